Background: an optimization exercise with open tools, aiming at small area, a short achievable clock period and few clock cycles per item. Do not read the settings as production practice. The RTL was checked by simulation tests, not by an equivalence proof against the original design. Runs are listed by start time; runs that overlapped did not see each other's results, and the first one shown may already differ from the original design. Not every run is shown, and edits may drop behaviour that the tests do not exercise. Power figures rest on the tool's default switching activity, not on a simulated workload.

==> flow/design.v <==
module sluice_div (
    input  wire        clk,
    input  wire        rst,
    input  wire        start,
    input  wire [48:0] dividend,
    input  wire [31:0] divisor,
    output reg         busy,
    output reg         done,
    output wire [48:0] quot,
    output wire [31:0] rem
);
    reg [48:0] q_r;
    reg [32:0] r_r;
    reg [31:0] d_r;
    reg [5:0]  cnt;
    wire [32:0] shifted = {r_r[31:0], q_r[48]};
    wire [33:0] diff    = {1'b0, shifted} - {2'b00, d_r};
    assign quot = q_r;
    assign rem  = r_r[31:0];
    always @(posedge clk) begin
        if (rst) begin
            busy <= 1'b0;
            done <= 1'b0;
            cnt  <= 6'd0;
        end else begin
            done <= 1'b0;
            if (start) begin
                q_r  <= dividend;
                r_r  <= 33'd0;
                d_r  <= divisor;
                cnt  <= 6'd49;
                busy <= 1'b1;
            end else if (busy) begin
                if (diff[33]) begin
                    r_r <= shifted;
                    q_r <= {q_r[47:0], 1'b0};
                end else begin
                    r_r <= diff[32:0];
                    q_r <= {q_r[47:0], 1'b1};
                end
                cnt <= cnt - 6'd1;
                if (cnt == 6'd1) begin
                    busy <= 1'b0;
                    done <= 1'b1;
                end
            end
        end
    end
endmodule
module sluice_placer #(
    parameter RES_MAX   = 16,    
    parameter ITEMS_MAX = 1024
) (
    input  wire        clk,
    input  wire        rst,
    input  wire        cmd_valid,
    output wire        cmd_ready,
    input  wire [2:0]  cmd_op,
    input  wire        cmd_lane,
    input  wire [8:0]  cmd_onu,
    input  wire [16:0] cmd_len,
    input  wire [16:0] cmd_pos,
    input  wire [7:0]  cmd_ovh,
    input  wire        cmd_grant,
    input  wire        cmd_torrent,
    input  wire [47:0] cmd_fns,
    input  wire [31:0] cmd_period,
    input  wire [31:0] cmd_phase,
    output reg         rsp_valid,
    output reg  [1:0]  rsp_status,
    output reg  [16:0] rsp_start,
    output reg  [7:0]  rsp_steps,
    output reg  [16:0] rsp_cur0,
    output reg  [16:0] rsp_cur1
);
    localparam OP_RUN    = 3'd0;
    localparam OP_SETPOS = 3'd1;
    localparam OP_PAD    = 3'd2;
    localparam OP_SYNC   = 3'd3;
    localparam OP_FLOW   = 3'd4;
    localparam OP_FIXED  = 3'd5;
    localparam OP_ALIGN  = 3'd6;
    localparam ST_OK    = 2'd0;
    localparam ST_NOFIT = 2'd1;
    localparam ST_LATE  = 2'd2;
    localparam S_IDLE  = 3'd0;
    localparam S_FCHK  = 3'd1;
    localparam S_FSCAN = 3'd2;
    localparam S_XCHK  = 3'd3;
    localparam S_XSCAN = 3'd4;
    localparam S_ADIV1 = 3'd5;
    localparam S_ADIV2 = 3'd6;
    reg [16:0] fb;           
    reg        torrent;
    reg [16:0] cur [0:1];
    reg [10:0] items [0:1];
    reg [4:0]  res_cnt [0:1];
    reg        last_valid [0:1];
    reg        last_grant [0:1];
    reg [8:0]  last_onu [0:1];
    reg [16:0] last_end [0:1];
    reg [16:0] res_lo [0:2*RES_MAX-1];
    reg [16:0] res_hi [0:2*RES_MAX-1];
    reg [2:0]  state;
    reg [2:0]  op_r;
    reg        lane_r;
    reg [8:0]  onu_r;
    reg [16:0] len_r;
    reg [7:0]  ovh_r;
    reg        grant_r;
    reg [31:0] period_r;
    reg [17:0] wcur;         
    reg [7:0]  o_r;          
    reg [31:0] s_r;          
    reg [31:0] g_r;          
    reg [7:0]  steps_r;
    reg [4:0]  idx;
    reg        found;
    reg [16:0] best_lo;
    reg [16:0] best_hi;
    assign cmd_ready = (state == S_IDLE);
    wire accept = cmd_valid && cmd_ready;
    reg         div_start;
    reg  [48:0] div_dividend;
    reg  [31:0] div_divisor;
    wire        div_busy, div_done;
    wire [48:0] div_quot;
    wire [31:0] div_rem;
    sluice_div u_div (
        .clk(clk), .rst(rst), .start(div_start),
        .dividend(div_dividend), .divisor(div_divisor),
        .busy(div_busy), .done(div_done), .quot(div_quot), .rem(div_rem)
    );
    wire [16:0] cur_l     = cur[lane_r];
    wire [4:0]  cnt_l     = res_cnt[lane_r];
    wire [4:0]  ridx      = {lane_r, idx[3:0]};
    wire [16:0] r_lo      = res_lo[ridx];
    wire [16:0] r_hi      = res_hi[ridx];
    wire [9:0]  q         = torrent ? 10'd486 : 10'd243;
    wire [18:0] f_s       = {1'b0, wcur} + {11'd0, o_r};
    wire [19:0] f_end     = {1'b0, f_s} + {3'd0, len_r};
    wire        f_over    = (r_lo < f_end) && ({3'd0, r_hi} > {2'd0, wcur});
    wire [33:0] x_end     = {2'b00, s_r} + {17'd0, len_r};
    wire [33:0] x_lo      = {2'b00, s_r} - {26'd0, ovh_r};    
    wire        x_lo_neg  = x_lo[33];
    wire        x_over    = ({17'd0, r_lo} < x_end) && ({17'd0, r_hi} > x_lo);
    wire [17:0] pad_sum   = {1'b0, cur[cmd_lane]} + {1'b0, cmd_pos};
    wire [16:0] fb_new    = cmd_torrent ? 17'd97200 : 17'd48600;
    wire [16:0] run_first = (cmd_pos > fb_new) ? fb_new : cmd_pos;
    wire [16:0] setpos_v  = (cmd_pos > cur[cmd_lane]) ? cmd_pos : cur[cmd_lane];
    wire [16:0] sync_v    = (cur[0] > cur[1]) ? cur[0] : cur[1];
    wire [48:0] align_x   = {1'b0, cmd_fns} + {17'd0, cmd_period} - {17'd0, cmd_phase};
    wire [31:0] align_g0  = (div_rem == 32'd0) ? 32'd0 : (period_r - div_rem);
    task respond(input [1:0] status, input [16:0] start);
        begin
            rsp_valid  <= 1'b1;
            rsp_status <= status;
            rsp_start  <= start;
            rsp_steps  <= steps_r;
            state      <= S_IDLE;
        end
    endtask
    task start_block_div(input [31:0] g);
        begin
            div_start    <= 1'b1;
            div_dividend <= {9'd0, g} * {39'd0, q} + 49'd624;
            div_divisor  <= 32'd625;
            state        <= S_ADIV2;
        end
    endtask
    task fixed_late;
        begin
            if (op_r == OP_ALIGN) begin
                g_r <= g_r + period_r;
                start_block_div(g_r + period_r);
            end else begin
                respond(ST_LATE, 17'd0);
            end
        end
    endtask
    always @(posedge clk) begin
        if (rst) begin
            state         <= S_IDLE;
            rsp_valid     <= 1'b0;
            rsp_status    <= 2'd0;
            rsp_start     <= 17'd0;
            rsp_steps     <= 8'd0;
            rsp_cur0      <= 17'd0;
            rsp_cur1      <= 17'd0;
            fb            <= 17'd97200;
            torrent       <= 1'b1;
            cur[0]        <= 17'd0;
            cur[1]        <= 17'd0;
            items[0]      <= 11'd0;
            items[1]      <= 11'd0;
            res_cnt[0]    <= 5'd0;
            res_cnt[1]    <= 5'd0;
            last_valid[0] <= 1'b0;
            last_valid[1] <= 1'b0;
            div_start     <= 1'b0;
        end else begin
            rsp_valid <= 1'b0;
            div_start <= 1'b0;
            rsp_cur0  <= cur[0];
            rsp_cur1  <= cur[1];
            case (state)
            S_IDLE: if (accept) begin
                op_r     <= cmd_op;
                lane_r   <= cmd_lane;
                onu_r    <= cmd_onu;
                len_r    <= cmd_len;
                ovh_r    <= cmd_ovh;
                grant_r  <= cmd_grant;
                period_r <= cmd_period;
                steps_r  <= 8'd0;
                case (cmd_op)
                OP_RUN: begin
                    fb            <= fb_new;
                    torrent       <= cmd_torrent;
                    cur[0]        <= run_first;
                    cur[1]        <= run_first;
                    rsp_cur0      <= run_first;
                    rsp_cur1      <= run_first;
                    items[0]      <= 11'd0;
                    items[1]      <= 11'd0;
                    res_cnt[0]    <= 5'd0;
                    res_cnt[1]    <= 5'd0;
                    last_valid[0] <= 1'b0;
                    last_valid[1] <= 1'b0;
                    rsp_valid     <= 1'b1;
                    rsp_status    <= ST_OK;
                    rsp_start     <= 17'd0;
                    rsp_steps     <= 8'd0;
                end
                OP_SETPOS, OP_PAD: begin
                    if (cmd_op == OP_PAD) begin
                        cur[cmd_lane] <= (pad_sum > {1'b0, fb}) ? fb : pad_sum[16:0];
                        if (cmd_lane) rsp_cur1 <= (pad_sum > {1'b0, fb}) ? fb : pad_sum[16:0];
                        else          rsp_cur0 <= (pad_sum > {1'b0, fb}) ? fb : pad_sum[16:0];
                    end else begin
                        cur[cmd_lane] <= (setpos_v > fb) ? fb : setpos_v;
                        if (cmd_lane) rsp_cur1 <= (setpos_v > fb) ? fb : setpos_v;
                        else          rsp_cur0 <= (setpos_v > fb) ? fb : setpos_v;
                    end
                    rsp_valid  <= 1'b1;
                    rsp_status <= ST_OK;
                    rsp_start  <= 17'd0;
                    rsp_steps  <= 8'd0;
                end
                OP_SYNC: begin
                    cur[0]     <= sync_v;
                    cur[1]     <= sync_v;
                    rsp_cur0   <= sync_v;
                    rsp_cur1   <= sync_v;
                    rsp_valid  <= 1'b1;
                    rsp_status <= ST_OK;
                    rsp_start  <= 17'd0;
                    rsp_steps  <= 8'd0;
                end
                OP_FLOW: begin
                    wcur <= {1'b0, cur[cmd_lane]};
                    if (cmd_grant && last_valid[cmd_lane] && last_grant[cmd_lane] &&
                        last_onu[cmd_lane] == cmd_onu && last_end[cmd_lane] == cur[cmd_lane])
                        o_r <= 8'd0;                       
                    else
                        o_r <= cmd_grant ? cmd_ovh : 8'd0;
                    state <= S_FCHK;
                end
                OP_FIXED: begin
                    s_r   <= {15'd0, cmd_pos};
                    state <= S_XCHK;
                end
                OP_ALIGN: begin
                    div_start    <= 1'b1;
                    div_dividend <= align_x;
                    div_divisor  <= cmd_period;
                    state        <= S_ADIV1;
                end
                default: begin
                    rsp_valid  <= 1'b1;
                    rsp_status <= ST_OK;
                    rsp_start  <= 17'd0;
                    rsp_steps  <= 8'd0;
                end
                endcase
            end
            S_FCHK: begin
                if (f_end > {3'd0, fb}) begin
                    respond(ST_NOFIT, 17'd0);
                end else begin
                    idx   <= 5'd0;
                    found <= 1'b0;
                    state <= S_FSCAN;
                end
            end
            S_FSCAN: begin
                if (idx == cnt_l) begin
                    if (found) begin
                        wcur  <= {1'b0, best_hi};
                        o_r   <= grant_r ? ovh_r : 8'd0;
                        state <= S_FCHK;
                    end else if (items[lane_r] == ITEMS_MAX) begin
                        respond(ST_NOFIT, 17'd0);
                    end else begin
                        items[lane_r]      <= items[lane_r] + 11'd1;
                        cur[lane_r]        <= f_end[16:0];
                        last_valid[lane_r] <= 1'b1;
                        last_grant[lane_r] <= grant_r;
                        last_onu[lane_r]   <= onu_r;
                        last_end[lane_r]   <= f_end[16:0];
                        if (lane_r) rsp_cur1 <= f_end[16:0];
                        else        rsp_cur0 <= f_end[16:0];
                        respond(ST_OK, f_s[16:0]);
                    end
                end else begin
                    if (f_over && (!found || r_lo < best_lo)) begin
                        found   <= 1'b1;
                        best_lo <= r_lo;
                        best_hi <= r_hi;
                    end
                    idx <= idx + 5'd1;
                end
            end
            S_XCHK: begin
                if (x_lo_neg || x_lo[31:0] < {15'd0, cur_l} || x_end > {17'd0, fb}) begin
                    fixed_late;
                end else begin
                    idx   <= 5'd0;
                    state <= S_XSCAN;
                end
            end
            S_XSCAN: begin
                if (idx == cnt_l) begin
                    if (items[lane_r] == ITEMS_MAX || cnt_l == RES_MAX) begin
                        respond(ST_NOFIT, 17'd0);
                    end else begin
                        res_lo[{lane_r, cnt_l[3:0]}] <= x_lo[16:0];
                        res_hi[{lane_r, cnt_l[3:0]}] <= x_end[16:0];
                        res_cnt[lane_r] <= cnt_l + 5'd1;
                        items[lane_r]   <= items[lane_r] + 11'd1;
                        respond(ST_OK, s_r[16:0]);
                    end
                end else if (x_over) begin
                    fixed_late;
                end else begin
                    idx <= idx + 5'd1;
                end
            end
            S_ADIV1: if (div_done) begin
                g_r <= align_g0;
                start_block_div(align_g0);
            end
            S_ADIV2: if (div_done) begin
                s_r     <= div_quot[31:0];
                steps_r <= steps_r + 8'd1;
                if ({1'b0, div_quot} + {32'd0, len_r} > {33'd0, fb}) begin
                    rsp_valid  <= 1'b1;
                    rsp_status <= ST_LATE;
                    rsp_start  <= 17'd0;
                    rsp_steps  <= steps_r + 8'd1;
                    state      <= S_IDLE;
                end else begin
                    state <= S_XCHK;
                end
            end
            default: state <= S_IDLE;
            endcase
        end
    end
endmodule
==> flow/run.sh <==
#!/bin/bash
# synth_recipe.tcl (not shown) runs the flow's synth.tcl, then flattens the netlist and writes it again
# the make line also repeats each setting of config.mk as NAME=value (left out here)
make -C /OpenROAD-flow-scripts/flow DESIGN_CONFIG=/design/flow/config.mk WORK_HOME=/design/flow/orfs CLKGATE_MAP_FILE= SYNTH_SCRIPT=/design/flow/synth_recipe.tcl finish
==> flow/config.mk <==
export PLATFORM = sky130hd
export DESIGN_NAME = sluice_placer
export DESIGN_NICKNAME = sluice_placer
export VERILOG_FILES = /design/flow/design.v
export SDC_FILE = /design/flow/constraint.sdc
export NUM_CORES = 4
export LEC_CHECK = 0
export CAP_MARGIN = 20
export CORE_MARGIN = 2
export CORE_UTILIZATION = 40
export SLEW_MARGIN = 20
==> flow/constraint.sdc <==
create_clock -name core_clock -period 11.0 [get_ports {clk}]
set_input_delay 2.2000 -clock core_clock [delete_from_list [all_inputs] [get_ports {clk}]]
set_output_delay 2.2000 -clock core_clock [all_outputs]
set_load 0.01 [all_outputs]
==> summary.txt, run 1 <==
Synth
  • EDFF count, synth: 1610
  • Synth Register Bits: 1689
  • Register area share after synthesis: 0.494
  • Distinct cells, synth: 110
  • Main flop type after synthesis: edfxtp_1
  • Most frequent cell after synthesis: edfxtp_1
  • Top cells by count, synth: 1610 x edfxtp_1, 899 x inv_1, 671 x ha_1
  • Area share of the largest cell type after synthesis: 0.478
  • Largest cells by area after synthesis: edfxtp_1 48%, ha_1 8.3%, fa_1 7.9%, mux4_2 7.4%, inv_1 3.3%
  • Synthesized net count: 9147
  • YS warnings: 2
  • Asr flop ratio synth: 0
  • Mapped Cells: 7903
  • Leading area contributor after synthesis: edfxtp_1
  • Mapped cell area: 0.101 mm²
  • Syn Area/Cell: 12.8 µm²

GRT
  • Antenna violations before repair: 10
  • First-pass GRT wire length: 468000 µm
  • GR Overflow Total: 0
  • GRT Overall Usage: 0.248
  • Pin count of the biggest net entering global routing: 79
  • Vias in the first global route: 67200

Critical path
  • Data required time of the worst path: 11.58 ns
  • Worst Setup End Kind: register
  • CP Capture Point: div_dividend[41]
  • Worst R2R End: div_dividend[41]
  • Crit Path Category: reg2reg
  • CP max stage cell: or4b_2
  • Startpoint Class: register
  • Reg2Reg Setup Slack: 1.05 ns
  • Critical R2R Launch: u_div.r_r[0]
  • Slowest stage delay, CP: 0.60 ns
  • Critical path startpoint: u_div.r_r[0]
  • Crit path max fanout: 6
  • Depth of the worst register-to-register path: 33
  • Arrival @ worst endpoint: 10.53 ns

STA
  • Worst-Margin Slew: 1.19 ns
  • Post-route worst setup slack: 1.05 ns
  • Slew margin rel.: 0.188
  • RSZ-0062 raised after global routing: no
  • Max Slew Vio Count: 0
  • Hold_ws: 0.383 ns
  • Fmax: 100 MHz
  • Fin. Hold Viols: 0
  • Worst Clk Skew: 0.0929 ns
  • Setup Viol. Count Final: 0
  • Clock period minus worst slack: 9.95 ns
  • Period utilisation layout: 0.905
  • Final TNS setup: 0 ns

Floorplan
  • I/O pin cnt: 235
  • Core area: 0.251 mm²
  • Total die area: 0.257 mm²
  • # rows: 184
  • Die X: 507 µm
  • Initial Util: 0.402
  • Die height: 507 µm

Clock tree
  • CTS tree: built
  • H-tree Lvls: 4
  • Clock Latency Late Sink: 0.88 ns
  • CTS clk-pin slew, worst paths: 0.07 ns
  • Cts-stage hold buffer count: 0
  • CTS buffer count: 183
  • Clk sinks: 1689
  • Clock buffer depth: 3
  • Setup bufs post-CTS: 0
  • Root Driver: clkbuf_16
  • Post-CTS sizing: 0

Detailed routing
  • Remaining DRCs: 0
  • Initial drt markers: 7177
  • Final ANT Viol Nets: 0
  • Avg WL per Cell: 27.4 µm
  • Vias: 68000
  • Vias per cell: 5.77
  • Detailed-route wire length: 322000 µm
  • Drt pass-1 iters: 7

Placed design
  • DPL Wire Length: 227000 µm
  • Placer Congestion: 0.975
  • Pre-CTS setup slack: 1.25 ns
  • # port buffers: 234

Status
  • Run status: timing/DRC/antenna clean

Job
  • Max-cap violations: 0

Worst hold path
  • HP Start: div_divisor[11]
  • Worst hold-check path type: reg2reg

Cells and area
  • Layout area overhead: 13.6%
  • Nets: 9504
  • Ratio of cells with drive above 1 in the final layout: 0.125
  • Fillers: 22600
  • Final Core Density: 0.457
-- how the worst min path moves through the flow --
stage,cells after the start,end,slack (ns)
floorplan,0,u_div.d_r[0],0.40
global placement,0,u_div.d_r[21],0.40
detailed placement,0,u_div.d_r[16],0.40
CTS,0,u_div.d_r[11],0.37
global route,0,u_div.d_r[11],0.39
finish,0,u_div.d_r[11],0.38
-- state kept, by name (all words and copies together), names as in the netlist, 34 cells and up, named ones only --
register / count
res_hi: 544
res_lo: 544
div_dividend: 49
u_div.q_r: 49
cur: 34
last_end: 34
-- area by class of cell --
cell class | instances | area (µm²) | share of cell area
inverters | 903 | 3390 | 0.0295
multi-input cells | 5065 | 47400 | 0.413
repair buffers | 418 | 3810 | 0.0332
diodes | 9 | 22.5 | 0.000196
flip-flops and latches | 1689 | 49900 | 0.435
clock inverters | 128 | 1310 | 0.0114
well taps | 3348 | 4190 | 0.0365
clock buffers | 213 | 4790 | 0.0418
-- metrics by stage --
step                      instance area, µm²  std cells
after floorplan                       101000       7903
after CTS                             115000      11800
final                                 115000      11800
after global routing                  115000      11800
after global placement                109000      11400
after detailed placement              109000      11400
-- logic make-up (layout without fill, tap and decap cells) --
group / count (synthesis) / count (layout) / share of synthesized area
adders and majority gates: 1072 / 1072 / 0.162
and+or+nand+nor: 1627 / 1627 / 0.0764
xor gates and xnor gates: 312 / 312 / 0.0270
AOI/OAI and AO/OA: 1501 / 1501 / 0.0999
other: 0 / 9 / 0
muxes: 553 / 553 / 0.0973
DFF: 1689 / 1689 / 0.494
buffers and inverters: 1149 / 1662 / 0.0432
-- placed cells by master, fill, tap and decap left out, types with 46 or more instances in the layout --
| master | netlist | final |
|---|---|---|
| mux2_2 | 87 | 87 |
| xor2_1 | 108 | 98 |
| ha_1 | 671 | 671 |
| mux4_2 | 334 | 334 |
| o21a_1 | 56 | 56 |
| mux2i_1 | 129 | 127 |
| dfxtp_1 | 79 | 75 |
| xnor2_1 | 204 | 186 |
| a22oi_1 | 49 | 49 |
| clkdlybuf4s50_1 | 0 | 232 |
| edfxtp_1 | 1610 | 1610 |
| o21bai_1 | 47 | 47 |
| fa_1 | 401 | 401 |
| nor2_1 | 483 | 446 |
| nor2b_1 | 80 | 80 |
| clkbuf_16 | 0 | 185 |
| a31oi_1 | 53 | 53 |
| a21oi_1 | 387 | 386 |
| o21ai_0 | 296 | 295 |
| nand2b_1 | 55 | 55 |
| nand2_1 | 476 | 475 |
| buf_4 | 3 | 177 |
| o221ai_1 | 46 | 46 |
| nor3_1 | 92 | 87 |
| nand4_1 | 56 | 56 |
| nand3_1 | 121 | 120 |
| a21o_1 | 146 | 146 |
| a211oi_1 | 61 | 61 |
| clkinv_1 | 3 | 47 |
| and3_1 | 48 | 48 |
| inv_1 | 899 | 898 |
-- worst max-delay path, delay by kind of cell (launching register included) --
kind            cells  cell delay (ns)
fa+ha+maj           8             3.29
simple gates        7             1.73
mux                 1             0.18
flops               1             0.48
compound gates     15             3.85
buf+inv             2             0.15
-- metal layers --
| layer | global-route usage | vias up | wire length (µm) |
|---|---|---|---|
| met3 | 0.0367 | 511 | 22100 |
| met2 | 0.390 | 2708 | 148000 |
| met5 | 0 | - | 21 |
| met4 | 0.102 | 4 | 14200 |
| li1 | - | 30000 | - |
| met1 | 0.345 | 34700 | 137000 |
Testbench counts, summed over its fixed seeds: cycles 321,414, items 19,544.
Power of run 1 is not shown: default switching activity piles up to over one toggle a cycle in this logic, so the estimate is an artifact.
==> run 2, diff against run 1 <==
==> flow/design.v (replaced) <==
module sluice_div (
    input  wire [31:0] r,
    input  wire [3:0]  b,
    input  wire [31:0] p,
    output wire [31:0] r_out
);
    function [31:0] rstep(input [31:0] rr, input bi, input [31:0] pp);
        reg [32:0] t;
        reg [33:0] d;
        begin
            t = {rr, bi};
            d = {1'b0, t} - {2'b00, pp};
            rstep = d[33] ? t[31:0] : d[31:0];
        end
    endfunction
    wire [31:0] r1 = rstep(r,  b[3], p);
    wire [31:0] r2 = rstep(r1, b[2], p);
    wire [31:0] r3 = rstep(r2, b[1], p);
    assign r_out   = rstep(r3, b[0], p);
endmodule
module sluice_placer (
    input  wire        clk,
    input  wire        rst,
    input  wire        cmd_valid,
    output wire        cmd_ready,
    input  wire [2:0]  cmd_op,
    input  wire        cmd_lane,
    input  wire [8:0]  cmd_onu,
    input  wire [16:0] cmd_len,
    input  wire [16:0] cmd_pos,
    input  wire [7:0]  cmd_ovh,
    input  wire        cmd_grant,
    input  wire        cmd_torrent,
    input  wire [47:0] cmd_fns,
    input  wire [31:0] cmd_period,
    input  wire [31:0] cmd_phase,
    output reg         rsp_valid,
    output reg  [1:0]  rsp_status,
    output reg  [16:0] rsp_start,
    output reg  [7:0]  rsp_steps,
    output wire [16:0] rsp_cur0,
    output wire [16:0] rsp_cur1
);
    localparam OP_RUN    = 3'd0;
    localparam OP_SETPOS = 3'd1;
    localparam OP_PAD    = 3'd2;
    localparam OP_SYNC   = 3'd3;
    localparam OP_FLOW   = 3'd4;
    localparam OP_FIXED  = 3'd5;
    localparam OP_ALIGN  = 3'd6;
    localparam ST_OK    = 2'd0;
    localparam ST_NOFIT = 2'd1;
    localparam ST_LATE  = 2'd2;
    localparam M_IDLE = 3'd0;    
    localparam M_FIT  = 3'd1;    
    localparam M_MOD  = 3'd2;    
    localparam M_G    = 3'd3;    
    localparam M_S    = 3'd4;    
    localparam M_CHK  = 3'd5;    
    reg [16:0] fb;
    reg        torrent;
    reg [16:0] cur0, cur1;
    reg [10:0] items0, items1;
    reg        contf0, contf1;      
    reg [8:0]  lonu0, lonu1;        
    reg [15:0] rv0, rv1;            
    reg [16:0] rlo0 [0:15];
    reg [16:0] rhi0 [0:15];
    reg [16:0] rlo1 [0:15];
    reg [16:0] rhi1 [0:15];
    assign rsp_cur0 = cur0;
    assign rsp_cur1 = cur1;
    reg        ready_r;
    reg        cv;
    reg [2:0]  c_op;
    reg        c_lane;
    reg [8:0]  c_onu;
    reg [16:0] c_len;
    reg [16:0] c_pos;
    reg [7:0]  c_ovh;
    reg        c_grant;
    reg        c_torrent;
    reg [47:0] c_fns;
    reg [31:0] c_per;
    reg [31:0] c_ph;
    reg [17:0] c_inc;               
    reg [17:0] c_xlo;               
    reg [17:0] c_xend;              
    assign cmd_ready = ready_r;
    wire accept = cmd_valid & ready_r;
    reg [2:0]  mode;
    reg        x_lane;
    reg        x_grant;
    reg [8:0]  x_onu;
    reg [16:0] xw;                  
    reg [8:0]  x_o;                 
    reg [17:0] x_inc;               
    reg        sbig;                
    reg [31:0] r;                   
    reg [3:0]  cnt;                 
    reg [16:0] g;                   
    reg        gbig;
    reg [16:0] p17;
    reg        pbig;
    reg [7:0]  steps;
    reg [2:0]  j_in;
    always @(*) begin
        if      (cmd_period[31:28] != 4'd0) j_in = 3'd7;
        else if (cmd_period[27:24] != 4'd0) j_in = 3'd6;
        else if (cmd_period[23:20] != 4'd0) j_in = 3'd5;
        else if (cmd_period[19:16] != 4'd0) j_in = 3'd4;
        else if (cmd_period[15:12] != 4'd0) j_in = 3'd3;
        else                                j_in = 3'd2;
    end
    reg [31:0] r_in;
    always @(*) begin
        case (j_in)
        3'd7:    r_in = {4'd0,  cmd_fns[47:20]};
        3'd6:    r_in = {8'd0,  cmd_fns[47:24]};
        3'd5:    r_in = {12'd0, cmd_fns[47:28]};
        3'd4:    r_in = {16'd0, cmd_fns[47:32]};
        3'd3:    r_in = {20'd0, cmd_fns[47:36]};
        default: r_in = {24'd0, cmd_fns[47:40]};
        endcase
    end
    wire [3:0] cnt_in = 4'd11 - {1'b0, j_in};
    wire [3:0]  nib = c_fns[{cnt, 2'b00} +: 4];
    wire [31:0] r_next;
    sluice_div u_div (.r(r), .b(nib), .p(c_per), .r_out(r_next));
    wire [32:0] gd  = {1'b0, c_ph} - {1'b0, r};
    wire [31:0] g0  = gd[32] ? (gd[31:0] + c_per) : gd[31:0];
    wire [17:0] g2  = torrent ? {g, 1'b0} : {1'b0, g};
    wire [32:0] g2w = {15'd0, g2};
    wire [32:0] sv  = (g2w << 13) + (g2w << 8) + (g2w << 1) + (g2w >> 3) + (g2w >> 7)
                    - (g2w << 11) - (g2w << 5) - (g2w >> 5) - (g2w >> 9) - (g2w >> 11)
                    + 33'd16378;
    wire [16:0] s_new = sv[30:14];
    wire [17:0] g_add = {1'b0, g} + {1'b0, p17};
    wire        g_nbig = gbig | pbig | g_add[17];
    wire        is_fit  = (mode == M_FIT);
    wire        is_chk  = (mode == M_CHK);
    wire        run_c   = (mode == M_IDLE) & cv;
    wire        lane    = (is_fit | is_chk) ? x_lane : c_lane;
    wire [16:0] cur_l   = lane ? cur1 : cur0;
    wire [10:0] items_l = lane ? items1 : items0;
    wire [15:0] rv_l    = lane ? rv1 : rv0;
    wire        contf_l = c_lane ? contf1 : contf0;
    wire [8:0]  lonu_l  = c_lane ? lonu1 : lonu0;
    wire        cont    = c_grant & contf_l & (lonu_l == c_onu);
    wire        use_ovh = c_grant & ~cont;
    wire [17:0] f_b     = {1'b0, cur_l} + (use_ovh ? c_inc : {1'b0, c_len});
    wire [16:0] f_s     = cur_l + (use_ovh ? {9'd0, c_ovh} : 17'd0);
    wire [17:0] x_b     = {1'b0, xw} + x_inc;
    wire [17:0] x_a     = {1'b0, xw} + {{9{x_o[8]}}, x_o};
    reg  [17:0] A;                  
    reg  [17:0] B;                  
    always @(*) begin
        if (is_fit)              begin A = {1'b0, xw};   B = x_b;   end
        else if (is_chk)         begin A = x_a;          B = x_b;   end
        else if (c_op == OP_FLOW) begin A = {1'b0, cur_l}; B = f_b; end
        else                     begin A = c_xlo;        B = c_xend; end
    end
    reg [15:0] ov0, ov1;
    integer k;
    always @(*) begin
        for (k = 0; k < 16; k = k + 1) begin
            ov0[k] = rv0[k] & ({1'b0, rlo0[k]} < B) & ({1'b0, rhi0[k]} > A);
            ov1[k] = rv1[k] & ({1'b0, rlo1[k]} < B) & ({1'b0, rhi1[k]} > A);
        end
    end
    wire [15:0] ov     = lane ? ov1 : ov0;
    wire        any_ov = |ov;
    wire [15:0] ov_1h  = ov & ~(ov - 16'd1);    
    reg  [16:0] hi_pick;
    always @(*) begin
        hi_pick = 17'd0;
        for (k = 0; k < 16; k = k + 1)
            hi_pick = hi_pick | ({17{ov_1h[k]}} & (lane ? rhi1[k] : rhi0[k]));
    end
    wire        b_over  = B > {1'b0, fb};
    wire        a_late  = A[17] | (A[16:0] < cur_l);
    wire        x_late  = a_late | b_over | any_ov;
    wire        x_nofit = items_l[10] | rv_l[15];
    wire        f_nofit = items_l[10];
    wire [15:0] slot_1h = ~rv_l & {rv_l[14:0], 1'b1};
    wire [16:0] pos_cur = c_lane ? cur1 : cur0;
    wire [17:0] pad_sum = {1'b0, pos_cur} + {1'b0, c_pos};
    wire [16:0] pad_v   = (pad_sum > {1'b0, fb}) ? fb : pad_sum[16:0];
    wire [16:0] setp_m  = (c_pos > pos_cur) ? c_pos : pos_cur;
    wire [16:0] setp_v  = (setp_m > fb) ? fb : setp_m;
    wire        c1_gt   = cur1 > cur0;
    wire [16:0] sync_v  = c1_gt ? cur1 : cur0;
    wire [16:0] fb_in   = c_torrent ? 17'd97200 : 17'd48600;
    wire [16:0] run_v   = (c_pos > fb_in) ? fb_in : c_pos;
    reg [2:0] mode_n;
    reg       consume;
    always @(*) begin
        mode_n  = mode;
        consume = 1'b0;
        case (mode)
        M_IDLE: if (cv) begin
            consume = 1'b1;
            if (c_op == OP_FLOW && !b_over && any_ov) mode_n = M_FIT;
            if (c_op == OP_ALIGN) mode_n = (cnt == 4'd0) ? M_G : M_MOD;
        end
        M_FIT:  if (b_over || !any_ov) mode_n = M_IDLE;
        M_MOD:  if (cnt == 4'd0) mode_n = M_G;
        M_G:    mode_n = M_S;
        M_S:    mode_n = M_CHK;
        M_CHK:  if (sbig || b_over || !x_late) mode_n = M_IDLE;
        default: mode_n = M_IDLE;
        endcase
    end
    wire       cv_n   = accept | (cv & ~consume);
    wire [2:0] op_n   = accept ? cmd_op : c_op;
    wire       ready_n = (mode_n != M_MOD) && (mode_n != M_G) &&
                         (!cv_n || (mode_n == M_IDLE && op_n != OP_ALIGN));
    always @(posedge clk) begin
        if (rst) begin
            ready_r   <= 1'b1;
            cv        <= 1'b0;
            mode      <= M_IDLE;
            rsp_valid <= 1'b0;
        end else begin
            ready_r   <= ready_n;
            cv        <= cv_n;
            mode      <= mode_n;
            rsp_valid <= 1'b0;
        end
        if (accept) begin
            c_op      <= cmd_op;
            c_lane    <= cmd_lane;
            c_onu     <= cmd_onu;
            c_len     <= cmd_len;
            c_pos     <= cmd_pos;
            c_ovh     <= cmd_ovh;
            c_grant   <= cmd_grant;
            c_torrent <= cmd_torrent;
            c_fns     <= cmd_fns;
            c_per     <= cmd_period;
            c_ph      <= cmd_phase;
            c_inc     <= {1'b0, cmd_len} + {10'd0, cmd_ovh};
            c_xlo     <= {1'b0, cmd_pos} - {10'd0, cmd_ovh};
            c_xend    <= {1'b0, cmd_pos} + {1'b0, cmd_len};
            r         <= r_in;
            cnt       <= cnt_in;
        end else if ((run_c && c_op == OP_ALIGN) || mode == M_MOD) begin
            r         <= r_next;
            cnt       <= cnt - 4'd1;
        end
        if (!rst) begin
        case (mode)
        M_IDLE: if (cv) begin
            rsp_start <= 17'd0;
            rsp_steps <= 8'd0;
            rsp_status <= ST_OK;
            case (c_op)
            OP_RUN: begin
                rsp_valid <= 1'b1;
                fb      <= fb_in;
                torrent <= c_torrent;
                cur0    <= run_v;
                cur1    <= run_v;
                items0  <= 11'd0;
                items1  <= 11'd0;
                contf0  <= 1'b0;
                contf1  <= 1'b0;
            end
            OP_SETPOS, OP_PAD: begin
                rsp_valid <= 1'b1;
                if (c_lane) begin
                    cur1   <= (c_op == OP_PAD) ? pad_v : setp_v;
                    if (((c_op == OP_PAD) ? pad_v : setp_v) != cur1) contf1 <= 1'b0;
                end else begin
                    cur0   <= (c_op == OP_PAD) ? pad_v : setp_v;
                    if (((c_op == OP_PAD) ? pad_v : setp_v) != cur0) contf0 <= 1'b0;
                end
            end
            OP_SYNC: begin
                rsp_valid <= 1'b1;
                cur0 <= sync_v;
                cur1 <= sync_v;
                if (c1_gt)        contf0 <= 1'b0;
                if (cur0 > cur1)  contf1 <= 1'b0;
            end
            OP_FLOW: begin
                if (b_over || (!any_ov && f_nofit)) begin
                    rsp_valid  <= 1'b1;
                    rsp_status <= ST_NOFIT;
                end else if (!any_ov) begin
                    rsp_valid <= 1'b1;
                    rsp_start <= f_s;
                    if (c_lane) begin
                        cur1 <= B[16:0]; items1 <= items1 + 11'd1;
                        contf1 <= c_grant; lonu1 <= c_onu;
                    end else begin
                        cur0 <= B[16:0]; items0 <= items0 + 11'd1;
                        contf0 <= c_grant; lonu0 <= c_onu;
                    end
                end
                x_lane  <= c_lane;
                x_grant <= c_grant;
                x_onu   <= c_onu;
                xw      <= hi_pick;
                x_o     <= c_grant ? {1'b0, c_ovh} : 9'd0;
                x_inc   <= c_grant ? c_inc : {1'b0, c_len};
            end
            OP_FIXED: begin
                rsp_valid <= 1'b1;
                if (x_late) begin
                    rsp_status <= ST_LATE;
                end else if (x_nofit) begin
                    rsp_status <= ST_NOFIT;
                end else begin
                    rsp_start <= c_pos;
                    if (c_lane) items1 <= items1 + 11'd1;
                    else        items0 <= items0 + 11'd1;
                end
            end
            OP_ALIGN: begin
                x_lane <= c_lane;
                x_o    <= -{1'b0, c_ovh};
                x_inc  <= {1'b0, c_len};
                steps  <= 8'd0;
            end
            default: rsp_valid <= 1'b1;
            endcase
        end
        M_FIT: begin
            rsp_start <= 17'd0;
            rsp_steps <= 8'd0;
            rsp_status <= ST_OK;
            xw <= hi_pick;
            if (b_over || (!any_ov && f_nofit)) begin
                rsp_valid  <= 1'b1;
                rsp_status <= ST_NOFIT;
            end else if (!any_ov) begin
                rsp_valid <= 1'b1;
                rsp_start <= x_a[16:0];
                if (x_lane) begin
                    cur1 <= B[16:0]; items1 <= items1 + 11'd1;
                    contf1 <= x_grant; lonu1 <= x_onu;
                end else begin
                    cur0 <= B[16:0]; items0 <= items0 + 11'd1;
                    contf0 <= x_grant; lonu0 <= x_onu;
                end
            end
        end
        M_G: begin
            g    <= g0[16:0];
            gbig <= |g0[31:17];
            p17  <= c_per[16:0];
            pbig <= |c_per[31:17];
        end
        M_S: begin
            xw   <= s_new;
            sbig <= gbig;
            g    <= g_add[16:0];
            gbig <= g_nbig;
        end
        M_CHK: begin
            xw    <= s_new;
            sbig  <= gbig;
            g     <= g_add[16:0];
            gbig  <= g_nbig;
            steps <= steps + 8'd1;
            rsp_start <= 17'd0;
            rsp_steps <= steps + 8'd1;
            rsp_status <= ST_OK;
            if (sbig || b_over) begin
                rsp_valid  <= 1'b1;
                rsp_status <= ST_LATE;
            end else if (!x_late) begin
                rsp_valid <= 1'b1;
                if (x_nofit) begin
                    rsp_status <= ST_NOFIT;
                end else begin
                    rsp_start <= xw;
                    if (x_lane) items1 <= items1 + 11'd1;
                    else        items0 <= items0 + 11'd1;
                end
            end
        end
        default: ;
        endcase
        end
    end
    wire res_we = !rst && ((run_c && c_op == OP_FIXED) || is_chk) &&
                  !(is_chk && sbig) && !x_late && !x_nofit;
    always @(posedge clk) begin
        if (!rst && run_c && c_op == OP_RUN) begin
            rv0 <= 16'd0;
            rv1 <= 16'd0;
        end else if (res_we) begin
            if (lane) rv1 <= {rv1[14:0], 1'b1};
            else      rv0 <= {rv0[14:0], 1'b1};
        end
        for (k = 0; k < 16; k = k + 1) begin
            if (res_we && slot_1h[k] && !lane) begin
                rlo0[k] <= A[16:0];
                rhi0[k] <= B[16:0];
            end
            if (res_we && slot_1h[k] && lane) begin
                rlo1[k] <= A[16:0];
                rhi1[k] <= B[16:0];
            end
        end
    end
endmodule
==> summary.txt, run 2 <==
Detailed routing
  • Avg WL per Cell: 28.3 µm (was 27.4 µm)
  • Initial drt markers: 9275 (was 7177)
  • Vias per cell: 6.07 (was 5.77)
  • Final ANT Viol Nets: 0 (unchanged)
  • Detailed-route wire length: 407000 µm (was 322000 µm)
  • Drt pass-1 iters: 6 (was 7)
  • Vias: 87300 (was 68000)
  • Remaining DRCs: 0 (unchanged)

Power and ir drop
  • Flop pwr share: 0.168
  • Logic pwr share: 0.692
  • Peak supply drop: 1.64 mV
  • P_leak: 0.0525 µW
  • Clock power frac: 0.140
  • Sw frac: 0.406
  • Pwr Density: 350 mW/mm²
  • Sw Pwr: 18200 µW
  • Pint: 26600 µW

Placed design
  • Pre-CTS setup slack: -1.04 ns (was 1.25 ns)
  • Placer Congestion: 0.975 (about the same)
  • # port buffers: 234 (unchanged)
  • Placed cell count: 14000 (was 11400)
  • DPL Wire Length: 295000 µm (was 227000 µm)

Critical path
  • Worst Setup End Kind: register (unchanged)
  • Data required time of the worst path: 11.53 ns (was 11.58 ns)
  • CP max stage cell: mux4_2 (was or4b_2)
  • Crit path max fanout: 6 (unchanged)
  • Arrival @ worst endpoint: 12.07 ns (was 10.53 ns)
  • Cell mode on critical path: a21oi_2
  • WP buf/inv: 11 (was 2)
  • Crit Path Category: reg2reg (unchanged)
  • Top Family by Delay on Critical Path: compound AO/OA/AOI/OAI gates (unchanged)
  • Slowest stage delay, CP: 0.53 ns (was 0.60 ns)
  • Startpoint Class: register (unchanged)

Synth
  • YS warnings: 6 (was 2)
  • Leading area contributor after synthesis: edfxtp_1 (unchanged)
  • Asr flop ratio synth: 0 (unchanged)
  • EDFF count, synth: 1549 (was 1610)
  • Register area share after synthesis: 0.442 (was 0.494)
  • Mapped Cells: 9621 (was 7903)
  • Mapped cell area: 0.107 mm² (was 0.101 mm²)
  • Top cells by count, synth: 1563 x ha_1, 1549 x edfxtp_1, 749 x nand2_1 (was 1610 x edfxtp_1, 899 x inv_1, 671 x ha_1)
  • Distinct cells, synth: 95 (was 110)
  • Synth Register Bits: 1590 (was 1689)
  • Synthesized net count: 11500 (was 9147)
  • Most frequent cell after synthesis: ha_1 (was edfxtp_1)
  • Area share of the largest cell type after synthesis: 0.434 (was 0.478)
  • Syn Area/Cell: 11.1 µm² (was 12.8 µm²)
  • Main flop type after synthesis: edfxtp_1 (unchanged)
  • Largest cells by area after synthesis: edfxtp_1 43%, ha_1 18%, a21oi_1 3.3%, nand2_1 2.6%, mux2i_1 2.3% (was edfxtp_1 48%, ha_1 8.3%, fa_1 7.9%, mux4_2 7.4%, inv_1 3.3%)

STA
  • Fin. Hold Viols: 0 (unchanged)
  • Max Slew Vio Count: 0 (unchanged)
  • Worst Clk Skew: 0.101 ns (was 0.0929 ns)
  • Clock period minus worst slack: 11.54 ns (was 9.95 ns)
  • Worst-Margin Slew: 1.25 ns (was 1.19 ns)
  • Fmax: 86.7 MHz (was 100 MHz)
  • RSZ-0062 raised after global routing: yes (was no)
  • Setup Viol. Count Final: 32 (was 0)
  • Period utilisation layout: 1.05 (was 0.905)
  • Post-route worst setup slack: -0.538 ns (was 1.05 ns)
  • Final TNS setup: -14.82 ns (was 0 ns)
  • Slew margin rel.: 0.146 (was 0.188)

Floorplan
  • Die X: 521 µm (was 507 µm)
  • Total die area: 0.272 mm² (was 0.257 mm²)
  • Initial Util: 0.403 (was 0.402)
  • Die height: 521 µm (was 507 µm)
  • # rows: 189 (was 184)
  • Core area: 0.266 mm² (was 0.251 mm²)
  • I/O pin cnt: 235 (unchanged)

GRT
  • Pin count of the biggest net entering global routing: 153 (was 79)
  • Grt met3 use: 0.0485 (was 0.0367)
  • Most Crowded Layer GR: met2 (unchanged)
  • Met1 usage: 0.379 (was 0.345)
  • Met2 usage: 0.466 (was 0.390)
  • GR Overflow Total: 0 (unchanged)
  • Antenna violations before repair: 31 (was 10)
  • First-pass GRT wire length: 585000 µm (was 468000 µm)
  • GRT Overall Usage: 0.291 (was 0.248)
  • Vias in the first global route: 86500 (was 67200)

Clock tree
  • CTS buffer count: 188 (was 183)
  • Clk sinks: 1590 (was 1689)
  • Clock buffer depth: 4 (was 3)
  • Cts-stage hold buffer count: 0 (unchanged)
  • H-tree Lvls: 4 (unchanged)
  • Clock Latency Late Sink: 0.91 ns (was 0.88 ns)
  • CTS tree: built (unchanged)
  • CTS clk-pin slew, worst paths: 0.06 ns (was 0.07 ns)
  • Root Driver: clkbuf_16 (unchanged)

Status
  • Run status: complete, but fails checks (was timing/DRC/antenna clean)
  • Fail Reasons: setup timing

Job
  • Max-cap violations: 0 (unchanged)

Cells and area
  • Most frequent cells in the layout: 1549 x edfxtp_1, 1547 x ha_1, 829 x buf_4 (was 1610 x edfxtp_1, 898 x inv_1, 671 x ha_1)
  • Layout area overhead: 19.5% (was 13.6%)
  • Commonest non-fill, non-tap cell in the layout: edfxtp_1 (unchanged)
  • Nets: 12500 (was 9504)
  • Final non-filler cell total: 14400 (was 11800)
  • Ratio of cells with drive above 1 in the final layout: 0.141 (was 0.125)
  • Fillers: 24000 (was 22600)

Worst hold path
  • Worst hold-check path type: reg2reg (unchanged)
[run 2: changes by cell type in the layout (fill, tap and decap cells not counted), moves of 118 or more]
cell / previous run / this run
fa_1: 401 / 105
nand4_1: 56 / 176
mux4_2: 334 / 12
inv_1: 898 / 489
buf_4: 177 / 829
o21ai_0: 295 / 425
mux2i_1: 127 / 245
nand2_1: 475 / 745
a21oi_1: 386 / 677
a21o_1: 146 / 332
ha_1: 671 / 1547
[run 2: area by class of cell]
| class | count | area, µm² | area share |
|---|---|---|---|
| clock inverters | 96 | 930 | 0.00727 |
| well taps | 3533 | 4420 | 0.0346 |
| diodes | 9 | 22.5 | 0.000176 |
| inverters | 508 | 1920 | 0.0150 |
| flip-flops and latches | 1590 | 47300 | 0.370 |
| clock buffers | 241 | 5060 | 0.0395 |
| repair buffers | 1117 | 9580 | 0.0749 |
| multi-input cells | 7298 | 58600 | 0.458 |
[run 2: logic make-up (layout without fill, tap and decap cells)]
family                     after synthesis  in the layout  share of synthesized area
AOI/OAI and AO/OA                     2607           2608                      0.161
adders and majority gates             1669           1669                      0.202
buffers and inverters                  734           1962                     0.0262
xor gates and xnor gates               306            306                     0.0252
muxes                                  347            347                     0.0348
other                                    0              9                          0
DFF                                   1590           1590                      0.442
and+or+nand+nor                       2368           2368                      0.108
[run 2: metrics by stage]
stage                     hold WS (ns)  area [µm²]   util  power, µW
after floorplan                  0.421      108000      -      23700
after global placement           0.485      121000  0.454      34600
after detailed placement         0.482      121000  0.454      34900
after CTS                        0.497      127000  0.479      43800
after global routing             0.511      128000  0.481      47800
final                            0.491      128000  0.481      44800
[run 2: repair_timing]
action	in CTS	in global routing
pin swaps	31	33
resized for setup	76	54
endpoints found under the setup margin	189	1220
setup buffers	34	25
gates cloned	6	2
[run 2: power by group through the flow]
stage / Combinational [µW] / Sequential [µW] / Clock (µW)
final: 31000 / 7530 / 6250
after global routing: 33800 / 7530 / 6530
after CTS: 29900 / 7530 / 6310
after detailed placement: 27300 / 7660 / 0
after global placement: 27000 / 7660 / 0
after floorplan: 16200 / 7540 / 0
[run 2: routing by layer]
metal / routed length [µm] / up-vias / part of all wire
li1: - / 39300 / -
met1: 164000 / 43000 / 0.40
met2: 185000 / 4016 / 0.45
met3: 34500 / 990 / 0.085
met4: 23900 / 22 / 0.059
met5: 159 / - / 0.00039
[run 2: final timing paths]
kind                            depth (start not counted)  slack (ns)     start       end
worst max-delay path                                   62       -0.54    cnt[0]     r[30]
worst min-delay path                                    0        0.49  c_onu[3]  x_onu[3]
worst max register to register                         62       -0.54    cnt[0]     r[30]
worst min register to register                          0        0.49  c_onu[3]  x_onu[3]
Testbench counts for the RTL of run 2, summed over its fixed seeds: cycles 37,886, items 19,544.
==> run 3, diff against run 2 <==
==> flow/design.v (replaced) <==
module sluice_add #(parameter W = 18) (
    input  wire [W-1:0] a,
    input  wire [W-1:0] b,
    input  wire         ci,
    output wire [W-1:0] s,
    output wire         co
);
    reg [W:0] g, p, G, P;
    integer l, i, j;
    always @(*) begin
        g = {a & b, ci};
        p = {a ^ b, 1'b0};
        G = g;
        P = p;
        for (l = 0; (1 << l) < W + 1; l = l + 1)
            for (i = 0; i < W + 1; i = i + 1)
                if (i & (1 << l)) begin
                    j = ((i >> (l + 1)) << (l + 1)) + (1 << l) - 1;
                    G[i] = G[i] | (P[i] & G[j]);
                    P[i] = P[i] & P[j];
                end
    end
    assign s  = p[W:1] ^ G[W-1:0];
    assign co = G[W];
endmodule
module sluice_lt #(parameter W = 17) (
    input  wire [W-1:0] a,
    input  wire [W-1:0] b,
    output wire         lt
);
    wire [W-1:0] s_unused;
    wire         ge;
    sluice_add #(.W(W)) u (.a(a), .b(~b), .ci(1'b1), .s(s_unused), .co(ge));
    assign lt = ~ge;
endmodule
module sluice_div #(parameter N = 2) (
    input  wire [31:0]    r,
    input  wire [2*N-1:0] b,
    input  wire [31:0]    p,
    input  wire [33:0]    p3,
    output wire [31:0]    r_out
);
    wire [31:0] rr [0:N];
    assign rr[0] = r;
    genvar i;
    generate
        for (i = 0; i < N; i = i + 1) begin : st
            sluice_div4 u (.r(rr[i]), .b(b[2*N-1-2*i -: 2]), .p(p), .p3(p3), .r_out(rr[i+1]));
        end
    endgenerate
    assign r_out = rr[N];
endmodule
module sluice_div4 (
    input  wire [31:0] r,
    input  wire [1:0]  b,
    input  wire [31:0] p,
    input  wire [33:0] p3,
    output wire [31:0] r_out
);
    wire [33:0] t = {r, b};
    wire [33:0] d1, d2, d3;
    wire        ge1, ge2, ge3;
    sluice_add #(.W(34)) u1 (.a(t), .b(~{2'b00, p}),       .ci(1'b1), .s(d1), .co(ge1));
    sluice_add #(.W(34)) u2 (.a(t), .b(~{1'b0, p, 1'b0}),  .ci(1'b1), .s(d2), .co(ge2));
    sluice_add #(.W(34)) u3 (.a(t), .b(~p3),               .ci(1'b1), .s(d3), .co(ge3));
    assign r_out = ge3 ? d3[31:0] : ge2 ? d2[31:0] : ge1 ? d1[31:0] : t[31:0];
endmodule
module sluice_lt3 #(parameter W = 19) (
    input  wire [W-1:0] x,
    input  wire [W-1:0] y,
    input  wire [W-1:0] lo,
    output wire         lt
);
    wire [W-1:0] z = ~lo;
    wire [W-1:0] s = x ^ y ^ z;
    wire [W-1:0] c = (x & y) | (x & z) | (y & z);
    wire [W-1:0] s_unused;
    wire         co;
    sluice_add #(.W(W)) u (.a(s), .b({c[W-2:0], 1'b0}), .ci(1'b0), .s(s_unused), .co(co));
    assign lt = c[W-1] | co;
endmodule
module sluice_placer #(
    parameter NR = 2             
) (
    input  wire        clk,
    input  wire        rst,
    input  wire        cmd_valid,
    output wire        cmd_ready,
    input  wire [2:0]  cmd_op,
    input  wire        cmd_lane,
    input  wire [8:0]  cmd_onu,
    input  wire [16:0] cmd_len,
    input  wire [16:0] cmd_pos,
    input  wire [7:0]  cmd_ovh,
    input  wire        cmd_grant,
    input  wire        cmd_torrent,
    input  wire [47:0] cmd_fns,
    input  wire [31:0] cmd_period,
    input  wire [31:0] cmd_phase,
    output reg         rsp_valid,
    output reg  [1:0]  rsp_status,
    output reg  [16:0] rsp_start,
    output reg  [7:0]  rsp_steps,
    output wire [16:0] rsp_cur0,
    output wire [16:0] rsp_cur1
);
    localparam OP_RUN    = 3'd0;
    localparam OP_SETPOS = 3'd1;
    localparam OP_PAD    = 3'd2;
    localparam OP_SYNC   = 3'd3;
    localparam OP_FLOW   = 3'd4;
    localparam OP_FIXED  = 3'd5;
    localparam OP_ALIGN  = 3'd6;
    localparam ST_OK    = 2'd0;
    localparam ST_NOFIT = 2'd1;
    localparam ST_LATE  = 2'd2;
    localparam M_IDLE = 3'd0;    
    localparam M_FIT0 = 3'd1;    
    localparam M_MOD  = 3'd2;    
    localparam M_G    = 3'd3;    
    localparam M_S    = 3'd4;    
    localparam M_CHK  = 3'd5;    
    localparam M_FIT1 = 3'd6;    
    localparam GB = 2 * NR;      
    localparam NG = 48 / GB;     
    reg [16:0] fb;
    reg        torrent;
    reg [16:0] cur0, cur1;
    reg [10:0] items0, items1;
    reg        contf0, contf1;      
    reg [8:0]  lonu0, lonu1;        
    reg [15:0] rv0, rv1;            
    reg [16:0] rlo0 [0:15];
    reg [16:0] rhi0 [0:15];
    reg [16:0] rlo1 [0:15];
    reg [16:0] rhi1 [0:15];
    assign rsp_cur0 = cur0;
    assign rsp_cur1 = cur1;
    reg        ready_r;
    reg        cv;
    reg [2:0]  c_op;
    reg        c_lane;
    reg [8:0]  c_onu;
    reg [16:0] c_len;
    reg [16:0] c_pos;
    reg [7:0]  c_ovh;
    reg        c_grant;
    reg        c_torrent;
    reg [47:0] c_fns;
    reg [31:0] c_per;
    reg [31:0] c_ph;
    reg [17:0] c_inc;               
    reg [17:0] c_xlo;               
    reg [17:0] c_xend;              
    reg [33:0] c_p3;                
    assign cmd_ready = ready_r;
    wire accept = cmd_valid & ready_r;
    wire [17:0] in_inc, in_xlo, in_xend;
    wire [33:0] in_p3;
    wire        co_u0, co_u1, co_u2, co_u3;
    sluice_add #(.W(18)) u_inc  (.a({1'b0, cmd_len}), .b({10'd0, cmd_ovh}), .ci(1'b0),
                                 .s(in_inc), .co(co_u0));
    sluice_add #(.W(18)) u_xlo  (.a({1'b0, cmd_pos}), .b(~{10'd0, cmd_ovh}), .ci(1'b1),
                                 .s(in_xlo), .co(co_u1));
    sluice_add #(.W(18)) u_xend (.a({1'b0, cmd_pos}), .b({1'b0, cmd_len}), .ci(1'b0),
                                 .s(in_xend), .co(co_u2));
    sluice_add #(.W(34)) u_p3   (.a({2'b00, cmd_period}), .b({1'b0, cmd_period, 1'b0}), .ci(1'b0),
                                 .s(in_p3), .co(co_u3));
    reg [2:0]  mode;
    reg        lane_q;              
    reg        x_lane;
    reg        x_grant;
    reg [8:0]  x_onu;
    reg [16:0] xw;                  
    reg [17:0] xa;                  
    reg [8:0]  x_o;                 
    reg [17:0] x_inc;               
    reg [15:0] ov_r;                
    reg        sbig;                
    reg [31:0] r;                   
    reg [NG-1:0] oh;                
    reg [16:0] g;                   
    reg        gbig;
    reg [16:0] p17;
    reg        pbig;
    reg [7:0]  steps;
    reg [2:0]  j_in;
    always @(*) begin
        if      (cmd_period[31:28] != 4'd0) j_in = 3'd7;
        else if (cmd_period[27:24] != 4'd0) j_in = 3'd6;
        else if (cmd_period[23:20] != 4'd0) j_in = 3'd5;
        else if (cmd_period[19:16] != 4'd0) j_in = 3'd4;
        else if (cmd_period[15:12] != 4'd0) j_in = 3'd3;
        else                                j_in = 3'd2;
    end
    reg [31:0]   r_in;
    reg [NG-1:0] oh_in;
    always @(*) begin
        case (j_in)
        3'd7:    r_in = {4'd0,  cmd_fns[47:20]};
        3'd6:    r_in = {8'd0,  cmd_fns[47:24]};
        3'd5:    r_in = {12'd0, cmd_fns[47:28]};
        3'd4:    r_in = {16'd0, cmd_fns[47:32]};
        3'd3:    r_in = {20'd0, cmd_fns[47:36]};
        default: r_in = {24'd0, cmd_fns[47:40]};
        endcase
        oh_in = {{(NG-1){1'b0}}, 1'b1} << (NG - 1 - (4 * j_in) / GB);
    end
    reg [GB-1:0] grp;
    integer gi;
    always @(*) begin
        grp = {GB{1'b0}};
        for (gi = 0; gi < NG; gi = gi + 1)
            grp = grp | ({GB{oh[gi]}} & c_fns[GB*gi +: GB]);
    end
    wire [31:0] r_next;
    sluice_div #(.N(NR)) u_div (.r(r), .b(grp), .p(c_per), .p3(c_p3), .r_out(r_next));
    wire [32:0] gd;
    wire        gd_ge;
    sluice_add #(.W(33)) u_gd (.a({1'b0, c_ph}), .b(~{1'b0, r}), .ci(1'b1), .s(gd), .co(gd_ge));
    wire [32:0] gp;
    wire        gp_co;
    sluice_add #(.W(33)) u_gp (.a(gd), .b({1'b0, c_per}), .ci(1'b0), .s(gp), .co(gp_co));
    wire [31:0] g0 = gd_ge ? gd[31:0] : gp[31:0];
    wire [17:0] g2  = torrent ? {g, 1'b0} : {1'b0, g};
    wire [32:0] gw  = {15'd0, g2};
    wire [32:0] t0  = gw << 13;
    wire [32:0] t1  = gw << 8;
    wire [32:0] t2  = gw << 1;
    wire [32:0] t3  = gw >> 3;
    wire [32:0] t4  = gw >> 7;
    wire [32:0] t5  = ~(gw << 11);
    wire [32:0] t6  = ~(gw << 5);
    wire [32:0] t7  = ~(gw >> 5);
    wire [32:0] t8  = ~(gw >> 9);
    wire [32:0] t9  = ~(gw >> 11);
    wire [32:0] t10 = 33'd16383;
    wire [32:0] a0 = t0 ^ t1 ^ t2,  a1 = ((t0 & t1) | (t0 & t2) | (t1 & t2)) << 1;
    wire [32:0] a2 = t3 ^ t4 ^ t5,  a3 = ((t3 & t4) | (t3 & t5) | (t4 & t5)) << 1;
    wire [32:0] a4 = t6 ^ t7 ^ t8,  a5 = ((t6 & t7) | (t6 & t8) | (t7 & t8)) << 1;
    wire [32:0] b0 = a0 ^ a1 ^ a2,  b1 = ((a0 & a1) | (a0 & a2) | (a1 & a2)) << 1;
    wire [32:0] b2 = a3 ^ a4 ^ a5,  b3 = ((a3 & a4) | (a3 & a5) | (a4 & a5)) << 1;
    wire [32:0] c0 = b0 ^ b1 ^ b2,  c1 = ((b0 & b1) | (b0 & b2) | (b1 & b2)) << 1;
    wire [32:0] c2 = b3 ^ t9 ^ t10, c3 = ((b3 & t9) | (b3 & t10) | (t9 & t10)) << 1;
    wire [32:0] d0 = c0 ^ c1 ^ c2,  d1 = ((c0 & c1) | (c0 & c2) | (c1 & c2)) << 1;
    wire [32:0] e0 = d0 ^ d1 ^ c3,  e1 = ((d0 & d1) | (d0 & c3) | (d1 & c3)) << 1;
    wire [32:0] sv;
    wire        sv_co;
    sluice_add #(.W(33)) u_sv (.a(e0), .b(e1), .ci(1'b0), .s(sv), .co(sv_co));
    wire [16:0] s_new = sv[30:14];
    wire [32:0] ot = {{10{x_o[8]}}, x_o, 14'd0};
    wire [32:0] f0 = e0 ^ e1 ^ ot,  f1 = ((e0 & e1) | (e0 & ot) | (e1 & ot)) << 1;
    wire [32:0] sa;
    wire        sa_co;
    sluice_add #(.W(33)) u_sa (.a(f0), .b(f1), .ci(1'b0), .s(sa), .co(sa_co));
    wire [17:0] a_new = {sa[32], sa[30:14]};
    wire [17:0] g_add;
    wire        g_add_co;
    sluice_add #(.W(17)) u_gadd (.a(g), .b(p17), .ci(1'b0), .s(g_add[16:0]), .co(g_add_co));
    assign g_add[17] = g_add_co;
    wire        g_nbig = gbig | pbig | g_add[17];
    wire        is_fit  = (mode == M_FIT1);
    wire        is_chk  = (mode == M_CHK);
    wire        run_c   = (mode == M_IDLE) & cv;
    wire        lane    = lane_q;
    wire [16:0] cur_l   = lane ? cur1 : cur0;
    wire [10:0] items_l = lane ? items1 : items0;
    wire [15:0] rv_l    = lane ? rv1 : rv0;
    wire        contf_l = lane ? contf1 : contf0;
    wire [8:0]  lonu_l  = lane ? lonu1 : lonu0;
    reg  [16:0] rlo_l [0:15];
    reg  [16:0] rhi_l [0:15];
    integer k;
    always @(*) begin
        for (k = 0; k < 16; k = k + 1) begin
            rlo_l[k] = lane ? rlo1[k] : rlo0[k];
            rhi_l[k] = lane ? rhi1[k] : rhi0[k];
        end
    end
    wire        cont    = c_grant & contf_l & (lonu_l == c_onu);
    wire        use_ovh = c_grant & ~cont;
    wire        flow_c  = ~is_fit & ~is_chk & (c_op == OP_FLOW);
    wire        use_x   = is_fit | is_chk;
    wire [17:0] A = is_fit ? {1'b0, xw} : is_chk ? xa : flow_c ? {1'b0, cur_l} : c_xlo;
    wire [17:0] X = use_x ? {1'b0, xw} : flow_c ? {1'b0, cur_l} : c_xend;
    wire [17:0] Y = use_x ? x_inc : !flow_c ? 18'd0 : use_ovh ? c_inc : {1'b0, c_len};
    wire [17:0] B;
    wire        co_b;
    sluice_add #(.W(18)) u_b (.a(X), .b(Y), .ci(1'b0), .s(B), .co(co_b));
    wire [16:0] s_fl;
    wire        co_s;
    sluice_add #(.W(17)) u_s (.a(use_x ? xw : cur_l),
                              .b(use_x ? {8'd0, x_o} : use_ovh ? {9'd0, c_ovh} : 17'd0),
                              .ci(1'b0), .s(s_fl), .co(co_s));
    wire [15:0] lo_lt, hi_gt;
    genvar gk;
    generate
        for (gk = 0; gk < 16; gk = gk + 1) begin : cmp
            sluice_lt3 #(.W(19)) u_lo (.x({1'b0, X}), .y({1'b0, Y}), .lo({2'b00, rlo_l[gk]}),
                                       .lt(lo_lt[gk]));
            sluice_lt  #(.W(17)) u_hi (.a(A[16:0]), .b(rhi_l[gk]), .lt(hi_gt[gk]));
        end
    endgenerate
    wire [15:0] ov     = rv_l & lo_lt & hi_gt;
    wire        any_ov = |ov;
    reg  [16:0] hi_pick;            
    reg         found;
    always @(*) begin
        hi_pick = 17'd0;
        found   = 1'b0;
        for (k = 0; k < 16; k = k + 1)
            if (ov_r[k] && !found) begin
                hi_pick = rhi_l[k];
                found   = 1'b1;
            end
    end
    wire        fb_lt_b, a_lt_cur;
    sluice_lt3 #(.W(19)) u_bover (.x({1'b0, X}), .y({1'b0, Y}), .lo({2'b00, fb}), .lt(fb_lt_b));
    sluice_lt  #(.W(17)) u_alate (.a(A[16:0]), .b(cur_l), .lt(a_lt_cur));
    wire        b_over  = fb_lt_b;
    wire        a_late  = A[17] | a_lt_cur;
    wire        x_late  = a_late | b_over | any_ov;
    wire        x_nofit = items_l[10] | rv_l[15];
    wire        f_nofit = items_l[10];
    wire [15:0] slot_1h = ~rv_l & {rv_l[14:0], 1'b1};
    wire [16:0] pos_cur = cur_l;
    wire [17:0] pad_sum;
    wire        co_p;
    sluice_add #(.W(18)) u_pad (.a({1'b0, pos_cur}), .b({1'b0, c_pos}), .ci(1'b0), .s(pad_sum), .co(co_p));
    wire        fb_lt_pad, cur_lt_pos, fb_lt_setp, c0_lt_c1, fbin_lt_pos;
    sluice_lt #(.W(18)) u_padc (.a({1'b0, fb}), .b(pad_sum), .lt(fb_lt_pad));
    sluice_lt #(.W(17)) u_setc (.a(pos_cur), .b(c_pos), .lt(cur_lt_pos));
    wire [16:0] pad_v   = fb_lt_pad ? fb : pad_sum[16:0];
    wire [16:0] setp_m  = cur_lt_pos ? c_pos : pos_cur;
    sluice_lt #(.W(17)) u_setf (.a(fb), .b(setp_m), .lt(fb_lt_setp));
    wire [16:0] setp_v  = fb_lt_setp ? fb : setp_m;
    sluice_lt #(.W(17)) u_sync (.a(cur0), .b(cur1), .lt(c0_lt_c1));
    wire        c1_lt_c0 = ~c0_lt_c1 & (cur0 != cur1);
    wire [16:0] sync_v  = c0_lt_c1 ? cur1 : cur0;
    wire [16:0] fb_in   = c_torrent ? 17'd97200 : 17'd48600;
    sluice_lt #(.W(17)) u_run (.a(fb_in), .b(c_pos), .lt(fbin_lt_pos));
    wire [16:0] run_v   = fbin_lt_pos ? fb_in : c_pos;
    wire [16:0] cpos_v  = (c_op == OP_PAD) ? pad_v : setp_v;
    reg [2:0] mode_n;
    reg       consume;
    always @(*) begin
        mode_n  = mode;
        consume = 1'b0;
        case (mode)
        M_IDLE: if (cv) begin
            consume = 1'b1;
            if (c_op == OP_FLOW && !b_over && any_ov) mode_n = M_FIT0;
            if (c_op == OP_ALIGN) mode_n = oh[0] ? M_G : M_MOD;
        end
        M_FIT0: mode_n = M_FIT1;
        M_FIT1: mode_n = (b_over || !any_ov) ? M_IDLE : M_FIT0;
        M_MOD:  if (oh[0]) mode_n = M_G;
        M_G:    mode_n = M_S;
        M_S:    mode_n = M_CHK;
        M_CHK:  if (sbig || b_over || !x_late) mode_n = M_IDLE;
        default: mode_n = M_IDLE;
        endcase
    end
    wire       cv_n    = accept | (cv & ~consume);
    wire [2:0] op_n    = accept ? cmd_op : c_op;
    wire       ready_n = (mode_n != M_MOD) && (mode_n != M_G) &&
                         (!cv_n || (mode_n == M_IDLE && op_n != OP_ALIGN));
    wire       xl_n    = (run_c && (c_op == OP_FLOW || c_op == OP_ALIGN)) ? c_lane : x_lane;
    wire       cl_n    = accept ? cmd_lane : c_lane;
    wire       lane_n  = (mode_n == M_FIT0 || mode_n == M_FIT1 || mode_n == M_CHK) ? xl_n : cl_n;
    wire flow_ok  = (flow_c & run_c | is_fit) & !b_over & !any_ov & !f_nofit;
    wire fixed_ok = (run_c & (c_op == OP_FIXED) | is_chk & !sbig) & !x_late & !x_nofit;
    always @(posedge clk) begin
        if (rst) begin
            ready_r   <= 1'b1;
            cv        <= 1'b0;
            mode      <= M_IDLE;
            rsp_valid <= 1'b0;
        end else begin
            ready_r   <= ready_n;
            cv        <= cv_n;
            mode      <= mode_n;
            rsp_valid <= 1'b0;
        end
        lane_q <= lane_n;
        if (accept) begin
            c_op      <= cmd_op;
            c_lane    <= cmd_lane;
            c_onu     <= cmd_onu;
            c_len     <= cmd_len;
            c_pos     <= cmd_pos;
            c_ovh     <= cmd_ovh;
            c_grant   <= cmd_grant;
            c_torrent <= cmd_torrent;
            c_fns     <= cmd_fns;
            c_per     <= cmd_period;
            c_ph      <= cmd_phase;
            c_inc     <= in_inc;
            c_xlo     <= in_xlo;
            c_xend    <= in_xend;
            c_p3      <= in_p3;
            r         <= r_in;
            oh        <= oh_in;
        end else if ((run_c && c_op == OP_ALIGN) || mode == M_MOD) begin
            r         <= r_next;
            oh        <= oh >> 1;
        end
        if (run_c && c_op == OP_RUN) begin
            items0 <= 11'd0;
            items1 <= 11'd0;
        end else if (!rst && (flow_ok || fixed_ok)) begin
            if (lane) items1 <= items1 + 11'd1;
            else      items0 <= items0 + 11'd1;
        end
        if (!rst && flow_ok) begin
            if (lane) begin
                cur1 <= B[16:0]; contf1 <= is_fit ? x_grant : c_grant; lonu1 <= is_fit ? x_onu : c_onu;
            end else begin
                cur0 <= B[16:0]; contf0 <= is_fit ? x_grant : c_grant; lonu0 <= is_fit ? x_onu : c_onu;
            end
        end
        if (!rst) begin
        case (mode)
        M_IDLE: if (cv) begin
            rsp_start  <= 17'd0;
            rsp_steps  <= 8'd0;
            rsp_status <= ST_OK;
            case (c_op)
            OP_RUN: begin
                rsp_valid <= 1'b1;
                fb      <= fb_in;
                torrent <= c_torrent;
                cur0    <= run_v;
                cur1    <= run_v;
                contf0  <= 1'b0;
                contf1  <= 1'b0;
            end
            OP_SETPOS, OP_PAD: begin
                rsp_valid <= 1'b1;
                if (c_lane) begin
                    cur1 <= cpos_v;
                    if (cpos_v != cur1) contf1 <= 1'b0;
                end else begin
                    cur0 <= cpos_v;
                    if (cpos_v != cur0) contf0 <= 1'b0;
                end
            end
            OP_SYNC: begin
                rsp_valid <= 1'b1;
                cur0 <= sync_v;
                cur1 <= sync_v;
                if (c0_lt_c1) contf0 <= 1'b0;
                if (c1_lt_c0) contf1 <= 1'b0;
            end
            OP_FLOW: begin
                if (b_over || (!any_ov && f_nofit)) begin
                    rsp_valid  <= 1'b1;
                    rsp_status <= ST_NOFIT;
                end else if (!any_ov) begin
                    rsp_valid <= 1'b1;
                    rsp_start <= s_fl;
                end
                x_lane  <= c_lane;
                x_grant <= c_grant;
                x_onu   <= c_onu;
                ov_r    <= ov;
                x_o     <= c_grant ? {1'b0, c_ovh} : 9'd0;
                x_inc   <= c_grant ? c_inc : {1'b0, c_len};
            end
            OP_FIXED: begin
                rsp_valid <= 1'b1;
                if (x_late) begin
                    rsp_status <= ST_LATE;
                end else if (x_nofit) begin
                    rsp_status <= ST_NOFIT;
                end else begin
                    rsp_start <= c_pos;
                end
            end
            OP_ALIGN: begin
                x_lane <= c_lane;
                x_o    <= -{1'b0, c_ovh};
                x_inc  <= {1'b0, c_len};
                steps  <= 8'd0;
            end
            default: rsp_valid <= 1'b1;
            endcase
        end
        M_FIT0: xw <= hi_pick;
        M_FIT1: begin
            rsp_start  <= 17'd0;
            rsp_steps  <= 8'd0;
            rsp_status <= ST_OK;
            ov_r <= ov;
            if (b_over || (!any_ov && f_nofit)) begin
                rsp_valid  <= 1'b1;
                rsp_status <= ST_NOFIT;
            end else if (!any_ov) begin
                rsp_valid <= 1'b1;
                rsp_start <= s_fl;
            end
        end
        M_G: begin
            g    <= g0[16:0];
            gbig <= |g0[31:17];
            p17  <= c_per[16:0];
            pbig <= |c_per[31:17];
        end
        M_S: begin
            xw   <= s_new;
            xa   <= a_new;
            sbig <= gbig;
            g    <= g_add[16:0];
            gbig <= g_nbig;
        end
        M_CHK: begin
            xw    <= s_new;
            xa    <= a_new;
            sbig  <= gbig;
            g     <= g_add[16:0];
            gbig  <= g_nbig;
            steps <= steps + 8'd1;
            rsp_start  <= 17'd0;
            rsp_steps  <= steps + 8'd1;
            rsp_status <= ST_OK;
            if (sbig || b_over) begin
                rsp_valid  <= 1'b1;
                rsp_status <= ST_LATE;
            end else if (!x_late) begin
                rsp_valid <= 1'b1;
                if (x_nofit) rsp_status <= ST_NOFIT;
                else         rsp_start  <= xw;
            end
        end
        default: ;
        endcase
        end
    end
    wire        res_wr = (run_c && c_op == OP_FIXED) || is_chk;
    wire [16:0] w_lo   = is_chk ? xa[16:0] : c_xlo[16:0];
    wire [16:0] w_hi   = B[16:0];
    always @(posedge clk) begin
        if (!rst && run_c && c_op == OP_RUN) begin
            rv0 <= 16'd0;
            rv1 <= 16'd0;
        end else if (!rst && fixed_ok) begin
            if (lane) rv1 <= {rv1[14:0], 1'b1};
            else      rv0 <= {rv0[14:0], 1'b1};
        end
        for (k = 0; k < 16; k = k + 1) begin
            if (res_wr && slot_1h[k] && !lane) begin
                rlo0[k] <= w_lo;
                rhi0[k] <= w_hi;
            end
            if (res_wr && slot_1h[k] && lane) begin
                rlo1[k] <= w_lo;
                rhi1[k] <= w_hi;
            end
        end
    end
endmodule
--- a/flow/config.mk
+++ b/flow/config.mk
@@ -8,4 +8,5 @@
 export CAP_MARGIN = 20
 export CORE_MARGIN = 2
 export CORE_UTILIZATION = 40
+export SETUP_SLACK_MARGIN = 5
 export SLEW_MARGIN = 20
==> summary.txt, run 3 <==
Synth
  • Simple-gate share of the synthesized area: 0.0777 (was 0.108)
  • Syn Area/Cell: 11.7 µm² (was 11.1 µm²)
  • Largest family of logic cells by synthesized area: adder cells (unchanged)
  • Synthesized net count: 11100 (was 11500)
  • Adder-cell share of the synthesized area: 0.213 (was 0.202)
  • Top cells by count, synth: 1565 x edfxtp_1, 1147 x ha_1, 899 x inv_1 (was 1563 x ha_1, 1549 x edfxtp_1, 749 x nand2_1)
  • Main flop type after synthesis: edfxtp_1 (unchanged)
  • Leading area contributor after synthesis: edfxtp_1 (unchanged)
  • Most frequent cell after synthesis: edfxtp_1 (was ha_1)
  • Post-synthesis mux area share: 0.0716 (was 0.0348)
  • YS warnings: 19 (was 6)
  • Xor/xnor share of the synthesized area: 0.0262 (was 0.0252)
  • Largest cells by area after synthesis: edfxtp_1 43%, ha_1 13%, fa_1 8.3%, mux2i_1 4.9%, inv_1 3.1% (was edfxtp_1 43%, ha_1 18%, a21oi_1 3.3%, nand2_1 2.6%, mux2i_1 2.3%)
  • EDFF count, synth: 1565 (was 1549)
  • Distinct cells, synth: 90 (was 95)
  • Mapped Cells: 9372 (was 9621)
  • Area share of the largest cell type after synthesis: 0.428 (was 0.434)
  • Synth Register Bits: 1666 (was 1590)
  • Asr flop ratio synth: 0 (unchanged)
  • Post-synthesis compound-gate area fraction: 0.124 (was 0.161)
  • Mapped cell area: 0.110 mm² (was 0.107 mm²)
  • Register area share after synthesis: 0.446 (was 0.442)

Floorplan
  • Die X: 528 µm (was 521 µm)
  • Die height: 528 µm (was 521 µm)
  • I/O pin cnt: 235 (unchanged)
  • Initial Util: 0.402 (was 0.403)
  • # rows: 192 (was 189)
  • Total die area: 0.279 mm² (was 0.272 mm²)
  • Core area: 0.273 mm² (was 0.266 mm²)

Clock tree
  • H-tree Lvls: 4 (unchanged)
  • Clk sinks: 1666 (was 1590)
  • Clock Latency Late Sink: 0.92 ns (was 0.91 ns)
  • Clock buffer depth: 4 (unchanged)
  • CTS clk-pin slew, worst paths: 0.06 ns (about the same)
  • CTS buffer count: 195 (was 188)
  • CTS tree: built (unchanged)
  • Root Driver: clkbuf_16 (unchanged)

Placed design
  • DPL Wire Length: 292000 µm (was 295000 µm)
  • Placer Congestion: 0.975 (unchanged)
  • # port buffers: 234 (unchanged)
  • Cell Area, Placed: 0.119 mm² (was 0.121 mm²)

Critical path
  • Reg2Reg Setup Slack: 3.28 ns (was -0.54 ns)
  • Top Family by Delay on Critical Path: compound AO/OA/AOI/OAI gates (unchanged)
  • Startpoint Class: register (unchanged)
  • CP Depth: 31 (was 62)
  • WP buf/inv: 2 (was 11)
  • Critical R2R Launch: oh[5] (was cnt[0])
  • Crit Path Category: reg2reg (unchanged)
  • Data required time of the worst path: 11.54 ns (was 11.53 ns)
  • Worst R2R End: r[29] (was r[30])
  • CP Capture Point: r[29] (was r[30])
  • Critical path startpoint: oh[5] (was cnt[0])
  • Worst Setup End Kind: register (unchanged)
  • CP max stage cell: o41a_1 (was mux4_2)
  • Depth of the worst register-to-register path: 31 (was 62)
  • Slowest stage delay, CP: 0.48 ns (was 0.53 ns)
  • Crit path max fanout: 6 (unchanged)
  • Cell mode on critical path: a21o_1 (was a21oi_2)
  • Arrival @ worst endpoint: 8.26 ns (was 12.07 ns)

Detailed routing
  • Initial drt markers: 7654 (was 9275)
  • Avg WL per Cell: 29.0 µm (was 28.3 µm)
  • Vias: 82600 (was 87300)
  • Drt pass-1 iters: 8 (was 6)
  • Final ANT Viol Nets: 0 (unchanged)
  • Remaining DRCs: 0 (unchanged)
  • Vias per cell: 5.87 (was 6.07)
  • Detailed-route wire length: 408000 µm (was 407000 µm)

GRT
  • First-pass GRT wire length: 579000 µm (was 585000 µm)
  • Pin count of the biggest net entering global routing: 110 (was 153)
  • Vias in the first global route: 83700 (was 86500)
  • Antenna violations before repair: 46 (was 31)
  • GRT Overall Usage: 0.285 (was 0.291)
  • GR Overflow Total: 0 (unchanged)

STA
  • Final TNS setup: 0 ns (was -14.82 ns)
  • Max Slew Vio Count: 0 (unchanged)
  • Clock period minus worst slack: 7.72 ns (was 11.54 ns)
  • Fin. Hold Viols: 0 (unchanged)
  • RSZ-0062 raised after global routing: yes (unchanged)
  • Period utilisation layout: 0.702 (was 1.05)
  • Slew margin rel.: 0.0971 (was 0.146)
  • Fmax: 130 MHz (was 86.7 MHz)
  • Worst Clk Skew: 0.0994 ns (was 0.101 ns)
  • Setup Viol. Count Final: 0 (was 32)
  • Worst-Margin Slew: 1.35 ns (was 1.25 ns)

Cells and area
  • Most frequent cells in the layout: 1565 x edfxtp_1, 1099 x ha_1, 846 x inv_1 (was 1549 x edfxtp_1, 1547 x ha_1, 829 x buf_4)
  • Commonest non-fill, non-tap cell in the layout: edfxtp_1 (unchanged)
  • Ratio of cells with drive above 1 in the final layout: 0.194 (was 0.141)
  • Final Core Density: 0.492 (was 0.481)
  • Nets: 12100 (was 12500)
  • Post-route cell area: 0.134 mm² (was 0.128 mm²)
  • Layout area overhead: 22.5% (was 19.5%)

Status
  • Run status: timing/DRC/antenna clean (was complete, but fails checks)

Worst hold path
  • Worst hold-check path type: reg2reg (unchanged)

Job
  • Max-cap violations: 0 (unchanged)
run 3: changes by cell type in the layout (fill, tap and decap cells not counted), moves of 69 or more:
cell and change:
o21ai_0 -79, nand2_1 -326, a21oi_1 -251, mux2i_1 +254, ha_1 -448, nor2_1 -69, fa_1 +328, nand3_1 -100
inv_1 +357, a21o_1 -94, buf_4 -284, buf_6 +100, mux2_2 +129
run 3: cell type report:
type                            count  area (µm²)
Clock inverter                    114        1150
Fill cell                       24000      139000
Clock buffer                      235        5070
Multi-Input combinational cell   6556       61300
Timing Repair Buffer              995        9910
Tap cell                         3589        4490
Antenna cell                       14        35.0
Inverter                          906        3520
Timing Repair inverter              2        15.0
Sequential cell                  1666       49000
run 3: kinds of logic (layout without fill, tap and decap cells):
family          after synthesis  after routing
flops                      1666           1666
buf+inv                    1157           2252
mux                         758            759
fa+ha+maj                  1600           1600
other cells                   1             15
xor+xnor                    329            330
simple gates               1756           1760
compound gates             2105           2106
run 3: worst min path at each step:
stage / from / end / slack [ns] / depth (start not counted)
after global placement: items1[9] / items1[9] / 0.47 / 2
after floorplan: c_lane / x_lane / 0.41 / 0
after global routing: items0[5] / items0[5] / 0.53 / 2
after detailed placement: items0[9] / items0[9] / 0.49 / 2
after CTS: items0[1] / items0[1] / 0.50 / 2
final: items0[8] / items0[8] / 0.51 / 2
run 3: tightest hold or removal path: stages, from the launching register on:
cell and delay [ns]:
dfxtp_1 0.34, nand2_1 0.06, mux2i_1 0.06
run 3: what timing repair did:
| action | CTS | global route |
|---|---|---|
| hold buffers | 0 | 0 |
| pin swaps | 187 | 239 |
| setup endpoints to repair | 597 | 267 |
| gates cloned | 26 | 7 |
| setup buffers | 311 | 172 |
| resized for setup | 598 | 352 |
run 3: metal layers:
layer | global-route usage | wire length (µm)
met5 | 0 | 307
met4 | 0.188 | 33100
met3 | 0.0482 | 28600
met2 | 0.471 | 191000
met1 | 0.342 | 155000
run 3: metrics by stage:
stage | instances | setup slack (ns) | hold WS (ns)
2_1_floorplan | 9372 | 3.73 | 0.406
3_3_place_gp | 13200 | 1.46 | 0.467
3_5_place_dp | 13200 | 1.30 | 0.489
4_1_cts | 13900 | 3.21 | 0.499
5_1_grt | 14100 | 3.11 | 0.534
6_report | 14100 | 3.28 | 0.506
Testbench counts for the RTL of run 3, summed over its fixed seeds: cycles 38,514, items 19,544.
Power of run 3 is not shown: the default activity estimate is doubtful for this run.
==> run 4, diff against run 3 <==
--- a/flow/design.v
+++ b/flow/design.v
@@ -151,19 +151,17 @@
     reg [31:0] c_ph;
     reg [17:0] c_inc;               
     reg [17:0] c_xlo;               
-    reg [17:0] c_xend;              
     reg [33:0] c_p3;                
+    reg        cont_q;              
     assign cmd_ready = ready_r;
     wire accept = cmd_valid & ready_r;
-    wire [17:0] in_inc, in_xlo, in_xend;
+    wire [17:0] in_inc, in_xlo;
     wire [33:0] in_p3;
-    wire        co_u0, co_u1, co_u2, co_u3;
+    wire        co_u0, co_u1, co_u3;
     sluice_add #(.W(18)) u_inc  (.a({1'b0, cmd_len}), .b({10'd0, cmd_ovh}), .ci(1'b0),
                                  .s(in_inc), .co(co_u0));
     sluice_add #(.W(18)) u_xlo  (.a({1'b0, cmd_pos}), .b(~{10'd0, cmd_ovh}), .ci(1'b1),
                                  .s(in_xlo), .co(co_u1));
-    sluice_add #(.W(18)) u_xend (.a({1'b0, cmd_pos}), .b({1'b0, cmd_len}), .ci(1'b0),
-                                 .s(in_xend), .co(co_u2));
     sluice_add #(.W(34)) u_p3   (.a({2'b00, cmd_period}), .b({1'b0, cmd_period, 1'b0}), .ci(1'b0),
                                  .s(in_p3), .co(co_u3));
     reg [2:0]  mode;
@@ -179,7 +177,7 @@
     reg        sbig;                
     reg [31:0] r;                   
     reg [NG-1:0] oh;                
-    reg [16:0] g;                   
+    reg [17:0] g2;                  
     reg        gbig;
     reg [16:0] p17;
     reg        pbig;
@@ -193,25 +191,32 @@
         else if (cmd_period[15:12] != 4'd0) j_in = 3'd3;
         else                                j_in = 3'd2;
     end
-    reg [31:0]   r_in;
-    reg [NG-1:0] oh_in;
+    reg [31:0] r_j0, r_j1;
     always @(*) begin
         case (j_in)
-        3'd7:    r_in = {4'd0,  cmd_fns[47:20]};
-        3'd6:    r_in = {8'd0,  cmd_fns[47:24]};
-        3'd5:    r_in = {12'd0, cmd_fns[47:28]};
-        3'd4:    r_in = {16'd0, cmd_fns[47:32]};
-        3'd3:    r_in = {20'd0, cmd_fns[47:36]};
-        default: r_in = {24'd0, cmd_fns[47:40]};
+        3'd7:    begin r_j0 = {4'd0,  cmd_fns[47:20]}; r_j1 = cmd_fns[47:16];          end
+        3'd6:    begin r_j0 = {8'd0,  cmd_fns[47:24]}; r_j1 = {4'd0,  cmd_fns[47:20]}; end
+        3'd5:    begin r_j0 = {12'd0, cmd_fns[47:28]}; r_j1 = {8'd0,  cmd_fns[47:24]}; end
+        3'd4:    begin r_j0 = {16'd0, cmd_fns[47:32]}; r_j1 = {12'd0, cmd_fns[47:28]}; end
+        3'd3:    begin r_j0 = {20'd0, cmd_fns[47:36]}; r_j1 = {16'd0, cmd_fns[47:32]}; end
+        default: begin r_j0 = {24'd0, cmd_fns[47:40]}; r_j1 = {20'd0, cmd_fns[47:36]}; end
         endcase
-        oh_in = {{(NG-1){1'b0}}, 1'b1} << (NG - 1 - (4 * j_in) / GB);
     end
-    reg [GB-1:0] grp;
+    wire       j1_ok;
+    sluice_lt #(.W(32)) u_j1 (.a(r_j1), .b(cmd_period), .lt(j1_ok));
+    wire [3:0] jn_in = {1'b0, j_in} + {3'd0, j1_ok};
+    wire [31:0] r_in = j1_ok ? r_j1 : r_j0;
+    wire [NG-1:0] oh_in = {{(NG-1){1'b0}}, 1'b1} << (NG - 1 - (4 * jn_in) / GB);
+    reg [GB-1:0] grp, grp_in, grp_nx;
     integer gi;
     always @(*) begin
-        grp = {GB{1'b0}};
-        for (gi = 0; gi < NG; gi = gi + 1)
-            grp = grp | ({GB{oh[gi]}} & c_fns[GB*gi +: GB]);
+        grp_in = {GB{1'b0}};
+        grp_nx = {GB{1'b0}};
+        for (gi = 0; gi < NG; gi = gi + 1) begin
+            grp_in = grp_in | ({GB{oh_in[gi]}} & cmd_fns[GB*gi +: GB]);
+            if (gi < NG - 1)
+                grp_nx = grp_nx | ({GB{oh[gi+1]}} & c_fns[GB*gi +: GB]);
+        end
     end
     wire [31:0] r_next;
     sluice_div #(.N(NR)) u_div (.r(r), .b(grp), .p(c_per), .p3(c_p3), .r_out(r_next));
@@ -222,7 +227,6 @@
     wire        gp_co;
     sluice_add #(.W(33)) u_gp (.a(gd), .b({1'b0, c_per}), .ci(1'b0), .s(gp), .co(gp_co));
     wire [31:0] g0 = gd_ge ? gd[31:0] : gp[31:0];
-    wire [17:0] g2  = torrent ? {g, 1'b0} : {1'b0, g};
     wire [32:0] gw  = {15'd0, g2};
     wire [32:0] t0  = gw << 13;
     wire [32:0] t1  = gw << 8;
@@ -254,11 +258,14 @@
     wire        sa_co;
     sluice_add #(.W(33)) u_sa (.a(f0), .b(f1), .ci(1'b0), .s(sa), .co(sa_co));
     wire [17:0] a_new = {sa[32], sa[30:14]};
+    wire [16:0] g  = torrent ? g2[17:1] : g2[16:0];
     wire [17:0] g_add;
     wire        g_add_co;
     sluice_add #(.W(17)) u_gadd (.a(g), .b(p17), .ci(1'b0), .s(g_add[16:0]), .co(g_add_co));
     assign g_add[17] = g_add_co;
     wire        g_nbig = gbig | pbig | g_add[17];
+    wire [17:0] g2_add = torrent ? {g_add[16:0], 1'b0} : {1'b0, g_add[16:0]};
+    wire [17:0] g2_0   = torrent ? {g0[16:0], 1'b0} : {1'b0, g0[16:0]};
     wire        is_fit  = (mode == M_FIT1);
     wire        is_chk  = (mode == M_CHK);
     wire        run_c   = (mode == M_IDLE) & cv;
@@ -266,8 +273,6 @@
     wire [16:0] cur_l   = lane ? cur1 : cur0;
     wire [10:0] items_l = lane ? items1 : items0;
     wire [15:0] rv_l    = lane ? rv1 : rv0;
-    wire        contf_l = lane ? contf1 : contf0;
-    wire [8:0]  lonu_l  = lane ? lonu1 : lonu0;
     reg  [16:0] rlo_l [0:15];
     reg  [16:0] rhi_l [0:15];
     integer k;
@@ -277,13 +282,12 @@
             rhi_l[k] = lane ? rhi1[k] : rhi0[k];
         end
     end
-    wire        cont    = c_grant & contf_l & (lonu_l == c_onu);
-    wire        use_ovh = c_grant & ~cont;
+    wire        use_ovh = c_grant & ~cont_q;
     wire        flow_c  = ~is_fit & ~is_chk & (c_op == OP_FLOW);
     wire        use_x   = is_fit | is_chk;
     wire [17:0] A = is_fit ? {1'b0, xw} : is_chk ? xa : flow_c ? {1'b0, cur_l} : c_xlo;
-    wire [17:0] X = use_x ? {1'b0, xw} : flow_c ? {1'b0, cur_l} : c_xend;
-    wire [17:0] Y = use_x ? x_inc : !flow_c ? 18'd0 : use_ovh ? c_inc : {1'b0, c_len};
+    wire [17:0] X = use_x ? {1'b0, xw} : flow_c ? {1'b0, cur_l} : {1'b0, c_pos};
+    wire [17:0] Y = use_x ? x_inc : (flow_c && use_ovh) ? c_inc : {1'b0, c_len};
     wire [17:0] B;
     wire        co_b;
     sluice_add #(.W(18)) u_b (.a(X), .b(Y), .ci(1'b0), .s(B), .co(co_b));
@@ -370,6 +374,23 @@
     wire       lane_n  = (mode_n == M_FIT0 || mode_n == M_FIT1 || mode_n == M_CHK) ? xl_n : cl_n;
     wire flow_ok  = (flow_c & run_c | is_fit) & !b_over & !any_ov & !f_nofit;
     wire fixed_ok = (run_c & (c_op == OP_FIXED) | is_chk & !sbig) & !x_late & !x_nofit;
+    wire       upd0    = flow_ok & !lane;
+    wire       upd1    = flow_ok & lane;
+    wire       n_grant = is_fit ? x_grant : c_grant;
+    wire [8:0] n_onu   = is_fit ? x_onu : c_onu;
+    wire       curop   = run_c && (c_op == OP_SETPOS || c_op == OP_PAD);
+    wire       clr0    = run_c && (c_op == OP_RUN || (curop && !c_lane && cpos_v != cur0) ||
+                                   (c_op == OP_SYNC && c0_lt_c1));
+    wire       clr1    = run_c && (c_op == OP_RUN || (curop && c_lane && cpos_v != cur1) ||
+                                   (c_op == OP_SYNC && c1_lt_c0));
+    wire       contf0_n = upd0 ? n_grant : clr0 ? 1'b0 : contf0;
+    wire       contf1_n = upd1 ? n_grant : clr1 ? 1'b0 : contf1;
+    wire [8:0] s_onu   = accept ? cmd_onu : c_onu;
+    wire       s_lane  = accept ? cmd_lane : c_lane;
+    wire       s_grant = accept ? cmd_grant : c_grant;
+    wire       eq0     = upd0 ? (n_onu == s_onu) : (lonu0 == s_onu);
+    wire       eq1     = upd1 ? (n_onu == s_onu) : (lonu1 == s_onu);
+    wire       cont_n  = s_grant & (s_lane ? (contf1_n & eq1) : (contf0_n & eq0));
     always @(posedge clk) begin
         if (rst) begin
             ready_r   <= 1'b1;
@@ -383,6 +404,13 @@
             rsp_valid <= 1'b0;
         end
         lane_q <= lane_n;
+        cont_q <= cont_n;
+        if (!rst) begin
+            contf0 <= contf0_n;
+            contf1 <= contf1_n;
+            if (upd0) lonu0 <= n_onu;
+            if (upd1) lonu1 <= n_onu;
+        end
         if (accept) begin
             c_op      <= cmd_op;
             c_lane    <= cmd_lane;
@@ -397,13 +425,14 @@
             c_ph      <= cmd_phase;
             c_inc     <= in_inc;
             c_xlo     <= in_xlo;
-            c_xend    <= in_xend;
             c_p3      <= in_p3;
             r         <= r_in;
             oh        <= oh_in;
+            grp       <= grp_in;
         end else if ((run_c && c_op == OP_ALIGN) || mode == M_MOD) begin
             r         <= r_next;
             oh        <= oh >> 1;
+            grp       <= grp_nx;
         end
         if (run_c && c_op == OP_RUN) begin
             items0 <= 11'd0;
@@ -413,11 +442,8 @@
             else      items0 <= items0 + 11'd1;
         end
         if (!rst && flow_ok) begin
-            if (lane) begin
-                cur1 <= B[16:0]; contf1 <= is_fit ? x_grant : c_grant; lonu1 <= is_fit ? x_onu : c_onu;
-            end else begin
-                cur0 <= B[16:0]; contf0 <= is_fit ? x_grant : c_grant; lonu0 <= is_fit ? x_onu : c_onu;
-            end
+            if (lane) cur1 <= B[16:0];
+            else      cur0 <= B[16:0];
         end
         if (!rst) begin
         case (mode)
@@ -432,25 +458,16 @@
                 torrent <= c_torrent;
                 cur0    <= run_v;
                 cur1    <= run_v;
-                contf0  <= 1'b0;
-                contf1  <= 1'b0;
             end
             OP_SETPOS, OP_PAD: begin
                 rsp_valid <= 1'b1;
-                if (c_lane) begin
-                    cur1 <= cpos_v;
-                    if (cpos_v != cur1) contf1 <= 1'b0;
-                end else begin
-                    cur0 <= cpos_v;
-                    if (cpos_v != cur0) contf0 <= 1'b0;
-                end
+                if (c_lane) cur1 <= cpos_v;
+                else        cur0 <= cpos_v;
             end
             OP_SYNC: begin
                 rsp_valid <= 1'b1;
                 cur0 <= sync_v;
                 cur1 <= sync_v;
-                if (c0_lt_c1) contf0 <= 1'b0;
-                if (c1_lt_c0) contf1 <= 1'b0;
             end
             OP_FLOW: begin
                 if (b_over || (!any_ov && f_nofit)) begin
@@ -501,7 +518,7 @@
             end
         end
         M_G: begin
-            g    <= g0[16:0];
+            g2   <= g2_0;
             gbig <= |g0[31:17];
             p17  <= c_per[16:0];
             pbig <= |c_per[31:17];
@@ -510,14 +527,14 @@
             xw   <= s_new;
             xa   <= a_new;
             sbig <= gbig;
-            g    <= g_add[16:0];
+            g2   <= g2_add;
             gbig <= g_nbig;
         end
         M_CHK: begin
             xw    <= s_new;
             xa    <= a_new;
             sbig  <= gbig;
-            g     <= g_add[16:0];
+            g2    <= g2_add;
             gbig  <= g_nbig;
             steps <= steps + 8'd1;
             rsp_start  <= 17'd0;
==> summary.txt, run 4 <==
Power and ir drop
  • Pwr Density: 300 mW/mm²
  • Peak supply drop: 0.213 mV
  • P_leak: 0.0544 µW

Worst hold path
  • HP Start: c_onu[3] (was items0[8])
  • Worst hold-check path type: reg2reg (unchanged)

Cells and area
  • Ratio of cells with drive above 1 in the final layout: 0.210 (was 0.194)
  • Multi-input gate area: 0.0631 mm² (was 0.0613 mm²)
  • Storage cell area: 0.0485 mm² (was 0.0490 mm²)
  • Most frequent cells in the layout: 1540 x edfxtp_1, 1072 x ha_1, 664 x inv_1 (was 1565 x edfxtp_1, 1099 x ha_1, 846 x inv_1)
  • Nets: 12200 (was 12100)
  • Fillers: 23800 (was 24000)
  • Layout area overhead: 23.8% (was 22.5%)
  • Commonest non-fill, non-tap cell in the layout: edfxtp_1 (unchanged)

STA
  • Setup Viol. Count Final: 0 (unchanged)
  • Worst Clk Skew: 0.0590 ns (was 0.0994 ns)
  • Final TNS setup: 0 ns (unchanged)
  • Slew margin rel.: 0.152 (was 0.0971)
  • Clock period minus worst slack: 6.99 ns (was 7.72 ns)
  • Max Slew Vio Count: 0 (unchanged)
  • Worst-Margin Slew: 1.27 ns (was 1.35 ns)
  • Fin. Hold Viols: 0 (unchanged)
  • Post-route worst setup slack: 4.01 ns (was 3.28 ns)
  • Period utilisation layout: 0.635 (was 0.702)
  • Fmax: 143 MHz (was 130 MHz)
  • RSZ-0062 raised after global routing: yes (unchanged)

Critical path
  • Cell mode on critical path: a21o_1 (unchanged)
  • Crit Path Category: reg2reg (unchanged)
  • Worst Setup End Kind: register (unchanged)
  • CP Capture Point: r[7] (was r[29])
  • Arrival @ worst endpoint: 7.58 ns (was 8.26 ns)
  • Startpoint Class: register (unchanged)
  • Depth of the worst register-to-register path: 28 (was 31)
  • Critical R2R Launch: c_per[12] (was oh[5])
  • Critical path startpoint: c_per[12] (was oh[5])
  • Reg2Reg Setup Slack: 4.01 ns (was 3.28 ns)
  • Crit path max fanout: 7 (was 6)
  • CP max stage cell: or4_4 (was o41a_1)
  • Worst R2R End: r[7] (was r[29])
  • Slowest stage delay, CP: 0.53 ns (was 0.48 ns)
  • Data required time of the worst path: 11.59 ns (was 11.54 ns)

Floorplan
  • I/O pin cnt: 235 (unchanged)
  • Total die area: 0.280 mm² (was 0.279 mm²)
  • Core area: 0.274 mm² (was 0.273 mm²)
  • Die X: 529 µm (was 528 µm)
  • Die height: 529 µm (was 528 µm)
  • Initial Util: 0.403 (was 0.402)
  • # rows: 192 (unchanged)

Clock tree
  • CTS buffer count: 191 (was 195)
  • Clk sinks: 1650 (was 1666)
  • H-tree Lvls: 4 (unchanged)
  • Clock buffer depth: 4 (unchanged)
  • Root Driver: clkbuf_16 (unchanged)
  • CTS clk-pin slew, worst paths: 0.07 ns (was 0.06 ns)
  • Cts-stage hold buffer count: 0 (unchanged)
  • Clock Latency Late Sink: 0.90 ns (was 0.92 ns)
  • CTS tree: built (unchanged)

GRT
  • GR Overflow Total: 0 (unchanged)
  • Antenna violations before repair: 8 (was 46)
  • GRT Overall Usage: 0.281 (was 0.285)
  • First-pass GRT wire length: 579000 µm (about the same)
  • Vias in the first global route: 84200 (was 83700)
  • Pin count of the biggest net entering global routing: 78 (was 110)

Synth
  • Syn Area/Cell: 11.8 µm² (was 11.7 µm²)
  • Most frequent cell after synthesis: edfxtp_1 (unchanged)
  • Largest cells by area after synthesis: edfxtp_1 42%, ha_1 13%, fa_1 8.2%, mux2i_1 5.8%, inv_1 2.5% (was edfxtp_1 43%, ha_1 13%, fa_1 8.3%, mux2i_1 4.9%, inv_1 3.1%)
  • Area share of the largest cell type after synthesis: 0.419 (was 0.428)
  • Mapped Cells: 9367 (was 9372)
  • Main flop type after synthesis: edfxtp_1 (unchanged)
  • Top cells by count, synth: 1540 x edfxtp_1, 1149 x ha_1, 742 x inv_1 (was 1565 x edfxtp_1, 1147 x ha_1, 899 x inv_1)
  • Synth Register Bits: 1650 (was 1666)
  • Mapped cell area: 0.110 mm² (about the same)
  • Register area share after synthesis: 0.439 (was 0.446)
  • YS warnings: 20 (was 19)
  • EDFF count, synth: 1540 (was 1565)
  • Distinct cells, synth: 116 (was 90)
  • Leading area contributor after synthesis: edfxtp_1 (unchanged)
  • Synthesized net count: 11100 (about the same)
  • Asr flop ratio synth: 0 (unchanged)

Detailed routing
  • Drt pass-1 iters: 9 (was 8)
  • Initial drt markers: 9468 (was 7654)
  • Avg WL per Cell: 28.9 µm (was 29.0 µm)
  • Detailed-route wire length: 409000 µm (was 408000 µm)
  • Final ANT Viol Nets: 0 (unchanged)
  • Vias: 85100 (was 82600)
  • Remaining DRCs: 0 (unchanged)
  • Vias per cell: 6.02 (was 5.87)

Placed design
  • # port buffers: 234 (unchanged)
  • Pre-CTS setup slack: 1.90 ns (was 1.30 ns)
  • Placer Congestion: 0.949 (was 0.975)
  • DPL Wire Length: 281000 µm (was 292000 µm)

Status
  • Run status: timing/DRC/antenna clean (unchanged)

Job
  • Max-cap violations: 0 (unchanged)
==> run 4: layer usage <==
layer | track usage | up-vias | part of all wire
li1 | - | 37200 | -
met1 | 0.374 | 42600 | 0.41
met2 | 0.445 | 4363 | 0.45
met3 | 0.0538 | 935 | 0.092
met4 | 0.124 | 0 | 0.053
met5 | 0 | - | 0
==> run 4: critical path, delay by kind of cell (launching register included) <==
kind                       cells  cell delay, ns
AOI/OAI and AO/OA             18            4.14
and+or+nand+nor                2            0.81
buffers and inverters          5            0.72
DFF                            1            0.44
adders and majority gates      2            0.41
muxes                          1            0.18
==> run 4: final cells by class <==
| cell class | instances | share of cell area |
|---|---|---|
| clock inverter | 110 | 0.00831 |
| multi-input combinational | 6713 | 0.463 |
| clock buffer | 237 | 0.0373 |
| tap | 3589 | 0.0329 |
| antenna | 8 | 0.000147 |
| timing repair buffer | 1095 | 0.0814 |
| inverter | 750 | 0.0219 |
| sequential | 1650 | 0.355 |
==> run 4: worst min path at each step <==
stage	to	slack, ns	cells after the start
global placement	x_onu[7]	0.44	0
detailed placement	x_onu[6]	0.45	0
floorplan	sbig	0.43	0
CTS	x_onu[2]	0.47	0
global route	x_onu[6]	0.48	0
finish	x_onu[3]	0.46	0
==> run 4: what timing repair did <==
item                                    in CTS  in global routing
gates cloned                                14                 20
gates resized for setup                    906                448
pin swaps                                  256                299
setup buffers                              390                243
endpoints found under the setup margin     684                258
==> run 4: logic make-up (layout without fill, tap and decap cells) <==
group,count (synthesis),after routing,synth area share
AOI/OAI and AO/OA,2077,2078,0.127
buffers and inverters,1015,2192,0.0364
xor gates and xnor gates,340,341,0.0271
and+or+nand+nor,1892,1901,0.0839
adders and majority gates,1598,1598,0.212
DFF,1650,1650,0.439
other,0,8,0
muxes,795,795,0.0741
==> run 4: metrics by stage <==
| stage | hold slack [ns] | utilization | power [µW] | std cells | area (µm²) |
|---|---|---|---|---|---|
| 2_1_floorplan | 0.428 | - | 22700 | 9367 | 111000 |
| 6_report | 0.463 | 0.498 | 40900 | 14200 | 136000 |
| 5_1_grt | 0.479 | 0.498 | 43200 | 14100 | 136000 |
| 3_3_place_gp | 0.442 | 0.433 | 28500 | 13100 | 119000 |
| 3_5_place_dp | 0.453 | 0.434 | 28900 | 13100 | 119000 |
| 4_1_cts | 0.468 | 0.482 | 38900 | 13900 | 132000 |
==> run 4: where the power goes <==
part	switching [µW]	total (µW)	internal (µW)
clock	2780	6490	3720
sequential	515	8410	7890
combinational	14900	26000	11100
Testbench counts for the RTL of run 4, summed over its fixed seeds: cycles 37,806, items 19,544.
==> run 5, diff against run 4 <==
--- a/flow/config.mk
+++ b/flow/config.mk
@@ -7,6 +7,6 @@
 export LEC_CHECK = 0
 export CAP_MARGIN = 20
 export CORE_MARGIN = 2
-export CORE_UTILIZATION = 40
-export SETUP_SLACK_MARGIN = 5
+export CORE_UTILIZATION = 50
+export SETUP_SLACK_MARGIN = 4
 export SLEW_MARGIN = 20
==> summary.txt, run 5 <==
Worst hold path
  • HP Start: c_per[5] (was c_onu[3])
  • WHS Path Cells: 0 (unchanged)
  • Worst hold-check path type: reg2reg (unchanged)
  • Hold endpoint: p17[5] (was x_onu[3])

Cells and area
  • Ratio of cells with drive above 1 in the final layout: 0.147 (was 0.210)
  • Commonest non-fill, non-tap cell in the layout: edfxtp_1 (unchanged)
  • Multi-input gate area: 0.0606 mm² (was 0.0631 mm²)
  • Storage cell area: 0.0485 mm² (about the same)
  • Fillers: 18100 (was 23800)
  • Most frequent cells in the layout: 1540 x edfxtp_1, 1114 x ha_1, 698 x inv_1 (was 1540 x edfxtp_1, 1072 x ha_1, 664 x inv_1)
  • Final non-filler cell total: 13100 (was 14200)
  • Layout area overhead: 16.8% (was 23.8%)
  • Nets: 11800 (was 12200)

Synth
  • Synthesized net count: 11100 (unchanged)
  • YS warnings: 20 (unchanged)
  • Most frequent cell after synthesis: edfxtp_1 (unchanged)
  • Distinct cells, synth: 116 (unchanged)
  • Syn Area/Cell: 11.8 µm² (unchanged)
  • Mapped cell area: 0.110 mm² (unchanged)
  • EDFF count, synth: 1540 (unchanged)
  • Register area share after synthesis: 0.439 (unchanged)
  • Synth Register Bits: 1650 (unchanged)
  • Area share of the largest cell type after synthesis: 0.419 (unchanged)
  • Mapped Cells: 9367 (unchanged)
  • Largest cells by area after synthesis: edfxtp_1 42%, ha_1 13%, fa_1 8.2%, mux2i_1 5.8%, inv_1 2.5% (unchanged)
  • Top cells by count, synth: 1540 x edfxtp_1, 1149 x ha_1, 742 x inv_1 (unchanged)
  • Main flop type after synthesis: edfxtp_1 (unchanged)
  • Asr flop ratio synth: 0 (unchanged)
  • Leading area contributor after synthesis: edfxtp_1 (unchanged)

Floorplan
  • Total die area: 0.224 mm² (was 0.280 mm²)
  • I/O pin cnt: 235 (unchanged)
  • Initial Util: 0.502 (was 0.403)
  • # rows: 172 (was 192)
  • Die height: 474 µm (was 529 µm)
  • Die X: 474 µm (was 529 µm)
  • Core area: 0.220 mm² (was 0.274 mm²)

Power and ir drop
  • Pwr Density: 303 mW/mm² (was 300 mW/mm²)
  • Peak supply drop: 0.228 mV (was 0.213 mV)
  • P_leak: 0.0517 µW (was 0.0544 µW)

STA
  • Period utilisation layout: 0.640 (was 0.635)
  • Fin. Hold Viols: 0 (unchanged)
  • Worst Clk Skew: 0.0895 ns (was 0.0590 ns)
  • Clock period minus worst slack: 7.04 ns (was 6.99 ns)
  • Setup Viol. Count Final: 0 (unchanged)
  • RSZ-0062 raised after global routing: yes (unchanged)
  • Fmax: 142 MHz (was 143 MHz)
  • Final TNS setup: 0 ns (unchanged)
  • Hold_ws: 0.457 ns (was 0.463 ns)
  • Slew margin rel.: 0.141 (was 0.152)
  • Worst-Margin Slew: 1.28 ns (was 1.27 ns)
  • Max Slew Vio Count: 0 (unchanged)

Critical path
  • Slowest stage delay, CP: 0.53 ns (about the same)
  • Worst Setup End Kind: register (unchanged)
  • Depth of the worst register-to-register path: 29 (was 28)
  • Reg2Reg Setup Slack: 3.96 ns (was 4.01 ns)
  • Data required time of the worst path: 11.58 ns (was 11.59 ns)
  • Worst R2R End: r[2] (was r[7])
  • Crit path max fanout: 8 (was 7)
  • CP max stage cell: edfxtp_1 (was or4_4)
  • Arrival @ worst endpoint: 7.62 ns (was 7.58 ns)
  • Critical R2R Launch: c_per[13] (was c_per[12])
  • Cell mode on critical path: buf_6 (was a21o_1)
  • Crit Path Category: reg2reg (unchanged)
  • Startpoint Class: register (unchanged)

Clock tree
  • Clk sinks: 1650 (unchanged)
  • CTS buffer count: 184 (was 191)
  • CTS tree: built (unchanged)
  • H-tree Lvls: 4 (unchanged)
  • Root Driver: clkbuf_16 (unchanged)
  • CTS clk-pin slew, worst paths: 0.06 ns (was 0.07 ns)
  • Clock Latency Late Sink: 0.88 ns (was 0.90 ns)
  • Clock buffer depth: 3 (was 4)

GRT
  • Antenna violations before repair: 23 (was 8)
  • First-pass GRT wire length: 573000 µm (was 579000 µm)
  • GRT Overall Usage: 0.353 (was 0.281)
  • Pin count of the biggest net entering global routing: 89 (was 78)
  • Vias in the first global route: 81000 (was 84200)
  • GR Overflow Total: 0 (unchanged)

Job
  • Max-cap violations: 0 (unchanged)

Placed design
  • Placer Congestion: 0.973 (was 0.949)
  • # port buffers: 234 (unchanged)
  • DPL Wire Length: 298000 µm (was 281000 µm)
  • Placed cell count: 12400 (was 13100)

Detailed routing
  • Vias: 83500 (was 85100)
  • Vias per cell: 6.38 (was 6.02)
  • Remaining DRCs: 0 (unchanged)
  • Initial drt markers: 10400 (was 9468)
  • Detailed-route wire length: 403000 µm (was 409000 µm)
  • Final ANT Viol Nets: 0 (unchanged)
  • Drt pass-1 iters: 8 (was 9)
  • Avg WL per Cell: 30.8 µm (was 28.9 µm)

Status
  • Run status: timing/DRC/antenna clean (unchanged)
-- run 5: cell counts after synthesis --
Identical to the previous run, type by type.
-- run 5: final cells by class --
cell class | instances | share of cell area
clock inverters | 127 | 0.0121
well taps | 2871 | 0.0279
clock buffers | 216 | 0.0374
inverters | 750 | 0.0226
flip-flops and latches | 1650 | 0.376
multi-input cells | 6709 | 0.470
diodes | 7 | 0.000136
repair buffers | 765 | 0.0529
-- run 5: critical path: cells and delay by family, from the launching register on --
kind                     cells  cell delay (ns)
AO/OA/AOI/OAI               21             4.76
buffers and inverters        5             0.68
flip-flops                   1             0.53
adder cells (fa/ha/maj)      2             0.47
multiplexers                 1             0.27
-- run 5: timing repair --
item / in CTS / in global routing
hold buffers: 0 / 0
setup buffers: 182 / 116
pin swaps: 73 / 115
gates cloned: 6 / 5
setup endpoints to repair: 291 / 201
gates resized for setup: 254 / 260
-- run 5: metal layers --
metal,vias up,share of wire,track usage
met5,-,0.00032,0
met4,18,0.040,0.121
met3,771,0.11,0.0778
met2,4359,0.43,0.533
met1,41800,0.42,0.503
li1,36500,-,-
-- run 5: cells by family after synthesis --
| family | Yosys count | synth area share |
|---|---|---|
| mux | 795 | 0.0741 |
| buf+inv | 1015 | 0.0364 |
| simple gates | 1892 | 0.0839 |
| flops | 1650 | 0.439 |
| xor+xnor | 340 | 0.0271 |
| compound gates | 2077 | 0.127 |
| fa+ha+maj | 1598 | 0.212 |
-- run 5: worst max-delay path by stage --
stage | startpoint | to | slack [ns] | depth (start not counted)
floorplan | cmd_period[17] | grp[2] | 3.83 | 32
global placement | mode[0] | cont_q | 1.85 | 20
detailed placement | cmd_period[30] | grp[3] | 2.00 | 23
CTS | c_p3[0] | r[3] | 3.97 | 30
global route | c_per[13] | r[3] | 3.80 | 30
finish | c_per[13] | r[2] | 3.96 | 29
-- run 5: per-stage QoR --
| stage | worst slack (ns) | total power [µW] | instance area, µm² | util |
|---|---|---|---|---|
| after floorplan | 3.83 | 22300 | 111000 | - |
| after global placement | 1.85 | 28900 | 118000 | 0.536 |
| after detailed placement | 2.00 | 29100 | 118000 | 0.536 |
| after CTS | 3.97 | 37000 | 127000 | 0.577 |
| after global routing | 3.80 | 41200 | 129000 | 0.586 |
| final | 3.96 | 39000 | 129000 | 0.586 |
-- run 5: where the power goes --
group	internal, µW	switching (µW)	total, µW
sequential	7890	545	8430
clock	3720	2790	6510
combinational	9790	14200	24000
==> run 6, diff against run 5 <==
--- a/flow/design.v
+++ b/flow/design.v
@@ -34,13 +34,13 @@
     assign lt = ~ge;
 endmodule
 module sluice_div #(parameter N = 2) (
-    input  wire [31:0]    r,
+    input  wire [29:0]    r,
     input  wire [2*N-1:0] b,
-    input  wire [31:0]    p,
-    input  wire [33:0]    p3,
-    output wire [31:0]    r_out
+    input  wire [29:0]    p,
+    input  wire [31:0]    p3,
+    output wire [29:0]    r_out
 );
-    wire [31:0] rr [0:N];
+    wire [29:0] rr [0:N];
     assign rr[0] = r;
     genvar i;
     generate
@@ -51,19 +51,19 @@
     assign r_out = rr[N];
 endmodule
 module sluice_div4 (
-    input  wire [31:0] r,
+    input  wire [29:0] r,
     input  wire [1:0]  b,
-    input  wire [31:0] p,
-    input  wire [33:0] p3,
-    output wire [31:0] r_out
+    input  wire [29:0] p,
+    input  wire [31:0] p3,
+    output wire [29:0] r_out
 );
-    wire [33:0] t = {r, b};
-    wire [33:0] d1, d2, d3;
+    wire [31:0] t = {r, b};
+    wire [31:0] d1, d2, d3;
     wire        ge1, ge2, ge3;
-    sluice_add #(.W(34)) u1 (.a(t), .b(~{2'b00, p}),       .ci(1'b1), .s(d1), .co(ge1));
-    sluice_add #(.W(34)) u2 (.a(t), .b(~{1'b0, p, 1'b0}),  .ci(1'b1), .s(d2), .co(ge2));
-    sluice_add #(.W(34)) u3 (.a(t), .b(~p3),               .ci(1'b1), .s(d3), .co(ge3));
-    assign r_out = ge3 ? d3[31:0] : ge2 ? d2[31:0] : ge1 ? d1[31:0] : t[31:0];
+    sluice_add #(.W(32)) u1 (.a(t), .b(~{2'b00, p}),       .ci(1'b1), .s(d1), .co(ge1));
+    sluice_add #(.W(32)) u2 (.a(t), .b(~{1'b0, p, 1'b0}),  .ci(1'b1), .s(d2), .co(ge2));
+    sluice_add #(.W(32)) u3 (.a(t), .b(~p3),               .ci(1'b1), .s(d3), .co(ge3));
+    assign r_out = ge3 ? d3[29:0] : ge2 ? d2[29:0] : ge1 ? d1[29:0] : t[29:0];
 endmodule
 module sluice_lt3 #(parameter W = 19) (
     input  wire [W-1:0] x,
@@ -151,19 +151,19 @@
     reg [31:0] c_ph;
     reg [17:0] c_inc;               
     reg [17:0] c_xlo;               
-    reg [33:0] c_p3;                
+    reg [31:0] c_p3;                
     reg        cont_q;              
     assign cmd_ready = ready_r;
     wire accept = cmd_valid & ready_r;
     wire [17:0] in_inc, in_xlo;
-    wire [33:0] in_p3;
+    wire [31:0] in_p3;
     wire        co_u0, co_u1, co_u3;
     sluice_add #(.W(18)) u_inc  (.a({1'b0, cmd_len}), .b({10'd0, cmd_ovh}), .ci(1'b0),
                                  .s(in_inc), .co(co_u0));
     sluice_add #(.W(18)) u_xlo  (.a({1'b0, cmd_pos}), .b(~{10'd0, cmd_ovh}), .ci(1'b1),
                                  .s(in_xlo), .co(co_u1));
-    sluice_add #(.W(34)) u_p3   (.a({2'b00, cmd_period}), .b({1'b0, cmd_period, 1'b0}), .ci(1'b0),
-                                 .s(in_p3), .co(co_u3));
+    sluice_add #(.W(32)) u_p3   (.a({2'b00, cmd_period[29:0]}), .b({1'b0, cmd_period[29:0], 1'b0}),
+                                 .ci(1'b0), .s(in_p3), .co(co_u3));
     reg [2:0]  mode;
     reg        lane_q;              
     reg        x_lane;
@@ -173,9 +173,8 @@
     reg [17:0] xa;                  
     reg [8:0]  x_o;                 
     reg [17:0] x_inc;               
-    reg [15:0] ov_r;                
     reg        sbig;                
-    reg [31:0] r;                   
+    reg [29:0] r;                   
     reg [NG-1:0] oh;                
     reg [17:0] g2;                  
     reg        gbig;
@@ -204,29 +203,38 @@
     end
     wire       j1_ok;
     sluice_lt #(.W(32)) u_j1 (.a(r_j1), .b(cmd_period), .lt(j1_ok));
-    wire [3:0] jn_in = {1'b0, j_in} + {3'd0, j1_ok};
-    wire [31:0] r_in = j1_ok ? r_j1 : r_j0;
-    wire [NG-1:0] oh_in = {{(NG-1){1'b0}}, 1'b1} << (NG - 1 - (4 * jn_in) / GB);
-    reg [GB-1:0] grp, grp_in, grp_nx;
+    wire [29:0] r_in = j1_ok ? r_j1[29:0] : r_j0[29:0];
+    reg [11:0] oh_j0;
+    reg [3:0]  grp_j0, grp_j1;
+    always @(*) begin
+        case (j_in)
+        3'd7:    begin oh_j0 = 12'b000000010000; grp_j0 = cmd_fns[19:16]; grp_j1 = cmd_fns[15:12]; end
+        3'd6:    begin oh_j0 = 12'b000000100000; grp_j0 = cmd_fns[23:20]; grp_j1 = cmd_fns[19:16]; end
+        3'd5:    begin oh_j0 = 12'b000001000000; grp_j0 = cmd_fns[27:24]; grp_j1 = cmd_fns[23:20]; end
+        3'd4:    begin oh_j0 = 12'b000010000000; grp_j0 = cmd_fns[31:28]; grp_j1 = cmd_fns[27:24]; end
+        3'd3:    begin oh_j0 = 12'b000100000000; grp_j0 = cmd_fns[35:32]; grp_j1 = cmd_fns[31:28]; end
+        default: begin oh_j0 = 12'b001000000000; grp_j0 = cmd_fns[39:36]; grp_j1 = cmd_fns[35:32]; end
+        endcase
+    end
+    wire [NG-1:0] oh_in  = j1_ok ? (oh_j0 >> 1) : oh_j0;
+    wire [GB-1:0] grp_in = j1_ok ? grp_j1 : grp_j0;
+    reg  [GB-1:0] grp, grp_nx;
     integer gi;
     always @(*) begin
-        grp_in = {GB{1'b0}};
         grp_nx = {GB{1'b0}};
-        for (gi = 0; gi < NG; gi = gi + 1) begin
-            grp_in = grp_in | ({GB{oh_in[gi]}} & cmd_fns[GB*gi +: GB]);
-            if (gi < NG - 1)
-                grp_nx = grp_nx | ({GB{oh[gi+1]}} & c_fns[GB*gi +: GB]);
-        end
+        for (gi = 0; gi < NG - 1; gi = gi + 1)
+            grp_nx = grp_nx | ({GB{oh[gi+1]}} & c_fns[GB*gi +: GB]);
     end
-    wire [31:0] r_next;
-    sluice_div #(.N(NR)) u_div (.r(r), .b(grp), .p(c_per), .p3(c_p3), .r_out(r_next));
-    wire [32:0] gd;
+    wire [29:0] r_next;
+    sluice_div #(.N(NR)) u_div (.r(r), .b(grp), .p(c_per[29:0]), .p3(c_p3), .r_out(r_next));
+    wire [29:0] gd;
     wire        gd_ge;
-    sluice_add #(.W(33)) u_gd (.a({1'b0, c_ph}), .b(~{1'b0, r}), .ci(1'b1), .s(gd), .co(gd_ge));
-    wire [32:0] gp;
+    sluice_add #(.W(30)) u_gd (.a(c_ph[29:0]), .b(~r), .ci(1'b1), .s(gd), .co(gd_ge));
+    wire [29:0] gp;
     wire        gp_co;
-    sluice_add #(.W(33)) u_gp (.a(gd), .b({1'b0, c_per}), .ci(1'b0), .s(gp), .co(gp_co));
-    wire [31:0] g0 = gd_ge ? gd[31:0] : gp[31:0];
+    sluice_add #(.W(30)) u_gp (.a(gd), .b(c_per[29:0]), .ci(1'b0), .s(gp), .co(gp_co));
+    wire [29:0] g0 = gd_ge ? gd : gp;
+    wire        gbig_in = |g0[29:17];
     wire [32:0] gw  = {15'd0, g2};
     wire [32:0] t0  = gw << 13;
     wire [32:0] t1  = gw << 8;
@@ -313,7 +321,7 @@
         hi_pick = 17'd0;
         found   = 1'b0;
         for (k = 0; k < 16; k = k + 1)
-            if (ov_r[k] && !found) begin
+            if (ov[k] && !found) begin
                 hi_pick = rhi_l[k];
                 found   = 1'b1;
             end
@@ -353,13 +361,13 @@
         case (mode)
         M_IDLE: if (cv) begin
             consume = 1'b1;
-            if (c_op == OP_FLOW && !b_over && any_ov) mode_n = M_FIT0;
+            if (c_op == OP_FLOW && !b_over && any_ov) mode_n = M_FIT1;
             if (c_op == OP_ALIGN) mode_n = oh[0] ? M_G : M_MOD;
         end
         M_FIT0: mode_n = M_FIT1;
-        M_FIT1: mode_n = (b_over || !any_ov) ? M_IDLE : M_FIT0;
+        M_FIT1: mode_n = (b_over || !any_ov) ? M_IDLE : M_FIT1;
         M_MOD:  if (oh[0]) mode_n = M_G;
-        M_G:    mode_n = M_S;
+        M_G:    mode_n = gbig_in ? M_IDLE : M_S;
         M_S:    mode_n = M_CHK;
         M_CHK:  if (sbig || b_over || !x_late) mode_n = M_IDLE;
         default: mode_n = M_IDLE;
@@ -367,7 +375,7 @@
     end
     wire       cv_n    = accept | (cv & ~consume);
     wire [2:0] op_n    = accept ? cmd_op : c_op;
-    wire       ready_n = (mode_n != M_MOD) && (mode_n != M_G) &&
+    wire       ready_n = (mode_n != M_MOD) &&
                          (!cv_n || (mode_n == M_IDLE && op_n != OP_ALIGN));
     wire       xl_n    = (run_c && (c_op == OP_FLOW || c_op == OP_ALIGN)) ? c_lane : x_lane;
     wire       cl_n    = accept ? cmd_lane : c_lane;
@@ -480,7 +488,7 @@
                 x_lane  <= c_lane;
                 x_grant <= c_grant;
                 x_onu   <= c_onu;
-                ov_r    <= ov;
+                xw      <= hi_pick;
                 x_o     <= c_grant ? {1'b0, c_ovh} : 9'd0;
                 x_inc   <= c_grant ? c_inc : {1'b0, c_len};
             end
@@ -503,12 +511,11 @@
             default: rsp_valid <= 1'b1;
             endcase
         end
-        M_FIT0: xw <= hi_pick;
         M_FIT1: begin
             rsp_start  <= 17'd0;
             rsp_steps  <= 8'd0;
             rsp_status <= ST_OK;
-            ov_r <= ov;
+            xw <= hi_pick;
             if (b_over || (!any_ov && f_nofit)) begin
                 rsp_valid  <= 1'b1;
                 rsp_status <= ST_NOFIT;
@@ -518,10 +525,14 @@
             end
         end
         M_G: begin
+            rsp_valid  <= gbig_in;
+            rsp_status <= ST_LATE;
+            rsp_start  <= 17'd0;
+            rsp_steps  <= 8'd1;
             g2   <= g2_0;
-            gbig <= |g0[31:17];
+            gbig <= gbig_in;
             p17  <= c_per[16:0];
-            pbig <= |c_per[31:17];
+            pbig <= |c_per[29:17];
         end
         M_S: begin
             xw   <= s_new;
==> summary.txt, run 6 <==
Status
  • Run status: timing/DRC/antenna clean (unchanged)

STA
  • Setup Viol. Count Final: 0 (unchanged)
  • Worst Clk Skew: 0.0608 ns (was 0.0895 ns)
  • Final TNS setup: 0 ns (unchanged)
  • Hold_ws: 0.462 ns (was 0.457 ns)
  • Max Slew Vio Count: 0 (unchanged)
  • Clock period minus worst slack: 7.00 ns (was 7.04 ns)
  • Worst-Margin Slew: 1.17 ns (was 1.28 ns)
  • RSZ-0062 raised after global routing: yes (unchanged)
  • Fmax: 143 MHz (was 142 MHz)
  • Slew margin rel.: 0.200 (was 0.141)
  • Fin. Hold Viols: 0 (unchanged)
  • Period utilisation layout: 0.636 (was 0.640)

Critical path
  • CP max stage cell: or4_1 (was edfxtp_1)
  • Crit path max fanout: 9 (was 8)
  • Reg2Reg Setup Slack: 4.00 ns (was 3.96 ns)
  • Cell mode on critical path: buf_4 (was buf_6)
  • Data required time of the worst path: 11.59 ns (was 11.58 ns)
  • Crit Path Category: reg2reg (unchanged)
  • Arrival @ worst endpoint: 7.58 ns (was 7.62 ns)
  • WP buf/inv: 7 (was 5)
  • Startpoint Class: register (unchanged)
  • Top Family by Delay on Critical Path: compound AO/OA/AOI/OAI gates (unchanged)
  • Worst Setup End Kind: register (unchanged)
  • Slowest stage delay, CP: 0.66 ns (was 0.53 ns)

Cells and area
  • Most frequent cells in the layout: 1506 x edfxtp_1, 1109 x ha_1, 699 x inv_1 (was 1540 x edfxtp_1, 1114 x ha_1, 698 x inv_1)
  • Commonest non-fill, non-tap cell in the layout: edfxtp_1 (unchanged)
  • Nets: 11700 (was 11800)
  • Final Core Density: 0.593 (was 0.586)
  • Layout area overhead: 18.2% (was 16.8%)
  • Ratio of cells with drive above 1 in the final layout: 0.156 (was 0.147)

GRT
  • GR Overflow Total: 0 (unchanged)
  • First-pass GRT wire length: 512000 µm (was 573000 µm)
  • Vias in the first global route: 78500 (was 81000)
  • Antenna violations before repair: 15 (was 23)
  • Pin count of the biggest net entering global routing: 89 (unchanged)
  • GRT Overall Usage: 0.315 (was 0.353)

Worst hold path
  • Worst hold-check path type: reg2reg (unchanged)

Synth
  • YS warnings: 20 (unchanged)
  • Mapped Cells: 9298 (was 9367)
  • Largest cells by area after synthesis: edfxtp_1 42%, ha_1 13%, fa_1 7.1%, mux2i_1 5.5%, inv_1 2.6% (was edfxtp_1 42%, ha_1 13%, fa_1 8.2%, mux2i_1 5.8%, inv_1 2.5%)
  • Leading area contributor after synthesis: edfxtp_1 (unchanged)
  • Distinct cells, synth: 100 (was 116)
  • Synth Register Bits: 1616 (was 1650)
  • EDFF count, synth: 1506 (was 1540)
  • Most frequent cell after synthesis: edfxtp_1 (unchanged)
  • Mapped cell area: 0.107 mm² (was 0.110 mm²)
  • Area share of the largest cell type after synthesis: 0.421 (was 0.419)
  • Synthesized net count: 11000 (was 11100)
  • Asr flop ratio synth: 0 (unchanged)
  • Top cells by count, synth: 1506 x edfxtp_1, 1129 x ha_1, 738 x inv_1 (was 1540 x edfxtp_1, 1149 x ha_1, 742 x inv_1)
  • Main flop type after synthesis: edfxtp_1 (unchanged)
  • Syn Area/Cell: 11.5 µm² (was 11.8 µm²)
  • Register area share after synthesis: 0.442 (was 0.439)

Floorplan
  • Initial Util: 0.501 (was 0.502)
  • # rows: 170 (was 172)
  • Core area: 0.214 mm² (was 0.220 mm²)
  • Total die area: 0.218 mm² (was 0.224 mm²)
  • Die height: 467 µm (was 474 µm)
  • Die X: 467 µm (was 474 µm)
  • I/O pin cnt: 235 (unchanged)

Clock tree
  • CTS buffer count: 181 (was 184)
  • CTS clk-pin slew, worst paths: 0.06 ns (about the same)
  • H-tree Lvls: 4 (unchanged)
  • Clock Latency Late Sink: 0.87 ns (was 0.88 ns)
  • Root Driver: clkbuf_16 (unchanged)
  • Clock buffer depth: 3 (unchanged)
  • Cts-stage hold buffer count: 0 (unchanged)
  • Clk sinks: 1616 (was 1650)
  • CTS tree: built (unchanged)

Power and ir drop
  • Peak supply drop: 0.252 mV (was 0.228 mV)
  • Flop pwr share: 0.217 (was 0.216)
  • Sw Pwr: 17100 µW (was 17600 µW)
  • Pint: 21300 µW (was 21400 µW)
  • Pwr Density: 303 mW/mm² (about the same)
  • Sw frac: 0.445 (was 0.451)
  • Clock power frac: 0.165 (was 0.167)
  • Logic pwr share: 0.618 (was 0.617)
  • P_leak: 0.0510 µW (was 0.0517 µW)

Detailed routing
  • Initial drt markers: 6994 (was 10400)
  • Vias: 79400 (was 83500)
  • Remaining DRCs: 0 (unchanged)
  • Vias per cell: 6.10 (was 6.38)
  • Avg WL per Cell: 27.0 µm (was 30.8 µm)
  • Detailed-route wire length: 351000 µm (was 403000 µm)
  • Final ANT Viol Nets: 0 (unchanged)
  • Drt pass-1 iters: 6 (was 8)

Placed design
  • # port buffers: 232 (was 234)
  • DPL Wire Length: 255000 µm (was 298000 µm)
  • Placer Congestion: 0.957 (was 0.973)

Job
  • Max-cap violations: 0 (unchanged)
run 6: changes by cell type in the layout (fill, tap and decap cells not counted), moves of 39 or more:
cell,delta
a21oi_1,-54
xnor2_1,+41
nor2_1,+39
fa_1,-69
mux2i_1,-52
nand2_1,+47
run 6: path summary, 6_finish.rpt:
check | end | cells after the start | from
min reg2reg | x_onu[3] | 0 | c_onu[3]
max | xw[7] | 26 | mode[0]
max reg2reg | xw[7] | 26 | mode[0]
min | x_onu[3] | 0 | c_onu[3]
run 6: per-layer routing:
layer  share of wire  routed length, µm  up-vias  global-route usage
li1                -                  -    35900                   -
met1            0.42             148000    39700               0.424
met2            0.46             162000     3005               0.510
met3           0.065              22800      744              0.0423
met4           0.052              18200        2               0.138
met5        0.000037                 13        -                   0
run 6: power groups by stage:
stage | logic, µW | clock network [µW] | registers, µW
6_report | 23700 | 6340 | 8350
5_1_grt | 25800 | 6650 | 8380
4_1_cts | 21900 | 6420 | 8330
3_5_place_dp | 20100 | 0 | 8510
3_3_place_gp | 19600 | 0 | 8500
2_1_floorplan | 14000 | 0 | 8340
run 6: worst register-to-register path: stages, from the launching register on:
cell        delay, ns
dfxtp_4          0.37
xnor2_4          0.19
o211ai_1         0.22
buf_4            0.22
buf_12           0.16
o22a_1           0.15
o21a_2           0.31
clkinvlp_4       0.25
buf_4            0.26
fa_1             0.51
inv_1            0.04
ha_1             0.27
nand4_1          0.26
a2111oi_2        0.43
a21o_1           0.27
o31a_1           0.30
a2111oi_4        0.10
buf_4            0.19
nand3_1          0.11
nor2b_1          0.10
nand2_2          0.20
buf_4            0.21
nor2_1           0.08
or4_1            0.66
o2bb2ai_2        0.26
nand3_1          0.25
a41o_1           0.38
run 6: repair_timing:
item                       4_1_cts  5_1_grt
gates resized for setup        377      300
setup buffers                  180      125
setup endpoints to repair      260      205
pin swaps                       89      109
cloned                          14       10
run 6: logic make-up after synthesis:
family,Yosys count,synth area share
compound gates,1994,0.121
simple gates,1944,0.0875
flops,1616,0.442
fa+ha+maj,1528,0.205
buf+inv,1032,0.0369
mux,776,0.0746
xor+xnor,408,0.0333
run 6: layout make-up:
cell class	instances	area [µm²]
Timing Repair inverter	1	7.51
Clock buffer	214	4810
Inverter	745	2870
Clock inverter	120	1360
Antenna cell	15	37.5
Tap cell	2838	3550
Fill cell	17600	87100
Multi-Input combinational cell	6655	59000
Timing Repair Buffer	809	7790
Sequential cell	1616	47400
run 6: through the flow:
stage / instance area (µm²) / setup WS [ns] / std cells / total power (µW)
floorplan: 108000 / 3.96 / 9298 / 22400
global placement: 115000 / 1.70 / 12300 / 28100
detailed placement: 115000 / 1.66 / 12300 / 28600
CTS: 124000 / 3.98 / 12900 / 36600
global route: 127000 / 3.81 / 13000 / 40900
finish: 127000 / 4.00 / 13000 / 38400
Testbench counts for the RTL of run 6, summed over its fixed seeds: cycles 36,856, items 19,544.
==> run 7, diff against run 6 <==
--- a/flow/design.v
+++ b/flow/design.v
@@ -34,13 +34,13 @@
     assign lt = ~ge;
 endmodule
 module sluice_div #(parameter N = 2) (
-    input  wire [29:0]    r,
+    input  wire [31:0]    r,
     input  wire [2*N-1:0] b,
-    input  wire [29:0]    p,
-    input  wire [31:0]    p3,
-    output wire [29:0]    r_out
+    input  wire [31:0]    p,
+    input  wire [33:0]    p3,
+    output wire [31:0]    r_out
 );
-    wire [29:0] rr [0:N];
+    wire [31:0] rr [0:N];
     assign rr[0] = r;
     genvar i;
     generate
@@ -51,19 +51,19 @@
     assign r_out = rr[N];
 endmodule
 module sluice_div4 (
-    input  wire [29:0] r,
+    input  wire [31:0] r,
     input  wire [1:0]  b,
-    input  wire [29:0] p,
-    input  wire [31:0] p3,
-    output wire [29:0] r_out
+    input  wire [31:0] p,
+    input  wire [33:0] p3,
+    output wire [31:0] r_out
 );
-    wire [31:0] t = {r, b};
-    wire [31:0] d1, d2, d3;
+    wire [33:0] t = {r, b};
+    wire [33:0] d1, d2, d3;
     wire        ge1, ge2, ge3;
-    sluice_add #(.W(32)) u1 (.a(t), .b(~{2'b00, p}),       .ci(1'b1), .s(d1), .co(ge1));
-    sluice_add #(.W(32)) u2 (.a(t), .b(~{1'b0, p, 1'b0}),  .ci(1'b1), .s(d2), .co(ge2));
-    sluice_add #(.W(32)) u3 (.a(t), .b(~p3),               .ci(1'b1), .s(d3), .co(ge3));
-    assign r_out = ge3 ? d3[29:0] : ge2 ? d2[29:0] : ge1 ? d1[29:0] : t[29:0];
+    sluice_add #(.W(34)) u1 (.a(t), .b(~{2'b00, p}),       .ci(1'b1), .s(d1), .co(ge1));
+    sluice_add #(.W(34)) u2 (.a(t), .b(~{1'b0, p, 1'b0}),  .ci(1'b1), .s(d2), .co(ge2));
+    sluice_add #(.W(34)) u3 (.a(t), .b(~p3),               .ci(1'b1), .s(d3), .co(ge3));
+    assign r_out = ge3 ? d3[31:0] : ge2 ? d2[31:0] : ge1 ? d1[31:0] : t[31:0];
 endmodule
 module sluice_lt3 #(parameter W = 19) (
     input  wire [W-1:0] x,
@@ -151,19 +151,19 @@
     reg [31:0] c_ph;
     reg [17:0] c_inc;               
     reg [17:0] c_xlo;               
-    reg [31:0] c_p3;                
+    reg [33:0] c_p3;                
     reg        cont_q;              
     assign cmd_ready = ready_r;
     wire accept = cmd_valid & ready_r;
     wire [17:0] in_inc, in_xlo;
-    wire [31:0] in_p3;
+    wire [33:0] in_p3;
     wire        co_u0, co_u1, co_u3;
     sluice_add #(.W(18)) u_inc  (.a({1'b0, cmd_len}), .b({10'd0, cmd_ovh}), .ci(1'b0),
                                  .s(in_inc), .co(co_u0));
     sluice_add #(.W(18)) u_xlo  (.a({1'b0, cmd_pos}), .b(~{10'd0, cmd_ovh}), .ci(1'b1),
                                  .s(in_xlo), .co(co_u1));
-    sluice_add #(.W(32)) u_p3   (.a({2'b00, cmd_period[29:0]}), .b({1'b0, cmd_period[29:0], 1'b0}),
-                                 .ci(1'b0), .s(in_p3), .co(co_u3));
+    sluice_add #(.W(34)) u_p3   (.a({2'b00, cmd_period}), .b({1'b0, cmd_period, 1'b0}), .ci(1'b0),
+                                 .s(in_p3), .co(co_u3));
     reg [2:0]  mode;
     reg        lane_q;              
     reg        x_lane;
@@ -174,7 +174,7 @@
     reg [8:0]  x_o;                 
     reg [17:0] x_inc;               
     reg        sbig;                
-    reg [29:0] r;                   
+    reg [31:0] r;                   
     reg [NG-1:0] oh;                
     reg [17:0] g2;                  
     reg        gbig;
@@ -203,7 +203,7 @@
     end
     wire       j1_ok;
     sluice_lt #(.W(32)) u_j1 (.a(r_j1), .b(cmd_period), .lt(j1_ok));
-    wire [29:0] r_in = j1_ok ? r_j1[29:0] : r_j0[29:0];
+    wire [31:0] r_in = j1_ok ? r_j1 : r_j0;
     reg [11:0] oh_j0;
     reg [3:0]  grp_j0, grp_j1;
     always @(*) begin
@@ -225,16 +225,16 @@
         for (gi = 0; gi < NG - 1; gi = gi + 1)
             grp_nx = grp_nx | ({GB{oh[gi+1]}} & c_fns[GB*gi +: GB]);
     end
-    wire [29:0] r_next;
-    sluice_div #(.N(NR)) u_div (.r(r), .b(grp), .p(c_per[29:0]), .p3(c_p3), .r_out(r_next));
-    wire [29:0] gd;
+    wire [31:0] r_next;
+    sluice_div #(.N(NR)) u_div (.r(r), .b(grp), .p(c_per), .p3(c_p3), .r_out(r_next));
+    wire [32:0] gd;
     wire        gd_ge;
-    sluice_add #(.W(30)) u_gd (.a(c_ph[29:0]), .b(~r), .ci(1'b1), .s(gd), .co(gd_ge));
-    wire [29:0] gp;
+    sluice_add #(.W(33)) u_gd (.a({1'b0, c_ph}), .b(~{1'b0, r}), .ci(1'b1), .s(gd), .co(gd_ge));
+    wire [32:0] gp;
     wire        gp_co;
-    sluice_add #(.W(30)) u_gp (.a(gd), .b(c_per[29:0]), .ci(1'b0), .s(gp), .co(gp_co));
-    wire [29:0] g0 = gd_ge ? gd : gp;
-    wire        gbig_in = |g0[29:17];
+    sluice_add #(.W(33)) u_gp (.a(gd), .b({1'b0, c_per}), .ci(1'b0), .s(gp), .co(gp_co));
+    wire [31:0] g0 = gd_ge ? gd[31:0] : gp[31:0];
+    wire        gbig_in = |g0[31:17];
     wire [32:0] gw  = {15'd0, g2};
     wire [32:0] t0  = gw << 13;
     wire [32:0] t1  = gw << 8;
@@ -532,7 +532,7 @@
             g2   <= g2_0;
             gbig <= gbig_in;
             p17  <= c_per[16:0];
-            pbig <= |c_per[29:17];
+            pbig <= |c_per[31:17];
         end
         M_S: begin
             xw   <= s_new;
==> summary.txt, run 7 <==
Synth
  • Top cells by count, synth: 1514 x edfxtp_1, 1146 x ha_1, 790 x inv_1 (was 1506 x edfxtp_1, 1129 x ha_1, 738 x inv_1)
  • Most frequent cell after synthesis: edfxtp_1 (unchanged)
  • Main flop type after synthesis: edfxtp_1 (unchanged)
  • Mapped cell area: 0.109 mm² (was 0.107 mm²)
  • EDFF count, synth: 1514 (was 1506)
  • Syn Area/Cell: 11.5 µm² (about the same)
  • Mapped Cells: 9512 (was 9298)
  • Area share of the largest cell type after synthesis: 0.416 (was 0.421)
  • Distinct cells, synth: 114 (was 100)
  • Largest cells by area after synthesis: edfxtp_1 42%, ha_1 13%, fa_1 7.0%, mux2i_1 5.4%, inv_1 2.7% (was edfxtp_1 42%, ha_1 13%, fa_1 7.1%, mux2i_1 5.5%, inv_1 2.6%)
  • Register area share after synthesis: 0.436 (was 0.442)
  • Synthesized net count: 11200 (was 11000)
  • Synth Register Bits: 1624 (was 1616)
  • YS warnings: 20 (unchanged)
  • Leading area contributor after synthesis: edfxtp_1 (unchanged)
  • Asr flop ratio synth: 0 (unchanged)

Power and ir drop
  • Peak supply drop: 0.271 mV (was 0.252 mV)
  • Pint: 21300 µW (about the same)
  • Pwr Density: 304 mW/mm² (was 303 mW/mm²)
  • Clock power frac: 0.165 (about the same)
  • Final Power: 39200 µW (was 38400 µW)
  • Flop pwr share: 0.214 (was 0.217)
  • Sw frac: 0.458 (was 0.445)
  • Sw Pwr: 18000 µW (was 17100 µW)
  • Logic pwr share: 0.622 (was 0.618)
  • P_leak: 0.0524 µW (was 0.0510 µW)

Critical path
  • Slowest stage delay, CP: 0.56 ns (was 0.66 ns)
  • Crit path cell chain: or3b_4 -> nor2_4 -> buf_4 -> o211ai_1 -> a31oi_4 -> buf_12 -> buf_4 -> buf_4 -> ha_1 -> a2111oi_4 -> or3b_2 -> o2111ai_1 -> a31oi_1 -> a211oi_2 -> o21ai_1 -> and3_1 -> and4bb_2 -> and3_2 -> and2_0 -> a31oi_4 -> a21oi_1 -> a221o_1
  • Startpoint Class: register (unchanged)
  • Arrival @ worst endpoint: 7.63 ns (was 7.58 ns)
  • Worst Setup End Kind: register (unchanged)
  • Critical path startpoint: c_op[0] (was mode[0])
  • Data required time of the worst path: 11.55 ns (was 11.59 ns)
  • Crit path max fanout: 20 (was 9)
  • Crit Path Category: reg2reg (unchanged)
  • Cell mode on critical path: buf_4 (unchanged)
  • CP max stage cell: a211oi_2 (was or4_1)
  • Critical R2R Launch: c_op[0] (was mode[0])

Detailed routing
  • Vias per cell: 6.34 (was 6.10)
  • Final ANT Viol Nets: 0 (unchanged)
  • Vias: 84100 (was 79400)
  • Detailed-route wire length: 402000 µm (was 351000 µm)
  • Avg WL per Cell: 30.3 µm (was 27.0 µm)
  • Drt pass-1 iters: 8 (was 6)
  • Remaining DRCs: 0 (unchanged)
  • Initial drt markers: 9775 (was 6994)

Floorplan
  • Core area: 0.217 mm² (was 0.214 mm²)
  • Die X: 471 µm (was 467 µm)
  • I/O pin cnt: 235 (unchanged)
  • Initial Util: 0.503 (was 0.501)
  • Die height: 471 µm (was 467 µm)
  • # rows: 171 (was 170)
  • Total die area: 0.222 mm² (was 0.218 mm²)

Clock tree
  • Clock buffer depth: 3 (unchanged)
  • CTS buffer count: 184 (was 181)
  • H-tree Lvls: 4 (unchanged)
  • Cts-stage hold buffer count: 0 (unchanged)
  • Root Driver: clkbuf_16 (unchanged)
  • Clock Latency Late Sink: 0.84 ns (was 0.87 ns)
  • CTS clk-pin slew, worst paths: 0.06 ns (about the same)
  • CTS tree: built (unchanged)
  • Clk sinks: 1624 (was 1616)

Cells and area
  • Commonest non-fill, non-tap cell in the layout: edfxtp_1 (unchanged)
  • Final Core Density: 0.594 (was 0.593)
  • Nets: 12000 (was 11700)
  • Ratio of cells with drive above 1 in the final layout: 0.153 (was 0.156)
  • Most frequent cells in the layout: 1514 x edfxtp_1, 1115 x ha_1, 756 x inv_1 (was 1506 x edfxtp_1, 1109 x ha_1, 699 x inv_1)
  • Final non-filler cell total: 13300 (was 13000)
  • Layout area overhead: 18.0% (was 18.2%)

Placed design
  • DPL Wire Length: 295000 µm (was 255000 µm)
  • Placed cell count: 12600 (was 12300)
  • # port buffers: 234 (was 232)
  • Placer Congestion: 1.01 (was 0.957)
  • Pre-CTS setup slack: 0.915 ns (was 1.66 ns)

STA
  • Max Slew Vio Count: 0 (unchanged)
  • Period utilisation layout: 0.644 (was 0.636)
  • Worst Clk Skew: 0.0490 ns (was 0.0608 ns)
  • Final TNS setup: 0 ns (unchanged)
  • Clock period minus worst slack: 7.08 ns (was 7.00 ns)
  • Worst-Margin Slew: 1.18 ns (was 1.17 ns)
  • Fmax: 141 MHz (was 143 MHz)
  • Slew margin rel.: 0.213 (was 0.200)
  • Fin. Hold Viols: 0 (unchanged)
  • RSZ-0062 raised after global routing: yes (unchanged)
  • Post-route worst setup slack: 3.92 ns (was 4.00 ns)
  • Setup Viol. Count Final: 0 (unchanged)

GRT
  • GR Overflow Total: 0 (unchanged)
  • GRT Overall Usage: 0.353 (was 0.315)
  • Pin count of the biggest net entering global routing: 81 (was 89)
  • Antenna violations before repair: 27 (was 15)
  • Vias in the first global route: 81800 (was 78500)
  • First-pass GRT wire length: 573000 µm (was 512000 µm)

Job
  • Max-cap violations: 0 (unchanged)

Status
  • Run status: timing/DRC/antenna clean (unchanged)

Worst hold path
  • HP Start: c_onu[8] (was c_onu[3])
  • Worst hold-check path type: reg2reg (unchanged)
run 7: power by group through the flow:
stage | combinational (µW) | sequential [µW] | clock [µW]
after floorplan | 14200 | 8260 | 0
after global placement | 20700 | 8530 | 0
after detailed placement | 20900 | 8530 | 0
after CTS | 22400 | 8360 | 6520
after global routing | 26300 | 8390 | 6750
final | 24400 | 8380 | 6450
run 7: final timing paths:
path                    to  slack [ns]  cells after the start
max          rsp_start[10]        3.92                     22
min               x_onu[8]        0.46                      0
max reg2reg  rsp_start[10]        3.92                     22
min reg2reg       x_onu[8]        0.46                      0
run 7: cell families (layout without fill, tap and decap cells):
logic type / after synthesis / after routing / synth area share
AOI/OAI and AO/OA: 2133 / 2134 / 0.133
xor gates and xnor gates: 413 / 413 / 0.0334
adders and majority gates: 1547 / 1547 / 0.203
buffers and inverters: 1098 / 1984 / 0.0389
muxes: 746 / 746 / 0.0702
other: 0 / 7 / 0
and+or+nand+nor: 1951 / 1959 / 0.0854
DFF: 1624 / 1624 / 0.436
run 7: worst max-delay path: cells and delay by family (launching register included):
family / cells / cell delay [ns]
AOI/OAI and AO/OA: 10 / 2.71
and+or+nand+nor: 7 / 2.41
buffers and inverters: 4 / 0.94
DFF: 1 / 0.38
adders and majority gates: 1 / 0.31
run 7: routing by layer:
| layer | GRT usage | part of all wire | wire [µm] | vias to the layer above |
|---|---|---|---|---|
| li1 | - | - | - | 37000 |
| met1 | 0.486 | 0.41 | 165000 | 42000 |
| met2 | 0.545 | 0.44 | 179000 | 4256 |
| met3 | 0.0740 | 0.099 | 39600 | 848 |
| met4 | 0.136 | 0.045 | 18000 | 18 |
| met5 | 0 | 0.00031 | 124 | - |
run 7: through the flow:
step	cell area (µm²)	hold slack (ns)
finish	129000	0.460
global route	129000	0.482
CTS	126000	0.461
detailed placement	117000	0.441
global placement	117000	0.440
floorplan	109000	0.421
run 7: cell type report:
| cell class | instances | area (µm²) |
|---|---|---|
| fill | 17800 | 88200 |
| multi-input combinational | 6799 | 60400 |
| sequential | 1624 | 47700 |
| timing repair buffer | 853 | 7860 |
| clock buffer | 212 | 4790 |
| tap | 2854 | 3570 |
| inverter | 801 | 3080 |
| clock inverter | 118 | 1450 |
| antenna | 7 | 17.5 |
run 7: timing repair:
item	4_1_cts	5_1_grt
gates cloned	13	4
resized for setup	348	285
pin swaps	65	112
endpoints found under the setup margin	282	188
setup buffers	196	165
Testbench counts for the RTL of run 7, summed over its fixed seeds: cycles 36,856, items 19,544.
==> run 8, diff against run 7 <==
--- a/flow/design.v
+++ b/flow/design.v
@@ -34,13 +34,13 @@
     assign lt = ~ge;
 endmodule
 module sluice_div #(parameter N = 2) (
-    input  wire [31:0]    r,
+    input  wire [29:0]    r,
     input  wire [2*N-1:0] b,
-    input  wire [31:0]    p,
-    input  wire [33:0]    p3,
-    output wire [31:0]    r_out
+    input  wire [29:0]    p,
+    input  wire [31:0]    p3,
+    output wire [29:0]    r_out
 );
-    wire [31:0] rr [0:N];
+    wire [29:0] rr [0:N];
     assign rr[0] = r;
     genvar i;
     generate
@@ -51,19 +51,19 @@
     assign r_out = rr[N];
 endmodule
 module sluice_div4 (
-    input  wire [31:0] r,
+    input  wire [29:0] r,
     input  wire [1:0]  b,
-    input  wire [31:0] p,
-    input  wire [33:0] p3,
-    output wire [31:0] r_out
+    input  wire [29:0] p,
+    input  wire [31:0] p3,
+    output wire [29:0] r_out
 );
-    wire [33:0] t = {r, b};
-    wire [33:0] d1, d2, d3;
+    wire [31:0] t = {r, b};
+    wire [31:0] d1, d2, d3;
     wire        ge1, ge2, ge3;
-    sluice_add #(.W(34)) u1 (.a(t), .b(~{2'b00, p}),       .ci(1'b1), .s(d1), .co(ge1));
-    sluice_add #(.W(34)) u2 (.a(t), .b(~{1'b0, p, 1'b0}),  .ci(1'b1), .s(d2), .co(ge2));
-    sluice_add #(.W(34)) u3 (.a(t), .b(~p3),               .ci(1'b1), .s(d3), .co(ge3));
-    assign r_out = ge3 ? d3[31:0] : ge2 ? d2[31:0] : ge1 ? d1[31:0] : t[31:0];
+    sluice_add #(.W(32)) u1 (.a(t), .b(~{2'b00, p}),       .ci(1'b1), .s(d1), .co(ge1));
+    sluice_add #(.W(32)) u2 (.a(t), .b(~{1'b0, p, 1'b0}),  .ci(1'b1), .s(d2), .co(ge2));
+    sluice_add #(.W(32)) u3 (.a(t), .b(~p3),               .ci(1'b1), .s(d3), .co(ge3));
+    assign r_out = ge3 ? d3[29:0] : ge2 ? d2[29:0] : ge1 ? d1[29:0] : t[29:0];
 endmodule
 module sluice_lt3 #(parameter W = 19) (
     input  wire [W-1:0] x,
@@ -79,6 +79,24 @@
     sluice_add #(.W(W)) u (.a(s), .b({c[W-2:0], 1'b0}), .ci(1'b0), .s(s_unused), .co(co));
     assign lt = c[W-1] | co;
 endmodule
+module sluice_csel32 (
+    input  wire [31:0] a,
+    input  wire [31:0] b,
+    output wire [31:0] s
+);
+    wire [8:0] s0_0 = {1'b0, a[7:0]}   + {1'b0, b[7:0]};
+    wire [8:0] s1_0 = {1'b0, a[15:8]}  + {1'b0, b[15:8]};
+    wire [8:0] s1_1 = {1'b0, a[15:8]}  + {1'b0, b[15:8]}  + 9'd1;
+    wire [8:0] s2_0 = {1'b0, a[23:16]} + {1'b0, b[23:16]};
+    wire [8:0] s2_1 = {1'b0, a[23:16]} + {1'b0, b[23:16]} + 9'd1;
+    wire [7:0] s3_0 = a[31:24] + b[31:24];
+    wire [7:0] s3_1 = a[31:24] + b[31:24] + 8'd1;
+    wire       c1 = s0_0[8];
+    wire       c2 = c1 ? s1_1[8] : s1_0[8];
+    wire       c3 = c2 ? s2_1[8] : s2_0[8];
+    assign s = {c3 ? s3_1 : s3_0, c2 ? s2_1[7:0] : s2_0[7:0],
+                c1 ? s1_1[7:0] : s1_0[7:0], s0_0[7:0]};
+endmodule
 module sluice_placer #(
     parameter NR = 2             
 ) (
@@ -151,19 +169,18 @@
     reg [31:0] c_ph;
     reg [17:0] c_inc;               
     reg [17:0] c_xlo;               
-    reg [33:0] c_p3;                
+    reg [31:0] c_p3;                
     reg        cont_q;              
     assign cmd_ready = ready_r;
     wire accept = cmd_valid & ready_r;
     wire [17:0] in_inc, in_xlo;
-    wire [33:0] in_p3;
-    wire        co_u0, co_u1, co_u3;
+    wire [31:0] in_p3;
+    wire        co_u0, co_u1;
     sluice_add #(.W(18)) u_inc  (.a({1'b0, cmd_len}), .b({10'd0, cmd_ovh}), .ci(1'b0),
                                  .s(in_inc), .co(co_u0));
     sluice_add #(.W(18)) u_xlo  (.a({1'b0, cmd_pos}), .b(~{10'd0, cmd_ovh}), .ci(1'b1),
                                  .s(in_xlo), .co(co_u1));
-    sluice_add #(.W(34)) u_p3   (.a({2'b00, cmd_period}), .b({1'b0, cmd_period, 1'b0}), .ci(1'b0),
-                                 .s(in_p3), .co(co_u3));
+    sluice_csel32 u_p3 (.a({2'b00, cmd_period[29:0]}), .b({1'b0, cmd_period[29:0], 1'b0}), .s(in_p3));
     reg [2:0]  mode;
     reg        lane_q;              
     reg        x_lane;
@@ -174,7 +191,7 @@
     reg [8:0]  x_o;                 
     reg [17:0] x_inc;               
     reg        sbig;                
-    reg [31:0] r;                   
+    reg [29:0] r;                   
     reg [NG-1:0] oh;                
     reg [17:0] g2;                  
     reg        gbig;
@@ -191,19 +208,19 @@
         else                                j_in = 3'd2;
     end
     reg [31:0] r_j0, r_j1;
+    reg [3:0]  p_nib;
     always @(*) begin
         case (j_in)
-        3'd7:    begin r_j0 = {4'd0,  cmd_fns[47:20]}; r_j1 = cmd_fns[47:16];          end
-        3'd6:    begin r_j0 = {8'd0,  cmd_fns[47:24]}; r_j1 = {4'd0,  cmd_fns[47:20]}; end
-        3'd5:    begin r_j0 = {12'd0, cmd_fns[47:28]}; r_j1 = {8'd0,  cmd_fns[47:24]}; end
-        3'd4:    begin r_j0 = {16'd0, cmd_fns[47:32]}; r_j1 = {12'd0, cmd_fns[47:28]}; end
-        3'd3:    begin r_j0 = {20'd0, cmd_fns[47:36]}; r_j1 = {16'd0, cmd_fns[47:32]}; end
-        default: begin r_j0 = {24'd0, cmd_fns[47:40]}; r_j1 = {20'd0, cmd_fns[47:36]}; end
+        3'd7:    begin r_j0 = {4'd0,  cmd_fns[47:20]}; r_j1 = cmd_fns[47:16];          p_nib = cmd_period[31:28]; end
+        3'd6:    begin r_j0 = {8'd0,  cmd_fns[47:24]}; r_j1 = {4'd0,  cmd_fns[47:20]}; p_nib = cmd_period[27:24]; end
+        3'd5:    begin r_j0 = {12'd0, cmd_fns[47:28]}; r_j1 = {8'd0,  cmd_fns[47:24]}; p_nib = cmd_period[23:20]; end
+        3'd4:    begin r_j0 = {16'd0, cmd_fns[47:32]}; r_j1 = {12'd0, cmd_fns[47:28]}; p_nib = cmd_period[19:16]; end
+        3'd3:    begin r_j0 = {20'd0, cmd_fns[47:36]}; r_j1 = {16'd0, cmd_fns[47:32]}; p_nib = cmd_period[15:12]; end
+        default: begin r_j0 = {24'd0, cmd_fns[47:40]}; r_j1 = {20'd0, cmd_fns[47:36]}; p_nib = cmd_period[11:8];  end
         endcase
     end
-    wire       j1_ok;
-    sluice_lt #(.W(32)) u_j1 (.a(r_j1), .b(cmd_period), .lt(j1_ok));
-    wire [31:0] r_in = j1_ok ? r_j1 : r_j0;
+    wire       j1_ok = cmd_fns[47:44] < p_nib;
+    wire [29:0] r_in = j1_ok ? r_j1[29:0] : r_j0[29:0];
     reg [11:0] oh_j0;
     reg [3:0]  grp_j0, grp_j1;
     always @(*) begin
@@ -225,16 +242,16 @@
         for (gi = 0; gi < NG - 1; gi = gi + 1)
             grp_nx = grp_nx | ({GB{oh[gi+1]}} & c_fns[GB*gi +: GB]);
     end
-    wire [31:0] r_next;
-    sluice_div #(.N(NR)) u_div (.r(r), .b(grp), .p(c_per), .p3(c_p3), .r_out(r_next));
-    wire [32:0] gd;
+    wire [29:0] r_next;
+    sluice_div #(.N(NR)) u_div (.r(r), .b(grp), .p(c_per[29:0]), .p3(c_p3), .r_out(r_next));
+    wire [29:0] gd;
     wire        gd_ge;
-    sluice_add #(.W(33)) u_gd (.a({1'b0, c_ph}), .b(~{1'b0, r}), .ci(1'b1), .s(gd), .co(gd_ge));
-    wire [32:0] gp;
+    sluice_add #(.W(30)) u_gd (.a(c_ph[29:0]), .b(~r), .ci(1'b1), .s(gd), .co(gd_ge));
+    wire [29:0] gp;
     wire        gp_co;
-    sluice_add #(.W(33)) u_gp (.a(gd), .b({1'b0, c_per}), .ci(1'b0), .s(gp), .co(gp_co));
-    wire [31:0] g0 = gd_ge ? gd[31:0] : gp[31:0];
-    wire        gbig_in = |g0[31:17];
+    sluice_add #(.W(30)) u_gp (.a(gd), .b(c_per[29:0]), .ci(1'b0), .s(gp), .co(gp_co));
+    wire [29:0] g0 = gd_ge ? gd : gp;
+    wire        gbig_in = |g0[29:17];
     wire [32:0] gw  = {15'd0, g2};
     wire [32:0] t0  = gw << 13;
     wire [32:0] t1  = gw << 8;
@@ -532,7 +549,7 @@
             g2   <= g2_0;
             gbig <= gbig_in;
             p17  <= c_per[16:0];
-            pbig <= |c_per[31:17];
+            pbig <= |c_per[29:17];
         end
         M_S: begin
             xw   <= s_new;
==> summary.txt, run 8 <==
Worst hold path
  • Worst hold-check path type: reg2reg (unchanged)
  • HP Start: c_onu[4] (was c_onu[8])

Synth
  • Syn Area/Cell: 11.5 µm² (about the same)
  • Most frequent cell after synthesis: edfxtp_1 (unchanged)
  • Synth Register Bits: 1616 (was 1624)
  • Area share of the largest cell type after synthesis: 0.419 (was 0.416)
  • Mapped Cells: 9411 (was 9512)
  • Distinct cells, synth: 106 (was 114)
  • Leading area contributor after synthesis: edfxtp_1 (unchanged)
  • Top cells by count, synth: 1506 x edfxtp_1, 1105 x ha_1, 769 x inv_1 (was 1514 x edfxtp_1, 1146 x ha_1, 790 x inv_1)
  • Register area share after synthesis: 0.440 (was 0.436)
  • EDFF count, synth: 1506 (was 1514)
  • Mapped cell area: 0.108 mm² (was 0.109 mm²)
  • Largest cells by area after synthesis: edfxtp_1 42%, ha_1 13%, fa_1 7.1%, mux2i_1 5.8%, inv_1 2.7% (was edfxtp_1 42%, ha_1 13%, fa_1 7.0%, mux2i_1 5.4%, inv_1 2.7%)
  • YS warnings: 20 (unchanged)
  • Synthesized net count: 11100 (was 11200)
  • Asr flop ratio synth: 0 (unchanged)
  • Main flop type after synthesis: edfxtp_1 (unchanged)

Critical path
  • Data required time of the worst path: 11.70 ns (was 11.55 ns)
  • Arrival @ worst endpoint: 7.89 ns (was 7.63 ns)
  • Crit Path Category: reg2reg (unchanged)
  • Crit path max fanout: 5 (was 20)
  • Worst Setup End Kind: register (unchanged)
  • CP max stage cell: edfxtp_1 (was a211oi_2)
  • Slowest stage delay, CP: 0.53 ns (was 0.56 ns)
  • Critical path startpoint: r[1] (was c_op[0])
  • Startpoint Class: register (unchanged)
  • Critical R2R Launch: r[1] (was c_op[0])

Detailed routing
  • Final ANT Viol Nets: 0 (unchanged)
  • Avg WL per Cell: 27.1 µm (was 30.3 µm)
  • Remaining DRCs: 0 (unchanged)
  • Initial drt markers: 7642 (was 9775)
  • Drt pass-1 iters: 6 (was 8)
  • Vias per cell: 6.11 (was 6.34)
  • Vias: 80300 (was 84100)
  • Detailed-route wire length: 357000 µm (was 402000 µm)

Clock tree
  • H-tree Lvls: 4 (unchanged)
  • CTS buffer count: 182 (was 184)
  • CTS tree: built (unchanged)
  • Clock buffer depth: 3 (unchanged)
  • Clk sinks: 1616 (was 1624)
  • Root Driver: clkbuf_16 (unchanged)
  • CTS clk-pin slew, worst paths: 0.06 ns (about the same)
  • Clock Latency Late Sink: 0.87 ns (was 0.84 ns)

Floorplan
  • Die X: 469 µm (was 471 µm)
  • # rows: 170 (was 171)
  • Core area: 0.215 mm² (was 0.217 mm²)
  • Total die area: 0.220 mm² (was 0.222 mm²)
  • Initial Util: 0.503 (about the same)
  • Die height: 469 µm (was 471 µm)
  • I/O pin cnt: 235 (unchanged)

STA
  • Worst-Margin Slew: 1.07 ns (was 1.18 ns)
  • Max Slew Vio Count: 0 (unchanged)
  • Fmax: 139 MHz (was 141 MHz)
  • RSZ-0062 raised after global routing: yes (unchanged)
  • Fin. Hold Viols: 0 (unchanged)
  • Slew margin rel.: 0.277 (was 0.213)
  • Clock period minus worst slack: 7.19 ns (was 7.08 ns)
  • Period utilisation layout: 0.654 (was 0.644)
  • Worst Clk Skew: 0.0728 ns (was 0.0490 ns)
  • Setup Viol. Count Final: 0 (unchanged)
  • Final TNS setup: 0 ns (unchanged)

Job
  • Max-cap violations: 0 (unchanged)

GRT
  • Most Crowded Layer GR: met2 (unchanged)
  • Vias in the first global route: 79500 (was 81800)
  • Antenna violations before repair: 13 (was 27)
  • Met2 usage: 0.521 (was 0.545)
  • Pin count of the biggest net entering global routing: 112 (was 81)
  • GRT Overall Usage: 0.319 (was 0.353)
  • GR Overflow Total: 0 (unchanged)
  • Grt met3 use: 0.0517 (was 0.0740)
  • First-pass GRT wire length: 519000 µm (was 573000 µm)
  • Met1 usage: 0.416 (was 0.486)

Status
  • Run status: timing/DRC/antenna clean (unchanged)

Cells and area
  • Nets: 11800 (was 12000)
  • Ratio of cells with drive above 1 in the final layout: 0.155 (was 0.153)
  • Most frequent cells in the layout: 1506 x edfxtp_1, 1075 x ha_1, 733 x inv_1 (was 1514 x edfxtp_1, 1115 x ha_1, 756 x inv_1)
  • Layout area overhead: 18.2% (was 18.0%)
  • Commonest non-fill, non-tap cell in the layout: edfxtp_1 (unchanged)
  • Fillers: 17500 (was 17800)

Placed design
  • Placer Congestion: 0.957 (was 1.01)
  • DPL Wire Length: 259000 µm (was 295000 µm)
  • # port buffers: 232 (was 234)
==> run 8: logic make-up (layout without fill, tap and decap cells) <==
kind of cell / Yosys count / in the layout / synth area share
buffers and inverters: 1083 / 1964 / 0.0388
adders and majority gates: 1506 / 1506 / 0.201
AOI/OAI and AO/OA: 2060 / 2064 / 0.126
muxes: 800 / 800 / 0.0762
and+or+nand+nor: 1921 / 1926 / 0.0844
xor gates and xnor gates: 425 / 425 / 0.0345
other: 0 / 3 / 0
DFF: 1616 / 1616 / 0.440
==> run 8: final cells by class <==
type                    count  area [µm²]  area share
multi-input cells        6721       59500       0.466
flip-flops and latches   1616       47400       0.372
repair buffers            849        8080      0.0633
clock buffers             236        4950      0.0388
well taps                2838        3550      0.0278
inverters                 776        3020      0.0237
clock inverters           102        1000     0.00784
repair inverters            1        7.51   0.0000589
diodes                      3        7.51   0.0000589
==> run 8: final timing paths <==
kind / to / slack [ns] / cells past startpoint
min reg2reg: x_onu[4] / 0.45 / 0
max: r[5] / 3.81 / 31
max reg2reg: r[5] / 3.81 / 31
min: x_onu[4] / 0.45 / 0
==> run 8: repair_timing <==
item,CTS,global route
endpoints found under the hold margin,0,0
setup endpoints to repair,284,210
gates resized for setup,394,222
setup buffers,242,115
pin swaps,112,104
gates cloned,14,4
hold buffers,0,0
==> run 8: critical path, delay by kind of cell (launching register included) <==
| kind | cells | cell delay [ns] |
|---|---|---|
| AND/OR/NAND/NOR | 3 | 0.44 |
| AO/OA/AOI/OAI | 22 | 4.80 |
| buffers and inverters | 4 | 0.61 |
| adder cells (fa/ha/maj) | 2 | 0.61 |
| flip-flops | 1 | 0.53 |
==> run 8: per-layer routing <==
| layer | vias to the layer above | share of wire |
|---|---|---|
| met5 | - | 0.000065 |
| met4 | 4 | 0.053 |
| met3 | 762 | 0.072 |
| met2 | 3123 | 0.47 |
| met1 | 40000 | 0.41 |
| li1 | 36400 | - |
==> run 8: metrics by stage <==
step	utilization	instance area [µm²]	std cells	setup slack [ns]	hold slack (ns)
floorplan	-	108000	9411	3.94	0.406
global placement	0.537	115000	12400	1.46	0.438
detailed placement	0.537	115000	12400	1.33	0.443
CTS	0.585	126000	13000	3.87	0.457
global route	0.594	128000	13100	3.68	0.470
finish	0.594	128000	13100	3.81	0.452
Testbench counts for the RTL of run 8, summed over its fixed seeds: cycles 36,906, items 19,544.
Power of run 8 is not shown: the default activity estimate is doubtful for this run.
==> run 9, diff against run 8 <==
--- a/flow/config.mk
+++ b/flow/config.mk
@@ -7,6 +7,6 @@
 export LEC_CHECK = 0
 export CAP_MARGIN = 20
 export CORE_MARGIN = 2
-export CORE_UTILIZATION = 50
+export CORE_UTILIZATION = 60
 export SETUP_SLACK_MARGIN = 4
 export SLEW_MARGIN = 20
==> summary.txt, run 9 <==
Floorplan
  • Core area: 0.179 mm² (was 0.215 mm²)
  • Die height: 428 µm (was 469 µm)
  • Die X: 428 µm (was 469 µm)
  • # rows: 155 (was 170)
  • Initial Util: 0.604 (was 0.503)
  • I/O pin cnt: 235 (unchanged)
  • Total die area: 0.183 mm² (was 0.220 mm²)

Clock tree
  • Clock Latency Late Sink: 0.85 ns (was 0.87 ns)
  • H-tree Lvls: 4 (unchanged)
  • Root Driver: clkbuf_16 (unchanged)
  • Clock buffer depth: 3 (unchanged)
  • CTS tree: built (unchanged)
  • CTS buffer count: 176 (was 182)
  • Clk sinks: 1616 (unchanged)
  • CTS clk-pin slew, worst paths: 0.07 ns (was 0.06 ns)

STA
  • Setup Viol. Count Final: 0 (unchanged)
  • RSZ-0062 raised after global routing: yes (unchanged)
  • Final TNS setup: 0 ns (unchanged)
  • Worst-Margin Slew: 1.16 ns (was 1.07 ns)
  • Fmax: 137 MHz (was 139 MHz)
  • Worst Clk Skew: 0.0581 ns (was 0.0728 ns)
  • Clock period minus worst slack: 7.31 ns (was 7.19 ns)
  • Fin. Hold Viols: 0 (unchanged)
  • Period utilisation layout: 0.665 (was 0.654)
  • Slew margin rel.: 0.221 (was 0.277)
  • Post-route worst setup slack: 3.69 ns (was 3.81 ns)
  • Max Slew Vio Count: 0 (unchanged)

Detailed routing
  • Vias: 82400 (was 80300)
  • Initial drt markers: 9603 (was 7642)
  • Final ANT Viol Nets: 0 (unchanged)
  • Drt pass-1 iters: 6 (unchanged)
  • Detailed-route wire length: 354000 µm (was 357000 µm)
  • Vias per cell: 6.51 (was 6.11)
  • Avg WL per Cell: 28.0 µm (was 27.1 µm)
  • Remaining DRCs: 0 (unchanged)

Synth
  • Mapped Cells: 9411 (unchanged)
  • Main flop type after synthesis: edfxtp_1 (unchanged)
  • Area share of the largest cell type after synthesis: 0.419 (unchanged)
  • Largest cells by area after synthesis: edfxtp_1 42%, ha_1 13%, fa_1 7.1%, mux2i_1 5.8%, inv_1 2.7% (unchanged)
  • Synthesized net count: 11100 (unchanged)
  • Synth Register Bits: 1616 (unchanged)
  • Top cells by count, synth: 1506 x edfxtp_1, 1105 x ha_1, 769 x inv_1 (unchanged)
  • Syn Area/Cell: 11.5 µm² (unchanged)
  • Leading area contributor after synthesis: edfxtp_1 (unchanged)
  • EDFF count, synth: 1506 (unchanged)
  • Mapped cell area: 0.108 mm² (unchanged)
  • Asr flop ratio synth: 0 (unchanged)
  • Distinct cells, synth: 106 (unchanged)
  • Most frequent cell after synthesis: edfxtp_1 (unchanged)
  • Register area share after synthesis: 0.440 (unchanged)
  • YS warnings: 20 (unchanged)

Cells and area
  • Ratio of cells with drive above 1 in the final layout: 0.155 (about the same)
  • Final non-filler cell total: 12600 (was 13100)
  • Most frequent cells in the layout: 1506 x edfxtp_1, 1072 x ha_1, 733 x inv_1 (was 1506 x edfxtp_1, 1075 x ha_1, 733 x inv_1)
  • Nets: 11800 (about the same)
  • Multi-input gate area: 0.0595 mm² (about the same)
  • Fillers: 12600 (was 17500)
  • Commonest non-fill, non-tap cell in the layout: edfxtp_1 (unchanged)
  • Final Core Density: 0.710 (was 0.594)
  • Storage cell area: 0.0475 mm² (was 0.0474 mm²)
  • Layout area overhead: 17.5% (was 18.2%)

Placed design
  • # port buffers: 232 (unchanged)
  • Placed cell count: 11900 (was 12400)
  • DPL Wire Length: 255000 µm (was 259000 µm)
  • Placer Congestion: 0.996 (was 0.957)
  • Pre-CTS setup slack: 1.47 ns (was 1.33 ns)

GRT
  • GRT Overall Usage: 0.378 (was 0.319)
  • Pin count of the biggest net entering global routing: 117 (was 112)
  • First-pass GRT wire length: 518000 µm (was 519000 µm)
  • Vias in the first global route: 80900 (was 79500)
  • GR Overflow Total: 0 (unchanged)
  • Antenna violations before repair: 23 (was 13)

Critical path
  • Worst R2R End: r[28] (was r[5])
  • Data required time of the worst path: 11.58 ns (was 11.70 ns)
  • Slowest stage delay, CP: 0.48 ns (was 0.53 ns)
  • Startpoint Class: register (unchanged)
  • Reg2Reg Setup Slack: 3.69 ns (was 3.81 ns)
  • Crit Path Category: reg2reg (unchanged)
  • Crit path max fanout: 8 (was 5)
  • Depth of the worst register-to-register path: 32 (was 31)
  • Critical R2R Launch: r[9] (was r[1])
  • Cell mode on critical path: a221o_1
  • Arrival @ worst endpoint: 7.89 ns (about the same)
  • Worst Setup End Kind: register (unchanged)
  • CP max stage cell: edfxtp_1 (unchanged)

Worst hold path
  • HP Start: c_onu[0] (was c_onu[4])
  • Hold endpoint: x_onu[0] (was x_onu[4])
  • WHS Path Cells: 0 (unchanged)
  • Worst hold-check path type: reg2reg (unchanged)

Job
  • Max-cap violations: 0 (unchanged)

Status
  • Run status: timing/DRC/antenna clean (unchanged)
==> run 9: changes by cell type in the layout (fill, tap and decap cells not counted), sizes merged <==
cell | previous run | this run
bufbuf | 4 | 6
inv | 763 | 767
clkbuf | 238 | 222
o211a | 11 | 13
clkinvlp | 27 | 19
clkinv | 78 | 83
a21boi | 19 | 20
bufinv | 11 | 16
nor2 | 553 | 552
diode | 3 | 5
and2 | 45 | 44
buf | 611 | 605
==> run 9: cell families after synthesis <==
family / Yosys count / share of synthesized area
AO/OA/AOI/OAI: 2060 / 0.126
XOR/XNOR: 425 / 0.0345
adder cells (fa/ha/maj): 1506 / 0.201
buffers and inverters: 1083 / 0.0388
flip-flops: 1616 / 0.440
multiplexers: 800 / 0.0762
AND/OR/NAND/NOR: 1921 / 0.0844
==> run 9: what timing repair did <==
action / 4_1_cts / 5_1_grt
hold buffers: 0 / 0
pin swaps: 127 / 104
endpoints found under the setup margin: 251 / 238
setup buffers: 256 / 106
gates resized for setup: 444 / 190
cloned: 17 / 4
==> run 9: cell type report <==
class,instances,share of cell area
Multi-Input combinational cell,6722,0.470
Sequential cell,1616,0.374
Timing Repair Buffer,845,0.0629
Clock buffer,220,0.0370
Inverter,776,0.0237
Tap cell,2355,0.0232
Clock inverter,109,0.00887
Antenna cell,5,0.0000987
==> run 9: layer usage <==
layer / up-vias / global-route usage / routed length (µm)
li1: 36400 / - / -
met1: 40500 / 0.509 / 139000
met2: 4388 / 0.578 / 156000
met3: 1014 / 0.0763 / 36400
met4: 18 / 0.203 / 22500
met5: - / 0 / 118
==> run 9: worst max-delay path by stage <==
stage                   start        end
floorplan             mode[1]  items0[9]
global placement     c_per[3]      r[14]
detailed placement   c_per[3]      r[14]
CTS                    lane_q     cont_q
global route        c_per[10]       r[6]
finish                   r[9]      r[28]
==> run 9: worst max-delay path: cells and delay by family, from the launching register on <==
family	cells	cell delay, ns
buffers and inverters	5	0.76
muxes	1	0.16
DFF	1	0.48
and+or+nand+nor	5	0.87
adders and majority gates	2	0.64
AOI/OAI and AO/OA	19	4.09
==> run 9: through the flow <==
step | instance area, µm² | hold WS [ns]
global route | 127000 | 0.478
global placement | 115000 | 0.439
finish | 127000 | 0.455
detailed placement | 115000 | 0.438
floorplan | 108000 | 0.406
CTS | 125000 | 0.458
Power of run 9 is not shown: the default activity estimate is doubtful for this run.
==> run 10, diff against run 9 <==
--- a/flow/config.mk
+++ b/flow/config.mk
@@ -7,6 +7,7 @@
 export LEC_CHECK = 0
 export CAP_MARGIN = 20
 export CORE_MARGIN = 2
-export CORE_UTILIZATION = 60
+export CORE_UTILIZATION = 55
 export SETUP_SLACK_MARGIN = 4
 export SLEW_MARGIN = 20
+export TNS_END_PERCENT = 30
==> summary.txt, run 10 <==
Floorplan
  • Die height: 447 µm (was 428 µm)
  • Total die area: 0.200 mm² (was 0.183 mm²)
  • Die X: 447 µm (was 428 µm)
  • Initial Util: 0.553 (was 0.604)
  • # rows: 162 (was 155)
  • Core area: 0.195 mm² (was 0.179 mm²)
  • I/O pin cnt: 235 (unchanged)

STA
  • Worst Clk Skew: 0.0590 ns (was 0.0581 ns)
  • RSZ-0062 raised after global routing: yes (unchanged)
  • Slew margin rel.: 0.198 (was 0.221)
  • Final TNS setup: 0 ns (unchanged)
  • Fmax: 140 MHz (was 137 MHz)
  • Max Slew Vio Count: 0 (unchanged)
  • Setup Viol. Count Final: 0 (unchanged)
  • Period utilisation layout: 0.651 (was 0.665)
  • Fin. Hold Viols: 0 (unchanged)
  • Worst-Margin Slew: 1.20 ns (was 1.16 ns)
  • Clock period minus worst slack: 7.16 ns (was 7.31 ns)

Placed design
  • DPL Wire Length: 265000 µm (was 255000 µm)
  • Placer Congestion: 0.958 (was 0.996)
  • # port buffers: 232 (unchanged)

Clock tree
  • Cts-stage hold buffer count: 0 (unchanged)
  • CTS buffer count: 175 (was 176)
  • H-tree Lvls: 4 (unchanged)
  • Clock buffer depth: 3 (unchanged)
  • CTS tree: built (unchanged)
  • Clock Latency Late Sink: 0.87 ns (was 0.85 ns)
  • Clk sinks: 1616 (unchanged)
  • CTS clk-pin slew, worst paths: 0.07 ns (about the same)
  • Root Driver: clkbuf_16 (unchanged)

Synth
  • Syn Area/Cell: 11.5 µm² (unchanged)
  • Mapped cell area: 0.108 mm² (unchanged)
  • Distinct cells, synth: 106 (unchanged)
  • Leading area contributor after synthesis: edfxtp_1 (unchanged)
  • Area share of the largest cell type after synthesis: 0.419 (unchanged)
  • Top cells by count, synth: 1506 x edfxtp_1, 1105 x ha_1, 769 x inv_1 (unchanged)
  • Main flop type after synthesis: edfxtp_1 (unchanged)
  • EDFF count, synth: 1506 (unchanged)
  • Synthesized net count: 11100 (unchanged)
  • Largest cells by area after synthesis: edfxtp_1 42%, ha_1 13%, fa_1 7.1%, mux2i_1 5.8%, inv_1 2.7% (unchanged)
  • Synth Register Bits: 1616 (unchanged)
  • Register area share after synthesis: 0.440 (unchanged)
  • Most frequent cell after synthesis: edfxtp_1 (unchanged)
  • Mapped Cells: 9411 (unchanged)
  • Asr flop ratio synth: 0 (unchanged)
  • YS warnings: 20 (unchanged)

Detailed routing
  • Drt pass-1 iters: 8 (was 6)
  • Remaining DRCs: 0 (unchanged)
  • Final ANT Viol Nets: 0 (unchanged)
  • Vias per cell: 6.30 (was 6.51)
  • Vias: 81400 (was 82400)
  • Initial drt markers: 8907 (was 9603)
  • Detailed-route wire length: 363000 µm (was 354000 µm)
  • Avg WL per Cell: 28.1 µm (was 28.0 µm)

Worst hold path
  • Hold endpoint: x_onu[8] (was x_onu[0])
  • HP Start: c_onu[8] (was c_onu[0])
  • Worst hold-check path type: reg2reg (unchanged)
  • WHS Path Cells: 0 (unchanged)

Critical path
  • Depth of the worst register-to-register path: 25 (was 32)
  • Worst R2R End: cont_q (was r[28])
  • Critical R2R Launch: lane_q (was r[9])
  • CP max stage cell: or4_4 (was edfxtp_1)
  • Reg2Reg Setup Slack: 3.84 ns (was 3.69 ns)
  • Startpoint Class: register (unchanged)
  • Slowest stage delay, CP: 0.60 ns (was 0.48 ns)
  • Worst Setup End Kind: register (unchanged)
  • Data required time of the worst path: 11.77 ns (was 11.58 ns)
  • Arrival @ worst endpoint: 7.93 ns (was 7.89 ns)
  • Cell mode on critical path: buf_4 (was a221o_1)
  • Crit path max fanout: 13 (was 8)
  • Crit Path Category: reg2reg (unchanged)
  • Critical path startpoint: lane_q (was r[9])

Status
  • Run status: timing/DRC/antenna clean (unchanged)

Cells and area
  • Ratio of cells with drive above 1 in the final layout: 0.158 (was 0.155)
  • Layout area overhead: 17.9% (was 17.5%)
  • Most frequent cells in the layout: 1506 x edfxtp_1, 1072 x ha_1, 730 x inv_1 (was 1506 x edfxtp_1, 1072 x ha_1, 733 x inv_1)
  • Commonest non-fill, non-tap cell in the layout: edfxtp_1 (unchanged)
  • Fillers: 15100 (was 12600)
  • Nets: 11800 (about the same)

GRT
  • GRT Overall Usage: 0.357 (was 0.378)
  • Antenna violations before repair: 19 (was 23)
  • Pin count of the biggest net entering global routing: 115 (was 117)
  • Vias in the first global route: 79200 (was 80900)
  • GR Overflow Total: 0 (unchanged)
  • First-pass GRT wire length: 524000 µm (was 518000 µm)

Job
  • Max-cap violations: 0 (unchanged)
-- run 10: how the worst max path moves through the flow --
stage / cells past startpoint / slack [ns] / end
floorplan: 30 / 2.00 / cur1[7]
global placement: 27 / 1.23 / r[0]
detailed placement: 27 / 1.20 / r[28]
CTS: 24 / 3.93 / xw[5]
global route: 35 / 3.73 / r[12]
finish: 25 / 3.84 / cont_q
-- run 10: layer usage --
layer  track usage  wire (µm)  part of all wire
met5             0         69           0.00019
met4         0.158      18600             0.051
met3        0.0649      33600             0.093
met2         0.551     161000              0.44
met1         0.493     150000              0.41
-- run 10: kinds of logic after synthesis --
| kind of cell | share of synthesized area |
|---|---|
| flops | 0.440 |
| buf+inv | 0.0388 |
| simple gates | 0.0844 |
| mux | 0.0762 |
| xor+xnor | 0.0345 |
| compound gates | 0.126 |
| fa+ha+maj | 0.201 |
-- run 10: critical path: cells and delay by family, from the launching register on --
family                   cells  cell delay [ns]
AO/OA/AOI/OAI               10             2.88
multiplexers                 1             0.57
AND/OR/NAND/NOR              5             1.33
buffers and inverters        7             1.17
flip-flops                   1             0.46
adder cells (fa/ha/maj)      2             0.64
-- run 10: what timing repair did --
action / CTS / global route
cloned: 9 / 3
resized for setup: 443 / 278
setup endpoints to repair: 218 / 214
pin swaps: 110 / 107
setup buffers: 218 / 119
-- run 10: layout make-up --
type	count	area, µm²	share of cell area
repair buffers	855	7990	0.0628
diodes	10	25.0	0.000197
clock inverters	95	1050	0.00824
multi-input cells	6715	59700	0.469
flip-flops and latches	1616	47500	0.373
inverters	776	2990	0.0235
well taps	2624	3280	0.0258
clock buffers	231	4710	0.0370
-- run 10: through the flow --
stage	instance area [µm²]	setup WS (ns)	utilization	hold WS, ns	instances
3_5_place_dp	115000	1.20	0.590	0.441	12200
4_1_cts	125000	3.93	0.640	0.458	12800
6_report	127000	3.84	0.652	0.459	12900
3_3_place_gp	115000	1.23	0.590	0.435	12200
5_1_grt	127000	3.73	0.652	0.470	12900
2_1_floorplan	108000	2.00	-	0.406	9411
Power of run 10 is not shown: the default activity estimate is doubtful for this run.
==> run 11, diff against run 10 <==
--- a/flow/design.v
+++ b/flow/design.v
@@ -198,43 +198,40 @@
     reg [16:0] p17;
     reg        pbig;
     reg [7:0]  steps;
-    reg [2:0]  j_in;
-    always @(*) begin
-        if      (cmd_period[31:28] != 4'd0) j_in = 3'd7;
-        else if (cmd_period[27:24] != 4'd0) j_in = 3'd6;
-        else if (cmd_period[23:20] != 4'd0) j_in = 3'd5;
-        else if (cmd_period[19:16] != 4'd0) j_in = 3'd4;
-        else if (cmd_period[15:12] != 4'd0) j_in = 3'd3;
-        else                                j_in = 3'd2;
-    end
-    reg [31:0] r_j0, r_j1;
-    reg [3:0]  p_nib;
-    always @(*) begin
-        case (j_in)
-        3'd7:    begin r_j0 = {4'd0,  cmd_fns[47:20]}; r_j1 = cmd_fns[47:16];          p_nib = cmd_period[31:28]; end
-        3'd6:    begin r_j0 = {8'd0,  cmd_fns[47:24]}; r_j1 = {4'd0,  cmd_fns[47:20]}; p_nib = cmd_period[27:24]; end
-        3'd5:    begin r_j0 = {12'd0, cmd_fns[47:28]}; r_j1 = {8'd0,  cmd_fns[47:24]}; p_nib = cmd_period[23:20]; end
-        3'd4:    begin r_j0 = {16'd0, cmd_fns[47:32]}; r_j1 = {12'd0, cmd_fns[47:28]}; p_nib = cmd_period[19:16]; end
-        3'd3:    begin r_j0 = {20'd0, cmd_fns[47:36]}; r_j1 = {16'd0, cmd_fns[47:32]}; p_nib = cmd_period[15:12]; end
-        default: begin r_j0 = {24'd0, cmd_fns[47:40]}; r_j1 = {20'd0, cmd_fns[47:36]}; p_nib = cmd_period[11:8];  end
-        endcase
-    end
-    wire       j1_ok = cmd_fns[47:44] < p_nib;
-    wire [29:0] r_in = j1_ok ? r_j1[29:0] : r_j0[29:0];
-    reg [11:0] oh_j0;
-    reg [3:0]  grp_j0, grp_j1;
-    always @(*) begin
-        case (j_in)
-        3'd7:    begin oh_j0 = 12'b000000010000; grp_j0 = cmd_fns[19:16]; grp_j1 = cmd_fns[15:12]; end
-        3'd6:    begin oh_j0 = 12'b000000100000; grp_j0 = cmd_fns[23:20]; grp_j1 = cmd_fns[19:16]; end
-        3'd5:    begin oh_j0 = 12'b000001000000; grp_j0 = cmd_fns[27:24]; grp_j1 = cmd_fns[23:20]; end
-        3'd4:    begin oh_j0 = 12'b000010000000; grp_j0 = cmd_fns[31:28]; grp_j1 = cmd_fns[27:24]; end
-        3'd3:    begin oh_j0 = 12'b000100000000; grp_j0 = cmd_fns[35:32]; grp_j1 = cmd_fns[31:28]; end
-        default: begin oh_j0 = 12'b001000000000; grp_j0 = cmd_fns[39:36]; grp_j1 = cmd_fns[35:32]; end
-        endcase
-    end
-    wire [NG-1:0] oh_in  = j1_ok ? (oh_j0 >> 1) : oh_j0;
-    wire [GB-1:0] grp_in = j1_ok ? grp_j1 : grp_j0;
+    wire [7:2] jh;                  
+    assign jh[7] = cmd_period[31:28] != 4'd0;
+    assign jh[6] = cmd_period[31:28] == 4'd0 && cmd_period[27:24] != 4'd0;
+    assign jh[5] = cmd_period[31:24] == 8'd0 && cmd_period[23:20] != 4'd0;
+    assign jh[4] = cmd_period[31:20] == 12'd0 && cmd_period[19:16] != 4'd0;
+    assign jh[3] = cmd_period[31:16] == 16'd0 && cmd_period[15:12] != 4'd0;
+    assign jh[2] = cmd_period[31:12] == 20'd0;
+    wire [7:2] lt_n;                
+    assign lt_n[7] = cmd_fns[47:44] < cmd_period[31:28];
+    assign lt_n[6] = cmd_fns[47:44] < cmd_period[27:24];
+    assign lt_n[5] = cmd_fns[47:44] < cmd_period[23:20];
+    assign lt_n[4] = cmd_fns[47:44] < cmd_period[19:16];
+    assign lt_n[3] = cmd_fns[47:44] < cmd_period[15:12];
+    assign lt_n[2] = cmd_fns[47:44] < cmd_period[11:8];
+    wire [8:2] ld;                  
+    assign ld[2] = jh[2] & ~lt_n[2];
+    assign ld[3] = (jh[3] & ~lt_n[3]) | (jh[2] & lt_n[2]);
+    assign ld[4] = (jh[4] & ~lt_n[4]) | (jh[3] & lt_n[3]);
+    assign ld[5] = (jh[5] & ~lt_n[5]) | (jh[4] & lt_n[4]);
+    assign ld[6] = (jh[6] & ~lt_n[6]) | (jh[5] & lt_n[5]);
+    assign ld[7] = (jh[7] & ~lt_n[7]) | (jh[6] & lt_n[6]);
+    assign ld[8] = jh[7] & lt_n[7];
+    wire [29:0] r_in = ({30{ld[2]}} & {22'd0, cmd_fns[47:40]}) |
+                       ({30{ld[3]}} & {18'd0, cmd_fns[47:36]}) |
+                       ({30{ld[4]}} & {14'd0, cmd_fns[47:32]}) |
+                       ({30{ld[5]}} & {10'd0, cmd_fns[47:28]}) |
+                       ({30{ld[6]}} & {6'd0,  cmd_fns[47:24]}) |
+                       ({30{ld[7]}} & {2'd0,  cmd_fns[47:20]}) |
+                       ({30{ld[8]}} & cmd_fns[45:16]);
+    wire [NG-1:0] oh_in = {2'b00, ld[2], ld[3], ld[4], ld[5], ld[6], ld[7], ld[8], 3'b000};
+    wire [GB-1:0] grp_in = ({4{ld[2]}} & cmd_fns[39:36]) | ({4{ld[3]}} & cmd_fns[35:32]) |
+                           ({4{ld[4]}} & cmd_fns[31:28]) | ({4{ld[5]}} & cmd_fns[27:24]) |
+                           ({4{ld[6]}} & cmd_fns[23:20]) | ({4{ld[7]}} & cmd_fns[19:16]) |
+                           ({4{ld[8]}} & cmd_fns[15:12]);
     reg  [GB-1:0] grp, grp_nx;
     integer gi;
     always @(*) begin
--- a/flow/config.mk
+++ b/flow/config.mk
@@ -7,7 +7,6 @@
 export LEC_CHECK = 0
 export CAP_MARGIN = 20
 export CORE_MARGIN = 2
-export CORE_UTILIZATION = 55
+export CORE_UTILIZATION = 50
 export SETUP_SLACK_MARGIN = 4
 export SLEW_MARGIN = 20
-export TNS_END_PERCENT = 30
==> summary.txt, run 11 <==
Synth
  • Register area share after synthesis: 0.440 (about the same)
  • Leading area contributor after synthesis: edfxtp_1 (unchanged)
  • Syn Area/Cell: 11.5 µm² (about the same)
  • Top cells by count, synth: 1503 x edfxtp_1, 1120 x ha_1, 776 x inv_1 (was 1506 x edfxtp_1, 1105 x ha_1, 769 x inv_1)
  • Synth Register Bits: 1616 (unchanged)
  • Distinct cells, synth: 109 (was 106)
  • Asr flop ratio synth: 0 (unchanged)
  • Mapped cell area: 0.108 mm² (about the same)
  • Area share of the largest cell type after synthesis: 0.419 (about the same)
  • Main flop type after synthesis: edfxtp_1 (unchanged)
  • Mapped Cells: 9358 (was 9411)
  • Most frequent cell after synthesis: edfxtp_1 (unchanged)
  • YS warnings: 20 (unchanged)
  • Synthesized net count: 11000 (was 11100)
  • Largest cells by area after synthesis: edfxtp_1 42%, ha_1 13%, fa_1 7.1%, mux2i_1 5.0%, inv_1 2.7% (was edfxtp_1 42%, ha_1 13%, fa_1 7.1%, mux2i_1 5.8%, inv_1 2.7%)
  • EDFF count, synth: 1503 (was 1506)

Critical path
  • Crit path max fanout: 16 (was 13)
  • Arrival @ worst endpoint: 7.56 ns (was 7.93 ns)
  • Data required time of the worst path: 11.55 ns (was 11.77 ns)
  • Startpoint Class: register (unchanged)
  • Worst Setup End Kind: register (unchanged)
  • Critical path startpoint: mode[0] (was lane_q)
  • Cell mode on critical path: buf_12 (was buf_4)
  • Critical R2R Launch: mode[0] (was lane_q)
  • Top Family by Delay on Critical Path: compound AO/OA/AOI/OAI gates (unchanged)
  • WP buf/inv: 9 (was 7)
  • CP max stage cell: nor4_2 (was or4_4)
  • Slowest stage delay, CP: 0.60 ns (about the same)
  • Crit Path Category: reg2reg (unchanged)

Floorplan
  • I/O pin cnt: 235 (unchanged)
  • Total die area: 0.219 mm² (was 0.200 mm²)
  • Core area: 0.214 mm² (was 0.195 mm²)
  • Die height: 468 µm (was 447 µm)
  • Die X: 468 µm (was 447 µm)
  • # rows: 170 (was 162)
  • Initial Util: 0.503 (was 0.553)

Cells and area
  • Most frequent cells in the layout: 1503 x edfxtp_1, 1111 x ha_1, 750 x inv_1 (was 1506 x edfxtp_1, 1072 x ha_1, 730 x inv_1)
  • Storage cell area: 0.0474 mm² (was 0.0475 mm²)
  • Nets: 11600 (was 11800)
  • Final non-filler cell total: 13000 (was 12900)
  • Final Core Density: 0.584 (was 0.652)
  • Ratio of cells with drive above 1 in the final layout: 0.131 (was 0.158)
  • Layout area overhead: 16.2% (was 17.9%)
  • Multi-input gate area: 0.0586 mm² (was 0.0597 mm²)
  • Commonest non-fill, non-tap cell in the layout: edfxtp_1 (unchanged)
  • Fillers: 17700 (was 15100)

Clock tree
  • CTS buffer count: 185 (was 175)
  • Clock Latency Late Sink: 0.87 ns (about the same)
  • Clock buffer depth: 3 (unchanged)
  • CTS clk-pin slew, worst paths: 0.06 ns (was 0.07 ns)
  • Clk sinks: 1616 (unchanged)
  • H-tree Lvls: 4 (unchanged)
  • Cts-stage hold buffer count: 0 (unchanged)
  • Root Driver: clkbuf_16 (unchanged)
  • CTS tree: built (unchanged)

Detailed routing
  • Vias per cell: 6.23 (was 6.30)
  • Vias: 80700 (was 81400)
  • Remaining DRCs: 0 (unchanged)
  • Avg WL per Cell: 28.4 µm (was 28.1 µm)
  • Initial drt markers: 8130 (was 8907)
  • Detailed-route wire length: 369000 µm (was 363000 µm)
  • Final ANT Viol Nets: 0 (unchanged)
  • Drt pass-1 iters: 7 (was 8)

GRT
  • Antenna violations before repair: 23 (was 19)
  • Vias in the first global route: 79300 (was 79200)
  • GRT Overall Usage: 0.330 (was 0.357)
  • Pin count of the biggest net entering global routing: 112 (was 115)
  • GR Overflow Total: 0 (unchanged)
  • First-pass GRT wire length: 531000 µm (was 524000 µm)

STA
  • Slew margin rel.: 0.238 (was 0.198)
  • Fmax: 143 MHz (was 140 MHz)
  • Worst Clk Skew: 0.0487 ns (was 0.0590 ns)
  • Worst-Margin Slew: 1.14 ns (was 1.20 ns)
  • Period utilisation layout: 0.637 (was 0.651)
  • Clock period minus worst slack: 7.00 ns (was 7.16 ns)
  • Max Slew Vio Count: 0 (unchanged)
  • Setup Viol. Count Final: 0 (unchanged)
  • Hold_ws: 0.458 ns (was 0.459 ns)
  • Final TNS setup: 0 ns (unchanged)
  • Fin. Hold Viols: 0 (unchanged)
  • RSZ-0062 raised after global routing: yes (unchanged)

Power and ir drop
  • Final Power: 33800 µW
  • Peak supply drop: 0.253 mV
  • Pwr Density: 269 mW/mm²
  • P_leak: 0.0506 µW

Job
  • Max-cap violations: 0 (unchanged)

Placed design
  • Placer Congestion: 0.947 (was 0.958)
  • DPL Wire Length: 269000 µm (was 265000 µm)
  • # port buffers: 232 (unchanged)
  • Placed cell count: 12400 (was 12200)

Worst hold path
  • Worst hold-check path type: reg2reg (unchanged)
  • HP Start: c_onu[0] (was c_onu[8])

Status
  • Run status: timing/DRC/antenna clean (unchanged)
==> run 11: routing by layer <==
metal	GRT usage	part of all wire	up-vias
met3	0.0547	0.079	786
met5	0	0.00021	-
met2	0.533	0.46	3625
met1	0.441	0.41	40200
met4	0.141	0.048	12
li1	-	-	36100
==> run 11: timing repair <==
action	in CTS	in global routing
resized for setup	273	179
setup buffers	102	90
pin swaps	38	63
cloned	4	8
setup endpoints to repair	284	216
==> run 11: where the power goes <==
group	switching, µW	leakage (µW)	internal [µW]	total (µW)
clock network	2660	0.00302	3730	6380
registers	381	0.0146	7610	7990
logic	11600	0.0330	7820	19400
total	14600	0.0506	19200	33800
==> run 11: logic make-up (layout without fill, tap and decap cells) <==
| group | after synthesis | after routing | share of synthesized area |
|---|---|---|---|
| compound gates | 2137 | 2137 | 0.132 |
| flops | 1616 | 1616 | 0.440 |
| fa+ha+maj | 1535 | 1535 | 0.204 |
| xor+xnor | 414 | 414 | 0.0337 |
| other cells | 0 | 7 | 0 |
| buf+inv | 1071 | 1824 | 0.0387 |
| simple gates | 1891 | 1896 | 0.0852 |
| mux | 694 | 694 | 0.0663 |
==> run 11: area by class of cell <==
type / instances / area share
inverter: 782 / 0.0238
clock buffer: 248 / 0.0406
sequential: 1616 / 0.378
multi-input combinational: 6676 / 0.468
tap: 2838 / 0.0283
clock inverter: 98 / 0.00953
timing repair inverter: 2 / 0.0000999
timing repair buffer: 694 / 0.0512
antenna: 7 / 0.000140
==> run 11: per-stage QoR <==
| step | setup slack (ns) | area (µm²) |
|---|---|---|
| 3_3_place_gp | 2.00 | 115000 |
| 6_report | 4.00 | 125000 |
| 3_5_place_dp | 1.93 | 115000 |
| 4_1_cts | 3.94 | 124000 |
| 2_1_floorplan | 4.01 | 108000 |
| 5_1_grt | 3.87 | 125000 |
==> run 11: worst paths after layout <==
check                           endpoint  slack [ns]  cells after the start
worst min-delay path            x_onu[0]        0.46                      0
worst max-delay path              xw[15]        4.00                     27
worst max register to register    xw[15]        4.00                     27
worst min register to register  x_onu[0]        0.46                      0
Testbench counts for the RTL of run 11, summed over its fixed seeds: cycles 36,906, items 19,544.
==> run 12, diff against run 11 <==
--- a/flow/config.mk
+++ b/flow/config.mk
@@ -7,6 +7,6 @@
 export LEC_CHECK = 0
 export CAP_MARGIN = 20
 export CORE_MARGIN = 2
-export CORE_UTILIZATION = 50
-export SETUP_SLACK_MARGIN = 4
+export CORE_UTILIZATION = 45
+export SETUP_SLACK_MARGIN = 4.5
 export SLEW_MARGIN = 20
==> summary.txt, run 12 <==
Detailed routing
  • Final ANT Viol Nets: 0 (unchanged)
  • Met2 wire length: 179000 µm (was 171000 µm)
  • Met3 WL: 33600 µm (was 29000 µm)
  • Vias: 82800 (was 80700)
  • Avg WL per Cell: 29.2 µm (was 28.4 µm)
  • Top Layer Used: met5 (unchanged)
  • Remaining DRCs: 0 (unchanged)
  • Detailed-route wire length: 395000 µm (was 369000 µm)
  • Met1 WL: 158000 µm (was 151000 µm)
  • Drt pass-1 iters: 8 (was 7)
  • Initial drt markers: 8203 (was 8130)
  • Vias per cell: 6.12 (was 6.23)

Placed design
  • # port buffers: 232 (unchanged)
  • Placer Congestion: 0.969 (was 0.947)
  • Placed cell count: 12700 (was 12400)
  • DPL Wire Length: 283000 µm (was 269000 µm)

Synth
  • Xor/xnor share of the synthesized area: 0.0337 (unchanged)
  • YS warnings: 20 (unchanged)
  • Largest family of logic cells by synthesized area: adder cells (unchanged)
  • Top cells by count, synth: 1503 x edfxtp_1, 1120 x ha_1, 776 x inv_1 (unchanged)
  • Register area share after synthesis: 0.440 (unchanged)
  • Synthesized net count: 11000 (unchanged)
  • Mapped Cells: 9358 (unchanged)
  • Syn Area/Cell: 11.5 µm² (unchanged)
  • Post-synthesis compound-gate area fraction: 0.132 (unchanged)
  • Distinct cells, synth: 109 (unchanged)
  • Simple-gate share of the synthesized area: 0.0852 (unchanged)
  • Most frequent cell after synthesis: edfxtp_1 (unchanged)
  • Largest cells by area after synthesis: edfxtp_1 42%, ha_1 13%, fa_1 7.1%, mux2i_1 5.0%, inv_1 2.7% (unchanged)
  • Leading area contributor after synthesis: edfxtp_1 (unchanged)
  • Mapped cell area: 0.108 mm² (unchanged)
  • Synth Register Bits: 1616 (unchanged)
  • Main flop type after synthesis: edfxtp_1 (unchanged)
  • Area share of the largest cell type after synthesis: 0.419 (unchanged)
  • Adder-cell share of the synthesized area: 0.204 (unchanged)
  • EDFF count, synth: 1503 (unchanged)
  • Post-synthesis mux area share: 0.0663 (unchanged)
  • Asr flop ratio synth: 0 (unchanged)

Critical path
  • Critical path startpoint: c_op[1] (was mode[0])
  • Depth of the worst register-to-register path: 31 (was 27)
  • CP max stage cell: fa_1 (was nor4_2)
  • Crit Path Category: reg2reg (unchanged)
  • Reg2Reg Setup Slack: 4.19 ns (was 4.00 ns)
  • Slowest stage delay, CP: 0.48 ns (was 0.60 ns)
  • Critical R2R Launch: c_op[1] (was mode[0])
  • Startpoint Class: register (unchanged)
  • CP Capture Point: rv0[11] (was xw[15])
  • Data required time of the worst path: 11.74 ns (was 11.55 ns)
  • Cell mode on critical path: buf_12 (unchanged)
  • Crit path max fanout: 8 (was 16)
  • Arrival @ worst endpoint: 7.55 ns (was 7.56 ns)
  • Worst Setup End Kind: register (unchanged)
  • Worst R2R End: rv0[11] (was xw[15])

Floorplan
  • Total die area: 0.243 mm² (was 0.219 mm²)
  • Core area: 0.238 mm² (was 0.214 mm²)
  • Die X: 493 µm (was 468 µm)
  • Die height: 493 µm (was 468 µm)
  • Initial Util: 0.453 (was 0.503)
  • I/O pin cnt: 235 (unchanged)
  • # rows: 179 (was 170)

Cells and area
  • Final non-filler cell total: 13500 (was 13000)
  • Most frequent cells in the layout: 1503 x edfxtp_1, 1095 x ha_1, 739 x inv_1 (was 1503 x edfxtp_1, 1111 x ha_1, 750 x inv_1)
  • Fillers: 19900 (was 17700)
  • Storage cell area: 0.0474 mm² (about the same)
  • Layout area overhead: 21.5% (was 16.2%)
  • Nets: 11900 (was 11600)
  • Ratio of cells with drive above 1 in the final layout: 0.181 (was 0.131)
  • Final Core Density: 0.550 (was 0.584)
  • Commonest non-fill, non-tap cell in the layout: edfxtp_1 (unchanged)
  • Multi-input gate area: 0.0608 mm² (was 0.0586 mm²)

STA
  • Final TNS setup: 0 ns (unchanged)
  • Worst-Margin Slew: 1.25 ns (was 1.14 ns)
  • RSZ-0062 raised after global routing: yes (unchanged)
  • Clock period minus worst slack: 6.81 ns (was 7.00 ns)
  • Fmax: 147 MHz (was 143 MHz)
  • Max Slew Vio Count: 0 (unchanged)
  • Slew margin rel.: 0.167 (was 0.238)
  • Fin. Hold Viols: 0 (unchanged)
  • Period utilisation layout: 0.619 (was 0.637)
  • Worst Clk Skew: 0.0843 ns (was 0.0487 ns)
  • Setup Viol. Count Final: 0 (unchanged)

Power and ir drop
  • Peak supply drop: 0.232 mV (was 0.253 mV)
  • Pwr Density: 272 mW/mm² (was 269 mW/mm²)
  • P_leak: 0.0526 µW (was 0.0506 µW)

GRT
  • GR Overflow Total: 0 (unchanged)
  • Pin count of the biggest net entering global routing: 85 (was 112)
  • Antenna violations before repair: 12 (was 23)
  • Vias in the first global route: 81200 (was 79300)
  • GRT Overall Usage: 0.316 (was 0.330)
  • First-pass GRT wire length: 561000 µm (was 531000 µm)

Clock tree
  • Clock buffer depth: 3 (unchanged)
  • H-tree Lvls: 4 (unchanged)
  • CTS buffer count: 180 (was 185)
  • Clock Latency Late Sink: 0.88 ns (was 0.87 ns)
  • Cts-stage hold buffer count: 0 (unchanged)
  • Clk sinks: 1616 (unchanged)
  • Root Driver: clkbuf_16 (unchanged)
  • CTS tree: built (unchanged)
  • CTS clk-pin slew, worst paths: 0.06 ns (about the same)

Status
  • Run status: timing/DRC/antenna clean (unchanged)

Job
  • Max-cap violations: 0 (unchanged)

Worst hold path
  • Worst hold-check path type: reg2reg (unchanged)
-- run 12: worst max-delay path: cells and delay by family, from the launching register on --
family / cells / cell delay (ns)
muxes: 1 / 0.23
adders and majority gates: 2 / 0.66
buffers and inverters: 12 / 1.76
and+or+nand+nor: 9 / 2.13
DFF: 1 / 0.32
AOI/OAI and AO/OA: 7 / 1.56
-- run 12: area by class of cell --
| class | count | area share |
|---|---|---|
| multi-input combinational | 6681 | 0.464 |
| sequential | 1616 | 0.362 |
| antenna | 6 | 0.000115 |
| inverter | 782 | 0.0231 |
| clock inverter | 103 | 0.00988 |
| timing repair inverter | 1 | 0.0000573 |
| timing repair buffer | 950 | 0.0735 |
| clock buffer | 227 | 0.0367 |
| tap | 3167 | 0.0303 |
-- run 12: what timing repair did --
action | 4_1_cts | 5_1_grt
setup buffers | 289 | 141
setup endpoints to repair | 367 | 231
cloned | 23 | 9
resized for setup | 635 | 420
pin swaps | 167 | 198
-- run 12: per-stage QoR --
step	area (µm²)	hold slack [ns]	setup WS, ns	power (µW)
finish	131000	0.439	4.19	35700
global route	131000	0.451	4.01	37600
CTS	128000	0.439	4.22	34100
detailed placement	116000	0.444	1.56	25400
global placement	116000	0.441	1.60	25000
floorplan	108000	0.427	4.51	19900
-- run 12: cell families (layout without fill, tap and decap cells) --
family,Yosys count,count (layout)
xor gates and xnor gates,414,414
other,0,6
AOI/OAI and AO/OA,2137,2138
buffers and inverters,1071,2063
muxes,694,694
DFF,1616,1616
and+or+nand+nor,1891,1900
adders and majority gates,1535,1535
-- run 12: report_power, final --
group          leakage (µW)  switching (µW)  internal (µW)  total (µW)
clock network       0.00296            2690           3580        6260
registers            0.0146             406           7610        8010
logic                0.0350           12500           8860       21400
-- run 12: worst min-delay path by stage --
stage,from,endpoint,slack [ns],cells after the start
global placement,c_onu[6],x_onu[6],0.44,0
finish,c_onu[1],x_onu[1],0.44,0
CTS,c_onu[1],x_onu[1],0.44,0
detailed placement,c_onu[4],x_onu[4],0.44,0
global route,c_onu[1],x_onu[1],0.45,0
floorplan,gbig,sbig,0.43,0
-- run 12: metal layers --
metal | vias up | GRT usage
li1 | 36600 | -
met1 | 41300 | 0.415
met2 | 3882 | 0.505
met3 | 983 | 0.0562
met4 | 14 | 0.156
met5 | - | 0

-- separate check: timing with driven ports --
Ports are ideal in the flow. The routed layouts listed here were re-timed in OpenROAD.
Step 1 (the two cells are an assumption about what drives the block):
set clk [get_ports {clk}]
set_driving_cell -lib_cell sky130_fd_sc_hd__clkbuf_16 $clk
set_driving_cell -lib_cell sky130_fd_sc_hd__buf_2 [delete_from_list [all_inputs] $clk]
Step 2 moves the port delays by t, midway between the first and last clock arrival at a register: inputs arrive t later, outputs are due t later. That takes back most of the time a late clock gives input paths.
Slacks: ideal ports / drivers / drivers and shift; pairs: ideal ports / drivers.
run | t (ns) | slack for setup (ns) | worst slew at a driven data input, ns | cell pins on the clock port's net
run 1 | 0.928 | 1.048 / 1.048 / 1.048 | 0.05 | 1
run 2 | 0.954 | -0.538 / -0.538 / -0.538 | 0.22 | 1
run 3 | 0.968 | 3.281 / 3.281 / 3.281 | 0.20 | 1
run 4 | 0.964 | 4.015 / 4.015 / 3.754 | 0.08 | 1
run 5 | 0.924 | 3.957 / 3.957 / 3.259 | 0.13 | 1
run 6 | 0.929 | 4.001 / 4.001 / 3.295 | 0.13 | 1
run 7 | 0.911 | 3.916 / 3.916 / 3.536 | 0.09 | 1
run 8 | 0.924 | 3.808 / 3.808 / 3.490 | 0.17 | 1
run 9 | 0.914 | 3.690 / 3.690 / 3.571 | 0.15 | 1
run 10 | 0.931 | 3.840 / 3.840 / 3.345 | 0.19 | 1
run 11 | 0.937 | 3.996 / 3.996 / 3.996 | 0.12 | 1
run 12 | 0.929 | 4.192 / 4.192 / 3.982 | 0.10 | 1
For run 6, which loses most, drivers alone change the setup slack by 0.000 ns; drivers and shift together by -0.706 ns.
